What follows belongs to an exercise in optimizing a design on an open flow for small area and a short achievable clock period; a production flow would make more cautious choices. At most, simulation tests tie the RTL to the original design; equivalence was not proved. Order is by start time. A run may have started before the one above it ended, and the first run may already hold edits. Not every run is shown, and edits may drop behaviour that the tests do not exercise. Only the layout flow was run in runs 2, 3, 6 and 7; the RTL was not checked for function there.

--- design/flow/design.v ---
module pixcorr (
    input  wire        clk,
    input  wire        rst,
    input  wire [31:0] cfg_dt,           
    input  wire [31:0] cfg_h,            
    input  wire [23:0] cfg_scene_ofs,    
    input  wire [8:0]  cfg_alpha,        
    input  wire [15:0] cfg_thr,          
    input  wire        cfg_tf_en,
    input  wire        cfg_fresh,
    input  wire        frame_start,
    input  wire        frame_end,
    input  wire        in_valid,
    input  wire        in_blind,         
    input  wire        in_sat,           
    input  wire [23:0] in_xp,            
    input  wire [23:0] in_b,             
    input  wire [23:0] in_o,             
    input  wire [15:0] in_d,             
    input  wire [15:0] in_g,             
    input  wire [15:0] in_s,             
    output reg         out_valid,
    output reg  [15:0] out_y,            
    output reg  [15:0] out_state,        
    output reg         stats_valid,
    output reg  [19:0] st_nvalid,
    output reg  [19:0] st_ninvalid,
    output reg  [19:0] st_nbad,
    output reg  [19:0] st_nrsat,
    output reg  [19:0] st_clip_lo,
    output reg  [19:0] st_clip_hi,
    output reg  [19:0] st_motion,
    output reg  [15:0] st_min,
    output reg  [15:0] st_max,
    output reg  [35:0] st_sum
);
    reg               s0_valid;
    reg               s0_blind, s0_sat;
    reg signed [23:0] s0_xp, s0_b, s0_o;
    reg signed [15:0] s0_d;
    reg        [15:0] s0_g, s0_s;
    always @(posedge clk) begin
        if (rst) s0_valid <= 1'b0;
        else     s0_valid <= in_valid;
        s0_blind <= in_blind;
        s0_sat   <= in_sat;
        s0_xp    <= in_xp;
        s0_b     <= in_b;
        s0_o     <= in_o;
        s0_d     <= in_d;
        s0_g     <= in_g;
        s0_s     <= in_s;
    end
    wire signed [31:0] dt = cfg_dt;
    wire signed [31:0] h  = cfg_h;
    wire signed [47:0] drift_prod = s0_d * dt;
    wire signed [47:0] drift_rnd  = drift_prod + 48'sd32768 - {47'd0, drift_prod[47]};
    wire signed [31:0] drift      = drift_rnd[47:16];
    wire signed [33:0] v_full = s0_xp - s0_b - s0_o - drift - h;
    wire signed [25:0] bl_full = s0_xp - s0_b + 26'sd32768;
    reg               s1_valid;
    reg               s1_blind, s1_sat, s1_bad;
    reg signed [33:0] s1_v;
    reg signed [25:0] s1_bl;
    reg        [15:0] s1_g, s1_s;
    always @(posedge clk) begin
        if (rst) s1_valid <= 1'b0;
        else     s1_valid <= s0_valid;
        s1_blind <= s0_blind;
        s1_sat   <= s0_sat;
        s1_bad   <= (s0_g == 16'd0);
        s1_v     <= v_full;
        s1_bl    <= bl_full;
        s1_g     <= s0_g;
        s1_s     <= s0_s;
    end
    wire signed [16:0] g_s       = {1'b0, s1_g};
    wire signed [50:0] gain_prod = s1_v * g_s;
    wire signed [50:0] gain_rnd  = gain_prod + 51'sd8192 - {50'd0, gain_prod[50]};
    wire signed [36:0] gain_q    = gain_rnd[50:14];
    wire signed [23:0] sofs      = cfg_scene_ofs;
    wire signed [37:0] y_full    = gain_q + sofs;
    wire y_lo = y_full < 38'sd0;
    wire y_hi = y_full > 38'sd65534;
    wire [15:0] y_clamped = y_lo ? 16'd0 : y_hi ? 16'hFFFE : y_full[15:0];
    wire bl_lo = s1_bl < 26'sd0;
    wire bl_hi = s1_bl > 26'sd65534;
    wire [15:0] bl_clamped = bl_lo ? 16'd0 : bl_hi ? 16'hFFFE : s1_bl[15:0];
    reg        s2_valid;
    reg        s2_blind, s2_sat, s2_bad, s2_clo, s2_chi;
    reg [15:0] s2_z, s2_s;
    always @(posedge clk) begin
        if (rst) s2_valid <= 1'b0;
        else     s2_valid <= s1_valid;
        s2_blind <= s1_blind;
        s2_sat   <= s1_sat;
        s2_bad   <= s1_bad;
        s2_s     <= s1_s;
        if (s1_blind) begin
            s2_z   <= s1_sat ? 16'hFFFF : bl_clamped;
            s2_clo <= 1'b0;
            s2_chi <= 1'b0;
        end else if (s1_bad || s1_sat) begin
            s2_z   <= 16'hFFFF;
            s2_clo <= 1'b0;
            s2_chi <= 1'b0;
        end else begin
            s2_z   <= y_clamped;
            s2_clo <= y_lo;
            s2_chi <= y_hi;
        end
    end
    wire [15:0] tf_s      = cfg_fresh ? 16'hFFFF : s2_s;
    wire signed [16:0] tf_d = {1'b0, s2_z} - {1'b0, tf_s};
    wire signed [16:0] thr_s = {1'b0, cfg_thr};
    wire tf_motion_gate   = (tf_d > thr_s) || (tf_d < -thr_s);
    wire signed [9:0]  alpha_s = {1'b0, cfg_alpha};
    wire signed [26:0] tf_prod = tf_d * alpha_s;
    wire signed [26:0] tf_rnd  = tf_prod + 27'sd128 - {26'd0, tf_prod[26]};
    wire signed [18:0] tf_step = tf_rnd[26:8];
    wire [15:0] tf_blend  = tf_s + tf_step[15:0];
    reg  [15:0] f_out, f_state;
    reg         f_motion;
    always @(*) begin
        f_motion = 1'b0;
        if (s2_blind) begin
            f_out   = s2_z;
            f_state = cfg_fresh ? 16'hFFFF : s2_s;
        end else if (!cfg_tf_en) begin
            f_out   = s2_z;
            f_state = s2_s;
        end else if (s2_z == 16'hFFFF) begin
            f_out   = 16'hFFFF;
            f_state = tf_s;
        end else if (tf_s == 16'hFFFF) begin
            f_out   = s2_z;
            f_state = s2_z;
        end else if (tf_motion_gate) begin
            f_motion = 1'b1;
            f_out   = s2_z;
            f_state = s2_z;
        end else begin
            f_out   = tf_blend;
            f_state = tf_blend;
        end
    end
    always @(posedge clk) begin
        if (rst) out_valid <= 1'b0;
        else     out_valid <= s2_valid;
        out_y     <= f_out;
        out_state <= f_state;
    end
    reg end_seen;
    wire active = s2_valid && !s2_blind;
    always @(posedge clk) begin
        if (rst) begin
            end_seen    <= 1'b0;
            stats_valid <= 1'b0;
        end else if (frame_start) begin
            end_seen    <= 1'b0;
            stats_valid <= 1'b0;
        end else begin
            if (frame_end)
                end_seen <= 1'b1;
            if ((end_seen || frame_end) && !in_valid && !s0_valid && !s1_valid && !s2_valid)
                stats_valid <= 1'b1;
        end
    end
    always @(posedge clk) begin
        if (frame_start) begin
            st_nvalid   <= 20'd0;
            st_ninvalid <= 20'd0;
            st_nbad     <= 20'd0;
            st_nrsat    <= 20'd0;
            st_clip_lo  <= 20'd0;
            st_clip_hi  <= 20'd0;
            st_motion   <= 20'd0;
            st_min      <= 16'hFFFF;
            st_max      <= 16'h0000;
            st_sum      <= 36'd0;
        end else if (active) begin
            if (f_out == 16'hFFFF) begin
                st_ninvalid <= st_ninvalid + 20'd1;
            end else begin
                st_nvalid <= st_nvalid + 20'd1;
                if (f_out < st_min) st_min <= f_out;
                if (f_out > st_max) st_max <= f_out;
                st_sum <= st_sum + {20'd0, f_out};
            end
            if (s2_bad)   st_nbad    <= st_nbad + 20'd1;
            if (s2_sat)   st_nrsat   <= st_nrsat + 20'd1;
            if (s2_clo)   st_clip_lo <= st_clip_lo + 20'd1;
            if (s2_chi)   st_clip_hi <= st_clip_hi + 20'd1;
            if (f_motion) st_motion  <= st_motion + 20'd1;
        end
    end
endmodule
--- design/flow/constraint.sdc ---
create_clock -name core_clock -period 16.0 [get_ports {clk}]
set_input_delay 3.2000 -clock core_clock [delete_from_list [all_inputs] [get_ports {clk}]]
set_output_delay 3.2000 -clock core_clock [all_outputs]
set_load 0.01 [all_outputs]
--- design/flow/config.mk ---
export PLATFORM = sky130hd
export DESIGN_NAME = pixcorr
export DESIGN_NICKNAME = pixcorr
export VERILOG_FILES = /design/flow/design.v
export SDC_FILE = /design/flow/constraint.sdc
export NUM_CORES = 4
export LEC_CHECK = 0
export CAP_MARGIN = 20
export CORE_MARGIN = 2
export CORE_UTILIZATION = 40
export PLACE_DENSITY = 0.6
export SLEW_MARGIN = 20
--- design/flow/run.sh ---
#!/bin/bash
# synth_recipe.tcl (not shown) runs the flow's synth.tcl, then flattens the netlist and writes it again
# the make line also repeats each setting of config.mk as NAME=value (left out here)
make -C /OpenROAD-flow-scripts/flow DESIGN_CONFIG=/design/flow/config.mk WORK_HOME=/design/flow/orfs CLKGATE_MAP_FILE= SYNTH_SCRIPT=/design/flow/synth_recipe.tcl finish
==> results of run 1 <==
-- final cells by class --
type	count	share of cell area [%]
Tap cell	2495	3.55
Timing Repair Buffer	901	9.17
Multi-Input combinational cell	6157	65.8
Sequential cell	500	11.4
Inverter	1737	7.42
Clock buffer	70	1.85
Clock inverter	46	0.716
Antenna cell	16	0.0455
-- path summary, 6_finish.rpt --
path         cells past startpoint       from  slack, ps       end
max                             50  cfg_dt[9]        640  s1_v[33]
min                              0   s1_s[12]        280  s2_s[12]
max reg2reg                     47    s1_g[5]       1750    s2_chi
min reg2reg                      0   s1_s[12]        280  s2_s[12]
-- synth_stat cells, types with 68 or more instances --
cell and count:
xor2_1 185, xnor2_1 261, and2_1 431, dfxtp_1 500, o21ai_0 168, nand4_1 86, nand2b_1 79, a21oi_1 349
a21o_1 183, nand3_1 144, nor2_1 405, nor3_1 91, fa_1 1235, nor2b_1 94, o21a_1 68, clkbuf_1 260
ha_1 641, o21bai_1 68, inv_1 1734, nand2_1 1013
-- kinds of logic after synthesis --
logic type | after synthesis | share of synthesized area [%]
and+or+nand+nor | 2584 | 16.6
buffers and inverters | 2010 | 10.0
adders and majority gates | 1876 | 43.5
AOI/OAI and AO/OA | 1195 | 10.5
DFF | 500 | 13.3
xor gates and xnor gates | 450 | 5.30
muxes | 52 | 0.733
-- per-stage QoR --
stage                     setup TNS, ps  hold WS (ps)  util [%]  instances  setup slack (ps)
final                                 0           282      46.9      11900               638
after global routing              -40.7           305      46.9      11900             -25.1
after CTS                             0           284      46.8      11900               166
after detailed placement         -28190           313      45.6      11800              -569
after global placement           -18070           313      45.6      11800              -397
after floorplan                       0           310         -       8667              21.9
-- what timing repair did --
item	4_1_cts	5_1_grt
setup buffers	0	1
gates resized for setup	0	47
endpoints found under the setup margin	0	106
-- layout by cell type, fill, tap and decap left out, drive strengths merged, types with 35 or more instances in the layout --
cell type | Yosys | routed
inv | 1736 | 1744
fa | 1235 | 1235
nand2 | 1013 | 1013
ha | 641 | 641
dfxtp | 500 | 500
clkdlybuf4s50 | 0 | 481
and2 | 433 | 433
buf | 13 | 419
nor2 | 409 | 409
a21oi | 349 | 349
xnor2 | 263 | 263
o21ai | 187 | 187
xor2 | 185 | 185
a21o | 183 | 183
nand3 | 145 | 145
nor2b | 94 | 94
nor3 | 91 | 91
nand4 | 86 | 86
nand2b | 79 | 79
clkbuf | 260 | 70
o21a | 68 | 68
o21bai | 68 | 68
and3 | 61 | 61
nor4 | 42 | 42
a211oi | 36 | 36
o211ai | 35 | 35
-- metal layers --
layer  part of all wire, %  vias up  routed length [um]
li1                      -    28700                   -
met1                    40    30800               95200
met2                    48     1546              115000
met3                   4.3      423               10200
met4                   7.0        0               16500
met5                     0        -                   0
-- registers in the layout (all words and copies together), names as in the netlist, 20 cells and up --
name	count
s0_b	24
s0_o	24
s0_xp	24
s1_bl	26
s1_v	34
st_clip_hi	20
st_clip_lo	20
st_motion	20
st_nbad	20
st_ninvalid	20
st_nrsat	20
st_nvalid	20
st_sum	36
==> reports/qor.csv, run 1 <==
stage,metric,value,unit
final_layout,multi_input_area,57900,um2
logic_synthesis,synth.avg_cell_area,8.68,um2
setup_path,endpoint_kind,flop,
setup_path,critPathMaxFanout,10,
cts,cts_buffers,61,
setup_path,start_kind,input port,
timing,setup_viol,0,
final_layout,layout-drive-gt1-share,6.94,%
logic_synthesis,synth_edf_count,0,
setup_path,required,16570,ps
timing,tightest_slew,1140,ps
cts,cts.sinks,500,
timing,final_hold_viol_count,0,
die,die_area,192000,um2
die,start_util,40.1,%
run,maxCapViolations,0,
cts,clock_path_buffers,3,
run_status,status,finished clean,
die,rows,159,
routing,ant_nets,0,
logic_synthesis,seq_area_frac_synth,13.3,%
grt,overflow,0,
routing,drtIter0Drc,3193,
final_layout,nets,11500,
logic_synthesis,yosys_warnings,1,
timing,period_share,96.0,%
logic_synthesis,ys.flop_type,dfxtp_1,
logic_synthesis,syn_inst,8667,
cts,cts_hold_buf,0,
cts,clock_latency,740,ps
logic_synthesis,synth_area_leaders,"fa_1 (33%), dfxtp_1 (13%), ha_1 (11%)",
routing,routedWlPerCell,19.8,um
cts,cts_max_level,2,
timing,finalMaxSlewViolations,0,
grt,antenna_found_initial,19,
placed_design,portBuffers,483,
setup_path,cpMostUsedCell,fa_1,
grt,use_met2,42.3,%
die,coreArea,187000,um2
final_layout,nFillCells,18100,
logic_synthesis,yosys_register_bits,500,
grt,grt_busiest_layer,met2,
placed_design,placed_area,85400,um2
cts,ctsRootBufferMaster,clkbuf_16,
setup_path,slowest_delay,550,ps
cts,clkTransAtPathRegs,60,ps
timing,timing.fmax,0.0651,GHz
placed_design,place_hpwl,199000,um
grt,grt_pass1_vias,64200,
grt,met3_usage,2.63,%
routing,avgViaCountPerCell,5.15,
setup_path,crit_type,in2reg,
setup_path,cp_top_family,adder cells,
setup_path,worst-path-buf-inv,12,
logic_synthesis,synth_top_area_share,32.9,%
grt,track_usage,24.7,%
routing,first_pass_iters,6,
timing,fin_worst_skew,64.9,ps
final_layout,seqCellArea,10000,um2
die,die_h,438,um
timing,period_needed,15360,ps
setup_path,critical_path_arrival,15940,ps
logic_synthesis,synth_cell_types,97,
logic_synthesis,syn_nets,10800,
die,fp.dieW,438,um
final_layout,finalInstanceArea,87900,um2
die,ios,484,
placed_design,place.gp.congestion,0.967,
timing,slew_headroom,24.0,%
final_layout,syn_to_final_growth,16.9,%
grt,grt_first_pass_wirelength,368000,um
cts,cts_tree,done,
routing,drc_errors,0,
min_path,hp-class,reg2reg,
logic_synthesis,async_reset_ff_share,0,%
routing,postRouteWirelength,237000,um
grt,met1_usage,29.9,%
logic_synthesis,syn_area,75200,um2
logic_synthesis,yosys.area.top_type,fa_1,
grt,grt_max_degree,105,
setup_path,slowest_stage,fa_1,
routing,dr_total_vias,61400,
Power of run 1 is not shown: default switching activity piles up to over one toggle a cycle in this logic, so the estimate is an artifact.
==> run 2: too many edits to list; what changed since run 1 <==
design/flow/design.v: 197 -> 4649 lines; modules unchanged: 0
  pixcorr: edited, 197 -> 4649 lines, shown in part
==> module pixcorr, changes in run 2, first 51 of 4759 lines <==
@@ -1,27 +1,27 @@
 module pixcorr (
     input  wire        clk,
     input  wire        rst,
-    input  wire [31:0] cfg_dt,           
-    input  wire [31:0] cfg_h,            
-    input  wire [23:0] cfg_scene_ofs,    
-    input  wire [8:0]  cfg_alpha,        
-    input  wire [15:0] cfg_thr,          
+    input  wire [31:0] cfg_dt,
+    input  wire [31:0] cfg_h,
+    input  wire [23:0] cfg_scene_ofs,
+    input  wire [8:0]  cfg_alpha,
+    input  wire [15:0] cfg_thr,
     input  wire        cfg_tf_en,
     input  wire        cfg_fresh,
     input  wire        frame_start,
     input  wire        frame_end,
     input  wire        in_valid,
-    input  wire        in_blind,         
-    input  wire        in_sat,           
-    input  wire [23:0] in_xp,            
-    input  wire [23:0] in_b,             
-    input  wire [23:0] in_o,             
-    input  wire [15:0] in_d,             
-    input  wire [15:0] in_g,             
-    input  wire [15:0] in_s,             
+    input  wire        in_blind,
+    input  wire        in_sat,
+    input  wire [23:0] in_xp,
+    input  wire [23:0] in_b,
+    input  wire [23:0] in_o,
+    input  wire [15:0] in_d,
+    input  wire [15:0] in_g,
+    input  wire [15:0] in_s,
     output reg         out_valid,
-    output reg  [15:0] out_y,            
-    output reg  [15:0] out_state,        
+    output reg  [15:0] out_y,
+    output reg  [15:0] out_state,
     output reg         stats_valid,
     output reg  [19:0] st_nvalid,
     output reg  [19:0] st_ninvalid,
@@ -34,124 +34,4575 @@
     output reg  [15:0] st_max,
     output reg  [35:0] st_sum
 );
-    reg               s0_valid;
-    reg               s0_blind, s0_sat;
-    reg signed [23:0] s0_xp, s0_b, s0_o;
-    reg signed [15:0] s0_d;
==> reports/qor.csv, run 2 <==
stage,metric,value,unit,change
cts,clock_path_buffers,3,,unchanged
die,start_util,40.3,%,+0.11 points
setup_path,required,16640,ps,+70 ps
min_path,min_to,s2_s[1],,
min_path,hp-class,reg2reg,,
grt,grt_max_degree,110,,+4.8%
routing,routedWlPerCell,20.2,um,+1.6%
cts,clkTransAtPathRegs,60,ps,about the same
setup_path,reg2reg_depth,19,,-60%
grt,grt_first_pass_wirelength,258000,um,-30%
setup_path,crit_type,reg2reg,,
final_layout,syn_to_final_growth,15.8,%,
placed_design,portBuffers,483,,unchanged
setup_path,r2r-end,s1_v[31],,
routing,ant_nets,0,,unchanged
setup_path,timing.rr.start,p0_bneg[1],,
grt,antenna_found_initial,9,,-10
routing,avgViaCountPerCell,5.31,,+3.0%
placed_design,place.gp.congestion,0.891,,-7.9%
die,fp.dieW,378,um,-14%
cts,cts_hold_buf,0,,unchanged
routing,wl_met3,13300,um,+31%
routing,postRouteWirelength,167000,um,-29%
setup_path,critPathMaxFanout,18,,+8
logic_synthesis,async_reset_ff_share,0,%,unchanged
timing,finalMaxSlewViolations,0,,unchanged
logic_synthesis,synth_common_cells,"inv_1 (879), dfxtp_1 (687), xnor2_1 (633), fa_1 (583), a22oi_1 (531)",,
cts,ctsRootBufferMaster,clkbuf_16,,
cts,cts_setup_buffers,0,,unchanged
timing,fin_worst_skew,31.4,ps,-33.5 ps
logic_synthesis,yosys_warnings,1,,unchanged
timing,tns,0,ps,unchanged
cts,cts.sinks,687,,+37%
routing,first_pass_iters,6,,unchanged
final_layout,final_common_cell,inv_1,,
routing,wl_met1,70000,um,-26%
timing,slew_headroom,27.0,%,+2.9 points
cts,cts_tree,done,,
grt,track_usage,23.1,%,-1.6 points
final_layout,nFillCells,13200,,-27%
final_layout,multi_input_area,37300,um2,-36%
grt,overflow,0,,unchanged
timing,period_needed,6990,ps,-8370 ps
cts,cts_max_level,3,,+1
logic_synthesis,ys.flop_type,dfxtp_1,,
logic_synthesis,synth_top_area_share,24.5,%,-8.3 points
routing,dr_total_vias,44000,,-28%
min_path,hold_path_startpoint,s1_s[1],,
final_layout,reg_top3,"s2_y (36), st_sum (36), s1_v (33)",,
placed_design,place_hpwl,125000,um,-37%
run,maxCapViolations,0,,unchanged
cts,cts_buffers,79,,+30%
die,die_area,143000,um2,-25%
routing,highest-signal-layer,met5,,
run_status,status,finished clean,,
setup_path,critical_path_arrival,7630,ps,-8310 ps
logic_synthesis,synth_area_leaders,"dfxtp_1 (25%), fa_1 (21%), xnor2_1 (9.9%)",,
final_layout,layout-drive-gt1-share,4.01,%,-2.9 points
setup_path,ff2ff_setup_slack,9010,ps,+7260 ps
logic_synthesis,seq_area_frac_synth,24.5,%,+11 points
logic_synthesis,synth_cell_types,81,,-16%
timing,final_hold_viol_count,0,,unchanged
min_path,whs_path_depth,0,,unchanged
timing,grt_setup_unrepaired,no,,
logic_synthesis,synthMostInstantiatedCell,inv_1,,
timing,tightest_slew,1080,ps,-53.9 ps
grt,grt_pass1_vias,44400,,-31%
setup_path,start_kind,flop,,
logic_synthesis,synth.avg_cell_area,9.12,um2,+5.1%
logic_synthesis,yosys_register_bits,687,,+37%
logic_synthesis,syn_inst,6151,,-29%
die,ios,484,,unchanged
die,rows,137,,-14%
routing,drc_errors,0,,unchanged
cts,clock_latency,720,ps,-20 ps
final_layout,layout_common_cells,"inv_1 (879), dfxtp_1 (684), xnor2_1 (633), fa_1 (583), a22oi_1 (531)",,
logic_synthesis,synth_edf_count,0,,unchanged
cts,post_cts_resized,0,,unchanged
logic_synthesis,syn_area,56100,um2,-25%
routing,drtIter0Drc,3735,,+17%
die,die_h,378,um,-14%
final_layout,nets,7501,,-35%
timing,setup_viol,0,,unchanged
die,coreArea,139000,um2,-26%
routing,met2_wirelength,78600,um,-31%
final_layout,seqCellArea,13800,um2,+37%
logic_synthesis,syn_nets,7315,,-32%
timing,timing.fmax,0.143,GHz,+120%
logic_synthesis,yosys.area.top_type,dfxtp_1,,
setup_path,endpoint_kind,flop,,
timing,period_share,43.7,%,-52 points
-- run 2: worst max path at each step --
stage,start,endpoint,slack (ps),depth (start not counted)
finish,p0_bneg[1],s1_v[31],9010,19
global placement,p0_bneg[1],s1_v[31],9130,19
global route,s1_gneg[5],s2_y[31],8570,22
floorplan,p0_bneg[2],s1_v[26],10230,21
detailed placement,p0_bneg[1],s1_v[31],8980,19
CTS,p0_bneg[1],s1_v[31],8980,19
-- run 2: routing by layer --
metal  vias up  track usage [%]
met5         -                0
met4         6             7.02
met3       295             4.56
met2      1652             38.7
met1     21500             29.9
li1      20500                -
-- run 2: per-stage QoR --
step	util [%]	cell area (um2)	setup WS [ps]	std cells	hold WS, ps
6_report	46.6	65000	9010	8279	324
5_1_grt	46.6	65000	8570	8279	332
4_1_cts	46.6	64900	8980	8278	315
3_5_place_dp	44.6	62100	8980	8132	312
3_3_place_gp	44.6	62100	9130	8132	312
2_1_floorplan	-	56100	10230	6151	310
-- run 2: area by class of cell --
cell class,count,share of cell area [%]
multi-input combinational,4117,57.4
sequential,687,21.2
timing repair buffer,561,8.34
inverter,891,5.15
tap,1876,3.61
clock buffer,108,3.46
clock inverter,38,0.865
antenna,1,0.00385
-- run 2: critical path, cell delays in order (launching register included) --
cell and delay, ps:
dfxtp_1 960, inv_2 510, xnor2_1 280, fa_1 490, fa_1 440, inv_1 80, fa_1 430, fa_1 400
fa_1 470, ha_1 380, o21ai_0 140, o21ai_0 220, a2111oi_2 90, a211oi_2 490, a31oi_1 360, o311a_1 480
o21ai_1 220, nor2_1 90, a21oi_1 190, xor2_1 170
-- run 2: cell families (layout without fill, tap and decap cells) --
group	after synthesis	in the layout	synth area share (%)
buffers and inverters	1347	1598	9.04
and+or+nand+nor	1180	1180	10.4
xor gates and xnor gates	772	772	12.1
other	0	1	0
muxes	42	42	0.752
DFF	687	687	24.5
adders and majority gates	932	932	28.5
AOI/OAI and AO/OA	1191	1191	14.7
Power of run 2 is left out for the same reason.
==> run 3: changes to the inputs <==
==> design/flow/flow/run.sh (new file) <==
#!/bin/bash
set -euo pipefail
here=$(pwd)
margin=$(cat flow/margin.txt)
sed "s|\"\${@:-finish}\"|SETUP_SLACK_MARGIN=${margin} \"\${@:-finish}\"|" standard.sh > own_standard.sh
grep -q "SETUP_SLACK_MARGIN=${margin}" own_standard.sh
bash own_standard.sh > "$here/make_finish.log" 2>&1
==> design/flow/flow/margin.txt (new file) <==
11.5
==> design/flow/standard.sh (new file) <==
#!/bin/bash
# synth_recipe.tcl (not shown) runs the flow's synth.tcl, then flattens the netlist and writes it again
# the make line also repeats each setting of config.mk as NAME=value (left out here)
make -C /OpenROAD-flow-scripts/flow DESIGN_CONFIG=/design/flow/config.mk WORK_HOME=/design/flow/orfs CLKGATE_MAP_FILE= SYNTH_SCRIPT=/design/flow/synth_recipe.tcl "${@:-finish}"
removed: design/flow/run.sh
==> reports/qor.csv, run 3 <==
stage,metric,value,unit,change
final_layout,nFillCells,12800,,-3.5%
min_path,whs_path_depth,0,,unchanged
timing,period_needed,5650,ps,-1340 ps
setup_path,required,16650,ps,about the same
run_status,status,finished clean,,
setup_path,slowest_stage,fa_1,,
die,die_h,378,um,unchanged
routing,drtIter0Drc,3999,,+7.1%
timing,slew_headroom,31.6,%,+4.7 points
cts,clkTransAtPathRegs,60,ps,about the same
run,maxCapViolations,0,,unchanged
routing,avgViaCountPerCell,5.43,,+2.2%
logic_synthesis,yosys_register_bits,687,,unchanged
logic_synthesis,synth_edf_count,0,,unchanged
timing,timing.fmax,0.177,GHz,+24%
die,rows,137,,unchanged
logic_synthesis,syn_inst,6151,,unchanged
setup_path,timing.rr.start,p0_btwo[4],,
cts,ctsRootBufferMaster,clkbuf_16,,
logic_synthesis,synthMostInstantiatedCell,inv_1,,
grt,grt_pass1_vias,46800,,+5.6%
timing,final_hold_viol_count,0,,unchanged
logic_synthesis,synthAdderAreaFrac,28.5,%,unchanged
logic_synthesis,synth_area_leaders,"dfxtp_1 (25%), fa_1 (21%), xnor2_1 (9.9%)",,
logic_synthesis,seq_area_frac_synth,24.5,%,unchanged
grt,track_usage,25.1,%,+2.1 points
grt,grt_first_pass_wirelength,279000,um,+8.1%
die,ios,484,,unchanged
routing,drc_errors,0,,unchanged
die,coreArea,139000,um2,unchanged
min_path,hold_path_startpoint,s3_clo,,
timing,tns,0,ps,unchanged
logic_synthesis,synth_xor_area_share,12.1,%,unchanged
logic_synthesis,synth_top_area_share,24.5,%,unchanged
final_layout,fin_util,51.0,%,+4.4 points
setup_path,endpoint_kind,flop,,
routing,ant_nets,0,,unchanged
timing,grt_setup_unrepaired,yes,,
placed_design,place.gp.congestion,0.906,,+1.7%
setup_path,crit_type,reg2reg,,
min_path,hp-class,reg2reg,,
logic_synthesis,synthMuxAreaShare,0.752,%,unchanged
logic_synthesis,async_reset_ff_share,0,%,unchanged
routing,routedWlPerCell,21.5,um,+6.9%
placed_design,portBuffers,483,,unchanged
timing,finalMaxSlewViolations,0,,unchanged
routing,dr_total_vias,46600,,+6.0%
logic_synthesis,synth_cell_types,81,,unchanged
placed_design,place_hpwl,127000,um,+1.6%
cts,cts_max_level,3,,unchanged
timing,fin_worst_skew,58.8,ps,+27.4 ps
final_layout,final_common_cell,inv_1,,
setup_path,critical_path_arrival,6290,ps,-1340 ps
cts,cts.sinks,687,,unchanged
final_layout,syn_to_final_growth,26.6,%,
logic_synthesis,ys.flop_type,dfxtp_1,,
logic_synthesis,syn_nets,7315,,unchanged
logic_synthesis,yosys_warnings,1,,unchanged
final_layout,layout-drive-gt1-share,21.7,%,+18 points
die,fp.dieW,378,um,unchanged
cts,clock_latency,730,ps,about the same
setup_path,critical_path.cell_chain,buf_12 -> a22oi_1 -> xnor2_1 -> fa_2 -> inv_2 -> fa_1 -> inv_1 -> fa_1 -> fa_1 -> fa_1 -> ha_4 -> o21ai_1 -> o211ai_1 -> a31oi_4 -> a211oi_4 -> buf_12 -> a31oi_4 -> o311a_4 -> o21ai_4 -> nor2_4 -> a21oi_2 -> xor2_1,,
routing,first_pass_iters,7,,+1
setup_path,reg2reg_depth,22,,+3
setup_path,start_kind,flop,,
logic_synthesis,synth_common_cells,"inv_1 (879), dfxtp_1 (687), xnor2_1 (633), fa_1 (583), a22oi_1 (531)",,
min_path,min_to,o_clo,,
final_layout,layout_common_cells,"inv_1 (844), xnor2_1 (602), fa_1 (546), a22oi_1 (499), dfxtp_1 (371)",,
cts,cts_hold_buf,0,,unchanged
grt,antenna_found_initial,9,,unchanged
setup_path,slowest_delay,510,ps,-450 ps
timing,setup_viol,0,,unchanged
setup_path,r2r-end,s1_v[31],,
logic_synthesis,syn_area,56100,um2,unchanged
die,start_util,40.3,%,unchanged
cts,cts_tree,done,,
die,die_area,143000,um2,unchanged
logic_synthesis,synth.avg_cell_area,9.12,um2,unchanged
logic_synthesis,synth_comb_area_leader,adder cells,,
routing,postRouteWirelength,185000,um,+11%
logic_synthesis,synth_compound_area_share,14.7,%,unchanged
grt,grt_max_degree,103,,-6.4%
cts,cts_buffers,82,,+3.8%
logic_synthesis,yosys.area.top_type,dfxtp_1,,
cts,clock_path_buffers,3,,unchanged
setup_path,critPathMaxFanout,10,,-8
timing,period_share,35.3,%,-8.4 points
timing,tightest_slew,1020,ps,-66.5 ps
final_layout,finalInstanceArea,71000,um2,+9.3%
placed_design,placed_area,62400,um2,+0.47%
grt,overflow,0,,unchanged
final_layout,nets,7801,,+4.0%
setup_path,cpMostUsedCell,fa_1,,
final_layout,reg_top3,"s2_y (36), st_sum (36), s1_v (33)",,
setup_path,ff2ff_setup_slack,10350,ps,+1340 ps
logic_synthesis,synth-simple-area-share,10.4,%,unchanged
-- run 3: cell types whose count changed in the layout (fill, tap and decap cells not counted), sizes merged --
| cell | before | now |
|---|---|---|
| and2 | 40 | 41 |
| buf | 80 | 595 |
| bufbuf | 0 | 14 |
| bufinv | 7 | 10 |
| clkbuf | 108 | 110 |
| clkdlybuf4s15 | 0 | 1 |
| clkdlybuf4s50 | 481 | 239 |
| clkinv | 25 | 30 |
| clkinvlp | 5 | 9 |
| diode | 1 | 5 |
| inv | 892 | 889 |
-- run 3: final cells by class --
type	count	area [um2]	area share (%)
Clock buffer	103	2250	3.17
Timing Repair inverter	1	7.51	0.0106
Multi-Input combinational cell	4118	39500	55.6
Antenna cell	5	12.5	0.0176
Inverter	891	3450	4.86
Tap cell	1876	2350	3.31
Clock inverter	46	703	0.990
Sequential cell	687	14500	20.4
Timing Repair Buffer	856	8310	11.7
-- run 3: per-layer routing --
metal	up-vias	track usage, %	share of wire, %
met5	-	0	0.014
met1	22800	32.6	41
met3	460	5.17	9.1
met4	4	9.47	4.1
li1	21100	-	-
met2	2178	41.1	46
-- run 3: logic make-up (layout without fill, tap and decap cells) --
group / Yosys count / count (layout)
compound gates: 1191 / 1191
flops: 687 / 687
other cells: 0 / 5
mux: 42 / 42
xor+xnor: 772 / 772
buf+inv: 1347 / 1897
simple gates: 1180 / 1181
fa+ha+maj: 932 / 932
-- run 3: worst max path at each step --
stage / start / endpoint / cells after the start / slack [ps]
final: p0_btwo[4] / s1_v[31] / 22 / 10350
after global routing: p0_b[6] / s1_v[27] / 22 / 10130
after CTS: p0_b[6] / s1_v[27] / 22 / 10370
after detailed placement: p0_bneg[0] / s1_v[31] / 19 / 9250
after global placement: p0_bneg[6] / s1_v[31] / 20 / 9400
after floorplan: p0_xp[6] / s1_v[27] / 21 / 10730
-- run 3: worst max-delay path, delay by kind of cell, from the launching register on --
family          cells  cell delay [ps]
fa+ha+maj           6             2440
flops               1              380
buf+inv             4              420
compound gates      9             1890
xor+xnor            2              380
simple gates        1               50
-- run 3: through the flow --
step                      cells  hold WS [ps]  setup slack, ps
after floorplan            6151           310            10730
after global placement     8117           310             9400
after detailed placement   8117           312             9250
after CTS                  8500           313            10370
after global routing       8581           325            10130
final                      8583           304            10350
-- run 3: repair_timing --
item / in CTS / in global routing
cloned: 24 / 7
gates resized for setup: 1832 / 242
pin swaps: 124 / 150
setup buffers: 210 / 70
endpoints found under the setup margin: 369 / 169
Power of run 3 is left out for the same reason.
--- run 4: outline of the changes from run 3 ---
design/flow/design.v: 4649 -> 4531 lines; modules unchanged: 0
  pixcorr: edited, 4649 -> 4531 lines, shown in part
==> module pixcorr, changes in run 4, first 50 of 2412 lines <==
@@ -36,34 +36,42 @@
 );
     reg [31:0] dt_r, h_r;
     reg [23:0] sofs_r;
-    reg [8:0]  alpha_r;
+    reg [4:0]  a_one, a_two, a_neg;
     reg [15:0] thr_r;
     reg        tf_en_r, fresh_r, dtnz_r;
+    wire [10:0] a_ext = {1'b0, cfg_alpha, 1'b0};
+    integer i;
     always @(posedge clk) begin
         dt_r    <= cfg_dt;
         dtnz_r  <= |cfg_dt;
         h_r     <= cfg_h;
         sofs_r  <= cfg_scene_ofs;
-        alpha_r <= cfg_alpha;
+        for (i = 0; i < 5; i = i + 1) begin
+            a_one[i] <= a_ext[2*i+1] ^ a_ext[2*i];
+            a_two[i] <= (a_ext[2*i+2] & ~a_ext[2*i+1] & ~a_ext[2*i]) |
+                        (~a_ext[2*i+2] & a_ext[2*i+1] & a_ext[2*i]);
+            a_neg[i] <= a_ext[2*i+2];
+        end
         thr_r   <= cfg_thr;
         tf_en_r <= cfg_tf_en;
         fresh_r <= cfg_fresh;
     end
+    wire [23:0] xq = {~in_xp[23], in_xp[22:0]};
+    wire [23:0] bq = {in_b[23], ~in_b[22:0]};
+    wire [23:0] oq = {in_o[23] & ~in_blind, ~in_o[22:0] | {23{in_blind}}};
     wire [15:0] d_in = in_blind ? 16'd0 : in_d;
     wire [17:0] d_ext = {d_in[15], d_in, 1'b0};
     reg        p0_valid, p0_blind, p0_sat, p0_dnz, p0_dsgn;
-    reg [23:0] p0_xp, p0_b, p0_o;
+    reg [23:0] p0_u, p0_w;
     reg [7:0]  p0_bone, p0_btwo, p0_bneg;
     reg [15:0] p0_g, p0_s;
-    integer i;
     always @(posedge clk) begin
         if (rst) p0_valid <= 1'b0;
         else     p0_valid <= in_valid;
         p0_blind <= in_blind;
         p0_sat   <= in_sat;
-        p0_xp    <= in_xp;
-        p0_b     <= in_b;
-        p0_o     <= in_blind ? 24'd0 : in_o;
+        p0_u     <= xq ^ bq ^ oq;
+        p0_w     <= (xq & bq) | (xq & oq) | (bq & oq);
         p0_g     <= in_blind ? 16'h4000 : in_g;
         p0_s     <= in_s;
         p0_dnz   <= |d_in;
==> reports/qor.csv, run 4 <==
stage,metric,value,unit,change
run_status,status,finished clean,,
logic_synthesis,syn_area,59100,um2,+5.4%
logic_synthesis,synth_common_cells,"inv_1 (872), dfxtp_1 (805), xnor2_1 (684), fa_1 (601), a22oi_1 (573)",,
setup_path,reg2reg_depth,13,,-41%
final_layout,multi_input_area,38200,um2,-3.3%
min_path,hp-class,reg2reg,,
timing,period_needed,4450,ps,-1190 ps
setup_path,critical_path.cell_chain,buf_2,,
routing,dr_total_vias,45500,,-2.4%
logic_synthesis,synthMostInstantiatedCell,inv_1,,
logic_synthesis,yosys_register_bits,805,,+17%
timing,tightest_slew,1070,ps,+52.9 ps
setup_path,timing.rr.start,s2_ya[12],,
timing,slew_headroom,28.6,%,-3.0 points
grt,grt_max_degree,139,,+35%
setup_path,start_kind,flop,,
cts,cts_max_level,3,,unchanged
placed_design,place_hpwl,123000,um,-3.2%
routing,avgViaCountPerCell,5.28,,-2.7%
logic_synthesis,synth_top_area_share,27.2,%,+2.7 points
setup_path,required,12800,ps,-3850 ps
logic_synthesis,yosys_warnings,1,,unchanged
final_layout,layout-drive-gt1-share,14.1,%,-7.6 points
logic_synthesis,syn_inst,6278,,+2.1%
logic_synthesis,synth_cell_types,82,,+1.2%
timing,tns,0,ps,unchanged
cts,ctsRootBufferMaster,clkbuf_16,,
setup_path,r2r-end,s3_d[0],,
final_layout,top_register,st_sum,,
routing,ant_nets,0,,unchanged
placed_design,portBuffers,483,,unchanged
final_layout,nets,7788,,-0.17%
setup_path,crit_type,reg2out,,
cts,cts_buffers,90,,+9.8%
routing,drc_errors,0,,unchanged
final_layout,reg_top3,"st_sum (36), s2_ya (35), s2_yb (35)",,
placed_design,place.gp.congestion,0.922,,+1.8%
routing,postRouteWirelength,169000,um,-8.8%
die,coreArea,147000,um2,+5.7%
die,ios,484,,unchanged
final_layout,layout_common_cells,"inv_1 (870), xnor2_1 (684), fa_1 (600), a22oi_1 (571), dfxtp_1 (536)",,
timing,finalMaxSlewViolations,0,,unchanged
setup_path,path_depth,1,,-95%
logic_synthesis,ys.flop_type,dfxtp_1,,
setup_path,endpoint,out_state[12],,
logic_synthesis,synth_edf_count,0,,unchanged
die,start_util,40.1,%,-0.11 points
grt,overflow,0,,unchanged
final_layout,fin_util,47.2,%,-3.8 points
cts,clkTransAtPathRegs,60,ps,about the same
routing,drtIter0Drc,2925,,-27%
grt,antenna_found_initial,2,,-7
run,maxCapViolations,0,,unchanged
final_layout,largest_register_ffs,36,,
logic_synthesis,synth_area_leaders,"dfxtp_1 (27%), fa_1 (20%), xnor2_1 (10%)",,
cts,clock_latency,750,ps,+20 ps
routing,routedWlPerCell,19.6,um,-9.1%
setup_path,ff2ff_setup_slack,11660,ps,+1310 ps
final_layout,syn_to_final_growth,17.5,%,
setup_path,critical_path_arrival,1250,ps,-5040 ps
setup_path,slowest_stage,dfxtp_2,,
timing,timing.fmax,0.224,GHz,+27%
die,die_h,389,um,+2.7%
timing,setup_viol,0,,unchanged
die,rows,141,,+2.9%
final_layout,antenna_cells,0,,-5
routing,first_pass_iters,7,,unchanged
final_layout,nFillCells,13900,,+8.7%
final_layout,final_common_cell,inv_1,,
grt,grt_first_pass_wirelength,266000,um,-4.8%
logic_synthesis,synth.avg_cell_area,9.42,um2,+3.3%
timing,final_hold_viol_count,0,,unchanged
setup_path,worst-path-buf-inv,1,,-3
die,die_area,151000,um2,+5.4%
logic_synthesis,seq_area_frac_synth,27.2,%,+2.7 points
cts,clock_path_buffers,3,,unchanged
timing,period_share,27.8,%,-7.4 points
grt,grt_pass1_vias,46900,,+0.13%
logic_synthesis,yosys.area.top_type,dfxtp_1,,
cts,cts.sinks,805,,+17%
grt,track_usage,22.1,%,-3.1 points
setup_path,slowest_delay,370,ps,-140 ps
cts,cts_tree,done,,
timing,fin_worst_skew,44.5,ps,-14.3 ps
timing,grt_setup_unrepaired,yes,,
setup_path,critPathMaxFanout,1,,-9
logic_synthesis,syn_nets,7464,,+2.0%
die,fp.dieW,389,um,+2.7%
final_layout,seqCellArea,16600,um2,+15%
setup_path,cp_top_family,flip-flops,,
logic_synthesis,async_reset_ff_share,0,%,unchanged
setup_path,endpoint_kind,primary output,,
setup_path,crit_path_start,out_state[12],,
-- run 4: cell count changes in the layout (fill, tap and decap cells not counted), sizes merged, moves of 27 or more --
cell   change
xnor2     +51
nor2b     -31
dfxtp    +118
xor2      +35
a21oi     -29
buf      -156
a22oi     +42
o22ai     -27
-- run 4: final cells by class --
class	instances	area share, %
clock buffers	126	3.70
clock inverters	41	0.955
inverters	888	4.86
multi-input cells	4138	55.0
flip-flops and latches	805	24.0
well taps	1930	3.48
repair buffers	679	8.09
-- run 4: logic make-up after synthesis --
group,count (synthesis),share of synthesized area (%)
XOR/XNOR,858,12.7
buffers and inverters,1335,8.53
AO/OA/AOI/OAI,1136,13.5
adder cells (fa/ha/maj),944,27.6
multiplexers,48,0.819
AND/OR/NAND/NOR,1152,9.63
flip-flops,805,27.2
-- run 4: worst min-delay path by stage --
| stage | from | to | slack [ps] | cells after the start |
|---|---|---|---|---|
| 4_1_cts | s3_chi | o_chi | 290 | 0 |
| 2_1_floorplan | s3_bad | o_bad | 310 | 0 |
| 3_3_place_gp | p0_g[10] | s1_g[10] | 310 | 0 |
| 6_report | s1b_s[3] | s2_s[3] | 290 | 0 |
| 3_5_place_dp | s3_chi | o_chi | 310 | 0 |
| 5_1_grt | s1b_s[5] | s2_s[5] | 310 | 0 |
-- run 4: metal layers --
| layer | share of wire [%] | global-route usage [%] | vias up |
|---|---|---|---|
| met1 | 42 | 28.0 | 22200 |
| li1 | - | - | 21100 |
| met4 | 3.5 | 8.02 | 2 |
| met3 | 7.2 | 4.17 | 341 |
| met2 | 47 | 37.3 | 1787 |
| met5 | 0.0077 | 0 | - |
-- run 4: through the flow --
stage | instance area, um2 | cells | hold WS (ps) | setup slack, ps
floorplan | 59100 | 6278 | 310 | 11500
CTS | 69000 | 8584 | 292 | 11410
global placement | 65100 | 8298 | 312 | 10410
finish | 69500 | 8607 | 292 | 11550
detailed placement | 65100 | 8298 | 312 | 10350
global route | 69500 | 8607 | 314 | 11440
-- run 4: what timing repair did --
action,4_1_cts,5_1_grt
setup endpoints to repair,340,158
setup buffers,119,23
resized for setup,1407,82
pin swaps,0,9
hold buffers,0,0
Power of run 4 is not shown: the default activity estimate is doubtful for this run.
==> run 5: changes to the inputs <==
==> design/flow/flow/margin.txt (replaced) <==
12.0
==> reports/qor.csv, run 5 <==
stage,metric,value,unit,change
setup_path,path_depth,1,,unchanged
final_layout,layout_common_cells,"inv_1 (863), xnor2_1 (675), fa_1 (590), a22oi_1 (550), dfxtp_1 (450)",,
die,die_h,389,um,unchanged
logic_synthesis,syn_area,59100,um2,unchanged
cts,cts_buffers,91,,+1.1%
logic_synthesis,synth_area_leaders,"dfxtp_1 (27%), fa_1 (20%), xnor2_1 (10%)",,
die,coreArea,147000,um2,unchanged
logic_synthesis,ys.flop_type,dfxtp_1,,
logic_synthesis,synth_top_area_share,27.2,%,unchanged
final_layout,nFillCells,13400,,-3.8%
setup_path,crit_path_start,out_y[14],,
timing,slew_headroom,36.2,%,+7.6 points
routing,postRouteWirelength,178000,um,+5.9%
cts,ctsRootBufferMaster,clkbuf_16,,
run_status,status,finished clean,,
placed_design,place.gp.congestion,0.909,,-1.5%
logic_synthesis,synth_edf_count,0,,unchanged
final_layout,fin_util,50.6,%,+3.5 points
final_layout,layoutNonFillerInstCount,8879,,+3.2%
timing,period_needed,4420,ps,-34.4 ps
timing,grt_setup_unrepaired,yes,,
routing,drtIter0Drc,3431,,+17%
setup_path,timing.rr.start,a_one[1],,
logic_synthesis,syn_nets,7464,,unchanged
cts,clock_latency,720,ps,-30 ps
min_path,hold_path_startpoint,s1b_s[2],,
logic_synthesis,yosys_warnings,1,,unchanged
logic_synthesis,synthMostInstantiatedCell,inv_1,,
logic_synthesis,synthMuxAreaShare,0.819,%,unchanged
setup_path,crit_type,reg2out,,
setup_path,ff2ff_setup_slack,11770,ps,+110 ps
setup_path,critical_path_arrival,1220,ps,-30 ps
die,start_util,40.1,%,unchanged
grt,track_usage,22.7,%,+0.62 points
setup_path,cp_top_family,flip-flops,,
final_layout,largest_register_ffs,36,,unchanged
cts,cts_hold_buf,0,,unchanged
min_path,whs_path_depth,0,,unchanged
routing,ant_nets,0,,unchanged
die,die_area,151000,um2,unchanged
logic_synthesis,synth-simple-area-share,9.63,%,unchanged
final_layout,top_register,st_sum,,
logic_synthesis,synth_xor_area_share,12.7,%,unchanged
final_layout,antenna_cells,0,,unchanged
logic_synthesis,seq_area_frac_synth,27.2,%,unchanged
setup_path,critPathMaxFanout,4,,+3
grt,antenna_found_initial,4,,+2
cts,clock_path_buffers,3,,unchanged
setup_path,start_kind,flop,,
routing,drc_errors,0,,unchanged
logic_synthesis,synth_comb_area_leader,adder cells,,
logic_synthesis,yosys.area.top_type,dfxtp_1,,
grt,grt_pass1_vias,47700,,+1.8%
final_layout,nets,8060,,+3.5%
logic_synthesis,yosys_register_bits,805,,unchanged
die,rows,141,,unchanged
placed_design,portBuffers,483,,unchanged
routing,dr_total_vias,46700,,+2.8%
timing,setup_viol,0,,unchanged
final_layout,reg_top3,"st_sum (36), s2_ya (35), s2_yb (35)",,
routing,avgViaCountPerCell,5.26,,-0.33%
run,maxCapViolations,0,,unchanged
grt,overflow,0,,unchanged
final_layout,final_common_cell,inv_1,,
cts,cts_tree,done,,
setup_path,reg2reg_depth,17,,+4
logic_synthesis,synth.avg_cell_area,9.42,um2,unchanged
placed_design,dp_cells,8298,,unchanged
final_layout,layout-drive-gt1-share,20.9,%,+6.8 points
setup_path,slowest_stage,dfxtp_4,,
cts,cts_max_level,3,,unchanged
setup_path,critical_path.cell_chain,buf_6,,
logic_synthesis,async_reset_ff_share,0,%,unchanged
setup_path,endpoint_kind,primary output,,
cts,cts.sinks,805,,unchanged
cts,clkTransAtPathRegs,60,ps,about the same
logic_synthesis,synth_common_cells,"inv_1 (872), dfxtp_1 (805), xnor2_1 (684), fa_1 (601), a22oi_1 (573)",,
die,ios,484,,unchanged
routing,routedWlPerCell,20.1,um,+2.7%
timing,tightest_slew,953,ps,-117 ps
die,fp.dieW,389,um,unchanged
logic_synthesis,synthAdderAreaFrac,27.6,%,unchanged
timing,tns,0,ps,unchanged
logic_synthesis,syn_inst,6278,,unchanged
routing,first_pass_iters,6,,-1
grt,grt_first_pass_wirelength,271000,um,+2.2%
logic_synthesis,synth_cell_types,82,,unchanged
min_path,hp-class,reg2reg,,
timing,timing.fmax,0.226,GHz,+0.78%
timing,finalMaxSlewViolations,0,,unchanged
timing,final_hold_viol_count,0,,unchanged
setup_path,worst-path-buf-inv,1,,unchanged
placed_design,place_hpwl,124000,um,+0.74%
logic_synthesis,synth_compound_area_share,13.5,%,unchanged
final_layout,syn_to_final_growth,26.1,%,
grt,grt_max_degree,85,,-39%
timing,fin_worst_skew,64.6,ps,+20.1 ps
setup_path,required,12800,ps,about the same
setup_path,slowest_delay,390,ps,+20 ps
timing,period_share,27.6,%,-0.21 points
==> run 5: metrics by stage <==
stage	cell area (um2)	hold slack, ps	setup slack, ps
floorplan	59600	310	11880
detailed placement	65300	312	10510
global route	74600	293	11530
CTS	72700	288	11530
finish	74600	282	11580
global placement	65300	311	10540
==> run 5: logic make-up (layout without fill, tap and decap cells) <==
kind of cell,Yosys count,in the layout
compound gates,1136,1136
flops,805,805
simple gates,1152,1152
fa+ha+maj,944,944
mux,48,48
buf+inv,1335,2006
xor+xnor,858,858
==> run 5: final timing paths <==
| kind | end |
|---|---|
| worst min-delay path | s2_s[2] |
| worst max-delay path | out_y[14] |
| worst min register to register | s2_s[2] |
| worst max register to register | out_state[15] |
==> run 5: final cells by class <==
type                            instances  area (um2)  area share [%]
Timing Repair Buffer                  949        9390            12.6
Inverter                              888        3460            4.64
Tap cell                             1930        2410            3.24
Clock inverter                         40         571           0.765
Multi-Input combinational cell       4138       39200            52.6
Clock buffer                          128        2660            3.56
Timing Repair inverter                  1        8.76          0.0117
Sequential cell                       805       16900            22.6
==> run 5: metal layers <==
metal	global-route usage [%]	up-vias	wire, um
met2	39.3	1884	85800
li1	-	21700	-
met1	28.1	22700	71700
met4	8.69	4	7530
met3	3.92	437	13400
met5	0	-	27
==> run 5: repair_timing <==
action                                 4_1_cts  5_1_grt
endpoints found under the hold margin        0        0
pin swaps                                   65       89
cloned                                       6       10
setup buffers                              279      118
setup endpoints to repair                  495      381
resized for setup                         1904      210
Power of run 5 is not shown: the default activity estimate is doubtful for this run.
==> run 6: changes to the inputs <==
--- a/design/flow/design.v
+++ b/design/flow/design.v
@@ -4464,13 +4464,18 @@
             f_state = blend;
         end
     end
-    reg o_act, o_bad, o_sat, o_clo, o_chi, o_mot;
+    wire        f_act = s3_valid & ~s3_blind;
+    reg         o_act, o_bad, o_sat, o_clo, o_chi, o_mot, o_v, o_inv;
+    reg  [15:0] o_y;
     always @(posedge clk) begin
         if (rst) out_valid <= 1'b0;
         else     out_valid <= s3_valid;
         out_y     <= f_out;
         out_state <= f_state;
-        o_act     <= s3_valid & ~s3_blind;
+        o_act     <= f_act;
+        o_v       <= f_act & ~s3_inv;
+        o_inv     <= f_act & s3_inv;
+        o_y       <= (f_act & ~s3_inv) ? f_out : 16'd0;
         o_bad     <= s3_bad;
         o_sat     <= s3_sat;
         o_clo     <= s3_clo;
@@ -4498,11 +4503,10 @@
         if (rst) sum_pend <= 1'b0;
         else     sum_pend <= out_valid;
     end
-    wire y_inv = &out_y;
-    wire acc_v = o_act & ~y_inv;
-    wire [15:0] y_v = acc_v ? out_y : 16'd0;
+    reg fs_r;
+    always @(posedge clk) fs_r <= frame_start & ~rst;
     always @(posedge clk) begin
-        if (frame_start) begin
+        if (fs_r) begin
             st_nvalid   <= 20'd0;
             st_ninvalid <= 20'd0;
             st_nbad     <= 20'd0;
@@ -4515,17 +4519,17 @@
             st_sum      <= 36'd0;
             sum_c       <= 1'b0;
         end else begin
-            st_nvalid   <= st_nvalid   + {19'd0, acc_v};
-            st_ninvalid <= st_ninvalid + {19'd0, o_act & y_inv};
+            st_nvalid   <= st_nvalid   + {19'd0, o_v};
+            st_ninvalid <= st_ninvalid + {19'd0, o_inv};
             st_nbad     <= st_nbad     + {19'd0, o_act & o_bad};
             st_nrsat    <= st_nrsat    + {19'd0, o_act & o_sat};
             st_clip_lo  <= st_clip_lo  + {19'd0, o_act & o_clo};
             st_clip_hi  <= st_clip_hi  + {19'd0, o_act & o_chi};
             st_motion   <= st_motion   + {19'd0, o_act & o_mot};
-            {sum_c, st_sum[15:0]} <= {1'b0, st_sum[15:0]} + {1'b0, y_v};
+            {sum_c, st_sum[15:0]} <= {1'b0, st_sum[15:0]} + {1'b0, o_y};
             st_sum[35:16] <= st_sum[35:16] + {19'd0, sum_c};
-            if (acc_v && out_y < st_min) st_min <= out_y;
-            if (acc_v && out_y > st_max) st_max <= out_y;
+            if (o_v && o_y < st_min) st_min <= o_y;
+            if (o_y > st_max) st_max <= o_y;
         end
     end
 endmodule
==> design/flow/flow/margin.txt (replaced) <==
11.5
==> reports/qor.csv, run 6 <==
stage,metric,value,unit,change
die,coreArea,147000,um2,+0.12%
timing,slew_headroom,18.8,%,-17 points
final_layout,seqCellArea,17000,um2,+0.48%
cts,cts_buffers,93,,+2.2%
setup_path,start_kind,flop,,
grt,track_usage,23.0,%,+0.34 points
logic_synthesis,synth_xor_area_share,12.6,%,-0.14 points
grt,antenna_found_initial,6,,+2
logic_synthesis,syn_nets,7449,,-0.20%
logic_synthesis,synth_top_area_share,27.8,%,+0.54 points
final_layout,nets,7805,,-3.2%
final_layout,reg_top3,"st_sum (36), s2_ya (35), s2_yb (35)",,
setup_path,critical_path_arrival,5180,ps,+3960 ps
final_layout,syn_to_final_growth,17.8,%,
logic_synthesis,synthAdderAreaFrac,27.5,%,-0.10 points
logic_synthesis,synth_comb_area_leader,adder cells,,
setup_path,endpoint_kind,flop,,
logic_synthesis,yosys_register_bits,824,,+2.4%
setup_path,crit_type,reg2reg,,
timing,tightest_slew,1220,ps,+263 ps
routing,first_pass_iters,6,,unchanged
cts,ctsRootBufferMaster,clkbuf_16,,
timing,tns,0,ps,unchanged
die,start_util,40.3,%,+0.10 points
logic_synthesis,ys.flop_type,dfxtp_1,,
timing,period_needed,4560,ps,+143 ps
final_layout,largest_register_ffs,36,,unchanged
logic_synthesis,synth.avg_cell_area,9.48,um2,+0.62%
logic_synthesis,synthMostInstantiatedCell,inv_1,,
logic_synthesis,yosys.area.top_type,dfxtp_1,,
logic_synthesis,synth_common_cells,"inv_1 (868), dfxtp_1 (824), xnor2_1 (695), fa_1 (601), a22oi_1 (573)",,
die,rows,141,,unchanged
cts,clock_latency,750,ps,+30 ps
logic_synthesis,synth_compound_area_share,13.6,%,+0.14 points
die,die_h,389,um,+0.19%
final_layout,antenna_cells,0,,unchanged
timing,worst_slack,11440,ps,-143 ps
logic_synthesis,async_reset_ff_share,0,%,unchanged
final_layout,top_register,st_sum,,
grt,grt_pass1_vias,47300,,-0.94%
timing,timing.fmax,0.219,GHz,-3.1%
placed_design,place_hpwl,129000,um,+3.7%
logic_synthesis,synth_cell_types,82,,unchanged
die,fp.dieW,389,um,+0.19%
run,maxCapViolations,0,,unchanged
routing,postRouteWirelength,178000,um,-0.25%
routing,dr_total_vias,46200,,-1.1%
timing,finalMaxSlewViolations,0,,unchanged
placed_design,place.gp.congestion,0.908,,about the same
cts,cts_hold_buf,0,,unchanged
placed_design,portBuffers,483,,unchanged
timing,grt_setup_unrepaired,yes,,
logic_synthesis,synth_edf_count,0,,unchanged
setup_path,required,16610,ps,+3810 ps
grt,grt_max_degree,101,,+19%
setup_path,critPathMaxFanout,6,,+2
logic_synthesis,syn_area,59400,um2,+0.38%
routing,drtIter0Drc,3687,,+7.5%
logic_synthesis,syn_inst,6263,,-0.24%
grt,grt_first_pass_wirelength,275000,um,+1.1%
timing,final_hold_viol_count,0,,unchanged
cts,clock_path_buffers,3,,unchanged
run_status,status,finished clean,,
timing,fin_worst_skew,52.5,ps,-12.1 ps
die,ios,484,,unchanged
final_layout,multi_input_area,38400,um2,-2.0%
final_layout,final_common_cell,inv_1,,
logic_synthesis,synth_area_leaders,"dfxtp_1 (28%), fa_1 (20%), xnor2_1 (10%)",,
cts,cts_tree,done,,
routing,avgViaCountPerCell,5.36,,+1.8%
routing,ant_nets,0,,unchanged
timing,setup_viol,0,,unchanged
logic_synthesis,seq_area_frac_synth,27.8,%,+0.54 points
final_layout,nFillCells,13900,,+4.1%
logic_synthesis,synth-simple-area-share,9.32,%,-0.32 points
min_path,hp-class,reg2reg,,
die,die_area,152000,um2,+0.38%
logic_synthesis,yosys_warnings,1,,unchanged
final_layout,layout-drive-gt1-share,15.1,%,-5.8 points
timing,period_share,28.5,%,+0.89 points
routing,drc_errors,0,,unchanged
final_layout,fin_util,47.4,%,-3.2 points
cts,clkTransAtPathRegs,70,ps,about the same
cts,cts_max_level,3,,unchanged
routing,routedWlPerCell,20.6,um,+2.7%
cts,cts.sinks,824,,+2.4%
grt,overflow,0,,unchanged
logic_synthesis,synthMuxAreaShare,0.814,%,-0.0052 points
placed_design,place_ws,10560,ps,+46.0 ps
final_layout,layout_common_cells,"inv_1 (862), xnor2_1 (690), fa_1 (594), dfxtp_1 (566), a22oi_1 (558)",,
==> run 6: what timing repair did <==
item                                     CTS  global route
pin swaps                                 18            26
cloned                                     1             1
endpoints found under the setup margin   375            79
setup buffers                            128            25
gates resized for setup                 1387           115
==> run 6: layout make-up <==
class | count | share of cell area (%)
clock buffer | 118 | 3.62
inverter | 885 | 4.84
tap | 1930 | 3.45
timing repair buffer | 703 | 8.01
clock inverter | 55 | 0.860
sequential | 824 | 24.3
multi-input combinational | 4112 | 55.0
==> run 6: kinds of logic after synthesis <==
family,after synthesis
buffers and inverters,1329
AOI/OAI and AO/OA,1168
and+or+nand+nor,1098
adders and majority gates,944
xor gates and xnor gates,852
DFF,824
muxes,48
==> run 6: path summary, 6_finish.rpt <==
kind         depth (start not counted)  slack, ps  startpoint       endpoint
max                                 17      11440    a_two[1]  out_state[15]
min                                  0        290     s1_s[5]       s1b_s[5]
max reg2reg                         17      11440    a_two[1]  out_state[15]
min reg2reg                          0        290     s1_s[5]       s1b_s[5]
==> run 6: critical path, stage by stage, from the launching register on <==
cell	delay, ps
dfxtp_4	380
buf_6	150
a22oi_2	160
xnor2_1	110
fa_1	560
inv_2	40
fa_2	350
fa_1	550
ha_4	210
o21a_1	120
o21ai_2	160
a311oi_2	80
o41a_1	480
a311o_2	430
a31oi_4	200
o21bai_1	100
xnor2_1	240
a21oi_1	120
==> run 6: routing by layer <==
| metal | up-vias | GRT usage [%] | routed length, um |
|---|---|---|---|
| met1 | 22700 | 29.0 | 73300 |
| met2 | 1985 | 39.1 | 85300 |
| li1 | 21200 | - | - |
| met4 | 4 | 9.16 | 6190 |
| met5 | - | 0 | 19 |
| met3 | 373 | 3.95 | 13200 |
==> run 6: through the flow <==
step           hold WS [ps]  instances  instance area (um2)
6_report                294       8627                69900
5_1_grt                 295       8627                69900
4_1_cts                 295       8601                69300
3_5_place_dp            312       8299                65500
3_3_place_gp            311       8299                65500
2_1_floorplan           310       6263                59500
Power of run 6 is not shown: the default activity estimate is doubtful for this run.
==> run 7: changes to the inputs <==
--- a/design/flow/config.mk
+++ b/design/flow/config.mk
@@ -7,6 +7,6 @@
 export LEC_CHECK = 0
 export CAP_MARGIN = 20
 export CORE_MARGIN = 2
-export CORE_UTILIZATION = 40
-export PLACE_DENSITY = 0.6
+export CORE_UTILIZATION = 65
+export PLACE_DENSITY = 0.75
 export SLEW_MARGIN = 20
==> reports/qor.csv, run 7 <==
stage,metric,value,unit,change
timing,tightest_slew,1070,ps,-148 ps
die,die_h,306,um,-21%
die,fp.dieW,306,um,-21%
timing,holdWs,307,ps,+12.7 ps
cts,clock_latency,700,ps,-50 ps
run_status,status,finished clean,,
timing,setup_viol,0,,unchanged
logic_synthesis,async_reset_ff_share,0,%,unchanged
logic_synthesis,synth_cell_types,82,,unchanged
timing,slew_headroom,28.7,%,+9.8 points
final_layout,largest_register_ffs,36,,unchanged
grt,grt_pass1_vias,48000,,+1.6%
placed_design,portBuffers,483,,unchanged
final_layout,reg_top3,"st_sum (36), s2_ya (35), s2_yb (35)",,
final_layout,nets,7763,,-0.54%
logic_synthesis,yosys.area.top_type,dfxtp_1,,
timing,worst_slack,11390,ps,-50.5 ps
logic_synthesis,synth_edf_count,0,,unchanged
cts,cts_tree,done,,
setup_path,start_kind,flop,,
min_path,hp-class,reg2reg,,
cts,clkTransAtPathRegs,70,ps,about the same
routing,dr_total_vias,47100,,+1.9%
logic_synthesis,syn_area,59400,um2,unchanged
logic_synthesis,synth_area_leaders,"dfxtp_1 (28%), fa_1 (20%), xnor2_1 (10%)",,
min_path,min_to,s2_s[10],,
placed_design,dp_cells,7549,,-9.0%
logic_synthesis,synth.avg_cell_area,9.48,um2,unchanged
grt,antenna_found_initial,1,,-5
die,coreArea,90300,um2,-39%
final_layout,layoutNonFillerInstCount,7820,,-9.4%
die,ios,484,,unchanged
timing,period_needed,4610,ps,+50.5 ps
final_layout,layout-drive-gt1-share,13.6,%,-1.5 points
setup_path,timing.rr.start,a_one[1],,
logic_synthesis,ys.flop_type,dfxtp_1,,
final_layout,seqCellArea,16900,um2,-0.13%
cts,clock_path_buffers,3,,unchanged
timing,fin_worst_skew,29.0,ps,-23.5 ps
routing,drc_errors,0,,unchanged
routing,postRouteWirelength,168000,um,-5.7%
cts,cts.sinks,824,,unchanged
die,die_area,93800,um2,-38%
timing,final_hold_viol_count,0,,unchanged
logic_synthesis,yosys_register_bits,824,,unchanged
grt,track_usage,35.0,%,+12 points
placed_design,place_ws,10770,ps,+208 ps
logic_synthesis,syn_nets,7449,,unchanged
timing,tns,0,ps,unchanged
logic_synthesis,synth_top_area_share,27.8,%,unchanged
timing,timing.fmax,0.217,GHz,-1.1%
logic_synthesis,seq_area_frac_synth,27.8,%,unchanged
cts,ctsRootBufferMaster,clkbuf_16,,
routing,routedWlPerCell,21.5,um,+4.0%
logic_synthesis,syn_inst,6263,,unchanged
timing,finalMaxSlewViolations,0,,unchanged
setup_path,crit_type,reg2reg,,
cts,cts_max_level,3,,unchanged
setup_path,r2r-end,out_state[14],,
min_path,whs_path_depth,0,,unchanged
routing,drtIter0Drc,4695,,+27%
setup_path,required,16510,ps,-100 ps
grt,grt_max_degree,84,,-17%
die,start_util,65.8,%,+26 points
setup_path,critical_path_arrival,5120,ps,-60 ps
timing,grt_setup_unrepaired,yes,,
setup_path,ff2ff_setup_slack,11390,ps,-50 ps
setup_path,endpoint_kind,flop,,
logic_synthesis,yosys_warnings,1,,unchanged
min_path,hold_path_startpoint,s1b_s[10],,
final_layout,antenna_cells,0,,unchanged
final_layout,multi_input_area,38400,um2,about the same
final_layout,final_common_cell,inv_1,,
placed_design,place.gp.congestion,0.951,,+4.7%
run,maxCapViolations,0,,unchanged
routing,avgViaCountPerCell,6.03,,+12%
final_layout,syn_to_final_growth,16.8,%,
routing,first_pass_iters,6,,unchanged
setup_path,reg2reg_depth,18,,+1
grt,grt_first_pass_wirelength,260000,um,-5.3%
routing,ant_nets,0,,unchanged
placed_design,place_hpwl,120000,um,-7.0%
cts,cts_buffers,88,,-5.4%
setup_path,critPathMaxFanout,6,,unchanged
die,rows,110,,-22%
logic_synthesis,synth_common_cells,"inv_1 (868), dfxtp_1 (824), xnor2_1 (695), fa_1 (601), a22oi_1 (573)",,
grt,overflow,0,,unchanged
cts,cts_hold_buf,0,,unchanged
timing,period_share,28.8,%,+0.32 points
final_layout,top_register,st_sum,,
logic_synthesis,synthMostInstantiatedCell,inv_1,,
final_layout,nFillCells,6397,,-54%
final_layout,layout_common_cells,"inv_1 (864), xnor2_1 (686), fa_1 (596), dfxtp_1 (593), a22oi_1 (554)",,
## run 7: cell count changes in the layout (fill, tap and decap cells not counted), moves of 16 or more
cell / delta
buf_2: -83
buf_4: -96
buf_6: -21
clkbuf_2: +19
clkdlybuf4s15_2: +118
clkinv_2: -16
dfxtp_1: +27
dfxtp_2: -32
## run 7: worst max path at each step
| stage | slack [ps] | start | depth (start not counted) | end |
|---|---|---|---|---|
| after detailed placement | 10770 | a_neg[2] | 16 | out_state[15] |
| final | 11390 | a_one[1] | 18 | out_state[14] |
| after global placement | 10840 | a_neg[2] | 16 | o_y[15] |
| after floorplan | 11470 | a_one[1] | 18 | o_y[15] |
| after CTS | 11370 | s3_d[8] | 16 | o_y[15] |
| after global routing | 11210 | s3_d[8] | 16 | out_state[15] |
## run 7: repair_timing
item                                   4_1_cts  5_1_grt
pin swaps                                   23       33
endpoints found under the hold margin        0        0
resized for setup                         1046      173
gates cloned                                 1        4
setup buffers                               54       54
setup endpoints to repair                  319      175
## run 7: logic make-up after synthesis
group,share of synthesized area (%)
xor+xnor,12.6
compound gates,13.6
mux,0.813
flops,27.8
buf+inv,8.41
fa+ha+maj,27.5
simple gates,9.32
## run 7: area by class of cell
cell class / instances / area share (%)
multi-input combinational: 4112 / 55.4
sequential: 824 / 24.4
timing repair buffer: 666 / 8.70
inverter: 885 / 4.85
clock buffer: 121 / 3.65
tap: 1176 / 2.12
clock inverter: 36 / 0.830
## run 7: worst max-delay path, cell delays in order, from the launching register on
cell and delay (ps):
dfxtp_4 390, buf_6 120, a22oi_2 190, xnor2_2 110, fa_2 530, inv_1 50, fa_2 360, fa_1 440
ha_1 310, o21a_1 130, o21ai_2 60, a311oi_2 330, o41a_1 360, a311o_1 390, a31oi_4 140, buf_4 160
xnor2_2 140, mux2i_1 130, a21oi_1 80
## run 7: per-stage QoR
step / util, % / area, um2
6_report: 76.8 / 69300
5_1_grt: 76.8 / 69300
4_1_cts: 76.0 / 68600
3_5_place_dp: 71.6 / 64600
3_3_place_gp: 71.6 / 64600
2_1_floorplan: - / 59500
## run 7: per-layer routing
layer	GRT usage (%)	up-vias	wire length [um]
li1	-	21100	-
met2	59.0	2541	79500
met5	0	-	0
met1	42.6	22800	63600
met4	20.0	0	10800
met3	6.04	692	13900
Power of run 7 is not shown: the default activity estimate is doubtful for this run.
==> run 8: changes to the inputs <==
--- a/design/flow/design.v
+++ b/design/flow/design.v
@@ -4464,18 +4464,13 @@
             f_state = blend;
         end
     end
-    wire        f_act = s3_valid & ~s3_blind;
-    reg         o_act, o_bad, o_sat, o_clo, o_chi, o_mot, o_v, o_inv;
-    reg  [15:0] o_y;
+    reg o_act, o_bad, o_sat, o_clo, o_chi, o_mot;
     always @(posedge clk) begin
         if (rst) out_valid <= 1'b0;
         else     out_valid <= s3_valid;
         out_y     <= f_out;
         out_state <= f_state;
-        o_act     <= f_act;
-        o_v       <= f_act & ~s3_inv;
-        o_inv     <= f_act & s3_inv;
-        o_y       <= (f_act & ~s3_inv) ? f_out : 16'd0;
+        o_act     <= s3_valid & ~s3_blind;
         o_bad     <= s3_bad;
         o_sat     <= s3_sat;
         o_clo     <= s3_clo;
@@ -4505,6 +4500,9 @@
     end
     reg fs_r;
     always @(posedge clk) fs_r <= frame_start & ~rst;
+    wire y_inv = &out_y;
+    wire acc_v = o_act & ~y_inv;
+    wire [15:0] y_v = acc_v ? out_y : 16'd0;
     always @(posedge clk) begin
         if (fs_r) begin
             st_nvalid   <= 20'd0;
@@ -4519,17 +4517,17 @@
             st_sum      <= 36'd0;
             sum_c       <= 1'b0;
         end else begin
-            st_nvalid   <= st_nvalid   + {19'd0, o_v};
-            st_ninvalid <= st_ninvalid + {19'd0, o_inv};
+            st_nvalid   <= st_nvalid   + {19'd0, acc_v};
+            st_ninvalid <= st_ninvalid + {19'd0, o_act & y_inv};
             st_nbad     <= st_nbad     + {19'd0, o_act & o_bad};
             st_nrsat    <= st_nrsat    + {19'd0, o_act & o_sat};
             st_clip_lo  <= st_clip_lo  + {19'd0, o_act & o_clo};
             st_clip_hi  <= st_clip_hi  + {19'd0, o_act & o_chi};
             st_motion   <= st_motion   + {19'd0, o_act & o_mot};
-            {sum_c, st_sum[15:0]} <= {1'b0, st_sum[15:0]} + {1'b0, o_y};
+            {sum_c, st_sum[15:0]} <= {1'b0, st_sum[15:0]} + {1'b0, y_v};
             st_sum[35:16] <= st_sum[35:16] + {19'd0, sum_c};
-            if (o_v && o_y < st_min) st_min <= o_y;
-            if (o_y > st_max) st_max <= o_y;
+            if (acc_v && out_y < st_min) st_min <= out_y;
+            if (acc_v && out_y > st_max) st_max <= out_y;
         end
     end
 endmodule
==> design/flow/flow/run.sh (replaced) <==
#!/bin/bash
set -euo pipefail
here=$(pwd)
margin=$(cat flow/margin.txt)
sed "s|\"\${@:-finish}\"|SETUP_SLACK_MARGIN=${margin} \"\${@:-finish}\"|" standard.sh > own_standard.sh
grep -q "SETUP_SLACK_MARGIN=${margin}" own_standard.sh
res="$here/orfs/results/${FLOW_PLATFORM:-sky130hd}/pixcorr/base"
bash own_standard.sh "$res/1_2_yosys.v" > "$here/make_synth.log" 2>&1
cp "$res/1_2_yosys.v" "$here/1_2_yosys.standard.v"
python3 flow/polarity.py "$here/1_2_yosys.standard.v" "$res/1_2_yosys.v" > "$here/polarity.log" 2>&1
touch "$res/1_2_yosys.v"
bash own_standard.sh > "$here/make_finish.log" 2>&1
==> design/flow/flow/polarity.py (new file) <==
#!/usr/bin/env python3
"""Inverter clean-up on a Yosys sky130hd netlist.

A full adder is self-dual: FA(~a, ~b, ~c) = (~sum, ~cout). Synthesis often
leaves inverters between full adders; this pass flips a full adder's
polarity (inverting all its inputs and both its outputs) whenever that
removes more inverters than it adds. Registers and all other cells are left
as they are. Usage: polarity.py in.v out.v
"""
import re
import sys
from collections import defaultdict

INV = {"inv_1", "inv_2", "inv_4", "clkinv_1", "clkinv_2"}
CELL_RE = re.compile(r"^\s*sky130_fd_sc_hd__(\w+)\s+(\S+)\s*\((.*?)\);", re.S | re.M)
PIN_RE = re.compile(r"\.(\w+)\(\s*([^()]*?)\s*\)")

src = open(sys.argv[1]).read()
matches = list(CELL_RE.finditer(src))
head = src[:matches[0].start()]
tail = src[matches[-1].end():]
between = "".join(src[a.end():b.start()] for a, b in zip(matches, matches[1:]))
assert re.sub(r"\(\*.*?\*\)", "", between).strip() == "", "unexpected text between cells"

cells = {}
order = []
for m in matches:
    typ, name, body = m.group(1), m.group(2), m.group(3)
    pins = dict(PIN_RE.findall(body))
    cells[name] = [typ, pins]
    order.append(name)

OUTS = {"X", "Y", "Q", "Q_N", "SUM", "COUT", "HI", "LO"}
drv = {}
loads = defaultdict(set)          # net -> set of (cell, pin)


def connect(c, p, n):
    cells[c][1][p] = n
    if p in OUTS:
        drv[n] = (c, p)
    else:
        loads[n].add((c, p))


def disconnect(c, p):
    n = cells[c][1][p]
    if p in OUTS:
        if drv.get(n) == (c, p):
            del drv[n]
    else:
        loads[n].discard((c, p))
    return n


for c in order:
    for p, n in cells[c][1].items():
        if p in OUTS:
            drv[n] = (c, p)
        else:
            loads[n].add((c, p))

ports = set(re.findall(r"(?:input|output)\s+(?:\[[^\]]*\]\s*)?([^;\s]+)\s*;", head))


def is_port(n):
    base = n.split("[")[0].strip()
    return base in ports


nid = [0]
new_wires = []


def new_net():
    nid[0] += 1
    n = "_pol%d_" % nid[0]
    new_wires.append(n)
    return n


def new_inv(a, y):
    nid[0] += 1
    c = "_polinv%d_" % nid[0]
    cells[c] = ["inv_1", {}]
    order.append(c)
    connect(c, "A", a)
    connect(c, "Y", y)
    return c


def remove_cell(c):
    for p in list(cells[c][1]):
        disconnect(c, p)
    del cells[c]


def inv_of(n):
    """an existing inverter driven by n, or None"""
    for c, p in loads[n]:
        if cells[c][0] in INV and p == "A":
            return c
    return None


def src_inv(n):
    """if n is driven by an inverter, that inverter"""
    d = drv.get(n)
    if d and cells[d[0]][0] in INV:
        return d[0]
    return None


def gain(fa):
    pins = cells[fa][1]
    g = 0
    for p in ("A", "B", "CIN"):
        n = pins[p]
        if n.startswith("1'b"):
            continue
        i = src_inv(n)
        if i is not None:
            if len(loads[n]) == 1 and not is_port(n):
                g += 1
        elif inv_of(n) is None:
            g -= 1
    for p in ("SUM", "COUT"):
        n = pins[p]
        invs = [c for c, q in loads[n] if cells[c][0] in INV]
        others = len(loads[n]) - len(invs)
        if is_port(n):
            others += 1
        if len(invs) == 0:
            g -= 1
        elif len(invs) == 1:
            g += 1 if others == 0 else 0
        else:
            return -99
    return g


def flip(fa):
    pins = cells[fa][1]
    for p in ("A", "B", "CIN"):
        n = pins[p]
        if n.startswith("1'b"):
            disconnect(fa, p)
            connect(fa, p, "1'b1" if n == "1'b0" else "1'b0")
            continue
        i = src_inv(n)
        disconnect(fa, p)
        if i is not None:
            connect(fa, p, cells[i][1]["A"])
            if not loads[n] and not is_port(n):
                remove_cell(i)
        else:
            j = inv_of(n)
            if j is None:
                m = new_net()
                new_inv(n, m)
            else:
                m = cells[j][1]["Y"]
            connect(fa, p, m)
    for p in ("SUM", "COUT"):
        n = pins[p]
        invs = [c for c, q in loads[n] if cells[c][0] in INV]
        disconnect(fa, p)
        if invs:
            j = invs[0]
            m = cells[j][1]["Y"]
            remove_cell(j)
            connect(fa, p, m)
            if loads[n] or is_port(n):
                new_inv(m, n)
        else:
            m = new_net()
            connect(fa, p, m)
            new_inv(m, n)


changed = True
rounds = 0
while changed and rounds < 20:
    changed = False
    rounds += 1
    for c in list(order):
        if c in cells and cells[c][0].startswith("fa_") and gain(c) > 0:
            flip(c)
            changed = True

ninv = sum(1 for c in cells.values() if c[0] in INV)
sys.stderr.write("polarity: %d rounds, %d inverters left\n" % (rounds, ninv))

out = [head.rstrip("\n") + "\n"]
for w in new_wires:
    out.append("  wire %s;\n" % w)
for c in order:
    if c not in cells:
        continue
    typ, pins = cells[c]
    body = ",\n".join("    .%s(%s%s)" % (p, n, " " if n.startswith("\\") else "")
                       for p, n in pins.items())
    out.append("  sky130_fd_sc_hd__%s %s (\n%s\n  );\n" % (typ, c, body))
out.append(tail.lstrip("\n") if tail.strip() else "endmodule\n")
open(sys.argv[2], "w").write("".join(out))
--- a/design/flow/config.mk
+++ b/design/flow/config.mk
@@ -7,6 +7,6 @@
 export LEC_CHECK = 0
 export CAP_MARGIN = 20
 export CORE_MARGIN = 2
-export CORE_UTILIZATION = 65
-export PLACE_DENSITY = 0.75
+export CORE_UTILIZATION = 40
+export PLACE_DENSITY = 0.6
 export SLEW_MARGIN = 20
==> reports/qor.csv, run 8 <==
stage,metric,value,unit,change
setup_path,crit_path_start,out_y[9],,
placed_design,place_ws,10590,ps,-174 ps
final_layout,layout-drive-gt1-share,14.6,%,+1.0 points
die,die_h,384,um,+25%
grt,grt_first_pass_wirelength,260000,um,about the same
min_path,hp-class,reg2reg,,
setup_path,required,12800,ps,-3710 ps
cts,cts_buffers,89,,+1.1%
die,start_util,40.2,%,-26 points
placed_design,placed_area,63700,um2,-1.4%
cts,clock_path_buffers,3,,unchanged
timing,timing.fmax,0.224,GHz,+3.5%
cts,clkTransAtPathRegs,70,ps,about the same
setup_path,timing.rr.start,a_neg[1],,
final_layout,largest_register_ffs,36,,unchanged
timing,worst_slack,11540,ps,+158 ps
final_layout,top_register,st_sum,,
die,rows,139,,+26%
routing,drc_errors,0,,unchanged
timing,fin_worst_skew,58.7,ps,+29.7 ps
timing,period_needed,4460,ps,-158 ps
setup_path,start_kind,flop,,
setup_path,worst-path-buf-inv,1,,-2
setup_path,endpoint_kind,primary output,,
logic_synthesis,synth.avg_cell_area,9.84,um2,+3.9%
final_layout,antenna_cells,0,,unchanged
timing,finalMaxSlewViolations,0,,unchanged
setup_path,slowest_delay,410,ps,-120 ps
final_layout,layout_common_cells,"xnor2_1 (683), fa_1 (599), a22oi_1 (564), dfxtp_1 (547), inv_1 (516)",,
cts,cts.sinks,806,,-2.2%
logic_synthesis,syn_nets,7049,,-5.4%
final_layout,reg_top3,"st_sum (36), s2_ya (35), s2_yb (35)",,
routing,postRouteWirelength,169000,um,+0.66%
setup_path,slowest_stage,dfxtp_4,,
setup_path,critPathMaxFanout,4,,-2
die,die_area,147000,um2,+57%
placed_design,place_hpwl,123000,um,+3.1%
grt,grt_max_degree,84,,unchanged
run_status,status,finished clean,,
cts,cts_tree,done,,
cts,ctsRootBufferMaster,clkbuf_16,,
timing,period_share,27.9,%,-0.98 points
timing,tns,0,ps,unchanged
routing,routedWlPerCell,20.7,um,-3.4%
final_layout,final_common_cell,xnor2_1,,
die,ios,484,,unchanged
run,maxCapViolations,0,,unchanged
timing,slew_headroom,28.0,%,-0.70 points
setup_path,critical_path_arrival,1260,ps,-3860 ps
logic_synthesis,syn_area,57700,um2,-2.8%
timing,final_hold_viol_count,0,,unchanged
final_layout,nets,7357,,-5.2%
routing,dr_total_vias,44000,,-6.7%
timing,tightest_slew,1080,ps,+12.0 ps
grt,grt_pass1_vias,44500,,-7.4%
cts,cts_hold_buf,0,,unchanged
setup_path,ff2ff_setup_slack,11650,ps,+260 ps
cts,cts_max_level,3,,unchanged
routing,first_pass_iters,6,,unchanged
timing,grt_setup_unrepaired,no,,
routing,avgViaCountPerCell,5.39,,-10%
placed_design,portBuffers,483,,unchanged
final_layout,finalInstanceArea,67600,um2,-2.6%
routing,drtIter0Drc,3087,,-34%
die,fp.dieW,384,um,+25%
routing,ant_nets,0,,unchanged
timing,setup_viol,0,,unchanged
grt,track_usage,22.4,%,-13 points
die,coreArea,143000,um2,+59%
logic_synthesis,yosys_warnings,1,,unchanged
setup_path,critical_path.cell_chain,buf_6,,
final_layout,syn_to_final_growth,17.0,%,
cts,clock_latency,740,ps,+40 ps
setup_path,cp_top_family,flip-flops,,
placed_design,place.gp.congestion,0.911,,-4.2%
setup_path,crit_type,reg2out,,
min_path,hold_path_startpoint,p0_g[0],,
grt,overflow,0,,unchanged
grt,antenna_found_initial,2,,+1
logic_synthesis,syn_inst,5863,,-6.4%
run 8: worst paths after layout:
kind                                 endpoint  cells after the start
worst max-delay path                 out_y[9]                      1
worst min-delay path                  s1_g[0]                      0
worst max register to register  out_state[15]                     16
worst min register to register        s1_g[0]                      0
run 8: area by class of cell:
class,count,area (um2)
sequential,806,16700
clock buffer,119,2460
inverter,534,2050
fill,13400,75900
clock inverter,48,578
timing repair buffer,655,5330
multi-input combinational,4085,38100
tap,1903,2380
run 8: what timing repair did:
item                                     CTS  global route
pin swaps                                  1             5
gates resized for setup                 1313           133
cloned                                     0             5
endpoints found under the setup margin   300            60
setup buffers                             94            15
run 8: through the flow:
step / utilization [%] / std cells / hold slack, ps
after floorplan: - / 5863 / 310
after CTS: 46.6 / 8130 / 320
after detailed placement: 44.4 / 7869 / 312
final: 47.1 / 8150 / 318
after global routing: 47.1 / 8150 / 329
after global placement: 44.4 / 7869 / 312
run 8: layer usage:
| layer | vias up | part of all wire (%) | global-route usage [%] |
|---|---|---|---|
| met1 | 21500 | 41 | 28.7 |
| met5 | - | 0.0077 | 0 |
| met2 | 1832 | 48 | 37.4 |
| met3 | 330 | 7.8 | 4.29 |
| li1 | 20300 | - | - |
| met4 | 2 | 3.6 | 8.60 |
Power of run 8 is not shown: the default activity estimate is doubtful for this run.
==> run 9: changes to the inputs <==
==> design/flow/flow/run.sh (replaced) <==
#!/bin/bash
set -euo pipefail
here=$(pwd)
margin=$(cat flow/margin.txt)
sed "s|\"\${@:-finish}\"|SETUP_SLACK_MARGIN=${margin} \"\${@:-finish}\"|" standard.sh > own_standard.sh
grep -q "SETUP_SLACK_MARGIN=${margin}" own_standard.sh
bash own_standard.sh > "$here/make_finish.log" 2>&1
removed: design/flow/flow/polarity.py
==> reports/qor.csv, run 9 <==
stage,metric,value,unit,change
run_status,status,finished clean,,
grt,grt_pass1_vias,46300,,+4.1%
die,fp.dieW,388,um,+1.1%
grt,track_usage,21.8,%,-0.64 points
timing,fin_worst_skew,35.2,ps,-23.5 ps
die,die_area,151000,um2,+2.2%
routing,postRouteWirelength,168000,um,-0.54%
grt,grt_max_degree,106,,+26%
timing,final_hold_viol_count,0,,unchanged
timing,timing.fmax,0.225,GHz,+0.29%
final_layout,final_common_cell,inv_1,,
timing,slew_headroom,27.4,%,-0.58 points
placed_design,place.gp.congestion,0.894,,-1.9%
setup_path,critical_path_arrival,1240,ps,-20 ps
routing,avgViaCountPerCell,5.30,,-1.7%
logic_synthesis,syn_area,59000,um2,+2.3%
logic_synthesis,yosys_warnings,1,,unchanged
setup_path,critPathMaxFanout,4,,unchanged
setup_path,start_kind,flop,,
routing,routedWlPerCell,19.7,um,-5.0%
logic_synthesis,synth.avg_cell_area,9.50,um2,-3.5%
setup_path,timing.rr.start,a_two[1],,
logic_synthesis,synth_top_area_share,27.3,%,
cts,clkTransAtPathRegs,60,ps,about the same
final_layout,layout-drive-gt1-share,14.2,%,-0.45 points
min_path,hp-class,reg2reg,,
setup_path,r2r-end,out_state[15],,
placed_design,place_hpwl,123000,um,about the same
cts,cts_hold_buf,0,,unchanged
setup_path,required,12800,ps,about the same
routing,drc_errors,0,,unchanged
routing,dr_total_vias,45200,,+2.9%
timing,finalMaxSlewViolations,0,,unchanged
timing,tns,0,ps,unchanged
logic_synthesis,yosys.area.top_type,dfxtp_1,,
cts,cts_tree,done,,
cts,ctsRootBufferMaster,clkbuf_16,,
logic_synthesis,async_reset_ff_share,0,%,
cts,clock_latency,720,ps,-20 ps
final_layout,largest_register_ffs,36,,unchanged
setup_path,crit_type,reg2out,,
grt,overflow,0,,unchanged
routing,ant_nets,0,,unchanged
setup_path,path_depth,1,,unchanged
final_layout,top_register,st_sum,,
setup_path,ff2ff_setup_slack,11650,ps,about the same
run,maxCapViolations,0,,unchanged
logic_synthesis,yosys_register_bits,806,,
logic_synthesis,ys.flop_type,dfxtp_1,,
routing,drtIter0Drc,3190,,+3.3%
logic_synthesis,synth_area_leaders,"dfxtp_1 (27%), fa_1 (20%), xnor2_1 (10%)",,
grt,grt_first_pass_wirelength,262000,um,+0.78%
logic_synthesis,seq_area_frac_synth,27.3,%,
die,coreArea,146000,um2,+1.8%
setup_path,slowest_stage,dfxtp_4,,
cts,cts_max_level,3,,unchanged
final_layout,syn_to_final_growth,17.3,%,
cts,cts_buffers,89,,unchanged
setup_path,cp_top_family,flip-flops,,
setup_path,endpoint_kind,primary output,,
timing,period_share,27.8,%,-0.079 points
setup_path,crit_path_start,out_y[14],,
timing,setup_viol,0,,unchanged
die,rows,140,,+0.72%
die,start_util,40.4,%,+0.18 points
placed_design,portBuffers,483,,unchanged
cts,cts.sinks,806,,unchanged
setup_path,endpoint,out_y[14],,
final_layout,reg_top3,"st_sum (36), s2_ya (35), s2_yb (35)",,
logic_synthesis,synth_edf_count,0,,
logic_synthesis,syn_nets,7398,,+5.0%
logic_synthesis,syn_inst,6212,,+6.0%
logic_synthesis,synth_cell_types,95,,
setup_path,slowest_delay,370,ps,-40 ps
grt,antenna_found_initial,7,,+5
setup_path,reg2reg_depth,16,,unchanged
routing,first_pass_iters,6,,unchanged
die,die_h,388,um,+1.1%
setup_path,worst-path-buf-inv,1,,unchanged
timing,period_needed,4440,ps,-12.7 ps
setup_path,critical_path.cell_chain,buf_2,,
timing,grt_setup_unrepaired,yes,,
final_layout,nets,7727,,+5.0%
logic_synthesis,synthMostInstantiatedCell,inv_1,,
logic_synthesis,synth_common_cells,"inv_1 (867), dfxtp_1 (806), xnor2_1 (685), fa_1 (601), a22oi_1 (572)",,
die,ios,484,,unchanged
final_layout,layout_common_cells,"inv_1 (865), xnor2_1 (684), fa_1 (597), a22oi_1 (566), dfxtp_1 (550)",,
timing,tightest_slew,1090,ps,+7.22 ps
cts,clock_path_buffers,3,,unchanged
[run 9: worst min-delay path by stage]
| stage | from | endpoint | slack (ps) | depth (start not counted) |
|---|---|---|---|---|
| global route | s1b_s[5] | s2_s[5] | 320 | 0 |
| detailed placement | s3_sat | o_sat | 310 | 0 |
| floorplan | s3_bad | o_bad | 310 | 0 |
| global placement | p0_s[5] | s1_s[5] | 310 | 0 |
| CTS | s1b_s[5] | s2_s[5] | 320 | 0 |
| finish | s1_s[1] | s1b_s[1] | 310 | 0 |
[run 9: logic make-up (layout without fill, tap and decap cells)]
kind of cell / Yosys count / in the layout / synth area share (%)
simple gates: 1097 / 1097 / 9.38
flops: 806 / 806 / 27.3
xor+xnor: 858 / 858 / 12.7
fa+ha+maj: 944 / 944 / 27.7
compound gates: 1157 / 1157 / 13.9
other cells: 0 / 2 / 0
buf+inv: 1322 / 1725 / 8.50
mux: 28 / 28 / 0.485
[run 9: layout make-up]
| type | instances | area, um2 |
|---|---|---|
| clock inverter | 49 | 714 |
| inverter | 883 | 3360 |
| timing repair buffer | 677 | 5490 |
| fill | 13900 | 76900 |
| clock buffer | 116 | 2500 |
| antenna | 2 | 5.00 |
| multi-input combinational | 4084 | 38100 |
| tap | 1917 | 2400 |
| sequential | 806 | 16700 |
[run 9: per-stage QoR]
step                cells  hold slack, ps  worst slack, ps  cell area, um2  utilization, %
global route         8533             324            11420           69200            47.4
global placement     8232             312            10260           65000            44.5
CTS                  8501             318            11360           68500            46.9
finish               8534             314            11560           69200            47.4
detailed placement   8232             312            10210           65000            44.5
floorplan            6212             310            11490           59000               -
[run 9: metal layers]
layer	wire length [um]	up-vias	GRT usage [%]
met5	49	-	0
met3	12000	308	3.68
li1	-	21000	-
met2	79400	1814	36.8
met1	71000	22100	28.2
met4	5610	8	7.35
[run 9: what timing repair did]
| action | 4_1_cts | 5_1_grt |
|---|---|---|
| resized for setup | 1330 | 143 |
| setup buffers | 104 | 29 |
| pin swaps | 2 | 13 |
| gates cloned | 0 | 2 |
| setup endpoints to repair | 344 | 78 |
Power of run 9 is not shown: the default activity estimate is doubtful for this run.
==> run 10: changes to the inputs <==
==> design/flow/flow/run.sh (replaced) <==
#!/bin/bash
set -euo pipefail
here=$(pwd)
margin=$(cat flow/margin.txt)
sed "s|\"\${@:-finish}\"|SETUP_SLACK_MARGIN=${margin} \"\${@:-finish}\"|" standard.sh > own_standard.sh
grep -q "SETUP_SLACK_MARGIN=${margin}" own_standard.sh
res="$here/orfs/results/${FLOW_PLATFORM:-sky130hd}/pixcorr/base"
bash own_standard.sh "$res/1_2_yosys.v" > "$here/make_synth.log" 2>&1
cp "$res/1_2_yosys.v" "$here/1_2_yosys.standard.v"
python3 flow/polarity.py "$here/1_2_yosys.standard.v" "$res/1_2_yosys.v" > "$here/polarity.log" 2>&1
touch "$res/1_2_yosys.v"
bash own_standard.sh > "$here/make_finish.log" 2>&1
==> design/flow/flow/polarity.py: back to that of run 8 <==
--- a/design/flow/config.mk
+++ b/design/flow/config.mk
@@ -8,5 +8,7 @@
 export CAP_MARGIN = 20
 export CORE_MARGIN = 2
 export CORE_UTILIZATION = 40
+export CTS_CLUSTER_DIAMETER = 150
+export CTS_CLUSTER_SIZE = 30
 export PLACE_DENSITY = 0.6
 export SLEW_MARGIN = 20
==> reports/qor.csv, run 10 <==
stage,metric,value,unit,change
timing,grt_setup_unrepaired,yes,,
setup_path,reg2reg_depth,10,,-6
setup_path,crit_type,reg2out,,
grt,overflow,0,,unchanged
cts,cts_buffers,35,,-61%
placed_design,portBuffers,483,,unchanged
setup_path,ff2ff_setup_slack,11570,ps,-80 ps
routing,postRouteWirelength,168000,um,-0.15%
final_layout,reg_top3,"st_sum (36), s2_ya (35), s2_yb (35)",,
setup_path,required,12800,ps,about the same
min_path,min_to,s1_g[4],,
final_layout,largest_register_ffs,36,,unchanged
timing,period_needed,4460,ps,+14.6 ps
grt,track_usage,22.3,%,+0.48 points
setup_path,r2r-end,s1_c,,
cts,ctsRootBufferMaster,clkbuf_16,,
routing,drc_errors,0,,unchanged
routing,dr_total_vias,43800,,-3.2%
logic_synthesis,synth.avg_cell_area,9.84,um2,+3.6%
timing,tns,0,ps,unchanged
setup_path,critical_path_arrival,1260,ps,+20 ps
grt,grt_pass1_vias,44200,,-4.7%
timing,setup_viol,0,,unchanged
timing,fin_worst_skew,34.6,ps,-0.615 ps
setup_path,timing.rr.start,dt_r[14],,
timing,slew_headroom,25.6,%,-1.8 points
routing,first_pass_iters,9,,+3
cts,cts_max_level,2,,-1
final_layout,nFillCells,13600,,-2.4%
timing,timing.fmax,0.224,GHz,-0.33%
final_layout,layout_common_cells,"xnor2_1 (683), fa_1 (599), a22oi_1 (562), dfxtp_1 (529), inv_1 (517)",,
die,fp.dieW,384,um,-1.1%
setup_path,endpoint_kind,primary output,,
die,start_util,40.2,%,-0.18 points
final_layout,layout-drive-gt1-share,14.3,%,+0.16 points
final_layout,top_register,st_sum,,
cts,clock_path_buffers,3,,unchanged
timing,final_hold_viol_count,0,,unchanged
final_layout,syn_to_final_growth,14.7,%,
setup_path,critPathMaxFanout,2,,-2
min_path,whs_path_depth,0,,unchanged
setup_path,start_kind,flop,,
run_status,status,finished clean,,
cts,clkTransAtPathRegs,120,ps,+60 ps
routing,drtIter0Drc,3336,,+4.6%
placed_design,place.gp.congestion,0.911,,+1.9%
grt,grt_max_degree,84,,-21%
final_layout,nets,7368,,-4.6%
die,coreArea,143000,um2,-1.8%
die,die_area,147000,um2,-2.2%
cts,cts.sinks,806,,unchanged
die,rows,139,,-0.71%
timing,tightest_slew,1120,ps,+27.8 ps
placed_design,place_hpwl,123000,um,about the same
grt,grt_first_pass_wirelength,259000,um,-1.0%
logic_synthesis,syn_inst,5863,,-5.6%
logic_synthesis,syn_nets,7049,,-4.7%
min_path,hold_path_startpoint,p0_g[4],,
grt,antenna_found_initial,3,,-4
cts,cts_tree,done,,
die,ios,484,,unchanged
routing,routedWlPerCell,20.7,um,+5.3%
timing,period_share,27.9,%,+0.091 points
cts,clock_latency,660,ps,-60 ps
die,die_h,384,um,-1.1%
logic_synthesis,yosys_warnings,1,,unchanged
run,maxCapViolations,0,,unchanged
routing,avgViaCountPerCell,5.41,,+2.0%
routing,ant_nets,0,,unchanged
logic_synthesis,syn_area,57700,um2,-2.2%
cts,cts_hold_buf,0,,unchanged
timing,finalMaxSlewViolations,0,,unchanged
final_layout,final_common_cell,xnor2_1,,
min_path,hp-class,reg2reg,,
==> run 10: cell types whose count changed in the layout (fill, tap and decap cells not counted), sizes merged, moves of 5 or more <==
| cell | delta |
|---|---|
| buf | -33 |
| clkinv | -23 |
| clkdlybuf4s15 | +59 |
| clkinvlp | -5 |
| bufinv | -10 |
| inv | -350 |
| clkbuf | -64 |
==> run 10: worst max path at each step <==
stage	start	depth (start not counted)	slack [ps]	end
after CTS	p0_bneg[5]	13	11240	s1_c
after detailed placement	in_blind	6	10590	p0_u[21]
after floorplan	a_neg[1]	18	11480	out_state[13]
after global placement	in_blind	6	10660	p0_u[21]
after global routing	out_y[1]	20	11410	st_sum[13]
final	out_y[0]	2	11540	out_y[0]
==> run 10: worst max-delay path, stage by stage (launching register included) <==
cell     delay [ps]
dfxtp_4         370
buf_12          120
buf_6           110
==> run 10: layout make-up <==
class	instances	area [um2]	share of cell area (%)
diodes	1	2.50	0.00378
clock buffers	37	883	1.33
clock inverters	10	164	0.248
inverters	534	2040	3.08
multi-input cells	4085	38200	57.7
flip-flops and latches	806	16700	25.2
well taps	1903	2380	3.60
repair buffers	720	5910	8.92
==> run 10: repair_timing <==
action / CTS / global route
setup buffers: 153 / 25
pin swaps: 2 / 7
setup endpoints to repair: 323 / 106
gates cloned: 0 / 1
gates resized for setup: 1152 / 150
==> run 10: metal layers <==
layer  vias to the layer above  global-route usage, %  wire length, um
li1                      20200                      -                -
met1                     21500                   28.7            69400
met2                      1759                   38.0            80600
met3                       275                   3.54            12400
met4                         2                   7.25             5390
met5                         -                      0               11
==> run 10: per-stage QoR <==
step                      setup slack (ps)  util (%)  std cells  hold slack (ps)  cell area (um2)
final                                11540      46.2       8096              316            66200
after global routing                 11410      46.2       8095              306            66200
after CTS                            11240      45.9       8069              297            65900
after detailed placement             10590      44.4       7869              312            63700
after global placement               10660      44.4       7869              312            63700
after floorplan                      11480         -       5863              310            57700
Power of run 10 is not shown: the default activity estimate is doubtful for this run.
==> run 11: changes to the inputs <==
--- a/design/flow/flow/run.sh
+++ b/design/flow/flow/run.sh
@@ -1,8 +1,15 @@
 #!/bin/bash
+# The standard layout with these changes to how it is made:
+#  1. after the standard synthesis, flow/polarity.py removes inverters between
+#     full adders (a full adder with all inputs and outputs inverted is the same
+#     cell), leaving every register and all other logic as synthesized;
+#  3. clock tree synthesis runs without dummy loads.
+# The SDC, clock period and flow steps are the standard ones.
 set -euo pipefail
 here=$(pwd)
 margin=$(cat flow/margin.txt)
-sed "s|\"\${@:-finish}\"|SETUP_SLACK_MARGIN=${margin} \"\${@:-finish}\"|" standard.sh > own_standard.sh
+cts="CTS_ARGS=-sink_clustering_enable -repair_clock_nets -dont_use_dummy_load"
+sed "s|\"\${@:-finish}\"|SETUP_SLACK_MARGIN=${margin} '${cts}' \"\${@:-finish}\"|" standard.sh > own_standard.sh
 grep -q "SETUP_SLACK_MARGIN=${margin}" own_standard.sh
 res="$here/orfs/results/${FLOW_PLATFORM:-sky130hd}/pixcorr/base"
 bash own_standard.sh "$res/1_2_yosys.v" > "$here/make_synth.log" 2>&1
==> design/flow/flow/margin.txt (replaced) <==
11.4
--- a/design/flow/config.mk
+++ b/design/flow/config.mk
@@ -8,7 +8,5 @@
 export CAP_MARGIN = 20
 export CORE_MARGIN = 2
 export CORE_UTILIZATION = 40
-export CTS_CLUSTER_DIAMETER = 150
-export CTS_CLUSTER_SIZE = 30
 export PLACE_DENSITY = 0.6
 export SLEW_MARGIN = 20
==> reports/qor.csv, run 11 <==
stage,metric,value,unit,change
die,rows,139,,unchanged
final_layout,top_register,st_sum,,
final_layout,largest_register_ffs,36,,unchanged
grt,overflow,0,,unchanged
logic_synthesis,syn_area,57700,um2,unchanged
placed_design,portBuffers,483,,unchanged
cts,cts_buffers,92,,+160%
grt,grt_pass1_vias,44500,,+0.70%
timing,setup_viol,0,,unchanged
setup_path,slowest_stage,dlygate4sd2_1,,
cts,cts_max_level,3,,+1
cts,clock_path_buffers,3,,unchanged
routing,avgViaCountPerCell,5.43,,+0.37%
grt,grt_max_degree,107,,+27%
timing,fin_worst_skew,83.2,ps,+48.7 ps
placed_design,place.gp.congestion,0.913,,+0.19%
routing,drc_errors,0,,unchanged
die,start_util,40.2,%,unchanged
grt,use_met2,37.5,%,-0.43 points
grt,grt_busiest_layer,met2,,
setup_path,slowest_delay,350,ps,-20 ps
routing,drtIter0Drc,3320,,-0.48%
logic_synthesis,syn_inst,5863,,unchanged
timing,tns,0,ps,unchanged
timing,slew_headroom,25.8,%,+0.16 points
cts,cts_tree,done,,
cts,cts.sinks,806,,unchanged
routing,routedWlPerCell,20.9,um,+0.81%
timing,period_share,28.4,%,+0.57 points
routing,postRouteWirelength,167000,um,-0.65%
cts,ctsRootBufferMaster,clkbuf_16,,
run_status,status,finished clean,,
grt,antenna_found_initial,4,,+1
die,die_area,147000,um2,unchanged
timing,tightest_slew,1110,ps,-3.96 ps
timing,finalMaxSlewViolations,0,,unchanged
cts,clock_latency,750,ps,+90 ps
final_layout,nets,7263,,-1.4%
routing,dr_total_vias,43300,,-1.1%
min_path,hp-class,reg2reg,,
die,die_h,384,um,unchanged
routing,ant_nets,0,,unchanged
setup_path,required,12800,ps,about the same
grt,grt_first_pass_wirelength,259000,um,about the same
final_layout,reg_top3,"st_sum (36), s2_ya (35), s2_yb (35)",,
die,coreArea,143000,um2,unchanged
timing,timing.fmax,0.220,GHz,-2.0%
setup_path,critical_path.cell_chain,dlygate4sd2_1,,
cts,cts_hold_buf,0,,unchanged
routing,first_pass_iters,6,,-3
die,ios,484,,unchanged
setup_path,crit_type,reg2out,,
setup_path,cp_top_family,buffers and inverters,,
setup_path,start_kind,flop,,
cts,clkTransAtPathRegs,60,ps,-60 ps
final_layout,layout-drive-gt1-share,10.2,%,-4.1 points
logic_synthesis,synth.avg_cell_area,9.84,um2,unchanged
final_layout,final_common_cell,xnor2_1,,
timing,final_hold_viol_count,0,,unchanged
run,maxCapViolations,0,,unchanged
grt,met3_usage,3.92,%,+0.38 points
setup_path,endpoint_kind,primary output,,
setup_path,critPathMaxFanout,2,,unchanged
die,fp.dieW,384,um,unchanged
grt,track_usage,22.4,%,+0.12 points
setup_path,worst-path-buf-inv,1,,-1
timing,grt_setup_unrepaired,yes,,
final_layout,syn_to_final_growth,15.3,%,
logic_synthesis,syn_nets,7049,,unchanged
grt,met1_usage,28.9,%,+0.17 points
setup_path,critical_path_arrival,1350,ps,+90 ps
logic_synthesis,yosys_warnings,1,,unchanged
timing,period_needed,4550,ps,+90.9 ps
final_layout,layout_common_cells,"xnor2_1 (683), dfxtp_1 (608), fa_1 (601), a22oi_1 (565), inv_1 (517)",,
placed_design,place_hpwl,124000,um,+0.55%
-- run 11: what timing repair did --
action,CTS,global route
hold endpoints to repair,0,0
setup endpoints to repair,290,82
setup buffers,10,6
resized for setup,862,123
pin swaps,1,3
-- run 11: layer usage --
| layer | vias up | part of all wire, % |
|---|---|---|
| met5 | - | 0.028 |
| met4 | 6 | 3.4 |
| met2 | 1746 | 48 |
| met3 | 303 | 7.5 |
| met1 | 21200 | 42 |
| li1 | 20000 | - |
-- run 11: area by class of cell --
cell class                 instances  area (um2)
tap                             1903        2380
timing repair buffer             559        5230
sequential                       806       16500
inverter                         534        2040
multi-input combinational       4084       38000
clock buffer                      92        2300
antenna                            1        2.50
fill                           13600       77000
-- run 11: per-stage QoR --
step	util [%]	cells	cell area (um2)	hold WS [ps]	setup slack (ps)
finish	46.4	7979	66500	268	11450
global route	46.4	7979	66500	279	11360
CTS	46.1	7972	66200	269	11190
detailed placement	44.4	7870	63700	312	10600
global placement	44.4	7870	63700	311	10650
floorplan	-	5863	57700	310	11440
-- run 11: final timing paths --
kind / start / end / slack (ps) / depth (start not counted)
worst max-delay path: st_min[13] / st_min[13] / 11450 / 1
worst min-delay path: s1_s[13] / s1b_s[13] / 270 / 0
worst max register to register: s3_d[7] / out_state[13] / 11550 / 15
worst min register to register: s1_s[13] / s1b_s[13] / 270 / 0
Power of run 11 is not shown: the default activity estimate is doubtful for this run.
==> run 12: changes to the inputs <==
==> design/flow/flow/margin.txt (replaced) <==
11.6
==> reports/qor.csv, run 12 <==
stage,metric,value,unit,change
routing,postRouteWirelength,171000,um,+2.6%
logic_synthesis,syn_area,57700,um2,unchanged
cts,cts_max_level,3,,unchanged
logic_synthesis,yosys_warnings,1,,unchanged
timing,timing.fmax,0.227,GHz,+3.1%
setup_path,worst-path-buf-inv,1,,unchanged
cts,clock_path_buffers,3,,unchanged
routing,first_pass_iters,6,,unchanged
die,fp.dieW,384,um,unchanged
min_path,hp-class,reg2reg,,
final_layout,syn_to_final_growth,20.0,%,
timing,grt_setup_unrepaired,yes,,
setup_path,cp_top_family,flip-flops,,
grt,met3_usage,3.87,%,-0.053 points
final_layout,largest_register_ffs,36,,unchanged
timing,tns,0,ps,unchanged
die,rows,139,,unchanged
final_layout,layout-drive-gt1-share,16.8,%,+6.6 points
grt,overflow,0,,unchanged
grt,antenna_found_initial,2,,-2
timing,slew_headroom,29.0,%,+3.2 points
run,maxCapViolations,0,,unchanged
setup_path,critPathMaxFanout,2,,unchanged
setup_path,critical_path_arrival,1210,ps,-140 ps
run_status,status,finished clean,,
final_layout,final_common_cell,xnor2_1,,
cts,clock_latency,730,ps,-20 ps
timing,fin_worst_skew,73.7,ps,-9.56 ps
cts,cts_hold_buf,0,,unchanged
final_layout,layout_common_cells,"xnor2_1 (682), fa_1 (597), a22oi_1 (562), inv_1 (514), dfxtp_1 (512)",,
timing,final_hold_viol_count,0,,unchanged
logic_synthesis,syn_nets,7049,,unchanged
setup_path,required,12800,ps,about the same
final_layout,reg_top3,"st_sum (36), s2_ya (35), s2_yb (35)",,
setup_path,slowest_delay,360,ps,about the same
grt,track_usage,22.6,%,+0.22 points
logic_synthesis,syn_inst,5863,,unchanged
final_layout,nets,7513,,+3.4%
routing,drtIter0Drc,3271,,-1.5%
die,die_area,147000,um2,unchanged
setup_path,endpoint_kind,primary output,,
final_layout,top_register,st_sum,,
routing,dr_total_vias,44600,,+2.9%
grt,met1_usage,28.3,%,-0.59 points
routing,ant_nets,0,,unchanged
cts,cts.sinks,806,,unchanged
setup_path,crit_type,reg2out,,
grt,grt_busiest_layer,met2,,
die,coreArea,143000,um2,unchanged
placed_design,place_hpwl,123000,um,-0.64%
timing,period_share,27.6,%,-0.87 points
routing,drc_errors,0,,unchanged
die,ios,484,,unchanged
grt,grt_first_pass_wirelength,262000,um,+0.88%
grt,grt_pass1_vias,45600,,+2.6%
cts,ctsRootBufferMaster,clkbuf_16,,
cts,cts_tree,done,,
timing,tightest_slew,1070,ps,-45.8 ps
timing,setup_viol,0,,unchanged
setup_path,critical_path.cell_chain,buf_6,,
final_layout,antenna_cells,0,,-1
cts,clkTransAtPathRegs,60,ps,about the same
routing,routedWlPerCell,20.8,um,-0.47%
routing,avgViaCountPerCell,5.42,,-0.24%
timing,finalMaxSlewViolations,0,,unchanged
timing,period_needed,4410,ps,-139 ps
placed_design,portBuffers,483,,unchanged
setup_path,start_kind,flop,,
grt,grt_max_degree,75,,-30%
logic_synthesis,synth.avg_cell_area,9.84,um2,unchanged
placed_design,place.gp.congestion,0.911,,-0.26%
setup_path,slowest_stage,dfxtp_4,,
die,die_h,384,um,unchanged
grt,use_met2,38.9,%,+1.4 points
die,start_util,40.2,%,unchanged
cts,cts_buffers,92,,unchanged
[run 12: repair_timing]
item	4_1_cts	5_1_grt
endpoints found under the setup margin	352	235
pin swaps	3	19
gates cloned	0	2
setup buffers	193	75
resized for setup	1602	131
[run 12: routing by layer]
metal / up-vias / wire (um) / part of all wire, %
li1: 20500 / - / -
met1: 21800 / 70100 / 41
met2: 1882 / 82200 / 48
met3: 336 / 12700 / 7.4
met4: 2 / 6070 / 3.5
met5: - / 12 / 0.0070
[run 12: stage by stage]
| step | setup slack [ps] | std cells | utilization, % | instance area [um2] | hold slack [ps] |
|---|---|---|---|---|---|
| 6_report | 11590 | 8228 | 48.3 | 69300 | 306 |
| 4_1_cts | 11290 | 8151 | 47.5 | 68200 | 308 |
| 3_3_place_gp | 10640 | 7866 | 44.4 | 63700 | 310 |
| 5_1_grt | 11450 | 8228 | 48.3 | 69300 | 313 |
| 2_1_floorplan | 11600 | 5863 | - | 57800 | 310 |
| 3_5_place_dp | 10570 | 7866 | 44.4 | 63700 | 312 |
[run 12: worst paths after layout]
kind / from / to / slack (ps) / depth (start not counted)
worst max-delay path: st_nbad[5] / st_nbad[5] / 11590 / 1
worst min register to register: p0_g[4] / s1_g[4] / 310 / 0
worst max register to register: p0_bneg[6] / s1_c / 11590 / 13
worst min-delay path: p0_g[4] / s1_g[4] / 310 / 0
[run 12: area by class of cell]
type	instances	area, um2
clock buffer	92	2300
multi-input combinational	4085	38200
fill	13300	74200
timing repair buffer	808	7570
sequential	806	16700
inverter	534	2060
tap	1903	2380
Power of run 12 is not shown: the default activity estimate is doubtful for this run.
==> run 13: changes to the inputs <==
==> design/flow/flow/margin.txt (replaced) <==
11.5
--- a/design/flow/config.mk
+++ b/design/flow/config.mk
@@ -7,6 +7,6 @@
 export LEC_CHECK = 0
 export CAP_MARGIN = 20
 export CORE_MARGIN = 2
-export CORE_UTILIZATION = 40
-export PLACE_DENSITY = 0.6
+export CORE_UTILIZATION = 45
+export PLACE_DENSITY = 0.7
 export SLEW_MARGIN = 20
==> reports/qor.csv, run 13 <==
stage,metric,value,unit,change
run_status,status,finished clean,,
routing,routedWlPerCell,20.8,um,about the same
cts,clock_latency,690,ps,-40 ps
die,start_util,45.3,%,+5.1 points
timing,setup_viol,0,,unchanged
cts,cts_max_level,3,,unchanged
cts,ctsRootBufferMaster,clkbuf_16,,
setup_path,endpoint_kind,flop,,
routing,dr_total_vias,44100,,-1.1%
timing,period_share,28.9,%,+1.3 points
cts,clkTransAtPathRegs,60,ps,about the same
min_path,hp-class,reg2reg,,
run,maxCapViolations,0,,unchanged
grt,grt_first_pass_wirelength,252000,um,-3.6%
timing,tightest_slew,994,ps,-71.3 ps
die,coreArea,127000,um2,-11%
setup_path,required,16530,ps,+3730 ps
setup_path,worst-path-buf-inv,1,,unchanged
cts,cts_buffers,87,,-5.4%
final_layout,syn_to_final_growth,14.4,%,
setup_path,crit_type,reg2reg,,
cts,cts.sinks,806,,unchanged
timing,fin_worst_skew,68.5,ps,-5.18 ps
timing,tns,0,ps,unchanged
final_layout,reg_top3,"st_sum (36), s2_ya (35), s2_yb (35)",,
timing,slew_headroom,32.0,%,+3.0 points
setup_path,critPathMaxFanout,16,,+14
final_layout,layout-drive-gt1-share,12.5,%,-4.3 points
logic_synthesis,syn_nets,7049,,unchanged
setup_path,critical_path_arrival,5150,ps,+3940 ps
setup_path,cp_top_family,adder cells,,
die,rows,131,,-5.8%
die,ios,484,,unchanged
routing,ant_nets,0,,unchanged
timing,final_hold_viol_count,0,,unchanged
die,fp.dieW,362,um,-5.7%
routing,drc_errors,0,,unchanged
setup_path,start_kind,flop,,
timing,finalMaxSlewViolations,0,,unchanged
final_layout,nets,7323,,-2.5%
routing,drtIter0Drc,4039,,+23%
routing,postRouteWirelength,162000,um,-5.3%
logic_synthesis,syn_area,57700,um2,unchanged
timing,grt_setup_unrepaired,yes,,
setup_path,critical_path.cell_chain,a22oi_1 -> xnor2_1 -> fa_1 -> fa_1 -> fa_1 -> fa_1 -> inv_1 -> fa_1 -> ha_1 -> and3_1 -> a221oi_1 -> o21ai_0,,
routing,first_pass_iters,8,,+2
setup_path,slowest_delay,830,ps,+470 ps
logic_synthesis,synth.avg_cell_area,9.84,um2,unchanged
final_layout,top_register,st_sum,,
final_layout,layout_common_cells,"xnor2_1 (684), fa_1 (601), dfxtp_1 (584), a22oi_1 (563), inv_1 (517)",,
timing,period_needed,4620,ps,+211 ps
cts,cts_hold_buf,0,,unchanged
timing,timing.fmax,0.216,GHz,-4.6%
grt,overflow,0,,unchanged
logic_synthesis,syn_inst,5863,,unchanged
grt,antenna_found_initial,8,,+6
grt,grt_pass1_vias,45200,,-0.94%
setup_path,slowest_stage,dfxtp_1,,
placed_design,portBuffers,483,,unchanged
grt,track_usage,24.2,%,+1.6 points
die,die_h,362,um,-5.7%
routing,avgViaCountPerCell,5.65,,+4.4%
cts,clock_path_buffers,3,,unchanged
grt,grt_max_degree,87,,+16%
logic_synthesis,yosys_warnings,1,,unchanged
die,die_area,131000,um2,-11%
setup_path,cpMostUsedCell,fa_1,,
final_layout,largest_register_ffs,36,,unchanged
final_layout,final_common_cell,xnor2_1,,
placed_design,place.gp.congestion,0.923,,+1.4%
timing,holdWs,318,ps,+12.3 ps
cts,cts_tree,done,,
placed_design,place_hpwl,120000,um,-2.8%
run 13: path summary, 6_finish.rpt:
path | startpoint | to | depth (start not counted) | slack [ps]
setup / recovery | dt_r[8] | s1_c | 12 | 11380
hold / removal | p0_g[10] | s1_g[10] | 0 | 320
hold reg to reg | p0_g[10] | s1_g[10] | 0 | 320
setup reg to reg | dt_r[8] | s1_c | 12 | 11380
run 13: cell type report:
class	count	area, um2
antenna	1	2.50
clock buffer	87	2180
fill	11300	61300
inverter	534	2050
multi-input combinational	4084	38100
sequential	806	16600
tap	1662	2080
timing repair buffer	624	5060
run 13: metrics by stage:
stage | std cells | worst slack (ps) | utilization (%) | area [um2]
floorplan | 5863 | 11480 | - | 57700
global placement | 7624 | 10660 | 49.7 | 63400
detailed placement | 7624 | 10590 | 49.7 | 63400
CTS | 7780 | 11260 | 51.6 | 65700
global route | 7797 | 11240 | 51.9 | 66000
finish | 7798 | 11380 | 51.9 | 66100
run 13: worst register-to-register path, delay by kind of cell, from the launching register on:
kind	cells	cell delay (ps)
buffers and inverters	1	90
AND/OR/NAND/NOR	1	160
AO/OA/AOI/OAI	3	590
adder cells (fa/ha/maj)	6	2620
flip-flops	1	830
XOR/XNOR	1	200
run 13: metal layers:
metal	global-route usage [%]	up-vias	part of all wire (%)
met5	0	-	0.041
met4	10.4	10	4.0
met3	4.45	411	8.3
met2	41.0	2067	47
met1	30.2	21500	40
li1	-	20100	-
run 13: repair_timing:
action / 4_1_cts / 5_1_grt
endpoints found under the setup margin: 335 / 55
gates resized for setup: 1176 / 86
setup buffers: 69 / 17
pin swaps: 2 / 6
Power of run 13 is not shown: the default activity estimate is doubtful for this run.
==> run 14: changes to the inputs <==
--- a/design/flow/config.mk
+++ b/design/flow/config.mk
@@ -7,6 +7,6 @@
 export LEC_CHECK = 0
 export CAP_MARGIN = 20
 export CORE_MARGIN = 2
-export CORE_UTILIZATION = 45
-export PLACE_DENSITY = 0.7
+export CORE_UTILIZATION = 40
+export PLACE_DENSITY = 0.6
 export SLEW_MARGIN = 20
==> reports/qor.csv, run 14 <==
stage,metric,value,unit,change
run_status,status,finished clean,,
logic_synthesis,yosys_warnings,1,,unchanged
logic_synthesis,syn_area,57700,um2,unchanged
setup_path,critical_path.cell_chain,clkdlybuf4s15_2,,
die,start_util,40.2,%,-5.1 points
min_path,hp-class,reg2reg,,
grt,track_usage,22.4,%,-1.8 points
routing,dr_total_vias,43800,,-0.61%
routing,avgViaCountPerCell,5.44,,-3.8%
cts,cts.sinks,806,,unchanged
routing,postRouteWirelength,169000,um,+4.1%
run,maxCapViolations,0,,unchanged
die,die_area,147000,um2,+12%
timing,tightest_slew,1080,ps,+89.9 ps
setup_path,slowest_stage,dfxtp_2,,
cts,cts_hold_buf,0,,unchanged
setup_path,timing.rr.start,dt_r[15],,
final_layout,syn_to_final_growth,15.7,%,
die,die_h,384,um,+6.0%
timing,tns,0,ps,unchanged
timing,finalMaxSlewViolations,0,,unchanged
die,coreArea,143000,um2,+13%
final_layout,nets,7345,,+0.30%
cts,clock_latency,710,ps,+20 ps
setup_path,cp_top_family,flip-flops,,
setup_path,endpoint_kind,primary output,,
timing,slew_headroom,27.7,%,-4.3 points
setup_path,critPathMaxFanout,2,,-14
timing,fin_worst_skew,70.0,ps,+1.53 ps
final_layout,nFillCells,13500,,+19%
final_layout,layout_common_cells,"xnor2_1 (683), fa_1 (600), a22oi_1 (561), dfxtp_1 (554), inv_1 (516)",,
cts,clkTransAtPathRegs,60,ps,about the same
setup_path,required,12800,ps,-3730 ps
placed_design,place_hpwl,123000,um,+3.0%
setup_path,crit_type,reg2out,,
cts,clock_path_buffers,3,,unchanged
timing,period_needed,4450,ps,-170 ps
routing,routedWlPerCell,20.9,um,+0.69%
logic_synthesis,syn_nets,7049,,unchanged
timing,setup_viol,0,,unchanged
timing,grt_setup_unrepaired,yes,,
setup_path,start_kind,flop,,
cts,cts_max_level,3,,unchanged
timing,period_share,27.8,%,-1.1 points
timing,timing.fmax,0.225,GHz,+3.8%
routing,drc_errors,0,,unchanged
final_layout,layout-drive-gt1-share,13.5,%,+0.98 points
final_layout,reg_top3,"st_sum (36), s2_ya (35), s2_yb (35)",,
placed_design,portBuffers,483,,unchanged
grt,grt_max_degree,84,,-3.4%
routing,ant_nets,0,,unchanged
die,rows,139,,+6.1%
logic_synthesis,synth.avg_cell_area,9.84,um2,unchanged
timing,final_hold_viol_count,0,,unchanged
logic_synthesis,syn_inst,5863,,unchanged
routing,first_pass_iters,6,,-2
final_layout,multi_input_area,38200,um2,+0.11%
grt,grt_first_pass_wirelength,260000,um,+3.0%
die,fp.dieW,384,um,+6.0%
final_layout,final_common_cell,xnor2_1,,
grt,antenna_found_initial,2,,-6
min_path,hold_path_startpoint,s2_sat,,
final_layout,largest_register_ffs,36,,unchanged
final_layout,antenna_cells,0,,-1
final_layout,top_register,st_sum,,
final_layout,seqCellArea,16700,um2,+0.50%
setup_path,critical_path_arrival,1250,ps,-3900 ps
cts,cts_tree,done,,
setup_path,worst-path-buf-inv,1,,unchanged
setup_path,crit_path_start,st_sum[21],,
routing,drtIter0Drc,3418,,-15%
grt,overflow,0,,unchanged
placed_design,place.gp.congestion,0.911,,-1.3%
setup_path,slowest_delay,340,ps,-490 ps
die,ios,484,,unchanged
final_layout,fin_util,46.5,%,-5.3 points
cts,cts_buffers,89,,+2.3%
grt,grt_pass1_vias,44500,,-1.6%
cts,ctsRootBufferMaster,clkbuf_16,,
[run 14: path summary, 6_finish.rpt]
path | to | slack, ps | cells past startpoint
max reg2reg | s1_c | 11640 | 10
min reg2reg | s3_sat | 290 | 0
min | s3_sat | 290 | 0
max | st_sum[21] | 11550 | 1
[run 14: worst register-to-register path, cell delays in order (launching register included)]
cell and delay [ps]:
dfxtp_1 780, a22oi_1 170, xnor2_1 300, fa_1 510, fa_1 580, fa_1 450
fa_1 500, ha_1 330, and3_1 170, a221oi_1 270, o21ai_1 110
[run 14: metal layers]
layer	track usage, %	wire [um]	part of all wire [%]	vias to the layer above
li1	-	-	-	20200
met1	28.5	68900	41	21500
met2	37.6	80200	48	1805
met3	4.28	13200	7.8	351
met4	8.58	6340	3.8	2
met5	0	13	0.0077	-
[run 14: repair_timing]
action,CTS,global route
gates resized for setup,1284,127
pin swaps,1,6
gates cloned,0,5
endpoints found under the setup margin,304,46
setup buffers,86,11
[run 14: area by class of cell]
type / count / area share [%]
well taps: 1903 / 3.57
clock buffers: 89 / 3.33
inverters: 534 / 3.08
repair buffers: 643 / 7.95
flip-flops and latches: 806 / 24.9
multi-input cells: 4085 / 57.1
[run 14: stage by stage]
step | area [um2] | std cells | worst slack, ps | hold slack (ps)
after floorplan | 57700 | 5863 | 11480 | 310
after global placement | 63700 | 7869 | 10660 | 312
after global routing | 66800 | 8060 | 11420 | 300
after CTS | 66200 | 8044 | 11410 | 285
final | 66800 | 8060 | 11550 | 291
after detailed placement | 63700 | 7869 | 10590 | 312
Power of run 14 is not shown: the default activity estimate is doubtful for this run.
==> run 15: changes to the inputs <==
--- a/design/flow/flow/run.sh
+++ b/design/flow/flow/run.sh
@@ -8,7 +8,7 @@
 set -euo pipefail
 here=$(pwd)
 margin=$(cat flow/margin.txt)
-cts="CTS_ARGS=-sink_clustering_enable -repair_clock_nets -dont_use_dummy_load"
+cts="CTS_ARGS=-sink_clustering_enable -repair_clock_nets -dont_use_dummy_load -sink_clustering_size 24 -sink_clustering_max_diameter 130"
 sed "s|\"\${@:-finish}\"|SETUP_SLACK_MARGIN=${margin} '${cts}' \"\${@:-finish}\"|" standard.sh > own_standard.sh
 grep -q "SETUP_SLACK_MARGIN=${margin}" own_standard.sh
 res="$here/orfs/results/${FLOW_PLATFORM:-sky130hd}/pixcorr/base"
==> reports/qor.csv, run 15 <==
stage,metric,value,unit,change
die,coreArea,143000,um2,unchanged
die,ios,484,,unchanged
setup_path,slowest_delay,370,ps,+30 ps
cts,cts_tree,done,,
setup_path,critPathMaxFanout,2,,unchanged
setup_path,cp_top_family,flip-flops,,
die,die_h,384,um,unchanged
cts,ctsRootBufferMaster,clkbuf_16,,
routing,postRouteWirelength,166000,um,-1.3%
run_status,status,finished clean,,
die,rows,139,,unchanged
final_layout,syn_to_final_growth,14.4,%,
timing,timing.fmax,0.225,GHz,about the same
logic_synthesis,syn_nets,7049,,unchanged
final_layout,nets,7316,,-0.39%
cts,clkTransAtPathRegs,110,ps,+50 ps
routing,drc_errors,0,,unchanged
min_path,hold_path_startpoint,s1_blind,,
timing,setup_viol,0,,unchanged
run,maxCapViolations,0,,unchanged
setup_path,timing.rr.start,p0_btwo[4],,
routing,ant_nets,0,,unchanged
final_layout,nFillCells,13600,,+0.67%
grt,grt_max_degree,84,,unchanged
routing,routedWlPerCell,20.7,um,-1.0%
timing,finalMaxSlewViolations,0,,unchanged
die,die_area,147000,um2,unchanged
cts,cts_buffers,42,,-53%
setup_path,critical_path_arrival,1250,ps,about the same
timing,period_needed,4450,ps,-2.10 ps
grt,grt_pass1_vias,43800,,-1.6%
routing,dr_total_vias,43500,,-0.68%
logic_synthesis,synth.avg_cell_area,9.84,um2,unchanged
grt,overflow,0,,unchanged
timing,slew_headroom,25.1,%,-2.6 points
grt,antenna_found_initial,4,,+2
final_layout,layout-drive-gt1-share,13.2,%,-0.36 points
timing,tns,0,ps,unchanged
setup_path,worst-path-buf-inv,1,,unchanged
setup_path,critical_path.cell_chain,clkdlybuf4s15_2,,
timing,tightest_slew,1120,ps,+37.2 ps
cts,cts.sinks,806,,unchanged
die,start_util,40.2,%,unchanged
logic_synthesis,syn_area,57700,um2,unchanged
placed_design,place_hpwl,123000,um,unchanged
final_layout,seqCellArea,16600,um2,about the same
setup_path,crit_path_start,st_max[10],,
logic_synthesis,syn_inst,5863,,unchanged
final_layout,top_register,st_sum,,
timing,fin_worst_skew,60.8,ps,-9.20 ps
placed_design,portBuffers,483,,unchanged
die,fp.dieW,384,um,unchanged
grt,track_usage,22.1,%,-0.30 points
grt,grt_first_pass_wirelength,257000,um,-0.87%
setup_path,slowest_stage,dfxtp_2,,
cts,clock_path_buffers,3,,unchanged
logic_synthesis,yosys_warnings,1,,unchanged
final_layout,multi_input_area,38100,um2,about the same
cts,cts_max_level,2,,-1
setup_path,crit_type,reg2out,,
routing,first_pass_iters,6,,unchanged
placed_design,place.gp.congestion,0.911,,unchanged
routing,drtIter0Drc,3245,,-5.1%
final_layout,largest_register_ffs,36,,unchanged
timing,final_hold_viol_count,0,,unchanged
timing,period_share,27.8,%,about the same
setup_path,start_kind,flop,,
final_layout,final_common_cell,xnor2_1,,
final_layout,reg_top3,"st_sum (36), s2_ya (35), s2_yb (35)",,
cts,clock_latency,660,ps,-50 ps
final_layout,layout_common_cells,"xnor2_1 (683), fa_1 (599), a22oi_1 (564), dfxtp_1 (541), inv_1 (517)",,
cts,cts_hold_buf,0,,unchanged
timing,grt_setup_unrepaired,yes,,
min_path,hp-class,reg2reg,,
setup_path,endpoint_kind,primary output,,
setup_path,required,12800,ps,about the same
routing,avgViaCountPerCell,5.42,,-0.36%
run 15: path summary, 6_finish.rpt:
path | endpoint | slack [ps] | depth (start not counted)
worst max-delay path | st_max[10] | 11550 | 1
worst min-delay path | s1b_blind | 290 | 0
worst max register to register | s1_c | 11550 | 13
worst min register to register | s1b_blind | 290 | 0
run 15: final cells by class:
class / instances / area share (%)
well taps: 1903 / 3.61
inverters: 534 / 3.09
flip-flops and latches: 806 / 25.2
clock buffers: 42 / 1.59
diodes: 3 / 0.0114
repair buffers: 661 / 8.75
multi-input cells: 4085 / 57.7
run 15: timing repair:
item / in CTS / in global routing
setup buffers: 87 / 32
cloned: 0 / 1
gates resized for setup: 1057 / 139
pin swaps: 1 / 5
setup endpoints to repair: 336 / 114
run 15: per-layer routing:
layer / GRT usage, % / up-vias / share of wire (%)
li1: - / 20100 / -
met3: 3.81 / 289 / 7.4
met1: 28.4 / 21400 / 41
met4: 7.10 / 2 / 3.2
met2: 37.6 / 1723 / 48
met5: 0 / - / 0.0078
run 15: per-stage QoR:
stage	cells	cell area [um2]	setup WS, ps	util (%)	hold WS [ps]
finish	8034	66000	11550	46.0	291
global route	8033	66000	11390	46.0	297
CTS	7998	65600	11260	45.7	286
detailed placement	7869	63700	10590	44.4	312
global placement	7869	63700	10660	44.4	312
floorplan	5863	57700	11480	-	310
Power of run 15 is not shown: the default activity estimate is doubtful for this run.
==> run 16: changes to the inputs <==
--- a/design/flow/flow/run.sh
+++ b/design/flow/flow/run.sh
@@ -8,7 +8,7 @@
 set -euo pipefail
 here=$(pwd)
 margin=$(cat flow/margin.txt)
-cts="CTS_ARGS=-sink_clustering_enable -repair_clock_nets -dont_use_dummy_load -sink_clustering_size 24 -sink_clustering_max_diameter 130"
+cts="CTS_ARGS=-sink_clustering_enable -repair_clock_nets -dont_use_dummy_load"
 sed "s|\"\${@:-finish}\"|SETUP_SLACK_MARGIN=${margin} '${cts}' \"\${@:-finish}\"|" standard.sh > own_standard.sh
 grep -q "SETUP_SLACK_MARGIN=${margin}" own_standard.sh
 res="$here/orfs/results/${FLOW_PLATFORM:-sky130hd}/pixcorr/base"
--- a/design/flow/config.mk
+++ b/design/flow/config.mk
@@ -5,8 +5,8 @@
 export SDC_FILE = /design/flow/constraint.sdc
 export NUM_CORES = 4
 export LEC_CHECK = 0
-export CAP_MARGIN = 20
+export CAP_MARGIN = 10
 export CORE_MARGIN = 2
 export CORE_UTILIZATION = 40
 export PLACE_DENSITY = 0.6
-export SLEW_MARGIN = 20
+export SLEW_MARGIN = 10
==> reports/qor.csv, run 16 <==
stage,metric,value,unit,change
placed_design,place.gp.congestion,0.911,,unchanged
cts,clock_latency,710,ps,+50 ps
routing,first_pass_iters,6,,unchanged
die,ios,484,,unchanged
cts,cts_tree,done,,
routing,avgViaCountPerCell,5.44,,+0.36%
placed_design,place_hpwl,123000,um,unchanged
setup_path,slowest_delay,340,ps,-30 ps
die,coreArea,143000,um2,unchanged
timing,fin_worst_skew,70.0,ps,+9.20 ps
placed_design,portBuffers,483,,unchanged
die,die_area,147000,um2,unchanged
logic_synthesis,synth.avg_cell_area,9.84,um2,unchanged
min_path,whs_path_depth,0,,unchanged
run_status,status,finished clean,,
die,fp.dieW,384,um,unchanged
setup_path,critical_path_arrival,1250,ps,about the same
setup_path,endpoint_kind,primary output,,
cts,clock_path_buffers,3,,unchanged
final_layout,antenna_cells,0,,-3
die,start_util,40.2,%,unchanged
setup_path,reg2reg_depth,10,,-3
logic_synthesis,yosys_warnings,1,,unchanged
grt,track_usage,22.4,%,+0.30 points
grt,grt_pass1_vias,44500,,+1.6%
setup_path,critical_path.cell_chain,clkdlybuf4s15_2,,
timing,finalMaxSlewViolations,0,,unchanged
timing,period_needed,4450,ps,+2.10 ps
final_layout,layout_common_cells,"xnor2_1 (683), fa_1 (600), a22oi_1 (561), dfxtp_1 (554), inv_1 (516)",,
routing,postRouteWirelength,169000,um,+1.3%
timing,final_hold_viol_count,0,,unchanged
cts,cts_buffers,89,,+110%
placed_design,dp_cells,7869,,unchanged
min_path,hp-class,reg2reg,,
timing,timing.fmax,0.225,GHz,about the same
timing,tns,0,ps,unchanged
setup_path,required,12800,ps,about the same
setup_path,crit_type,reg2out,,
logic_synthesis,syn_nets,7049,,unchanged
setup_path,critPathMaxFanout,2,,unchanged
die,die_h,384,um,unchanged
timing,slew_headroom,27.7,%,+2.6 points
cts,clkTransAtPathRegs,60,ps,-50 ps
routing,ant_nets,0,,unchanged
final_layout,largest_register_ffs,36,,unchanged
final_layout,layout-drive-gt1-share,13.5,%,+0.36 points
setup_path,worst-path-buf-inv,1,,unchanged
routing,drc_errors,0,,unchanged
final_layout,layoutNonFillerInstCount,8060,,+0.32%
setup_path,cp_top_family,flip-flops,,
setup_path,slowest_stage,dfxtp_2,,
timing,tightest_slew,1080,ps,-37.2 ps
logic_synthesis,syn_area,57700,um2,unchanged
timing,setup_viol,0,,unchanged
cts,cts_max_level,3,,+1
logic_synthesis,syn_inst,5863,,unchanged
routing,dr_total_vias,43800,,+0.68%
die,rows,139,,unchanged
timing,grt_setup_unrepaired,yes,,
run,maxCapViolations,0,,unchanged
final_layout,nets,7345,,+0.40%
setup_path,path_depth,1,,unchanged
cts,ctsRootBufferMaster,clkbuf_16,,
grt,overflow,0,,unchanged
grt,grt_first_pass_wirelength,260000,um,+0.87%
final_layout,final_common_cell,xnor2_1,,
final_layout,top_register,st_sum,,
final_layout,syn_to_final_growth,15.7,%,
final_layout,reg_top3,"st_sum (36), s2_ya (35), s2_yb (35)",,
timing,period_share,27.8,%,about the same
setup_path,start_kind,flop,,
cts,cts.sinks,806,,unchanged
grt,antenna_found_initial,2,,-2
routing,drtIter0Drc,3418,,+5.3%
grt,grt_max_degree,84,,unchanged
routing,routedWlPerCell,20.9,um,+1.0%
-- run 16: cell count changes in the layout (fill, tap and decap cells not counted), moves of 4 or more --
cell,before,now
clkbuf_16,42,93
dfxtp_2,192,170
buf_2,93,176
clkbuf_2,22,0
buf_12,1,7
buf_6,8,18
clkdlybuf4s15_2,113,15
dfxtp_1,541,554
dlygate4sd2_1,6,0
dfxtp_4,73,82
buf_4,167,171
-- run 16: path summary, 6_finish.rpt --
check / endpoint / from / slack [ps]
worst max-delay path: st_sum[21] / st_sum[21] / 11550
worst min-delay path: s3_sat / s2_sat / 290
worst max register to register: s1_c / dt_r[15] / 11640
worst min register to register: s3_sat / s2_sat / 290
-- run 16: layout make-up --
type                            count  area [um2]
Tap cell                         1903        2380
Timing Repair Buffer              643        5310
Fill cell                       13500       76700
Inverter                          534        2060
Multi-Input combinational cell   4085       38200
Clock buffer                       89        2230
Sequential cell                   806       16700
-- run 16: what timing repair did --
action	CTS	global route
pin swaps	1	6
endpoints found under the setup margin	304	46
gates resized for setup	1284	127
cloned	0	5
hold buffers	0	0
setup buffers	86	11
-- run 16: per-stage QoR --
step	hold slack, ps	utilization (%)	setup WS (ps)	cell area, um2
2_1_floorplan	310	-	11480	57700
3_3_place_gp	312	44.4	10660	63700
3_5_place_dp	312	44.4	10590	63700
4_1_cts	285	46.1	11410	66200
5_1_grt	300	46.5	11420	66800
6_report	291	46.5	11550	66800
-- run 16: per-layer routing --
metal | vias up | GRT usage, % | share of wire [%]
li1 | 20200 | - | -
met1 | 21500 | 28.5 | 41
met2 | 1805 | 37.6 | 48
met3 | 351 | 4.28 | 7.8
met4 | 2 | 8.58 | 3.8
met5 | - | 0 | 0.0077
Power of run 16 is not shown: the default activity estimate is doubtful for this run.
==> run 17: changes to the inputs <==
--- a/design/flow/config.mk
+++ b/design/flow/config.mk
@@ -5,8 +5,8 @@
 export SDC_FILE = /design/flow/constraint.sdc
 export NUM_CORES = 4
 export LEC_CHECK = 0
-export CAP_MARGIN = 10
+export CAP_MARGIN = 0
 export CORE_MARGIN = 2
 export CORE_UTILIZATION = 40
 export PLACE_DENSITY = 0.6
-export SLEW_MARGIN = 10
+export SLEW_MARGIN = 0
==> reports/qor.csv, run 17 <==
stage,metric,value,unit,change
run_status,status,finished clean,,
final_layout,nets,7345,,unchanged
timing,finalMaxSlewViolations,0,,unchanged
cts,clock_path_buffers,3,,unchanged
min_path,hp-class,reg2reg,,
placed_design,place.gp.congestion,0.911,,unchanged
grt,grt_max_degree,84,,unchanged
final_layout,seqCellArea,16700,um2,unchanged
timing,period_share,27.8,%,unchanged
cts,cts_max_level,3,,unchanged
setup_path,slowest_stage,dfxtp_2,,
timing,final_hold_viol_count,0,,unchanged
final_layout,reg_top3,"st_sum (36), s2_ya (35), s2_yb (35)",,
logic_synthesis,yosys_warnings,1,,unchanged
routing,drtIter0Drc,3418,,unchanged
setup_path,cp_top_family,flip-flops,,
final_layout,nFillCells,13500,,unchanged
grt,antenna_found_initial,2,,unchanged
cts,cts_buffers,89,,unchanged
setup_path,timing.rr.start,dt_r[15],,
setup_path,crit_type,reg2out,,
die,start_util,40.2,%,unchanged
routing,postRouteWirelength,169000,um,unchanged
timing,tns,0,ps,unchanged
grt,grt_pass1_vias,44500,,unchanged
placed_design,place_ws,10590,ps,unchanged
routing,drc_errors,0,,unchanged
cts,clkTransAtPathRegs,60,ps,about the same
routing,avgViaCountPerCell,5.44,,unchanged
placed_design,place_hpwl,123000,um,unchanged
final_layout,largest_register_ffs,36,,unchanged
grt,overflow,0,,unchanged
die,die_h,384,um,unchanged
final_layout,layout-drive-gt1-share,13.5,%,unchanged
die,rows,139,,unchanged
run,maxCapViolations,0,,unchanged
die,fp.dieW,384,um,unchanged
setup_path,crit_path_start,st_sum[21],,
final_layout,syn_to_final_growth,15.7,%,unchanged
routing,first_pass_iters,6,,unchanged
min_path,hold_path_startpoint,s2_sat,,
final_layout,multi_input_area,38200,um2,unchanged
timing,fin_worst_skew,70.0,ps,unchanged
logic_synthesis,syn_area,57700,um2,unchanged
routing,ant_nets,0,,unchanged
routing,routedWlPerCell,20.9,um,unchanged
setup_path,worst-path-buf-inv,1,,unchanged
timing,grt_setup_unrepaired,yes,,
cts,cts_tree,done,,
die,die_area,147000,um2,unchanged
setup_path,required,12800,ps,about the same
logic_synthesis,synth.avg_cell_area,9.84,um2,unchanged
timing,setup_viol,0,,unchanged
setup_path,critPathMaxFanout,2,,unchanged
setup_path,start_kind,flop,,
logic_synthesis,syn_inst,5863,,unchanged
timing,worst_slack,11550,ps,unchanged
timing,period_needed,4450,ps,unchanged
die,coreArea,143000,um2,unchanged
final_layout,antenna_cells,0,,unchanged
logic_synthesis,syn_nets,7049,,unchanged
timing,slew_headroom,27.7,%,unchanged
setup_path,slowest_delay,340,ps,about the same
grt,track_usage,22.4,%,unchanged
cts,clock_latency,710,ps,about the same
final_layout,top_register,st_sum,,
die,ios,484,,unchanged
cts,cts.sinks,806,,unchanged
routing,dr_total_vias,43800,,unchanged
grt,grt_first_pass_wirelength,260000,um,unchanged
final_layout,final_common_cell,xnor2_1,,
setup_path,critical_path_arrival,1250,ps,about the same
timing,timing.fmax,0.225,GHz,unchanged
final_layout,layout_common_cells,"xnor2_1 (683), fa_1 (600), a22oi_1 (561), dfxtp_1 (554), inv_1 (516)",,
setup_path,endpoint_kind,primary output,,
cts,ctsRootBufferMaster,clkbuf_16,,
setup_path,critical_path.cell_chain,clkdlybuf4s15_2,,
cts,cts_hold_buf,0,,unchanged
placed_design,portBuffers,483,,unchanged
timing,tightest_slew,1080,ps,unchanged
run 17: through the flow:
stage                     hold slack (ps)  area [um2]  instances  utilization, %
after global routing                  300       66800       8060            46.5
after global placement                312       63700       7869            44.4
after floorplan                       310       57700       5863               -
after detailed placement              312       63700       7869            44.4
after CTS                             285       66200       8044            46.1
final                                 291       66800       8060            46.5
run 17: layout make-up:
cell class                 instances  area share [%]
multi-input combinational       4085            57.1
sequential                       806            24.9
timing repair buffer             643            7.95
tap                             1903            3.57
clock buffer                      89            3.33
inverter                         534            3.08
run 17: final timing paths:
path	slack [ps]	endpoint	depth (start not counted)
max	11550	st_sum[21]	1
max reg2reg	11640	s1_c	10
min reg2reg	290	s3_sat	0
min	290	s3_sat	0
run 17: metal layers:
metal / vias to the layer above / track usage (%) / wire length (um)
met5: - / 0 / 13
met4: 2 / 8.58 / 6340
met3: 351 / 4.28 / 13200
met2: 1805 / 37.6 / 80200
met1: 21500 / 28.5 / 68900
li1: 20200 / - / -
run 17: timing repair:
item	CTS	global route
endpoints found under the hold margin	0	0
pin swaps	1	6
endpoints found under the setup margin	304	46
gates resized for setup	1284	127
setup buffers	86	11
cloned	0	5
Power of run 17 is not shown: the default activity estimate is doubtful for this run.
==> run 18: changes to the inputs <==
==> design/flow/config.mk (replaced) <==
export PLATFORM = sky130hd
export DESIGN_NAME = pixcorr
export DESIGN_NICKNAME = pixcorr
export VERILOG_FILES = /design/flow/design.v
export SDC_FILE = /design/flow/constraint.sdc
export NUM_CORES = 4
export LEC_CHECK = 0
export CAP_MARGIN = 20
export CORE_MARGIN = 2
export CORE_UTILIZATION = 35
export PLACE_DENSITY = 0.55
export SLEW_MARGIN = 20
==> reports/qor.csv, run 18 <==
stage,metric,value,unit,change
grt,antenna_found_initial,6,,+4
grt,overflow,0,,unchanged
die,ios,484,,unchanged
setup_path,required,12800,ps,about the same
grt,grt_first_pass_wirelength,267000,um,+2.8%
routing,avgViaCountPerCell,5.21,,-4.1%
timing,slew_headroom,29.0,%,+1.2 points
cts,cts.sinks,806,,unchanged
setup_path,crit_path_start,st_clip_lo[17],,
grt,grt_pass1_vias,44600,,+0.37%
cts,cts_buffers,94,,+5.6%
logic_synthesis,yosys_warnings,1,,unchanged
logic_synthesis,syn_area,57700,um2,unchanged
routing,drc_errors,0,,unchanged
die,rows,149,,+7.2%
grt,grt_max_degree,90,,+7.1%
die,die_area,168000,um2,+14%
cts,clkTransAtPathRegs,60,ps,about the same
cts,clock_path_buffers,3,,unchanged
cts,ctsRootBufferMaster,clkbuf_16,,
timing,finalMaxSlewViolations,0,,unchanged
placed_design,place.gp.congestion,0.877,,-3.8%
min_path,hp-class,reg2reg,,
placed_design,placed_area,64000,um2,+0.55%
final_layout,layout-drive-gt1-share,13.7,%,+0.16 points
logic_synthesis,syn_inst,5863,,unchanged
min_path,hold_path_startpoint,p0_g[15],,
logic_synthesis,synth.avg_cell_area,9.84,um2,unchanged
logic_synthesis,syn_nets,7049,,unchanged
timing,tns,0,ps,unchanged
setup_path,slowest_stage,dfxtp_2,,
routing,routedWlPerCell,20.8,um,-0.36%
setup_path,cp_top_family,flip-flops,,
setup_path,critPathMaxFanout,4,,+2
timing,period_needed,4430,ps,-19.5 ps
cts,cts_max_level,3,,unchanged
final_layout,syn_to_final_growth,16.6,%,
grt,met3_usage,3.46,%,-0.82 points
final_layout,top_register,st_sum,,
timing,timing.fmax,0.226,GHz,+0.44%
run,maxCapViolations,0,,unchanged
final_layout,final_common_cell,xnor2_1,,
placed_design,portBuffers,483,,unchanged
final_layout,layout_common_cells,"xnor2_1 (683), fa_1 (601), dfxtp_1 (563), a22oi_1 (558), inv_1 (515)",,
setup_path,start_kind,flop,,
die,die_h,410,um,+6.8%
setup_path,crit_type,reg2out,,
timing,grt_setup_unrepaired,yes,,
cts,clock_latency,730,ps,+20 ps
routing,ant_nets,0,,unchanged
final_layout,nets,7354,,+0.12%
grt,grt_busiest_layer,met2,,
run_status,status,finished clean,,
grt,track_usage,20.2,%,-2.2 points
routing,drtIter0Drc,3398,,-0.59%
timing,final_hold_viol_count,0,,unchanged
setup_path,slowest_delay,370,ps,+30 ps
setup_path,critical_path.cell_chain,buf_4,,
placed_design,place_hpwl,128000,um,+3.4%
die,coreArea,164000,um2,+15%
final_layout,largest_register_ffs,36,,unchanged
cts,cts_hold_buf,0,,unchanged
setup_path,endpoint_kind,primary output,,
final_layout,layoutNonFillerInstCount,8356,,+3.7%
routing,first_pass_iters,7,,+1
final_layout,fin_util,40.9,%,-5.6 points
routing,dr_total_vias,43600,,-0.55%
timing,fin_worst_skew,122,ps,+52.1 ps
setup_path,timing.rr.start,a_two[3],,
final_layout,reg_top3,"st_sum (36), s2_ya (35), s2_yb (35)",,
timing,tightest_slew,1060,ps,-20.0 ps
final_layout,finalInstanceArea,67300,um2,+0.73%
routing,postRouteWirelength,174000,um,+3.3%
die,start_util,35.1,%,-5.1 points
cts,cts_tree,done,,
setup_path,worst-path-buf-inv,1,,unchanged
timing,period_share,27.7,%,-0.12 points
setup_path,critical_path_arrival,1230,ps,-20 ps
die,fp.dieW,410,um,+6.8%
grt,met1_usage,26.5,%,-2.0 points
timing,setup_viol,0,,unchanged
placed_design,dp_cells,8154,,+3.6%
grt,use_met2,33.6,%,-4.0 points
## run 18: final timing paths
check,to,slack [ps],cells past startpoint
min,s1_g[15],300,0
min reg2reg,s1_g[15],300,0
max,st_clip_lo[17],11570,1
max reg2reg,out_state[13],11590,14
## run 18: cell type report
type,instances,area (um2)
fillers,16200,97200
multi-input cells,4084,38200
flip-flops and latches,806,16600
repair buffers,648,5340
well taps,2189,2740
clock buffers,94,2350
inverters,534,2060
diodes,1,2.50
## run 18: repair_timing
| action | in CTS | in global routing |
|---|---|---|
| gates cloned | 0 | 1 |
| setup buffers | 77 | 29 |
| pin swaps | 2 | 8 |
| setup endpoints to repair | 349 | 62 |
| resized for setup | 1334 | 122 |
## run 18: through the flow
step | setup WS, ps | hold WS (ps)
6_report | 11570 | 304
5_1_grt | 11440 | 305
4_1_cts | 11300 | 306
3_5_place_dp | 10570 | 312
3_3_place_gp | 10620 | 311
2_1_floorplan | 11480 | 310
## run 18: metal layers
metal  wire length, um  vias to the layer above
li1                  -                    20200
met1             73700                    21400
met2             82800                     1665
met3             12400                      277
met4              5240                        6
met5                39                        -
Power of run 18 is not shown: the default activity estimate is doubtful for this run.
==> run 19: changes to the inputs <==
--- a/design/flow/config.mk
+++ b/design/flow/config.mk
@@ -7,6 +7,7 @@
 export LEC_CHECK = 0
 export CAP_MARGIN = 20
 export CORE_MARGIN = 2
-export CORE_UTILIZATION = 35
-export PLACE_DENSITY = 0.55
+export CORE_UTILIZATION = 40
+export GPL_ROUTABILITY_DRIVEN = 0
+export PLACE_DENSITY = 0.6
 export SLEW_MARGIN = 20
==> reports/qor.csv, run 19 <==
stage,metric,value,unit,change
run_status,status,finished clean,,
final_layout,layout-drive-gt1-share,13.3,%,-0.41 points
timing,fin_worst_skew,87.2,ps,-34.9 ps
cts,cts.sinks,806,,unchanged
grt,overflow,0,,unchanged
cts,clkTransAtPathRegs,60,ps,about the same
routing,dr_total_vias,43500,,-0.19%
setup_path,critical_path_arrival,5080,ps,+3850 ps
setup_path,reg2reg_depth,12,,-2
setup_path,endpoint_kind,flop,,
routing,drc_errors,0,,unchanged
final_layout,antenna_cells,0,,-1
final_layout,largest_register_ffs,36,,unchanged
timing,finalMaxSlewViolations,0,,unchanged
min_path,whs_path_depth,0,,unchanged
timing,period_share,28.6,%,+0.89 points
routing,routedWlPerCell,20.7,um,-0.45%
routing,avgViaCountPerCell,5.41,,+3.7%
final_layout,nFillCells,13500,,-16%
die,rows,139,,-6.7%
die,die_area,147000,um2,-12%
die,start_util,40.2,%,+5.1 points
cts,clock_path_buffers,3,,unchanged
die,coreArea,143000,um2,-13%
grt,track_usage,22.4,%,+2.1 points
min_path,min_to,s1b_s[13],,
timing,timing.fmax,0.219,GHz,-3.1%
timing,setup_viol,0,,unchanged
cts,clock_latency,730,ps,about the same
final_layout,reg_top3,"st_sum (36), s2_ya (35), s2_yb (35)",,
grt,grt_max_degree,88,,-2.2%
cts,cts_tree,done,,
logic_synthesis,yosys_warnings,1,,unchanged
setup_path,r2r-end,s1_c,,
cts,cts_buffers,90,,-4.3%
timing,tns,0,ps,unchanged
logic_synthesis,synth.avg_cell_area,9.84,um2,unchanged
timing,tightest_slew,1060,ps,-8.84 ps
cts,cts_max_level,3,,unchanged
routing,postRouteWirelength,167000,um,-4.2%
setup_path,required,16510,ps,+3710 ps
logic_synthesis,syn_inst,5863,,unchanged
min_path,hold_path_startpoint,s1_s[13],,
setup_path,ff2ff_setup_slack,11430,ps,-160 ps
final_layout,final_common_cell,xnor2_1,,
setup_path,start_kind,flop,,
timing,period_needed,4570,ps,+142 ps
die,ios,484,,unchanged
placed_design,place_hpwl,123000,um,-3.8%
routing,ant_nets,0,,unchanged
setup_path,crit_type,reg2reg,,
grt,grt_first_pass_wirelength,259000,um,-2.8%
timing,final_hold_viol_count,0,,unchanged
cts,cts_hold_buf,0,,unchanged
cts,ctsRootBufferMaster,clkbuf_16,,
timing,slew_headroom,29.5,%,+0.59 points
final_layout,syn_to_final_growth,15.4,%,
logic_synthesis,syn_area,57700,um2,unchanged
final_layout,nets,7326,,-0.38%
routing,drtIter0Drc,3749,,+10%
run,maxCapViolations,0,,unchanged
logic_synthesis,syn_nets,7049,,unchanged
timing,grt_setup_unrepaired,yes,,
grt,antenna_found_initial,3,,-3
routing,first_pass_iters,6,,-1
setup_path,critPathMaxFanout,16,,+12
die,die_h,384,um,-6.4%
min_path,hp-class,reg2reg,,
setup_path,timing.rr.start,dt_r[12],,
die,fp.dieW,384,um,-6.4%
grt,grt_pass1_vias,44500,,-0.38%
final_layout,top_register,st_sum,,
placed_design,portBuffers,483,,unchanged
final_layout,layout_common_cells,"xnor2_1 (683), fa_1 (598), a22oi_1 (561), dfxtp_1 (552), inv_1 (518)",,
## run 19: cell types whose count changed in the layout (fill, tap and decap cells not counted), moves of 5 or more
cell,change
buf_12,-5
buf_2,-5
buf_4,-28
buf_6,-15
clkbuf_16,-5
clkdlybuf4s15_2,+23
dfxtp_1,-11
dfxtp_2,+7
## run 19: layer usage
layer  global-route usage (%)  vias to the layer above  wire [um]  part of all wire, %
met2                     37.5                     1746      79200                   47
met4                     7.81                        4       5340                  3.2
met1                     28.9                    21300      69800                   42
met3                     3.89                      307      12400                  7.5
met5                        0                        -         25                0.015
li1                         -                    20100          -                    -
## run 19: how the worst max path moves through the flow
stage                          start             to  slack (ps)  cells past startpoint
final                       dt_r[12]           s1_c       11430                     12
after global placement      in_blind       p0_u[21]       10660                      6
after CTS                 p0_bneg[6]           s1_c       11250                     13
after floorplan             a_neg[1]  out_state[13]       11480                     18
after global routing      p0_bneg[3]           s1_c       11230                     13
after detailed placement    in_blind       p0_u[21]       10570                      6
## run 19: cell type report
type | instances | area (um2) | area share (%)
clock buffer | 90 | 2250 | 3.38
inverter | 534 | 2040 | 3.06
multi-input combinational | 4084 | 38200 | 57.3
sequential | 806 | 16600 | 25.0
tap | 1903 | 2380 | 3.58
timing repair buffer | 624 | 5120 | 7.69
## run 19: critical path, stage by stage, from the launching register on
cell	delay [ps]
dfxtp_1	850
a22oi_1	230
xnor2_1	180
ha_1	320
fa_1	460
fa_1	520
fa_1	430
inv_1	80
fa_1	430
ha_1	320
and3_1	170
a221oi_1	290
o21ai_0	120
## run 19: timing repair
item,in CTS,in global routing
gates resized for setup,1243,115
pin swaps,1,7
setup buffers,71,11
endpoints found under the setup margin,300,72
## run 19: metrics by stage
| step | util, % | std cells | setup slack [ps] | cell area (um2) | hold WS, ps |
|---|---|---|---|---|---|
| 2_1_floorplan | - | 5863 | 11480 | 57700 | 310 |
| 3_3_place_gp | 44.4 | 7869 | 10660 | 63700 | 311 |
| 3_5_place_dp | 44.4 | 7869 | 10570 | 63700 | 312 |
| 4_1_cts | 46.1 | 8030 | 11250 | 66200 | 324 |
| 5_1_grt | 46.4 | 8041 | 11230 | 66600 | 328 |
| 6_report | 46.4 | 8041 | 11430 | 66600 | 318 |
Power of run 19 is not shown: the default activity estimate is doubtful for this run.

==> what the ideal ports hide <==
No port has a modelled driver above. Below, the same layouts with a new extraction and two added sets of constraints. Step 1 (the two cells are an assumption about what drives the block):
set clk [get_ports {clk}]
set_driving_cell -lib_cell sky130_fd_sc_hd__clkbuf_16 $clk
set_driving_cell -lib_cell sky130_fd_sc_hd__buf_2 [delete_from_list [all_inputs] $clk]
Step 2, shift: input delay + t, output delay - t, t = (earliest + latest rising clock arrival at the registers) / 2. This alone moves slack from input paths to output paths. Slacks: no drivers / after step 1 / after step 2; pairs: no drivers / after step 1.
run | t, ns | setup slack, ns | worst hold slack (ns) | worst data-port slew with drivers (ns)
run 1 | 0.794 | 0.638 / 0.662 / -0.133 | 0.282 / 0.282 / 0.282 | 0.17
run 2 | 0.788 | 9.010 / 9.010 / 9.010 | 0.324 / 0.324 / 0.324 | 0.15
run 3 | 0.777 | 10.354 / 10.354 / 10.354 | 0.304 / 0.304 / 0.304 | 0.18
run 4 | 0.801 | 11.546 / 11.470 / 10.866 | 0.292 / 0.292 / 0.292 | 0.12
run 5 | 0.768 | 11.580 / 11.500 / 11.326 | 0.282 / 0.282 / 0.282 | 0.12
run 6 | 0.807 | 11.437 / 11.437 / 11.004 | 0.294 / 0.294 / 0.294 | 0.11
run 7 | 0.752 | 11.386 / 11.386 / 10.945 | 0.307 / 0.307 / 0.307 | 0.12
run 8 | 0.794 | 11.544 / 11.463 / 10.917 | 0.318 / 0.318 / 0.318 | 0.11
run 9 | 0.787 | 11.557 / 11.479 / 10.913 | 0.314 / 0.314 / 0.314 | 0.13
run 10 | 0.722 | 11.542 / 11.466 / 10.951 | 0.316 / 0.316 / 0.316 | 0.11
run 11 | 0.765 | 11.451 / 11.373 / 10.818 | 0.268 / 0.268 / 0.268 | 0.12
run 12 | 0.760 | 11.590 / 11.511 / 10.993 | 0.306 / 0.306 / 0.306 | 0.10
run 13 | 0.734 | 11.379 / 11.379 / 10.992 | 0.318 / 0.318 / 0.318 | 0.12
run 14 | 0.754 | 11.549 / 11.468 / 10.912 | 0.291 / 0.291 / 0.291 | 0.11
run 15 | 0.701 | 11.551 / 11.475 / 10.945 | 0.291 / 0.291 / 0.291 | 0.11
run 16 | 0.754 | 11.549 / 11.468 / 10.912 | 0.291 / 0.291 / 0.291 | 0.11
run 17 | 0.754 | 11.549 / 11.468 / 10.912 | 0.291 / 0.291 / 0.291 | 0.11
run 18 | 0.748 | 11.568 / 11.489 / 10.983 | 0.304 / 0.304 / 0.304 | 0.11
run 19 | 0.748 | 11.426 / 11.426 / 10.857 | 0.318 / 0.318 / 0.318 | 0.12
Met with ideal ports but missed after step 2: setup timing in run 1. The setup slack of run 1, which loses most, moves by +0.024 ns with the drivers and by -0.771 ns with both steps.
